Background: an optimization exercise with open tools, aiming at small area, a short achievable clock period and few clock cycles. Do not read the settings as production practice. Function was checked by simulation only, so behaviour that the tests miss may differ from the original. The runs stand in the order in which they began. Some may have run side by side, so a run need not build on the results above it, and the first need not be the original design. Some runs may be left out. An edit can pass the tests and still lose a function that they never use.

File: design/flow/design.v
module resampler (
    input  wire        clk,
    input  wire        rst,         
    input  wire        cmd_valid,
    input  wire        cmd_op,      
    input  wire [23:0] cmd_x,       
    input  wire [31:0] cmd_t,       
    output wire        cmd_ready,
    output reg         out_valid,
    output reg  [23:0] out_y,       
    output reg         out_sat,
    output reg         out_err
);
    localparam S_IDLE   = 3'd0;
    localparam S_SEARCH = 3'd1;
    localparam S_DIV    = 3'd2;
    localparam S_MAC    = 3'd3;
    localparam S_DONE   = 3'd4;
    reg [2:0] state;
    reg [23:0] proto [0:512];
    initial $readmemh("proto.hex", proto);
    reg [23:0] hist_x   [0:15];
    reg [31:0] hist_tau [0:15];
    reg [3:0]  wptr;
    reg [4:0]  count;
    assign cmd_ready = (state == S_IDLE);
    wire accept_push = cmd_valid && cmd_ready && !cmd_op;
    wire accept_comp = cmd_valid && cmd_ready &&  cmd_op;
    function [3:0] slot_of;
        input [3:0] wp;
        input [4:0] cnt;
        input [4:0] j;
        reg   [4:0] s;
        begin
            s = {1'b0, wp} - cnt + j;
            slot_of = s[3:0];
        end
    endfunction
    reg [31:0] u;
    reg        found;
    reg [4:0]  idx;         
    integer    j;
    always @(*) begin
        found = 1'b0;
        idx   = 5'd0;
        for (j = 0; j < 16; j = j + 1) begin
            if (j < count && hist_tau[slot_of(wptr, count, j)] <= u) begin
                found = 1'b1;
                idx   = j[4:0];
            end
        end
    end
    wire search_ok = found && (idx >= 5'd3) && (idx + 5'd4 < count);
    reg [4:0]  base;        
    reg [32:0] rem;
    reg [31:0] den;
    reg [15:0] mu;
    reg [3:0]  step;
    reg [2:0]  tap;         
    reg signed [55:0] acc;
    wire [10:0] q     = 11'd896 - {1'b0, tap, 7'd0} + {4'd0, mu[15:9]};
    wire [10:0] q1    = q + 11'd1;
    wire [8:0]  a     = mu[8:0];
    wire [9:0]  hidx0 = (q  <= 11'd512) ? q[9:0]  : (11'd1024 - q);
    wire [9:0]  hidx1 = (q1 <= 11'd512) ? q1[9:0] : (11'd1024 - q1);
    wire signed [23:0] h0 = proto[hidx0];
    wire signed [23:0] h1 = proto[hidx1];
    wire signed [24:0] hdiff  = h1 - h0;
    wire signed [34:0] interp = hdiff * $signed({1'b0, a});
    wire signed [25:0] c      = h0 + (interp >>> 9);
    wire [4:0]  xage = base + {2'b0, tap} - 5'd3;
    wire signed [23:0] xk = hist_x[slot_of(wptr, count, xage)];
    wire signed [49:0] prod = c * xk;
    wire signed [55:0] acc_next = acc + prod;
    wire        neg     = acc[55];
    wire [55:0] mag     = neg ? (~acc + 56'd1) : acc;
    wire [55:0] mag_rnd = (mag + 56'd2097152) >> 22;
    wire        ovf_pos = !neg && (mag_rnd > 56'd8388607);
    wire        ovf_neg =  neg && (mag_rnd > 56'd8388608);
    wire [23:0] y_rnd   = neg ? (~mag_rnd[23:0] + 24'd1) : mag_rnd[23:0];
    always @(posedge clk) begin
        if (rst) begin
            state     <= S_IDLE;
            wptr      <= 4'd0;
            count     <= 5'd0;
            out_valid <= 1'b0;
            out_y     <= 24'd0;
            out_sat   <= 1'b0;
            out_err   <= 1'b0;
        end else begin
            out_valid <= 1'b0;
            case (state)
                S_IDLE: begin
                    if (accept_push) begin
                        hist_x[wptr]   <= cmd_x;
                        hist_tau[wptr] <= cmd_t;
                        wptr           <= wptr + 4'd1;
                        if (count != 5'd16)
                            count <= count + 5'd1;
                    end else if (accept_comp) begin
                        u     <= cmd_t;
                        state <= S_SEARCH;
                    end
                end
                S_SEARCH: begin
                    if (search_ok) begin
                        base  <= idx;
                        rem   <= {1'b0, u - hist_tau[slot_of(wptr, count, idx)]};
                        den   <= hist_tau[slot_of(wptr, count, idx + 5'd1)]
                               - hist_tau[slot_of(wptr, count, idx)];
                        step  <= 4'd0;
                        state <= S_DIV;
                    end else begin
                        out_valid <= 1'b1;
                        out_y     <= 24'd0;
                        out_sat   <= 1'b0;
                        out_err   <= 1'b1;
                        state     <= S_IDLE;
                    end
                end
                S_DIV: begin
                    if ({rem[31:0], 1'b0} >= {1'b0, den}) begin
                        rem <= {rem[31:0], 1'b0} - {1'b0, den};
                        mu  <= {mu[14:0], 1'b1};
                    end else begin
                        rem <= {rem[31:0], 1'b0};
                        mu  <= {mu[14:0], 1'b0};
                    end
                    step <= step + 4'd1;
                    if (step == 4'd15) begin
                        tap   <= 3'd0;
                        acc   <= 56'sd0;
                        state <= S_MAC;
                    end
                end
                S_MAC: begin
                    acc <= acc_next;
                    tap <= tap + 3'd1;
                    if (tap == 3'd7)
                        state <= S_DONE;
                end
                S_DONE: begin
                    out_valid <= 1'b1;
                    out_err   <= 1'b0;
                    out_sat   <= ovf_pos || ovf_neg;
                    out_y     <= ovf_pos ? 24'h7fffff :
                                 ovf_neg ? 24'h800000 : y_rnd;
                    state     <= S_IDLE;
                end
                default: state <= S_IDLE;
            endcase
        end
    end
endmodule
File: design/flow/proto.hex
000000
000000
000000
ffffff
fffffe
fffffd
fffffa
fffff6
fffff2
ffffec
ffffe4
ffffdb
ffffcf
ffffc2
ffffb3
ffffa1
ffff8d
ffff76
ffff5d
ffff40
ffff21
fffefe
fffed8
fffeae
fffe81
fffe50
fffe1c
fffde3
fffda7
fffd66
fffd21
fffcd8
fffc8a
fffc39
fffbe2
fffb87
fffb28
fffac4
fffa5c
fff9ee
fff97d
fff907
fff88c
fff80c
fff789
fff700
fff674
fff5e3
fff54e
fff4b5
fff417
fff376
fff2d1
fff229
fff17d
fff0ce
fff01c
ffef66
ffeeae
ffedf4
ffed38
ffec79
ffebb9
ffeaf7
ffea34
ffe970
ffe8ab
ffe7e7
ffe722
ffe65e
ffe59a
ffe4d8
ffe417
ffe358
ffe29c
ffe1e2
ffe12b
ffe078
ffdfc9
ffdf1e
ffde79
ffddd9
ffdd3f
ffdcab
ffdc1f
ffdb9a
ffdb1d
ffdaa8
ffda3d
ffd9db
ffd983
ffd937
ffd8f5
ffd8c0
ffd897
ffd87b
ffd86c
ffd86c
ffd87b
ffd899
ffd8c7
ffd906
ffd956
ffd9b7
ffda2b
ffdab2
ffdb4d
ffdbfb
ffdcbe
ffdd96
ffde85
ffdf89
ffe0a4
ffe1d7
ffe321
ffe484
ffe600
ffe795
ffe944
ffeb0d
ffecf1
ffeef0
fff10b
fff341
fff594
fff803
fffa90
fffd39
000000
0002e5
0005e7
000908
000c47
000fa5
001321
0016bb
001a74
001e4c
002243
002658
002a8c
002ede
00334e
0037dc
003c88
004151
004637
004b3b
00505a
005595
005aec
00605e
0065ea
006b90
00714e
007725
007d14
008319
008934
008f64
0095a7
009bfe
00a267
00a8e0
00af69
00b601
00bca6
00c357
00ca12
00d0d6
00d7a2
00de74
00e54b
00ec25
00f301
00f9dc
0100b5
01078a
010e5a
011522
011be1
012294
01293a
012fd1
013656
013cc7
014322
014966
014f8f
01559b
015b89
016155
0166fe
016c81
0171db
01770a
017c0c
0180de
01857e
0189e8
018e1b
019214
0195d0
01994d
019c87
019f7d
01a22c
01a491
01a6aa
01a873
01a9eb
01ab0e
01abdb
01ac4d
01ac64
01ac1c
01ab73
01aa67
01a8f4
01a718
01a4d2
01a21e
019efb
019b65
01975c
0192dc
018de3
018870
018280
017c11
017522
016db0
0165ba
015d3f
01543c
014ab0
014099
0135f7
012ac7
011f0a
0112bd
0105e0
00f871
00ea71
00dbde
00ccb8
00bcff
00acb1
009bcf
008a59
00784f
0065b1
005280
003ebb
002a64
00157a
000000
ffe9f6
ffd35c
ffbc35
ffa482
ff8c45
ff737e
ff5a31
ff405f
ff260a
ff0b35
feefe3
fed415
feb7cf
fe9b15
fe7de8
fe604d
fe4247
fe23d9
fe0508
fde5d8
fdc64c
fda66a
fd8636
fd65b3
fd44e9
fd23da
fd028d
fce107
fcbf4e
fc9d67
fc7b57
fc5926
fc36d9
fc1477
fbf205
fbcf8c
fbad11
fb8a9b
fb6832
fb45dd
fb23a3
fb018b
fadf9e
fabde3
fa9c63
fa7b24
fa5a2f
fa398d
fa1946
f9f963
f9d9eb
f9bae8
f99c63
f97e64
f960f5
f9441e
f927e8
f90c5d
f8f187
f8d76e
f8be1b
f8a599
f88df0
f8772b
f86153
f84c71
f8388e
f825b6
f813f0
f80348
f7f3c5
f7e573
f7d85a
f7cc84
f7c1fb
f7b8c8
f7b0f5
f7aa8a
f7a591
f7a214
f7a01b
f79fb0
f7a0dc
f7a3a7
f7a81a
f7ae3e
f7b61c
f7bfbc
f7cb25
f7d861
f7e778
f7f870
f80b52
f82026
f836f2
f84fbe
f86a91
f88771
f8a665
f8c773
f8eaa2
f90ff7
f93778
f9612b
f98d14
f9bb38
f9eb9c
fa1e45
fa5337
fa8a75
fac403
faffe4
fb3e1b
fb7eac
fbc197
fc06e0
fc4e89
fc9892
fce4fc
fd33c9
fd84fa
fdd88d
fe2e83
fe86dc
fee196
ff3eb1
ff9e2a
000000
006431
00cab9
013397
019ec6
020c43
027c09
02ee15
036262
03d8ea
0451a8
04cc96
0549ad
05c8e8
064a3f
06cdaa
075323
07daa1
08641b
08ef89
097ce2
0a0c1c
0a9d2e
0b300d
0bc4ae
0c5b08
0cf30f
0d8cb6
0e27f3
0ec4ba
0f62fd
1002b1
10a3c7
114633
11e9e7
128ed5
1334ef
13dc27
14846d
152db2
15d7e8
1682fe
172ee5
17db8d
1888e6
1936df
19e568
1a9470
1b43e5
1bf3b7
1ca3d4
1d542b
1e04aa
1eb53f
1f65d8
201663
20c6ce
217707
2226fb
22d698
2385cb
243481
24e2a9
25902e
263cff
26e909
279439
283e7c
28e7bf
298ff1
2a36fd
2adcd2
2b815d
2c248b
2cc64b
2d6689
2e0533
2ea238
2f3d85
2fd709
306eb2
31046e
31982b
3229da
32b968
3346c5
33d1e1
345aaa
34e111
356506
35e679
36655b
36e19d
375b30
37d205
38460e
38b73d
392585
3990d8
39f929
3a5e6c
3ac094
3b1f95
3b7b65
3bd3f6
3c2940
3c7b37
3cc9d2
3d1506
3d5ccb
3da117
3de1e3
3e1f26
3e58d9
3e8ef5
3ec172
3ef04c
3f1b7b
3f42fb
3f66c7
3f86da
3fa331
3fbbc7
3fd09a
3fe1a7
3feeed
3ff869
3ffe1a
400000
File: design/flow/run.sh
#!/bin/bash
# synth_recipe.tcl (not shown) runs the flow's synth.tcl, then flattens the netlist and writes it again
# the make line also repeats each setting of config.mk as NAME=value (left out here)
make -C /OpenROAD-flow-scripts/flow DESIGN_CONFIG=/design/flow/config.mk WORK_HOME=/design/flow/orfs CLKGATE_MAP_FILE= SYNTH_SCRIPT=/design/flow/synth_recipe.tcl finish
File: design/flow/config.mk
export PLATFORM = sky130hd
export DESIGN_NAME = resampler
export DESIGN_NICKNAME = resampler
export VERILOG_FILES = /design/flow/design.v
export SDC_FILE = /design/flow/constraint.sdc
export NUM_CORES = 4
export LEC_CHECK = 0
export CAP_MARGIN = 20
export CORE_MARGIN = 2
export CORE_UTILIZATION = 40
export PLACE_DENSITY = 0.6
export SLEW_MARGIN = 20
export SYNTH_MEMORY_MAX_BITS = 32768
File: design/flow/constraint.sdc
create_clock -name core_clock -period 24.0 [get_ports {clk}]
set_input_delay 4.8000 -clock core_clock [delete_from_list [all_inputs] [get_ports {clk}]]
set_output_delay 4.8000 -clock core_clock [all_outputs]
set_load 0.01 [all_outputs]
==> results of run 1 <==
[critical path, delay by kind of cell (launching register included)]
kind | cells | cell delay, ns
buffers and inverters | 17 | 2.77
adder cells (fa/ha/maj) | 18 | 8.00
XOR/XNOR | 8 | 1.76
AND/OR/NAND/NOR | 18 | 3.29
AO/OA/AOI/OAI | 25 | 6.47
flip-flops | 1 | 0.39
[cell usage in the layout (no fill, tap or decap), drive strengths merged, types with 692 or more instances in the layout]
cell    Yosys  routed
nor2      832     832
edfxtp   1075    1075
nand2    1222    1222
fa        927     927
buf       182     877
mux4     1108    1108
mux2i     692     692
ha        989     989
inv      1278    1286
a21oi     838     838
[cell type report]
type	count	area share
antenna	57	0.000900
inverter	1283	0.0304
clock buffer	167	0.0231
tap	4751	0.0375
clock inverter	78	0.00481
sequential	1114	0.209
multi-input combinational	10400	0.645
timing repair buffer	963	0.0498
[cell usage after synthesis, types with 44 or more instances]
cell type and count:
a21o_1 130, mux4_2 1108, edfxtp_1 1075, o31ai_1 77, o22ai_1 101, mux2i_1 692
a311oi_1 72, clkbuf_1 782, nand2b_1 74, or3_1 47, xor2_1 116, o221ai_1 66
inv_1 1276, nor4_1 76, o21a_1 66, o2111ai_1 44, nor2_1 832, buf_1 172
nor2b_1 98, a221oi_1 55, and2_1 208, fa_1 927, o211ai_1 131, and3_1 60
mux2_2 46, ha_1 989, o21ai_0 627, nor3_1 244, a211oi_1 139, a21oi_1 838
nand3_1 258, nand2_1 1222, a2111oi_0 49, a31oi_1 145, xnor2_1 218, nand4_1 143
o311ai_0 75
[path summary, 6_finish.rpt]
check                                 to  slack [ns]              startpoint  depth (start not counted)
setup reg to reg   acc[50]$_SDFFCE_PP0P_        0.99    tap[0]$_SDFFCE_PP0P_                         86
hold / removal    out_y[22]$_SDFFE_PP0P_        0.47  out_y[22]$_SDFFE_PP0P_                          1
setup / recovery   acc[50]$_SDFFCE_PP0P_        0.99    tap[0]$_SDFFCE_PP0P_                         86
hold reg to reg   out_y[22]$_SDFFE_PP0P_        0.47  out_y[22]$_SDFFE_PP0P_                          1
[per-stage QoR]
stage / setup slack, ns / area (um^2)
after global routing: -0.0748 / 158000
after CTS: 0.604 / 158000
after detailed placement: 0.657 / 154000
final: 0.987 / 159000
after floorplan: 1.47 / 143000
after global placement: 0.267 / 154000
[timing repair]
item	CTS	global route
gates resized for setup	0	22
setup buffers	0	5
setup endpoints to repair	0	23
[state kept, by name, summed over array words and instances, names as in the netlist, 5 cells and up]
register and count:
count 5, hist_x 384, acc 56, rem 32, hist_tau 512, u 32
mu 16, out_y 24, den 32
[layer usage]
layer / vias to the layer above / GRT usage / share of wire
met2: 8951 / 0.534 / 0.42
met5: - / 0 / 0.00065
met1: 65200 / 0.509 / 0.40
met3: 1960 / 0.123 / 0.12
met4: 62 / 0.202 / 0.064
li1: 52000 / - / -
[logic make-up (layout without fill, tap and decap cells)]
logic type,Yosys count,in the layout,share of synthesized area
other,0,57,0
AND/OR/NAND/NOR,3380,3380,0.109
multiplexers,1846,1846,0.227
buffers and inverters,2248,2491,0.0595
adder cells (fa/ha/maj),1916,1916,0.217
flip-flops,1114,1114,0.232
AO/OA/AOI/OAI,2958,2958,0.134
XOR/XNOR,335,335,0.0207
==> impl_metrics.env, run 1 <==
export IMPL_drc=0
export IMPL_cpPeakStageDelay_ns=0.79
export IMPL_syn_inst=13800
export IMPL_clkSlewWorstSetupHoldPaths_ns=0.07
export IMPL_maxSlewViolCount=0
export IMPL_viasPerCell=6.80
export IMPL_cts_buffers_inserted=140
export IMPL_drt_iter0_drc=17800
export IMPL_status="finished clean"
export IMPL_ys_warnings_count=1
export IMPL_slew_headroom=0.135
export IMPL_grt_pass1_wl_mm=972
export IMPL_rows=219
export IMPL_antenna_found_initial=81
export IMPL_worstPathRequired_ns=24.56
export IMPL_cp_slowest_cell="nor3_1"
export IMPL_portBuffers=87
export IMPL_die_h_um=601
export IMPL_place_gp_congestion=1.09
export IMPL_async_reset_ff_frac=0
export IMPL_fin_worst_skew_ns=0.108
export IMPL_fin_setup_tns_ns=0
export IMPL_cts_tree="done"
export IMPL_root_buffer="clkbuf_16"
export IMPL_yosys_most_used_dff="edfxtp_1"
export IMPL_n_fill_cell=33900
export IMPL_grt_pass1_vias=123000
export IMPL_cp_common_cell="fa_1"
export IMPL_crit_type="register to register"
export IMPL_clk_latency_ns=0.89
export IMPL_h_tree_depth=4
export IMPL_ant_nets=0
export IMPL_wire_per_inst_um=36.7
export IMPL_utilization=0.446
export IMPL_io_pins=88
export IMPL_cp_end_kind="register"
export IMPL_synth_largest_area_cell="edfxtp_1"
export IMPL_synthesis_area_um2=143000
export IMPL_grt_max_degree=140
export IMPL_post_route_period_util=0.959
export IMPL_dp_hpwl_mm=508
export IMPL_synth_seq_cells=1114
export IMPL_syn2layout_area_growth_pct=11.2
export IMPL_final_instance_count_excl_fill=18800
export IMPL_finalNetCount=15900
export IMPL_setup_viol=0
export IMPL_yosysSeqAreaShare=0.232
export IMPL_finalHoldViolCount=0
export IMPL_synthDistinctLibCells=100
export IMPL_yosysTopAreaCellShare=0.226
export IMPL_multi_input_area_um2=102000
export IMPL_cp_max_fo=44
export IMPL_period_needed_ns=23.01
export IMPL_cts_hold_buffers=0
export IMPL_worstMarginPinSlew_ns=1.29
export IMPL_core_area_um2=355000
export IMPL_syn_nets=15800
export IMPL_synth_edf_count=1075
export IMPL_die_w_um=601
export IMPL_die_area_um2=361000
export IMPL_via_count=128000
export IMPL_hp_class="register to register"
export IMPL_cts_buffer_depth=4
export IMPL_drv_cap=0
export IMPL_synth_area_per_cell_um2=10.3
export IMPL_final_seq_area_um2=33100
export IMPL_initial_core_util=0.401
export IMPL_clock_sinks=1114
export IMPL_drt_pre_antenna_iters=9
export IMPL_arrival_ns=23.58
export IMPL_track_usage=0.377
export IMPL_hold_ws_ns=0.467
export IMPL_wl_mm=693
export IMPL_grt_overflow=0
export IMPL_drive_gt1_frac=0.176
export IMPL_placed_cells=18500
export IMPL_fmax_mhz=43.5
export IMPL_cp_start_kind="register"
export IMPL_synth_area_leaders="edfxtp_1 23%, mux4_2 18%, fa_1 13%, ha_1 8.7%, mux2i_1 4.9%"
Testbench counts, summed over its fixed seeds: cycles 67,286.
Power of run 1 is not shown: default switching activity piles up to over one toggle a cycle in this logic, so the estimate is an artifact.
==> run 2: changes to the inputs <==
==> design/flow/design.v (replaced) <==
module resampler (
    input  wire        clk,
    input  wire        rst,         
    input  wire        cmd_valid,
    input  wire        cmd_op,      
    input  wire [23:0] cmd_x,       
    input  wire [31:0] cmd_t,       
    output wire        cmd_ready,
    output reg         out_valid,
    output reg  [23:0] out_y,       
    output reg         out_sat,
    output reg         out_err
);
    integer p, q, j, k, s, s2;
    reg        rdy;
    reg        c_v;
    reg        c_op;
    reg [23:0] c_x;
    reg [31:0] c_t;
    assign cmd_ready = rdy;
    wire take   = cmd_valid && rdy && !rst;
    wire c_push = c_v && !c_op;
    reg        da_v, da_ph, da_err;
    reg [31:0] da_rem, da_den;
    reg [7:0]  da_q;
    reg [3:0]  da_pos;
    wire da_free = !da_v || da_ph;
    wire c_comp  = c_v && c_op && da_free;    
    reg [23:0] hx  [0:16];
    reg [31:0] ht  [0:15];
    reg [15:0] vld;
    always @(posedge clk) begin
        if (c_push) begin
            for (p = 0; p < 16; p = p + 1) hx[p] <= hx[p + 1];
            hx[16] <= c_x;
            for (p = 0; p < 15; p = p + 1) ht[p] <= ht[p + 1];
            ht[15] <= c_t;
        end
        if (rst)
            vld <= 16'd0;
        else if (c_push)
            vld <= {1'b1, vld[15:1]};
    end
    reg [15:0] match;
    reg        found;
    reg [3:0]  ps;
    reg [31:0] tlo, thi;
    reg        s_ok3;
    always @(*) begin
        for (q = 0; q < 16; q = q + 1)
            match[q] = vld[q] && (ht[q] <= c_t);
        found = 1'b0;
        ps    = 4'd0;
        for (q = 0; q < 16; q = q + 1)
            if (match[q]) begin
                found = 1'b1;
                ps    = q[3:0];
            end
        tlo   = 32'd0;
        thi   = 32'd0;
        s_ok3 = 1'b0;
        for (q = 3; q <= 11; q = q + 1)
            if (ps == q[3:0]) begin
                tlo   = ht[q];
                thi   = ht[q + 1];
                s_ok3 = vld[q - 3];
            end
    end
    wire        s_err = !(found && s_ok3);
    wire [31:0] s_num = c_t - tlo;
    wire [31:0] s_den = thi - tlo;
    reg [31:0] da_r4;
    reg [3:0]  da_q4;
    reg [32:0] dv_r2;
    reg [33:0] dv_df;
    always @(*) begin
        da_r4 = da_rem;
        for (s = 0; s < 4; s = s + 1) begin
            dv_r2 = {da_r4, 1'b0};
            dv_df = {1'b0, dv_r2} - {2'b0, da_den};
            da_q4[3 - s] = !dv_df[33];
            da_r4 = dv_df[33] ? dv_r2[31:0] : dv_df[31:0];
        end
    end
    reg        db_v, db_ph, db_err;
    reg [31:0] db_rem, db_den;
    reg [11:0] db_q;
    reg [3:0]  db_pos;
    reg [31:0] db_r4;
    reg [3:0]  db_q4;
    reg [32:0] dw_r2;
    reg [33:0] dw_df;
    always @(*) begin
        db_r4 = db_rem;
        for (s2 = 0; s2 < 4; s2 = s2 + 1) begin
            dw_r2 = {db_r4, 1'b0};
            dw_df = {1'b0, dw_r2} - {2'b0, db_den};
            db_q4[3 - s2] = !dw_df[33];
            db_r4 = dw_df[33] ? dw_r2[31:0] : dw_df[31:0];
        end
    end
    reg        mq_v, mq_ph, mq_err;
    reg [15:0] mq_mu;
    reg [3:0]  mq_pos;
    reg        r_v, r_ph, r_err;
    reg [3:0]  r_pos;
    reg [9:0]  r_w;
    reg        i_v, i_ph, i_err;
    reg [4:0]  i_xi0, i_xi1, i_xi2, i_xi3;
    reg        x_v, x_ph, x_err;
    wire push_dec = c_push;    
    wire [3:0] da_pos_n = c_comp ? ps : (da_pos - {3'd0, push_dec});
    wire       da_live_n = c_comp ? !s_err : (da_v && !da_err && !da_ph);
    wire [3:0] db_pos_n = (da_v && da_ph) ? (da_pos - {3'd0, push_dec}) : (db_pos - {3'd0, push_dec});
    wire       db_live_n = (da_v && da_ph) ? !da_err : (db_v && !db_err && !db_ph);
    wire [3:0] mq_pos_n = (db_v && db_ph) ? (db_pos - {3'd0, push_dec}) : (mq_pos - {3'd0, push_dec});
    wire       mq_live_n = (db_v && db_ph) ? !db_err : (mq_v && !mq_err && !mq_ph);
    wire [3:0] r_pos_n  = mq_pos - {3'd0, push_dec};
    wire       r_live_n = mq_v && !mq_err;
    wire [3:0] i_pos_n  = r_pos - {3'd0, push_dec};
    wire       i_live_n = r_v && !r_err;
    wire danger = (da_live_n && da_pos_n <= 4'd3) || (db_live_n && db_pos_n <= 4'd3) ||
                  (mq_live_n && mq_pos_n <= 4'd3) || (r_live_n && r_pos_n <= 4'd3) ||
                  (i_live_n && i_pos_n <= 4'd3);
    wire c_leave  = c_push || c_comp;
    wire stuck_n  = take && cmd_op && c_comp;
    always @(posedge clk) begin
        if (rdy) begin
            c_op <= cmd_op;
            c_x  <= cmd_x;
            c_t  <= cmd_t;
        end
        if (rst) begin
            c_v <= 1'b0;
            rdy <= 1'b1;
        end else begin
            c_v <= rdy ? take : (c_v && !c_leave);
            rdy <= !stuck_n && !danger;
        end
    end
    always @(posedge clk) begin
        if (c_comp) begin
            da_rem <= s_num;
            da_den <= s_den;
            da_err <= s_err;
            da_pos <= ps;
            da_ph  <= 1'b0;
        end else begin
            da_rem <= da_r4;
            da_q   <= {da_q[3:0], da_q4};
            da_pos <= da_pos - {3'd0, push_dec};
            da_ph  <= 1'b1;
        end
        if (da_v && da_ph) begin
            db_rem <= da_r4;
            db_den <= da_den;
            db_q   <= {da_q[3:0], da_q4, 4'd0};
            db_err <= da_err;
            db_pos <= da_pos - {3'd0, push_dec};
            db_ph  <= 1'b0;
        end else begin
            db_rem <= db_r4;
            db_q   <= {db_q[11:4], db_q4};
            db_pos <= db_pos - {3'd0, push_dec};
            db_ph  <= 1'b1;
        end
        if (db_v && db_ph) begin
            mq_mu  <= {db_q[11:4], db_q[3:0], db_q4};
            mq_err <= db_err;
            mq_pos <= db_pos - {3'd0, push_dec};
            mq_ph  <= 1'b0;
        end else begin
            mq_pos <= mq_pos - {3'd0, push_dec};
            mq_ph  <= 1'b1;
        end
        if (rst) begin
            da_v <= 1'b0;
            db_v <= 1'b0;
            mq_v <= 1'b0;
        end else begin
            da_v <= c_comp || (da_v && !da_ph);
            db_v <= (da_v && da_ph) || (db_v && !db_ph);
            mq_v <= (db_v && db_ph) || (mq_v && !mq_ph);
        end
    end
    wire [6:0] mq_o = mq_ph ? ~mq_mu[15:9] : mq_mu[15:9];
    wire [6:0] r_o0 = mq_o;
    wire [6:0] r_o1 = mq_o;
    wire [6:0] r_o2 = mq_o;
    wire [6:0] r_o3 = mq_o;
    reg [25:0] rom0;
    always @(*) begin
        case (r_o0)
            7'd0: rom0 = 26'h0;
            7'd1: rom0 = 26'h0;
            7'd2: rom0 = 26'h7ff;
            7'd3: rom0 = 26'h3ffffff;
            7'd4: rom0 = 26'h3fff7ff;
            7'd5: rom0 = 26'h3ffeffd;
            7'd6: rom0 = 26'h3ffd7fc;
            7'd7: rom0 = 26'h3ffb7fc;
            7'd8: rom0 = 26'h3ff97fa;
            7'd9: rom0 = 26'h3ff67f8;
            7'd10: rom0 = 26'h3ff27f7;
            7'd11: rom0 = 26'h3fedff4;
            7'd12: rom0 = 26'h3fe7ff3;
            7'd13: rom0 = 26'h3fe17f1;
            7'd14: rom0 = 26'h3fd9fee;
            7'd15: rom0 = 26'h3fd0fec;
            7'd16: rom0 = 26'h3fc6fe9;
            7'd17: rom0 = 26'h3fbb7e7;
            7'd18: rom0 = 26'h3faefe3;
            7'd19: rom0 = 26'h3fa07e1;
            7'd20: rom0 = 26'h3f90fdd;
            7'd21: rom0 = 26'h3f7f7da;
            7'd22: rom0 = 26'h3f6c7d6;
            7'd23: rom0 = 26'h3f577d3;
            7'd24: rom0 = 26'h3f40fcf;
            7'd25: rom0 = 26'h3f287cc;
            7'd26: rom0 = 26'h3f0e7c7;
            7'd27: rom0 = 26'h3ef1fc4;
            7'd28: rom0 = 26'h3ed3fbf;
            7'd29: rom0 = 26'h3eb37bb;
            7'd30: rom0 = 26'h3e90fb7;
            7'd31: rom0 = 26'h3e6c7b2;
            7'd32: rom0 = 26'h3e457af;
            7'd33: rom0 = 26'h3e1cfa9;
            7'd34: rom0 = 26'h3df17a5;
            7'd35: rom0 = 26'h3dc3fa1;
            7'd36: rom0 = 26'h3d9479c;
            7'd37: rom0 = 26'h3d62798;
            7'd38: rom0 = 26'h3d2e792;
            7'd39: rom0 = 26'h3cf778f;
            7'd40: rom0 = 26'h3cbef8a;
            7'd41: rom0 = 26'h3c83f85;
            7'd42: rom0 = 26'h3c46780;
            7'd43: rom0 = 26'h3c0677d;
            7'd44: rom0 = 26'h3bc4f77;
            7'd45: rom0 = 26'h3b80774;
            7'd46: rom0 = 26'h3b3a76f;
            7'd47: rom0 = 26'h3af1f6b;
            7'd48: rom0 = 26'h3aa7767;
            7'd49: rom0 = 26'h3a5af62;
            7'd50: rom0 = 26'h3a0bf5f;
            7'd51: rom0 = 26'h39bb75b;
            7'd52: rom0 = 26'h3968f58;
            7'd53: rom0 = 26'h3914f54;
            7'd54: rom0 = 26'h38bef51;
            7'd55: rom0 = 26'h386774e;
            7'd56: rom0 = 26'h380e74a;
            7'd57: rom0 = 26'h37b3748;
            7'd58: rom0 = 26'h3757746;
            7'd59: rom0 = 26'h36fa744;
            7'd60: rom0 = 26'h369c741;
            7'd61: rom0 = 26'h363cf40;
            7'd62: rom0 = 26'h35dcf3e;
            7'd63: rom0 = 26'h357bf3d;
            7'd64: rom0 = 26'h351a73c;
            7'd65: rom0 = 26'h34b873b;
            7'd66: rom0 = 26'h3455f3c;
            7'd67: rom0 = 26'h33f3f3b;
            7'd68: rom0 = 26'h339173c;
            7'd69: rom0 = 26'h332f73c;
            7'd70: rom0 = 26'h32cd73e;
            7'd71: rom0 = 26'h326c73f;
            7'd72: rom0 = 26'h320bf41;
            7'd73: rom0 = 26'h31ac744;
            7'd74: rom0 = 26'h314e746;
            7'd75: rom0 = 26'h30f1749;
            7'd76: rom0 = 26'h3095f4d;
            7'd77: rom0 = 26'h303c751;
            7'd78: rom0 = 26'h2fe4f55;
            7'd79: rom0 = 26'h2f8f75b;
            7'd80: rom0 = 26'h2f3cf60;
            7'd81: rom0 = 26'h2eecf66;
            7'd82: rom0 = 26'h2e9ff6c;
            7'd83: rom0 = 26'h2e55f74;
            7'd84: rom0 = 26'h2e0ff7b;
            7'd85: rom0 = 26'h2dcd783;
            7'd86: rom0 = 26'h2d8ef8b;
            7'd87: rom0 = 26'h2d54795;
            7'd88: rom0 = 26'h2d1ef9e;
            7'd89: rom0 = 26'h2cedfa8;
            7'd90: rom0 = 26'h2cc1fb4;
            7'd91: rom0 = 26'h2c9bfbe;
            7'd92: rom0 = 26'h2c7afcb;
            7'd93: rom0 = 26'h2c607d7;
            7'd94: rom0 = 26'h2c4bfe4;
            7'd95: rom0 = 26'h2c3dff1;
            7'd96: rom0 = 26'h2c36000;
            7'd97: rom0 = 26'h2c3600f;
            7'd98: rom0 = 26'h2c3d81e;
            7'd99: rom0 = 26'h2c4c82e;
            7'd100: rom0 = 26'h2c6383f;
            7'd101: rom0 = 26'h2c83050;
            7'd102: rom0 = 26'h2cab061;
            7'd103: rom0 = 26'h2cdb874;
            7'd104: rom0 = 26'h2d15887;
            7'd105: rom0 = 26'h2d5909b;
            7'd106: rom0 = 26'h2da68ae;
            7'd107: rom0 = 26'h2dfd8c3;
            7'd108: rom0 = 26'h2e5f0d8;
            7'd109: rom0 = 26'h2ecb0ef;
            7'd110: rom0 = 26'h2f42904;
            7'd111: rom0 = 26'h2fc491b;
            7'd112: rom0 = 26'h3052133;
            7'd113: rom0 = 26'h30eb94a;
            7'd114: rom0 = 26'h3190963;
            7'd115: rom0 = 26'h324217c;
            7'd116: rom0 = 26'h3300195;
            7'd117: rom0 = 26'h33ca9af;
            7'd118: rom0 = 26'h34a21c9;
            7'd119: rom0 = 26'h35869e4;
            7'd120: rom0 = 26'h36789ff;
            7'd121: rom0 = 26'h377821b;
            7'd122: rom0 = 26'h3885a36;
            7'd123: rom0 = 26'h39a0a53;
            7'd124: rom0 = 26'h3aca26f;
            7'd125: rom0 = 26'h3c01a8d;
            7'd126: rom0 = 26'h3d482a9;
            7'd127: rom0 = 26'h3e9cac7;
            default: rom0 = 26'h0;
        endcase
    end
    wire signed [14:0] rom_h0 = rom0[25:11];
    wire signed [10:0] rom_d0 = rom0[10:0];
    reg [31:0] rom1;
    always @(*) begin
        case (r_o1)
            7'd0: rom1 = 32'h2e5;
            7'd1: rom1 = 32'hb94302;
            7'd2: rom1 = 32'h179c321;
            7'd3: rom1 = 32'h242033f;
            7'd4: rom1 = 32'h311c35e;
            7'd5: rom1 = 32'h3e9437c;
            7'd6: rom1 = 32'h4c8439a;
            7'd7: rom1 = 32'h5aec3b9;
            7'd8: rom1 = 32'h69d03d8;
            7'd9: rom1 = 32'h79303f7;
            7'd10: rom1 = 32'h890c415;
            7'd11: rom1 = 32'h9960434;
            7'd12: rom1 = 32'haa30452;
            7'd13: rom1 = 32'hbb78470;
            7'd14: rom1 = 32'hcd3848e;
            7'd15: rom1 = 32'hdf704ac;
            7'd16: rom1 = 32'hf2204c9;
            7'd17: rom1 = 32'h105444e6;
            7'd18: rom1 = 32'h118dc504;
            7'd19: rom1 = 32'h12cec51f;
            7'd20: rom1 = 32'h1416853b;
            7'd21: rom1 = 32'h15654557;
            7'd22: rom1 = 32'h16bb0572;
            7'd23: rom1 = 32'h1817858c;
            7'd24: rom1 = 32'h197a85a6;
            7'd25: rom1 = 32'h1ae405be;
            7'd26: rom1 = 32'h1c5385d7;
            7'd27: rom1 = 32'h1dc945ef;
            7'd28: rom1 = 32'h1f450605;
            7'd29: rom1 = 32'h20c6461b;
            7'd30: rom1 = 32'h224d0630;
            7'd31: rom1 = 32'h23d90643;
            7'd32: rom1 = 32'h2569c657;
            7'd33: rom1 = 32'h26ff8669;
            7'd34: rom1 = 32'h2899c679;
            7'd35: rom1 = 32'h2a380689;
            7'd36: rom1 = 32'h2bda4698;
            7'd37: rom1 = 32'h2d8046a5;
            7'd38: rom1 = 32'h2f2986b1;
            7'd39: rom1 = 32'h30d5c6bb;
            7'd40: rom1 = 32'h328486c4;
            7'd41: rom1 = 32'h343586cc;
            7'd42: rom1 = 32'h35e886d2;
            7'd43: rom1 = 32'h379d06d7;
            7'd44: rom1 = 32'h3952c6da;
            7'd45: rom1 = 32'h3b0946dc;
            7'd46: rom1 = 32'h3cc046db;
            7'd47: rom1 = 32'h3e7706d9;
            7'd48: rom1 = 32'h402d46d5;
            7'd49: rom1 = 32'h41e286d0;
            7'd50: rom1 = 32'h439686c8;
            7'd51: rom1 = 32'h454886bf;
            7'd52: rom1 = 32'h46f846b3;
            7'd53: rom1 = 32'h48a506a6;
            7'd54: rom1 = 32'h4a4e8697;
            7'd55: rom1 = 32'h4bf44685;
            7'd56: rom1 = 32'h4d958671;
            7'd57: rom1 = 32'h4f31c65b;
            7'd58: rom1 = 32'h50c88644;
            7'd59: rom1 = 32'h52598629;
            7'd60: rom1 = 32'h53e3c60c;
            7'd61: rom1 = 32'h5566c5ee;
            7'd62: rom1 = 32'h56e245cc;
            7'd63: rom1 = 32'h585545a9;
            7'd64: rom1 = 32'h59bf8583;
            7'd65: rom1 = 32'h5b20455a;
            7'd66: rom1 = 32'h5c76c52f;
            7'd67: rom1 = 32'h5dc28502;
            7'd68: rom1 = 32'h5f0304d2;
            7'd69: rom1 = 32'h603784a0;
            7'd70: rom1 = 32'h615f846a;
            7'd71: rom1 = 32'h627a0433;
            7'd72: rom1 = 32'h6386c3f9;
            7'd73: rom1 = 32'h648503bc;
            7'd74: rom1 = 32'h6574037d;
            7'd75: rom1 = 32'h6653433a;
            7'd76: rom1 = 32'h6721c2f6;
            7'd77: rom1 = 32'h67df42af;
            7'd78: rom1 = 32'h688b0265;
            7'd79: rom1 = 32'h69244219;
            7'd80: rom1 = 32'h69aa81c9;
            7'd81: rom1 = 32'h6a1cc178;
            7'd82: rom1 = 32'h6a7ac123;
            7'd83: rom1 = 32'h6ac380cd;
            7'd84: rom1 = 32'h6af6c072;
            7'd85: rom1 = 32'h6b134017;
            7'd86: rom1 = 32'h6b193fb8;
            7'd87: rom1 = 32'h6b073f57;
            7'd88: rom1 = 32'h6adcfef4;
            7'd89: rom1 = 32'h6a99fe8d;
            7'd90: rom1 = 32'h6a3d3e24;
            7'd91: rom1 = 32'h69c63dba;
            7'd92: rom1 = 32'h6934bd4c;
            7'd93: rom1 = 32'h6887bcdd;
            7'd94: rom1 = 32'h67befc6a;
            7'd95: rom1 = 32'h66d97bf7;
            7'd96: rom1 = 32'h65d73b80;
            7'd97: rom1 = 32'h64b73b07;
            7'd98: rom1 = 32'h6378fa8d;
            7'd99: rom1 = 32'h621c3a10;
            7'd100: rom1 = 32'h60a03991;
            7'd101: rom1 = 32'h5f047911;
            7'd102: rom1 = 32'h5d48b88e;
            7'd103: rom1 = 32'h5b6c380a;
            7'd104: rom1 = 32'h596eb785;
            7'd105: rom1 = 32'h574ff6fd;
            7'd106: rom1 = 32'h550f3674;
            7'd107: rom1 = 32'h52ac35e9;
            7'd108: rom1 = 32'h5026755e;
            7'd109: rom1 = 32'h4d7df4d0;
            7'd110: rom1 = 32'h4ab1f443;
            7'd111: rom1 = 32'h47c2b3b3;
            7'd112: rom1 = 32'h44af7323;
            7'd113: rom1 = 32'h41783291;
            7'd114: rom1 = 32'h3e1c7200;
            7'd115: rom1 = 32'h3a9c716d;
            7'd116: rom1 = 32'h36f7b0da;
            7'd117: rom1 = 32'h332e3047;
            7'd118: rom1 = 32'h2f3fefb2;
            7'd119: rom1 = 32'h2b2c6f1e;
            7'd120: rom1 = 32'h26f3ee8a;
            7'd121: rom1 = 32'h22966df6;
            7'd122: rom1 = 32'h1e13ed62;
            7'd123: rom1 = 32'h196c6ccf;
            7'd124: rom1 = 32'h14a02c3b;
            7'd125: rom1 = 32'hfaeeba9;
            7'd126: rom1 = 32'ha992b16;
            7'd127: rom1 = 32'h55eaa86;
            default: rom1 = 32'h0;
        endcase
    end
    wire signed [17:0] rom_h1 = rom1[31:14];
    wire signed [13:0] rom_d1 = rom1[13:0];
    reg [36:0] rom2;
    always @(*) begin
        case (r_o2)
            7'd0: rom2 = 37'he9f6;
            7'd1: rom2 = 37'h1fe9f6e966;
            7'd2: rom2 = 37'h1fd35ce8d9;
            7'd3: rom2 = 37'h1fbc35e84d;
            7'd4: rom2 = 37'h1fa482e7c3;
            7'd5: rom2 = 37'h1f8c45e739;
            7'd6: rom2 = 37'h1f737ee6b3;
            7'd7: rom2 = 37'h1f5a31e62e;
            7'd8: rom2 = 37'h1f405fe5ab;
            7'd9: rom2 = 37'h1f260ae52b;
            7'd10: rom2 = 37'h1f0b35e4ae;
            7'd11: rom2 = 37'h1eefe3e432;
            7'd12: rom2 = 37'h1ed415e3ba;
            7'd13: rom2 = 37'h1eb7cfe346;
            7'd14: rom2 = 37'h1e9b15e2d3;
            7'd15: rom2 = 37'h1e7de8e265;
            7'd16: rom2 = 37'h1e604de1fa;
            7'd17: rom2 = 37'h1e4247e192;
            7'd18: rom2 = 37'h1e23d9e12f;
            7'd19: rom2 = 37'h1e0508e0d0;
            7'd20: rom2 = 37'h1de5d8e074;
            7'd21: rom2 = 37'h1dc64ce01e;
            7'd22: rom2 = 37'h1da66adfcc;
            7'd23: rom2 = 37'h1d8636df7d;
            7'd24: rom2 = 37'h1d65b3df36;
            7'd25: rom2 = 37'h1d44e9def1;
            7'd26: rom2 = 37'h1d23dadeb3;
            7'd27: rom2 = 37'h1d028dde7a;
            7'd28: rom2 = 37'h1ce107de47;
            7'd29: rom2 = 37'h1cbf4ede19;
            7'd30: rom2 = 37'h1c9d67ddf0;
            7'd31: rom2 = 37'h1c7b57ddcf;
            7'd32: rom2 = 37'h1c5926ddb3;
            7'd33: rom2 = 37'h1c36d9dd9e;
            7'd34: rom2 = 37'h1c1477dd8e;
            7'd35: rom2 = 37'h1bf205dd87;
            7'd36: rom2 = 37'h1bcf8cdd85;
            7'd37: rom2 = 37'h1bad11dd8a;
            7'd38: rom2 = 37'h1b8a9bdd97;
            7'd39: rom2 = 37'h1b6832ddab;
            7'd40: rom2 = 37'h1b45ddddc6;
            7'd41: rom2 = 37'h1b23a3dde8;
            7'd42: rom2 = 37'h1b018bde13;
            7'd43: rom2 = 37'h1adf9ede45;
            7'd44: rom2 = 37'h1abde3de80;
            7'd45: rom2 = 37'h1a9c63dec1;
            7'd46: rom2 = 37'h1a7b24df0b;
            7'd47: rom2 = 37'h1a5a2fdf5e;
            7'd48: rom2 = 37'h1a398ddfb9;
            7'd49: rom2 = 37'h1a1946e01d;
            7'd50: rom2 = 37'h19f963e088;
            7'd51: rom2 = 37'h19d9ebe0fd;
            7'd52: rom2 = 37'h19bae8e17b;
            7'd53: rom2 = 37'h199c63e201;
            7'd54: rom2 = 37'h197e64e291;
            7'd55: rom2 = 37'h1960f5e329;
            7'd56: rom2 = 37'h19441ee3ca;
            7'd57: rom2 = 37'h1927e8e475;
            7'd58: rom2 = 37'h190c5de52a;
            7'd59: rom2 = 37'h18f187e5e7;
            7'd60: rom2 = 37'h18d76ee6ad;
            7'd61: rom2 = 37'h18be1be77e;
            7'd62: rom2 = 37'h18a599e857;
            7'd63: rom2 = 37'h188df0e93b;
            7'd64: rom2 = 37'h18772bea28;
            7'd65: rom2 = 37'h186153eb1e;
            7'd66: rom2 = 37'h184c71ec1d;
            7'd67: rom2 = 37'h18388eed28;
            7'd68: rom2 = 37'h1825b6ee3a;
            7'd69: rom2 = 37'h1813f0ef58;
            7'd70: rom2 = 37'h180348f07d;
            7'd71: rom2 = 37'h17f3c5f1ae;
            7'd72: rom2 = 37'h17e573f2e7;
            7'd73: rom2 = 37'h17d85af42a;
            7'd74: rom2 = 37'h17cc84f577;
            7'd75: rom2 = 37'h17c1fbf6cd;
            7'd76: rom2 = 37'h17b8c8f82d;
            7'd77: rom2 = 37'h17b0f5f995;
            7'd78: rom2 = 37'h17aa8afb07;
            7'd79: rom2 = 37'h17a591fc83;
            7'd80: rom2 = 37'h17a214fe07;
            7'd81: rom2 = 37'h17a01bff95;
            7'd82: rom2 = 37'h179fb0012c;
            7'd83: rom2 = 37'h17a0dc02cb;
            7'd84: rom2 = 37'h17a3a70473;
            7'd85: rom2 = 37'h17a81a0624;
            7'd86: rom2 = 37'h17ae3e07de;
            7'd87: rom2 = 37'h17b61c09a0;
            7'd88: rom2 = 37'h17bfbc0b69;
            7'd89: rom2 = 37'h17cb250d3c;
            7'd90: rom2 = 37'h17d8610f17;
            7'd91: rom2 = 37'h17e77810f8;
            7'd92: rom2 = 37'h17f87012e2;
            7'd93: rom2 = 37'h180b5214d4;
            7'd94: rom2 = 37'h18202616cc;
            7'd95: rom2 = 37'h1836f218cc;
            7'd96: rom2 = 37'h184fbe1ad3;
            7'd97: rom2 = 37'h186a911ce0;
            7'd98: rom2 = 37'h1887711ef4;
            7'd99: rom2 = 37'h18a665210e;
            7'd100: rom2 = 37'h18c773232f;
            7'd101: rom2 = 37'h18eaa22555;
            7'd102: rom2 = 37'h190ff72781;
            7'd103: rom2 = 37'h19377829b3;
            7'd104: rom2 = 37'h19612b2be9;
            7'd105: rom2 = 37'h198d142e24;
            7'd106: rom2 = 37'h19bb383064;
            7'd107: rom2 = 37'h19eb9c32a9;
            7'd108: rom2 = 37'h1a1e4534f2;
            7'd109: rom2 = 37'h1a5337373e;
            7'd110: rom2 = 37'h1a8a75398e;
            7'd111: rom2 = 37'h1ac4033be1;
            7'd112: rom2 = 37'h1affe43e37;
            7'd113: rom2 = 37'h1b3e1b4091;
            7'd114: rom2 = 37'h1b7eac42eb;
            7'd115: rom2 = 37'h1bc1974549;
            7'd116: rom2 = 37'h1c06e047a9;
            7'd117: rom2 = 37'h1c4e894a09;
            7'd118: rom2 = 37'h1c98924c6a;
            7'd119: rom2 = 37'h1ce4fc4ecd;
            7'd120: rom2 = 37'h1d33c95131;
            7'd121: rom2 = 37'h1d84fa5393;
            7'd122: rom2 = 37'h1dd88d55f6;
            7'd123: rom2 = 37'h1e2e835859;
            7'd124: rom2 = 37'h1e86dc5aba;
            7'd125: rom2 = 37'h1ee1965d1b;
            7'd126: rom2 = 37'h1f3eb15f79;
            7'd127: rom2 = 37'h1f9e2a61d6;
            default: rom2 = 37'h0;
        endcase
    end
    wire signed [20:0] rom_h2 = rom2[36:16];
    wire signed [15:0] rom_d2 = rom2[15:0];
    reg [39:0] rom3;
    always @(*) begin
        case (r_o3)
            7'd0: rom3 = 40'h6431;
            7'd1: rom3 = 40'hc8626688;
            7'd2: rom3 = 40'h1957268de;
            7'd3: rom3 = 40'h2672e6b2f;
            7'd4: rom3 = 40'h33d8c6d7d;
            7'd5: rom3 = 40'h418866fc6;
            7'd6: rom3 = 40'h4f812720c;
            7'd7: rom3 = 40'h5dc2a744d;
            7'd8: rom3 = 40'h6c4c47688;
            7'd9: rom3 = 40'h7b1d478be;
            7'd10: rom3 = 40'h8a3507aee;
            7'd11: rom3 = 40'h9992c7d17;
            7'd12: rom3 = 40'ha935a7f3b;
            7'd13: rom3 = 40'hb91d08157;
            7'd14: rom3 = 40'hc947e836b;
            7'd15: rom3 = 40'hd9b548579;
            7'd16: rom3 = 40'hea646877e;
            7'd17: rom3 = 40'hfb542897a;
            7'd18: rom3 = 40'h10c8368b6e;
            7'd19: rom3 = 40'h11df128d59;
            7'd20: rom3 = 40'h12f9c48f3a;
            7'd21: rom3 = 40'h1418389112;
            7'd22: rom3 = 40'h153a5c92df;
            7'd23: rom3 = 40'h16601a94a1;
            7'd24: rom3 = 40'h17895c965a;
            7'd25: rom3 = 40'h18b6109807;
            7'd26: rom3 = 40'h19e61e99a7;
            7'd27: rom3 = 40'h1b196c9b3d;
            7'd28: rom3 = 40'h1c4fe69cc7;
            7'd29: rom3 = 40'h1d89749e43;
            7'd30: rom3 = 40'h1ec5fa9fb4;
            7'd31: rom3 = 40'h200562a116;
            7'd32: rom3 = 40'h21478ea26c;
            7'd33: rom3 = 40'h228c66a3b4;
            7'd34: rom3 = 40'h23d3cea4ee;
            7'd35: rom3 = 40'h251daaa61a;
            7'd36: rom3 = 40'h2669dea738;
            7'd37: rom3 = 40'h27b84ea846;
            7'd38: rom3 = 40'h2908daa945;
            7'd39: rom3 = 40'h2a5b64aa36;
            7'd40: rom3 = 40'h2bafd0ab16;
            7'd41: rom3 = 40'h2d05fcabe7;
            7'd42: rom3 = 40'h2e5dcaaca8;
            7'd43: rom3 = 40'h2fb71aad59;
            7'd44: rom3 = 40'h3111ccadf9;
            7'd45: rom3 = 40'h326dbeae89;
            7'd46: rom3 = 40'h33cad0af08;
            7'd47: rom3 = 40'h3528e0af75;
            7'd48: rom3 = 40'h3687caafd2;
            7'd49: rom3 = 40'h37e76eb01d;
            7'd50: rom3 = 40'h3947a8b057;
            7'd51: rom3 = 40'h3aa856b07f;
            7'd52: rom3 = 40'h3c0954b095;
            7'd53: rom3 = 40'h3d6a7eb099;
            7'd54: rom3 = 40'h3ecbb0b08b;
            7'd55: rom3 = 40'h402cc6b06b;
            7'd56: rom3 = 40'h418d9cb039;
            7'd57: rom3 = 40'h42ee0eaff4;
            7'd58: rom3 = 40'h444df6af9d;
            7'd59: rom3 = 40'h45ad30af33;
            7'd60: rom3 = 40'h470b96aeb6;
            7'd61: rom3 = 40'h486902ae28;
            7'd62: rom3 = 40'h49c552ad85;
            7'd63: rom3 = 40'h4b205cacd1;
            7'd64: rom3 = 40'h4c79feac0a;
            7'd65: rom3 = 40'h4dd212ab30;
            7'd66: rom3 = 40'h4f2872aa43;
            7'd67: rom3 = 40'h507cf8a943;
            7'd68: rom3 = 40'h51cf7ea832;
            7'd69: rom3 = 40'h531fe2a70c;
            7'd70: rom3 = 40'h546dfaa5d5;
            7'd71: rom3 = 40'h55b9a4a48b;
            7'd72: rom3 = 40'h5702baa32e;
            7'd73: rom3 = 40'h584916a1c0;
            7'd74: rom3 = 40'h598c96a03e;
            7'd75: rom3 = 40'h5acd129eaa;
            7'd76: rom3 = 40'h5c0a669d05;
            7'd77: rom3 = 40'h5d44709b4d;
            7'd78: rom3 = 40'h5e7b0a9984;
            7'd79: rom3 = 40'h5fae1297a9;
            7'd80: rom3 = 40'h60dd6495bc;
            7'd81: rom3 = 40'h6208dc93bd;
            7'd82: rom3 = 40'h63305691af;
            7'd83: rom3 = 40'h6453b48f8e;
            7'd84: rom3 = 40'h6572d08d5d;
            7'd85: rom3 = 40'h668d8a8b1c;
            7'd86: rom3 = 40'h67a3c288c9;
            7'd87: rom3 = 40'h68b5548667;
            7'd88: rom3 = 40'h69c22283f5;
            7'd89: rom3 = 40'h6aca0c8173;
            7'd90: rom3 = 40'h6bccf27ee2;
            7'd91: rom3 = 40'h6ccab67c42;
            7'd92: rom3 = 40'h6dc33a7993;
            7'd93: rom3 = 40'h6eb66076d5;
            7'd94: rom3 = 40'h6fa40a7409;
            7'd95: rom3 = 40'h708c1c712f;
            7'd96: rom3 = 40'h716e7a6e48;
            7'd97: rom3 = 40'h724b0a6b53;
            7'd98: rom3 = 40'h7321b06851;
            7'd99: rom3 = 40'h73f2526543;
            7'd100: rom3 = 40'h74bcd86228;
            7'd101: rom3 = 40'h7581285f01;
            7'd102: rom3 = 40'h763f2a5bd0;
            7'd103: rom3 = 40'h76f6ca5891;
            7'd104: rom3 = 40'h77a7ec554a;
            7'd105: rom3 = 40'h78528051f7;
            7'd106: rom3 = 40'h78f66e4e9b;
            7'd107: rom3 = 40'h7993a44b34;
            7'd108: rom3 = 40'h7a2a0c47c5;
            7'd109: rom3 = 40'h7ab996444c;
            7'd110: rom3 = 40'h7b422e40cc;
            7'd111: rom3 = 40'h7bc3c63d43;
            7'd112: rom3 = 40'h7c3e4c39b3;
            7'd113: rom3 = 40'h7cb1b2361c;
            7'd114: rom3 = 40'h7d1dea327d;
            7'd115: rom3 = 40'h7d82e42eda;
            7'd116: rom3 = 40'h7de0982b2f;
            7'd117: rom3 = 40'h7e36f62780;
            7'd118: rom3 = 40'h7e85f623cc;
            7'd119: rom3 = 40'h7ecd8e2013;
            7'd120: rom3 = 40'h7f0db41c57;
            7'd121: rom3 = 40'h7f46621896;
            7'd122: rom3 = 40'h7f778e14d3;
            7'd123: rom3 = 40'h7fa134110d;
            7'd124: rom3 = 40'h7fc34e0d46;
            7'd125: rom3 = 40'h7fddda097c;
            7'd126: rom3 = 40'h7ff0d205b1;
            7'd127: rom3 = 40'h7ffc3401e6;
            default: rom3 = 40'h0;
        endcase
    end
    wire signed [22:0] rom_h3 = rom3[39:17];
    wire signed [16:0] rom_d3 = rom3[16:0];
    reg signed [15-1:0] r_h0;
    reg signed [18-1:0] r_h1;
    reg signed [21-1:0] r_h2;
    reg signed [23-1:0] r_h3;
    reg signed [11-1:0] r_d0;
    reg signed [14-1:0] r_d1;
    reg signed [16-1:0] r_d2;
    reg signed [17-1:0] r_d3;
    always @(posedge clk) begin
        r_h0  <= rom_h0;
        r_h1  <= rom_h1;
        r_h2  <= rom_h2;
        r_h3  <= rom_h3;
        r_d0  <= rom_d0;
        r_d1  <= rom_d1;
        r_d2  <= rom_d2;
        r_d3  <= rom_d3;
        r_w   <= mq_ph ? (10'd512 - {1'b0, mq_mu[8:0]}) : {1'b0, mq_mu[8:0]};
        r_ph  <= mq_ph;
        r_err <= mq_err;
        r_pos <= mq_pos - {3'd0, push_dec};
        r_v   <= !rst && mq_v;
    end
    wire signed [10:0] r_ws = $signed({1'b0, r_w});
    wire signed [11+10:0] i_p0 = r_ws * r_d0;
    wire signed [14+10:0] i_p1 = r_ws * r_d1;
    wire signed [16+10:0] i_p2 = r_ws * r_d2;
    wire signed [17+10:0] i_p3 = r_ws * r_d3;
    wire signed [15-1:0] i_c0 = r_h0 + (i_p0 >>> 9);
    wire signed [18-1:0] i_c1 = r_h1 + (i_p1 >>> 9);
    wire signed [21-1:0] i_c2 = r_h2 + (i_p2 >>> 9);
    wire signed [24-1:0] i_c3 = r_h3 + (i_p3 >>> 9);
    reg signed [15-1:0] i_c0r;
    reg signed [18-1:0] i_c1r;
    reg signed [21-1:0] i_c2r;
    reg signed [24-1:0] i_c3r;
    wire [3:0] i_pos = r_pos - {3'd0, push_dec};
    always @(posedge clk) begin
        i_c0r <= i_c0;
        i_c1r <= i_c1;
        i_c2r <= i_c2;
        i_c3r <= i_c3;
        i_xi0 <= r_ph ? ({1'b0, i_pos} - 5'd2) : ({1'b0, i_pos} + 5'd5);
        i_xi1 <= r_ph ? ({1'b0, i_pos} - 5'd1) : ({1'b0, i_pos} + 5'd4);
        i_xi2 <= r_ph ? ({1'b0, i_pos} + 5'd0) : ({1'b0, i_pos} + 5'd3);
        i_xi3 <= r_ph ? ({1'b0, i_pos} + 5'd1) : ({1'b0, i_pos} + 5'd2);
        i_ph  <= r_ph;
        i_err <= r_err;
        i_v   <= !rst && r_v;
    end
    reg signed [23:0] xk0, xk1, xk2, xk3;
    always @(*) begin
        xk0 = 24'sd0; xk1 = 24'sd0; xk2 = 24'sd0; xk3 = 24'sd0;
        for (j = 0; j <= 16; j = j + 1) begin
            if (i_xi0 == j[4:0]) xk0 = hx[j];
            if (i_xi1 == j[4:0]) xk1 = hx[j];
            if (i_xi2 == j[4:0]) xk2 = hx[j];
            if (i_xi3 == j[4:0]) xk3 = hx[j];
        end
    end
    wire signed [47:0] x_sum = i_c0r * xk0 + i_c1r * xk1 + i_c2r * xk2 + i_c3r * xk3;
    reg signed [47:0] x_s, x_prev;
    always @(posedge clk) begin
        x_s   <= x_sum;
        x_prev <= x_s;
        x_ph  <= i_ph;
        x_err <= i_err;
        x_v   <= !rst && i_v;
    end
    wire signed [47:0] y_acc = x_prev + x_s;
    wire        y_neg = y_acc[47];
    wire [47:0] y_rnd = y_acc + 48'd2097152 - {47'd0, y_neg};
    wire signed [25:0] y_q = y_rnd[47:22];
    wire        y_ovp = !y_q[25] && (y_q[24:23] != 2'b00);
    wire        y_ovn =  y_q[25] && (y_q[24:23] != 2'b11);
    always @(posedge clk) begin
        if (rst)
            out_valid <= 1'b0;
        else
            out_valid <= x_v && x_ph;
        out_err <= x_err;
        out_sat <= !x_err && (y_ovp || y_ovn);
        out_y   <= x_err ? 24'd0 : y_ovp ? 24'h7fffff : y_ovn ? 24'h800000 : y_q[23:0];
    end
endmodule
removed: design/flow/proto.hex
==> run 2 against run 1 <==
Still clean on timing, DRC and antenna. Clock skew rose by 0.055 ns. Sequential share of layout area shrank 1.2 points. Critical path depth decreased by 36. Synthesized cell count is 53% higher. Final cell count grew 47%. Maximum frequency up 53%. Cell area grew 34%.
==> impl_metrics.env, run 2 <==
export IMPL_status="finished clean"
export IMPL_period_needed_ns=15.06
export IMPL_largestRegisters="ht: 512 flops, hx: 408 flops"
export IMPL_cpPeakStageDelay_ns=0.78
export IMPL_core_area_um2=486000
export IMPL_post_route_period_util=0.628
export IMPL_grt_max_degree=165
export IMPL_cts_buffers_inserted=197
export IMPL_die_h_um=702
export IMPL_final_area_um2=212000
export IMPL_cts_buffer_depth=4
export IMPL_layout_common_cells="3045 x inv_1, 2651 x fa_1, 2233 x nand2_1, 1586 x ha_1, 1175 x a21oi_1"
export IMPL_synthXorXnorAreaFrac=0.0247
export IMPL_grt_pass1_vias=168000
export IMPL_arrival_ns=15.82
export IMPL_syn_nets=25400
export IMPL_synthAdderAreaFrac=0.375
export IMPL_synth_most_common_cell="inv_1"
export IMPL_cp_max_fo=47
export IMPL_drt_iter0_drc=17900
export IMPL_cts_hold_buffers=0
export IMPL_synthDistinctLibCells=98
export IMPL_fin_worst_skew_ns=0.163
export IMPL_finalNetCount=25300
export IMPL_wire_per_inst_um=31.1
export IMPL_yosysSeqAreaShare=0.214
export IMPL_yosys_most_used_dff="edfxtp_1"
export IMPL_worstMarginPinSlew_ns=1.32
export IMPL_wl_mm=858
export IMPL_synth_area_leaders="fa_1 27%, edfxtp_1 17%, ha_1 10%, inv_1 5.9%, dfxtp_1 4.9%"
export IMPL_rows=256
export IMPL_async_reset_ff_frac=0
export IMPL_slew_headroom=0.114
export IMPL_initial_core_util=0.401
export IMPL_n_fill_cell=47600
export IMPL_die_area_um2=493000
export IMPL_synth_edf_count=1072
export IMPL_synth_mux_area_frac=0.0118
export IMPL_clkSlewWorstSetupHoldPaths_ns=0.06
export IMPL_yosys_area_share_simple=0.143
export IMPL_synth_comb_area_leader="adder cells"
export IMPL_synth_commonest_cells="3049 x inv_1, 2651 x fa_1, 2240 x nand2_1"
export IMPL_dp_hpwl_mm=666
export IMPL_ant_nets=0
export IMPL_clk_latency_ns=1.00
export IMPL_synth_seq_cells=1550
export IMPL_largest_reg_flops=512
export IMPL_cp_start_kind="register"
export IMPL_synthesis_area_um2=195000
export IMPL_syn2layout_area_growth_pct=9.06
export IMPL_finalHoldViolCount=0
export IMPL_synth_largest_area_cell="fa_1"
export IMPL_grt_pass1_wl_mm=1220
export IMPL_cp_end_kind="register"
export IMPL_grt_overflow=0
export IMPL_io_pins=88
export IMPL_rsz0062_at_grt="no"
export IMPL_antenna_found_initial=102
export IMPL_fmax_mhz=66.4
export IMPL_crit_type="register to register"
export IMPL_h_tree_depth=4
export IMPL_via_count=167000
export IMPL_clock_sinks=1550
export IMPL_root_buffer="clkbuf_16"
export IMPL_drc=0
export IMPL_hp_class="register to register"
export IMPL_track_usage=0.344
export IMPL_postCtsSetupRepairBufs=0
export IMPL_layout_commonest_cell="inv_1"
export IMPL_die_w_um=702
export IMPL_final_seq_area_um2=41800
export IMPL_fin_setup_tns_ns=0
export IMPL_ys_warnings_count=3
export IMPL_cts_tree="done"
export IMPL_maxSlewViolCount=0
export IMPL_cp_common_cell="a21oi_1"
export IMPL_placed_cells=27200
export IMPL_cp_slowest_cell="inv_2"
export IMPL_synth_compound_area_frac=0.153
export IMPL_place_area_um2=206000
export IMPL_synth_area_per_cell_um2=9.23
export IMPL_place_gp_congestion=1.09
export IMPL_yosysTopAreaCellShare=0.272
export IMPL_cts_resized_gates=0
export IMPL_setup_viol=0
export IMPL_final_instance_count_excl_fill=27600
export IMPL_drt_pre_antenna_iters=10
export IMPL_multi_input_area_um2=139000
export IMPL_syn_inst=21100
export IMPL_portBuffers=87
export IMPL_top_register="ht"
export IMPL_worstPathRequired_ns=24.75
export IMPL_viasPerCell=6.03
export IMPL_drv_cap=0
export IMPL_drive_gt1_frac=0.0629
## run 2: changes by cell type after synthesis, sizes merged, moves of 440 or more
cell,change
mux2i,-564
o21ai,+440
and2,+770
fa,+1724
inv,+1777
nand2,+1018
mux4,-1107
ha,+605
## run 2: worst paths after layout
| kind | slack [ns] | from | cells after the start | to |
|---|---|---|---|---|
| worst max-delay path | 8.94 | da_den[26]$_DFFE_PP_ | 50 | da_rem[1]$_DFF_P_ |
| worst min-delay path | 0.35 | x_s[24]$_DFF_P_ | 0 | x_prev[24]$_DFF_P_ |
| worst max register to register | 8.94 | da_den[26]$_DFFE_PP_ | 50 | da_rem[1]$_DFF_P_ |
| worst min register to register | 0.35 | x_s[24]$_DFF_P_ | 0 | x_prev[24]$_DFF_P_ |
## run 2: per-layer routing
| metal | up-vias | global-route usage | share of wire |
|---|---|---|---|
| met5 | - | 0 | 0.00036 |
| met4 | 48 | 0.214 | 0.078 |
| met3 | 2676 | 0.0873 | 0.094 |
| li1 | 71000 | - | - |
| met1 | 84200 | 0.423 | 0.38 |
| met2 | 8707 | 0.541 | 0.44 |
## run 2: logic make-up after synthesis
kind of cell               count (synthesis)
and+or+nand+nor                         5864
AOI/OAI and AO/OA                       4595
muxes                                    217
adders and majority gates               4245
DFF                                     1550
xor gates and xnor gates                 548
buffers and inverters                   4085
## run 2: final cells by class
cell class | instances | share of cell area
inverters | 3058 | 0.0541
multi-input cells | 15500 | 0.653
diodes | 54 | 0.000636
clock inverters | 130 | 0.00690
clock buffers | 234 | 0.0245
flip-flops and latches | 1550 | 0.197
repair buffers | 683 | 0.0257
well taps | 6450 | 0.0380
## run 2: critical path, delay by kind of cell (launching register included)
family | cells | cell delay (ns)
AOI/OAI and AO/OA | 19 | 4.80
and+or+nand+nor | 15 | 3.79
buffers and inverters | 7 | 2.66
muxes | 5 | 1.72
adders and majority gates | 4 | 1.50
DFF | 1 | 0.34
## run 2: through the flow
stage               hold slack (ns)   util  worst slack [ns]
finish                        0.348  0.438              8.94
global route                  0.350  0.437              8.00
CTS                           0.350  0.437              9.16
detailed placement            0.330  0.423              9.23
global placement              0.340  0.423              9.02
floorplan                     0.310      -              8.32
Testbench counts for the RTL of run 2, summed over its fixed seeds: cycles 5,038.
Power of run 2 is left out for the same reason.
## Run 3: large edit since run 2, in outline
design/flow/design.v: 819 -> 3140 lines; modules unchanged: 0
  resampler: edited, 819 -> 3140 lines, shown in part
==> module resampler, changes in run 3, first 63 of 2773 lines <==
@@ -13,3 +13,3 @@
 );
-    integer p, q, j, k, s, s2;
+    integer p, q, j;
     reg        rdy;
@@ -19,2 +19,3 @@
     reg [31:0] c_t;
+    reg        cl;         
     assign cmd_ready = rdy;
@@ -22,8 +23,5 @@
     wire c_push = c_v && !c_op;
-    reg        da_v, da_ph, da_err;
-    reg [31:0] da_rem, da_den;
-    reg [7:0]  da_q;
-    reg [3:0]  da_pos;
-    wire da_free = !da_v || da_ph;
-    wire c_comp  = c_v && c_op && da_free;    
+    wire c_comp = c_v && c_op && !cl;      
+    wire c_leave = c_push || c_comp;
+    wire push_dec = c_push;                 
     reg [23:0] hx  [0:16];
@@ -46,3 +44,2 @@
     reg [3:0]  ps;
-    reg [31:0] tlo, thi;
     reg        s_ok3;
@@ -58,43 +55,122 @@
             end
-        tlo   = 32'd0;
-        thi   = 32'd0;
         s_ok3 = 1'b0;
         for (q = 3; q <= 11; q = q + 1)
-            if (ps == q[3:0]) begin
-                tlo   = ht[q];
-                thi   = ht[q + 1];
+            if (ps == q[3:0])
                 s_ok3 = vld[q - 3];
-            end
     end
-    wire        s_err = !(found && s_ok3);
-    wire [31:0] s_num = c_t - tlo;
-    wire [31:0] s_den = thi - tlo;
-    reg [31:0] da_r4;
-    reg [3:0]  da_q4;
-    reg [32:0] dv_r2;
-    reg [33:0] dv_df;
-    always @(*) begin
-        da_r4 = da_rem;
-        for (s = 0; s < 4; s = s + 1) begin
-            dv_r2 = {da_r4, 1'b0};
-            dv_df = {1'b0, dv_r2} - {2'b0, da_den};
-            da_q4[3 - s] = !dv_df[33];
-            da_r4 = dv_df[33] ? dv_r2[31:0] : dv_df[31:0];
-        end
-    end
-    reg        db_v, db_ph, db_err;
-    reg [31:0] db_rem, db_den;
-    reg [11:0] db_q;
-    reg [3:0]  db_pos;
-    reg [31:0] db_r4;
-    reg [3:0]  db_q4;
-    reg [32:0] dw_r2;
-    reg [33:0] dw_df;
+    wire s_err = !(found && s_ok3);
==> run 3 against run 2 <==
Now fails the layout checks on max-capacitance violations, max-slew violations. First-iteration DRC count increased by 38%. Worst hold slack worse by 0.024 ns. Cell area is 11% lower. Synthesized cell count down 12%. Worst setup slack better by 6.7 ns. Core utilization increased by 0.11 points. Via count is 6.4% lower.
==> impl_metrics.env, run 3 <==
export IMPL_grt_pass1_vias=148000
export IMPL_syn_nets=21200
export IMPL_so_faults="max-capacitance violations, max-slew violations"
export IMPL_cts_hold_buffers=0
export IMPL_fin_setup_tns_ns=0
export IMPL_finalNetCount=20800
export IMPL_wire_per_inst_um=33.2
export IMPL_portBuffers=87
export IMPL_clk_latency_ns=1.00
export IMPL_hp_class="register to register"
export IMPL_multi_input_area_um2=114000
export IMPL_async_reset_ff_frac=0
export IMPL_n_fill_cell=41500
export IMPL_drv_cap=1
export IMPL_dp_hpwl_mm=586
export IMPL_period_needed_ns=8.35
export IMPL_h_tree_depth=4
export IMPL_synth_edf_count=1126
export IMPL_core_area_um2=430000
export IMPL_drc=0
export IMPL_antenna_found_initial=92
export IMPL_clkSlewWorstSetupHoldPaths_ns=0.06
export IMPL_synth_seq_cells=1842
export IMPL_ys_warnings_count=3
export IMPL_synth_area_leaders="edfxtp_1 20%, fa_1 14%, ha_1 9.7%, dfxtp_1 8.3%, xnor2_1 6.6%"
export IMPL_die_h_um=661
export IMPL_cts_tree="done"
export IMPL_r2r_slack_ns=15.65
export IMPL_maxSlewViolCount=13
export IMPL_final_seq_area_um2=48200
export IMPL_setup_viol=0
export IMPL_clock_sinks=1842
export IMPL_finalHoldViolCount=0
export IMPL_arrival_ns=9.20
export IMPL_synth_area_per_cell_um2=9.29
export IMPL_cts_buffers_inserted=221
export IMPL_synthDistinctLibCells=103
export IMPL_cp_start_kind="register"
export IMPL_worstPathRequired_ns=24.85
export IMPL_synthesis_area_um2=173000
export IMPL_initial_core_util=0.401
export IMPL_crit_type="register to register"
export IMPL_via_count=156000
export IMPL_rsz0062_at_grt="no"
export IMPL_r2r_end="i_c1r[17]$_DFF_P_"
export IMPL_drive_gt1_frac=0.0694
export IMPL_r2r_start="r_w[7]$_DFF_P_"
export IMPL_largestRegisters="ht: 480 flops, hx: 408 flops, x2_s: 48 flops"
export IMPL_yosys_most_used_dff="edfxtp_1"
export IMPL_hp_start="i_ph$_DFF_P_"
export IMPL_rows=241
export IMPL_grt_overflow=0
export IMPL_worstMarginPinSlew_ns=1.56
export IMPL_top_register="ht"
export IMPL_layout_common_cells="1752 x inv_1, 1331 x ha_1, 1294 x xnor2_1, 1284 x a22oi_1, 1239 x fa_1"
export IMPL_rr_worst_depth=21
export IMPL_cp_max_fo=29
export IMPL_track_usage=0.355
export IMPL_synth_commonest_cells="1756 x inv_1, 1340 x ha_1, 1297 x xnor2_1"
export IMPL_grt_max_degree=192
export IMPL_yosysSeqAreaShare=0.279
export IMPL_die_w_um=661
export IMPL_wl_mm=801
export IMPL_yosysTopAreaCellShare=0.196
export IMPL_synth_largest_area_cell="edfxtp_1"
export IMPL_largest_reg_flops=480
export IMPL_synth_most_common_cell="inv_1"
export IMPL_syn2layout_area_growth_pct=9.38
export IMPL_slew_headroom=-0.0480
export IMPL_place_gp_congestion=1.11
export IMPL_cts_buffer_depth=4
export IMPL_hold_depth=0
export IMPL_holdPathEnd="x1_ph$_DFF_P_"
export IMPL_cp_end_kind="register"
export IMPL_grt_pass1_wl_mm=1130
export IMPL_viasPerCell=6.46
export IMPL_fin_worst_skew_ns=0.0778
export IMPL_drt_iter0_drc=24700
export IMPL_hold_ws_ns=0.324
export IMPL_drt_pre_antenna_iters=14
export IMPL_post_route_period_util=0.348
export IMPL_root_buffer="clkbuf_16"
export IMPL_status="failed layout checks"
export IMPL_die_area_um2=437000
export IMPL_syn_inst=18600
export IMPL_fmax_mhz=120
export IMPL_postCtsSetupRepairBufs=0
export IMPL_cts_resized_gates=0
export IMPL_layout_commonest_cell="inv_1"
export IMPL_ant_nets=0
export IMPL_io_pins=88
run 3: cell count changes after synthesis, sizes merged, moves of 176 or more:
| cell | before | now |
|---|---|---|
| fa | 2651 | 1239 |
| a22oi | 352 | 1284 |
| nand2 | 2240 | 1090 |
| inv | 3055 | 1776 |
| clkbuf | 912 | 1088 |
| dfxtp | 478 | 716 |
| and2 | 981 | 143 |
| ha | 1594 | 1340 |
| xnor2 | 382 | 1297 |
| xor2 | 165 | 402 |
run 3: logic make-up (layout without fill, tap and decap cells):
| group | after synthesis | after routing | share of synthesized area |
|---|---|---|---|
| multiplexers | 212 | 212 | 0.0130 |
| adder cells (fa/ha/maj) | 2579 | 2579 | 0.241 |
| AND/OR/NAND/NOR | 3702 | 3702 | 0.0999 |
| XOR/XNOR | 1699 | 1699 | 0.0862 |
| flip-flops | 1842 | 1842 | 0.279 |
| AO/OA/AOI/OAI | 5487 | 5487 | 0.214 |
| buffers and inverters | 3063 | 2824 | 0.0670 |
| other | 0 | 89 | 0 |
run 3: through the flow:
stage               area, um^2   util  worst slack (ns)  instances
global placement        181000  0.420             15.77      23600
global route            189000  0.438             15.23      24100
detailed placement      181000  0.420             15.75      23600
CTS                     188000  0.438             15.72      24100
finish                  189000  0.439             15.65      24100
floorplan               173000      -              9.10      18600
run 3: layer usage:
metal / vias up / track usage / share of wire
li1: 65900 / - / -
met1: 76600 / 0.462 / 0.39
met2: 11100 / 0.504 / 0.40
met3: 2485 / 0.140 / 0.14
met4: 48 / 0.188 / 0.067
met5: - / 0.00953 / 0.00076
run 3: worst max path at each step:
stage,endpoint,start,depth (start not counted),slack (ns)
floorplan,rdy$_SDFF_PP1_,c_op$_DFFE_PP_,13,9.10
global placement,i_c1r[17]$_DFF_P_,r_w[7]$_DFF_P_,21,15.77
detailed placement,i_c1r[17]$_DFF_P_,r_w[7]$_DFF_P_,21,15.75
CTS,d3_rem[1]$_DFF_P_,d2_den[18]$_DFFE_PP_,25,15.72
global route,i_c1r[17]$_DFF_P_,r_w[7]$_DFF_P_,21,15.23
finish,i_c1r[17]$_DFF_P_,r_w[7]$_DFF_P_,21,15.65
run 3: layout make-up:
type | instances | area share
multi-input cells | 13700 | 0.602
clock buffers | 305 | 0.0346
well taps | 5710 | 0.0378
clock inverters | 109 | 0.00701
flip-flops and latches | 1842 | 0.255
inverters | 1786 | 0.0356
diodes | 89 | 0.00118
repair buffers | 624 | 0.0264
run 3: worst max-delay path: stages, from the launching register on:
cell       delay [ns]
dfxtp_1          0.43
ha_1             0.26
nand2b_2         0.47
buf_4            0.61
clkinv_1         0.79
buf_4            0.50
xnor2_1          0.20
fa_1             0.55
inv_1            0.05
fa_1             0.54
fa_1             0.43
fa_1             0.49
inv_1            0.04
ha_1             0.32
a2111oi_0        0.40
a21oi_1          0.22
o41ai_2          0.68
o21ai_1          0.27
o41ai_1          0.48
o21bai_1         0.17
a21oi_1          0.21
xnor2_1          0.14
Testbench counts for the RTL of run 3, summed over its fixed seeds: cycles 5,089.
Power of run 3 is left out for the same reason.
## Run 4: large edit since run 3, in outline
design/flow/design.v: 3140 -> 3949 lines; modules unchanged: 0
  resampler: edited, 3140 -> 3949 lines, shown in part
==> module resampler, changes in run 4, first 46 of 5657 lines <==
@@ -26,3 +26,4 @@
     wire push_dec = c_push;                 
-    reg [23:0] hx  [0:16];
+    localparam SP = 4;    
+    reg [23:0] hx  [0:15+SP];
     reg [31:0] ht  [0:15];
@@ -31,4 +32,4 @@
         if (c_push) begin
-            for (p = 0; p < 16; p = p + 1) hx[p] <= hx[p + 1];
-            hx[16] <= c_x;
+            for (p = 0; p < 15 + SP; p = p + 1) hx[p] <= hx[p + 1];
+            hx[15 + SP] <= c_x;
             for (p = 0; p < 15; p = p + 1) ht[p] <= ht[p + 1];
@@ -62,3 +63,4 @@
     reg        s1_v, s1_err;
-    reg [3:0]  s1_pos;
+    reg [3:0]  s1_pos;      
+    reg [11:3] s1_sel;      
     reg [31:0] s1_u;
@@ -66,3 +68,5 @@
         s1_err <= s_err;
-        s1_pos <= ps;
+        s1_pos <= ps + SP;
+        for (q = 3; q <= 11; q = q + 1)
+            s1_sel[q] <= (ps == q[3:0]);
         s1_u   <= c_t;
@@ -74,7 +78,6 @@
         thi = 32'd0;
-        for (q = 3; q <= 11; q = q + 1)
-            if (s1_pos == q[3:0]) begin
-                tlo = ht[q];
-                thi = ht[q + 1];
-            end
+        for (q = 3; q <= 11; q = q + 1) begin
+            tlo = tlo | ({32{s1_sel[q]}} & ht[q]);
+            thi = thi | ({32{s1_sel[q]}} & ht[q + 1]);
+        end
     end
@@ -82,105 +85,60 @@
     wire [31:0] s2_den = thi - tlo;
-    reg        d0_v, d0_ph, d0_err;  reg [3:0] d0_pos;  reg [31:0] d0_rem, d0_den;  reg [1:0] d0_qm;
-    reg        d1_v, d1_ph, d1_err;  reg [3:0] d1_pos;  reg [31:0] d1_rem, d1_den;  reg [1:0] d1_qm;  reg [3:0]  d1_qh;
-    reg        d2_v, d2_ph, d2_err;  reg [3:0] d2_pos;  reg [31:0] d2_rem, d2_den;  reg [1:0] d2_qm;  reg [7:0]  d2_qh;
-    reg        d3_v, d3_ph, d3_err;  reg [3:0] d3_pos;  reg [31:0] d3_rem, d3_den;  reg [1:0] d3_qm;  reg [11:0] d3_qh;
-    function [33:0] dstep2;
-        input [31:0] r;
--- a/design/flow/config.mk
+++ b/design/flow/config.mk
@@ -7,7 +7,7 @@
 export LEC_CHECK = 0
-export CAP_MARGIN = 20
+export CAP_MARGIN = 40
 export CORE_MARGIN = 2
-export CORE_UTILIZATION = 40
-export PLACE_DENSITY = 0.6
-export SLEW_MARGIN = 20
+export CORE_UTILIZATION = 50
+export PLACE_DENSITY = 0.65
+export SLEW_MARGIN = 40
 export SYNTH_MEMORY_MAX_BITS = 32768
==> run 4 against run 3 <==
Core utilization grew 11 points. The run now finishes clean. Worst hold slack gained 0.0017 ns. Cell area up 9.7%. Highest routed layer unchanged. Via count increased by 3.5%.
==> impl_metrics.env, run 4 <==
export IMPL_antenna_found_initial=61
export IMPL_slew_headroom=0.295
export IMPL_cts_buffer_depth=4
export IMPL_cpPeakStageDelay_ns=0.57
export IMPL_status="finished clean"
export IMPL_rows=226
export IMPL_drt_iter0_drc=22400
export IMPL_syn_nets=21700
export IMPL_track_usage=0.413
export IMPL_period_needed_ns=6.76
export IMPL_die_area_um2=384000
export IMPL_async_reset_ff_frac=0
export IMPL_synth_seq_cells=2524
export IMPL_cts_buffers_inserted=293
export IMPL_grt_pass1_vias=158000
export IMPL_rsz0062_at_grt="no"
export IMPL_synthesis_area_um2=189000
export IMPL_grt_pass1_wl_mm=1150
export IMPL_synth_area_per_cell_um2=9.87
export IMPL_core_area_um2=378000
export IMPL_path_cells="clkdlybuf4s50_1"
export IMPL_largestRegisters="ht: 512 flops, hx: 480 flops"
export IMPL_crit_family="buffers and inverters"
export IMPL_clk_latency_ns=0.97
export IMPL_h_tree_depth=5
export IMPL_cp_max_fo=4
export IMPL_yosysTopAreaCellShare=0.219
export IMPL_worstMarginPinSlew_ns=1.05
export IMPL_yosysSeqAreaShare=0.340
export IMPL_yosys_most_used_dff="edfxtp_1"
export IMPL_top_register="ht"
export IMPL_drive_gt1_frac=0.0735
export IMPL_viasPerCell=6.69
export IMPL_drt_pre_antenna_iters=13
export IMPL_cp_start_kind="register"
export IMPL_grt_max_degree=163
export IMPL_io_pins=88
export IMPL_placed_cells=23600
export IMPL_dp_hpwl_mm=578
export IMPL_crit_buf_inv=1
export IMPL_crit_type="register to output pin"
export IMPL_die_w_um=619
export IMPL_utilization=0.548
export IMPL_path_depth=1
export IMPL_syn2layout_area_growth_pct=9.32
export IMPL_setup_viol=0
export IMPL_synth_edf_count=1379
export IMPL_worstPathRequired_ns=19.20
export IMPL_cts_tree="done"
export IMPL_drc=0
export IMPL_via_count=162000
export IMPL_clkSlewWorstSetupHoldPaths_ns=0.06
export IMPL_arrival_ns=1.96
export IMPL_crit_start="rdy$_SDFF_PP1_"
export IMPL_r2r_end="x1_r1[26]$_DFF_P_"
export IMPL_synth_area_leaders="edfxtp_1 22%, fa_1 13%, dfxtp_1 12%, ha_1 8.2%, a22oi_1 6.0%"
export IMPL_postCtsSetupRepairBufs=0
export IMPL_ant_nets=0
export IMPL_synthDistinctLibCells=107
export IMPL_place_gp_congestion=1.07
export IMPL_drv_cap=0
export IMPL_fmax_mhz=148
export IMPL_hp_class="register to register"
export IMPL_layout_commonest_cell="inv_1"
export IMPL_cp_slowest_cell="clkdlybuf4s50_1"
export IMPL_r2r_slack_ns=18.07
export IMPL_cts_resized_gates=0
export IMPL_grt_overflow=0
export IMPL_post_route_period_util=0.282
export IMPL_wl_mm=806
export IMPL_r2r_start="i_x3r[14]$_DFF_P_"
export IMPL_synth_commonest_cells="1670 x inv_1, 1522 x a22oi_1, 1379 x edfxtp_1"
export IMPL_ys_warnings_count=3
export IMPL_cts_hold_buffers=0
export IMPL_finalHoldViolCount=0
export IMPL_fin_worst_skew_ns=0.0831
export IMPL_fin_setup_tns_ns=0
export IMPL_synth_largest_area_cell="edfxtp_1"
export IMPL_clock_sinks=2524
export IMPL_wire_per_inst_um=33.4
export IMPL_final_instance_count_excl_fill=24100
export IMPL_maxSlewViolCount=0
export IMPL_synth_most_common_cell="inv_1"
export IMPL_largest_reg_flops=512
export IMPL_rr_worst_depth=14
export IMPL_syn_inst=19200
export IMPL_cp_end_kind="output pin"
export IMPL_finalNetCount=21400
export IMPL_initial_core_util=0.501
export IMPL_root_buffer="clkbuf_16"
export IMPL_portBuffers=87
export IMPL_die_h_um=619
export IMPL_critical_path_endpoint="cmd_ready"
export IMPL_layout_common_cells="1666 x inv_1, 1522 x a22oi_1, 1379 x edfxtp_1, 1250 x fa_1, 1234 x ha_1"
[run 4: worst register-to-register path: cells and delay by family (launching register included)]
kind	cells	cell delay [ns]
adder cells (fa/ha/maj)	7	3.63
flip-flops	1	0.92
buffers and inverters	5	0.86
AO/OA/AOI/OAI	1	0.20
XOR/XNOR	1	0.19
[run 4: worst min path at each step]
stage,from,to,slack [ns],depth (start not counted)
4_1_cts,r_ph$_DFF_P_,i1_ph$_DFF_P_,0.33,0
3_5_place_dp,i_ph$_DFF_P_,x1_ph$_DFF_P_,0.31,0
6_report,r_ph$_DFF_P_,i1_ph$_DFF_P_,0.33,0
2_1_floorplan,r_err$_DFF_P_,i1_err$_DFF_P_,0.31,0
3_3_place_gp,i_ph$_DFF_P_,x1_ph$_DFF_P_,0.31,0
5_1_grt,i_ph$_DFF_P_,x1_ph$_DFF_P_,0.33,0
[run 4: cell type report]
| cell class | count | area (um^2) |
|---|---|---|
| timing repair buffer | 650 | 5330 |
| clock inverter | 125 | 1440 |
| inverter | 1690 | 6360 |
| multi-input combinational | 13700 | 115000 |
| clock buffer | 412 | 8450 |
| sequential | 2524 | 64500 |
| tap | 5016 | 6280 |
| antenna | 52 | 130 |
| fill | 33400 | 171000 |
[run 4: through the flow]
step                cell area (um^2)  setup WS, ns  hold slack [ns]
finish                        207000         17.24            0.326
global route                  207000         17.20            0.333
CTS                           207000         17.18            0.326
detailed placement            197000         17.87            0.312
global placement              196000         17.95            0.312
floorplan                     189000          7.58            0.310
[run 4: metal layers]
metal	routed length, um	share of wire	vias up	GRT usage
met5	305	0.00038	-	0.00126
met4	73300	0.091	38	0.305
met3	90700	0.11	2943	0.113
met2	340000	0.42	10500	0.612
met1	302000	0.37	79400	0.517
li1	-	-	68700	-
[run 4: cells by family after synthesis]
family                     count (synthesis)  share of synthesized area
AOI/OAI and AO/OA                       5650                      0.203
and+or+nand+nor                         3510                     0.0871
buffers and inverters                   2987                     0.0596
DFF                                     2524                      0.340
adders and majority gates               2488                      0.214
xor gates and xnor gates                1694                     0.0784
muxes                                    336                     0.0182
Testbench counts for the RTL of run 4, summed over its fixed seeds: cycles 5,154.
Power of run 4 is left out for the same reason.
==> run 5: changes to the inputs <==
--- a/design/flow/design.v
+++ b/design/flow/design.v
@@ -13,3 +13,3 @@
 );
-    integer p, q, j;
+    integer p, j, qa, qb, qc, qd, qe, qf;
     reg        rdy;
@@ -47,15 +47,16 @@
     always @(*) begin
-        for (q = 0; q < 16; q = q + 1)
-            match[q] = vld[q] && (ht[q] <= c_t);
+        match[2:0] = 3'b000;
+        for (qa = 3; qa < 16; qa = qa + 1)
+            match[qa] = vld[qa] && (ht[qa] <= c_t);
         found = 1'b0;
         ps    = 4'd0;
-        for (q = 0; q < 16; q = q + 1)
-            if (match[q]) begin
+        for (qa = 0; qa < 16; qa = qa + 1)
+            if (match[qa]) begin
                 found = 1'b1;
-                ps    = q[3:0];
+                ps    = qa[3:0];
             end
         s_ok3 = 1'b0;
-        for (q = 3; q <= 11; q = q + 1)
-            if (ps == q[3:0])
-                s_ok3 = vld[q - 3];
+        for (qa = 3; qa <= 11; qa = qa + 1)
+            if (ps == qa[3:0])
+                s_ok3 = vld[qa - 3];
     end
@@ -69,4 +70,4 @@
         s1_pos <= ps + SP;
-        for (q = 3; q <= 11; q = q + 1)
-            s1_sel[q] <= (ps == q[3:0]);
+        for (qb = 3; qb <= 11; qb = qb + 1)
+            s1_sel[qb] <= (ps == qb[3:0]);
         s1_u   <= c_t;
@@ -78,5 +79,5 @@
         thi = 32'd0;
-        for (q = 3; q <= 11; q = q + 1) begin
-            tlo = tlo | ({32{s1_sel[q]}} & ht[q]);
-            thi = thi | ({32{s1_sel[q]}} & ht[q + 1]);
+        for (qc = 3; qc <= 11; qc = qc + 1) begin
+            tlo = tlo | ({32{s1_sel[qc]}} & ht[qc]);
+            thi = thi | ({32{s1_sel[qc]}} & ht[qc + 1]);
         end
@@ -160,10 +161,10 @@
         dlive = 1'b0;
-        for (q = 0; q < 8; q = q + 1) begin
-            if (q == 0 ? s1_v : dout[q - 1]) begin
-                dpn = (q == 0) ? s1_pos : dpos[(q - 1)*4 +: 4];
-                if (((q == 0) ? !s1_err : !derr[q - 1]) && dpn - {3'd0, push_dec} <= 4'd4)
+        for (qd = 0; qd < 8; qd = qd + 1) begin
+            if (qd == 0 ? s1_v : dout[qd - 1]) begin
+                dpn = (qd == 0) ? s1_pos : dpos[(qd - 1)*4 +: 4];
+                if (((qd == 0) ? !s1_err : !derr[qd - 1]) && dpn - {3'd0, push_dec} <= 4'd4)
                     dlive = 1'b1;
             end else begin
-                dpn = dpos[q*4 +: 4];
-                if (dv[q] && !dph[q] && !derr[q] && dpn - {3'd0, push_dec} <= 4'd4)
+                dpn = dpos[qd*4 +: 4];
+                if (dv[qd] && !dph[qd] && !derr[qd] && dpn - {3'd0, push_dec} <= 4'd4)
                     dlive = 1'b1;
@@ -201,6 +202,6 @@
     always @(posedge clk) begin
-        for (q = 0; q < 6; q = q + 1) begin
-            r_bn[q] <= mq_we[2*q + 2] & ~(mq_we[2*q + 1] & mq_we[2*q]);
-            r_bo[q] <= mq_we[2*q + 1] ^ mq_we[2*q];
-            r_bt[q] <= (mq_we[2*q + 2] & ~mq_we[2*q + 1] & ~mq_we[2*q]) | (~mq_we[2*q + 2] & mq_we[2*q + 1] & mq_we[2*q]);
+        for (qe = 0; qe < 6; qe = qe + 1) begin
+            r_bn[qe] <= mq_we[2*qe + 2] & ~(mq_we[2*qe + 1] & mq_we[2*qe]);
+            r_bo[qe] <= mq_we[2*qe + 1] ^ mq_we[2*qe];
+            r_bt[qe] <= (mq_we[2*qe + 2] & ~mq_we[2*qe + 1] & ~mq_we[2*qe]) | (~mq_we[2*qe + 2] & mq_we[2*qe + 1] & mq_we[2*qe]);
         end
@@ -1621,24 +1622,24 @@
     always @(posedge clk) begin
-        for (q = 0; q < 8; q = q + 1) begin
-            i2_bn0[q] <= i2_m0[2*q + 2] & ~(i2_m0[2*q + 1] & i2_m0[2*q]);
-            i2_bo0[q] <= i2_m0[2*q + 1] ^ i2_m0[2*q];
-            i2_bt0[q] <= (i2_m0[2*q + 2] & ~i2_m0[2*q + 1] & ~i2_m0[2*q]) | (~i2_m0[2*q + 2] & i2_m0[2*q + 1] & i2_m0[2*q]);
+        for (qf = 0; qf < 8; qf = qf + 1) begin
+            i2_bn0[qf] <= i2_m0[2*qf + 2] & ~(i2_m0[2*qf + 1] & i2_m0[2*qf]);
+            i2_bo0[qf] <= i2_m0[2*qf + 1] ^ i2_m0[2*qf];
+            i2_bt0[qf] <= (i2_m0[2*qf + 2] & ~i2_m0[2*qf + 1] & ~i2_m0[2*qf]) | (~i2_m0[2*qf + 2] & i2_m0[2*qf + 1] & i2_m0[2*qf]);
         end
         i_x0r <= i_xv0;
-        for (q = 0; q < 9; q = q + 1) begin
-            i2_bn1[q] <= i2_m1[2*q + 2] & ~(i2_m1[2*q + 1] & i2_m1[2*q]);
-            i2_bo1[q] <= i2_m1[2*q + 1] ^ i2_m1[2*q];
-            i2_bt1[q] <= (i2_m1[2*q + 2] & ~i2_m1[2*q + 1] & ~i2_m1[2*q]) | (~i2_m1[2*q + 2] & i2_m1[2*q + 1] & i2_m1[2*q]);
+        for (qf = 0; qf < 9; qf = qf + 1) begin
+            i2_bn1[qf] <= i2_m1[2*qf + 2] & ~(i2_m1[2*qf + 1] & i2_m1[2*qf]);
+            i2_bo1[qf] <= i2_m1[2*qf + 1] ^ i2_m1[2*qf];
+            i2_bt1[qf] <= (i2_m1[2*qf + 2] & ~i2_m1[2*qf + 1] & ~i2_m1[2*qf]) | (~i2_m1[2*qf + 2] & i2_m1[2*qf + 1] & i2_m1[2*qf]);
         end
         i_x1r <= i_xv1;
-        for (q = 0; q < 11; q = q + 1) begin
-            i2_bn2[q] <= i2_m2[2*q + 2] & ~(i2_m2[2*q + 1] & i2_m2[2*q]);
-            i2_bo2[q] <= i2_m2[2*q + 1] ^ i2_m2[2*q];
-            i2_bt2[q] <= (i2_m2[2*q + 2] & ~i2_m2[2*q + 1] & ~i2_m2[2*q]) | (~i2_m2[2*q + 2] & i2_m2[2*q + 1] & i2_m2[2*q]);
+        for (qf = 0; qf < 11; qf = qf + 1) begin
+            i2_bn2[qf] <= i2_m2[2*qf + 2] & ~(i2_m2[2*qf + 1] & i2_m2[2*qf]);
+            i2_bo2[qf] <= i2_m2[2*qf + 1] ^ i2_m2[2*qf];
+            i2_bt2[qf] <= (i2_m2[2*qf + 2] & ~i2_m2[2*qf + 1] & ~i2_m2[2*qf]) | (~i2_m2[2*qf + 2] & i2_m2[2*qf + 1] & i2_m2[2*qf]);
         end
         i_x2r <= i_xv2;
-        for (q = 0; q < 12; q = q + 1) begin
-            i2_bn3[q] <= i2_m3[2*q + 2] & ~(i2_m3[2*q + 1] & i2_m3[2*q]);
-            i2_bo3[q] <= i2_m3[2*q + 1] ^ i2_m3[2*q];
-            i2_bt3[q] <= (i2_m3[2*q + 2] & ~i2_m3[2*q + 1] & ~i2_m3[2*q]) | (~i2_m3[2*q + 2] & i2_m3[2*q + 1] & i2_m3[2*q]);
+        for (qf = 0; qf < 12; qf = qf + 1) begin
+            i2_bn3[qf] <= i2_m3[2*qf + 2] & ~(i2_m3[2*qf + 1] & i2_m3[2*qf]);
+            i2_bo3[qf] <= i2_m3[2*qf + 1] ^ i2_m3[2*qf];
+            i2_bt3[qf] <= (i2_m3[2*qf + 2] & ~i2_m3[2*qf + 1] & ~i2_m3[2*qf]) | (~i2_m3[2*qf + 2] & i2_m3[2*qf + 1] & i2_m3[2*qf]);
         end
==> design/flow/flow/run.sh (new file) <==
#!/bin/bash
# The standard layout (standard.sh: standard synthesis, then ORFS to
# finish), with one change: the buffers that global placement puts on every
# input and output port are sky130_fd_sc_hd__buf_4 instead of the cell
# buffer_ports picks by itself (a slow clkdlybuf4s50_1).
set -euo pipefail
export BUFFER_PORTS_ARGS="-buffer_cell sky130_fd_sc_hd__buf_4"
bash standard.sh synth > synth.log 2>&1
bash standard.sh > layout.log 2>&1
==> design/flow/standard.sh (new file) <==
#!/bin/bash
# synth_recipe.tcl (not shown) runs the flow's synth.tcl, then flattens the netlist and writes it again
# the make line also repeats each setting of config.mk as NAME=value (left out here)
make -C /OpenROAD-flow-scripts/flow DESIGN_CONFIG=/design/flow/config.mk WORK_HOME=/design/flow/orfs CLKGATE_MAP_FILE= SYNTH_SCRIPT=/design/flow/synth_recipe.tcl "${@:-finish}"
removed: design/flow/run.sh
==> run 5 against run 4 <==
Still clean on timing, DRC and antenna. Area after synthesis fell by 2.5%. Synthesized cell count fell by 1.9%. Non-clock buffer count rose by 4. Critical path depth did not move. Count of clock-buffer cells in the layout fell by 33. Worst hold slack got worse by 0.011 ns. Sequential cell count fell by 96. Maximum frequency rose by 5.5%. First-iteration DRC count fell by 0.37%. Die area fell by 2.5%. Global-route usage rose by 0.87 points. Register-to-register slack improved by 0.09 ns. Critical endpoint unchanged. Highest routed layer unchanged.
==> impl_metrics.env, run 5 <==
export IMPL_rsz0062_at_grt="no"
export IMPL_rows=223
export IMPL_post_route_period_util=0.267
export IMPL_grt_pass1_wl_mm=1140
export IMPL_layout_commonest_cell="inv_1"
export IMPL_period_needed_ns=6.41
export IMPL_finalHoldViolCount=0
export IMPL_via_count=159000
export IMPL_syn_inst=18800
export IMPL_cts_buffer_depth=4
export IMPL_path_depth=1
export IMPL_r2r_start="s1_sel[4]$_DFF_P_"
export IMPL_viasPerCell=6.73
export IMPL_synth_edf_count=1283
export IMPL_synth_area_per_cell_um2=9.81
export IMPL_layout_common_cells="1648 x inv_1, 1557 x a22oi_1, 1283 x edfxtp_1, 1250 x fa_1, 1137 x ha_1"
export IMPL_hp_start="c_t[24]$_DFFE_PN_"
export IMPL_fin_worst_skew_ns=0.143
export IMPL_worstMarginPinSlew_ns=1.08
export IMPL_final_seq_area_um2=61600
export IMPL_largest_reg_flops=480
export IMPL_synthesis_area_um2=185000
export IMPL_ys_warnings_count=3
export IMPL_dp_hpwl_mm=582
export IMPL_die_area_um2=374000
export IMPL_yosysSeqAreaShare=0.333
export IMPL_synth_most_common_cell="inv_1"
export IMPL_place_gp_congestion=1.07
export IMPL_crit_family="flip-flops"
export IMPL_grt_pass1_vias=154000
export IMPL_rr_worst_depth=19
export IMPL_io_pins=88
export IMPL_wire_per_inst_um=34.1
export IMPL_critical_path_endpoint="cmd_ready"
export IMPL_fmax_mhz=156
export IMPL_async_reset_ff_frac=0
export IMPL_postCtsSetupRepairBufs=0
export IMPL_pre_cts_slack_ns=17.72
export IMPL_r2r_slack_ns=18.16
export IMPL_path_cells="buf_4"
export IMPL_synthDistinctLibCells=108
export IMPL_maxSlewViolCount=0
export IMPL_core_area_um2=368000
export IMPL_drv_cap=0
export IMPL_slew_headroom=0.280
export IMPL_cpPeakStageDelay_ns=0.52
export IMPL_crit_buf_inv=1
export IMPL_drc=0
export IMPL_crit_start="rdy$_SDFF_PP1_"
export IMPL_grt_max_degree=169
export IMPL_root_buffer="clkbuf_16"
export IMPL_syn2layout_area_growth_pct=9.55
export IMPL_synth_seq_cells=2428
export IMPL_grt_overflow=0
export IMPL_r2r_end="dden[30]$_DFFE_PP_"
export IMPL_status="finished clean"
export IMPL_hp_class="register to register"
export IMPL_cp_slowest_cell="dfxtp_1"
export IMPL_yosys_most_used_dff="edfxtp_1"
export IMPL_h_tree_depth=5
export IMPL_cts_hold_buffers=0
export IMPL_fin_setup_tns_ns=0
export IMPL_multi_input_area_um2=113000
export IMPL_worstPathRequired_ns=19.20
export IMPL_yosysTopAreaCellShare=0.209
export IMPL_ant_nets=0
export IMPL_clk_latency_ns=1.01
export IMPL_cp_end_kind="output pin"
export IMPL_die_w_um=612
export IMPL_wl_mm=806
export IMPL_initial_core_util=0.501
export IMPL_clock_sinks=2428
export IMPL_largestRegisters="hx: 480 flops, ht: 416 flops"
export IMPL_cp_start_kind="register"
export IMPL_arrival_ns=1.61
export IMPL_worst_slack_ns=17.59
export IMPL_n_fill_cell=32700
export IMPL_portBuffers=87
export IMPL_cp_max_fo=4
export IMPL_drt_pre_antenna_iters=13
export IMPL_final_area_um2=202000
export IMPL_drt_iter0_drc=22400
export IMPL_cts_tree="done"
export IMPL_crit_type="register to output pin"
export IMPL_top_register="hx"
export IMPL_clkSlewWorstSetupHoldPaths_ns=0.06
export IMPL_antenna_found_initial=88
export IMPL_synth_area_leaders="edfxtp_1 21%, fa_1 14%, dfxtp_1 12%, ha_1 7.7%, a22oi_1 6.3%"
export IMPL_drive_gt1_frac=0.0825
export IMPL_synth_largest_area_cell="edfxtp_1"
export IMPL_syn_nets=21300
export IMPL_setup_viol=0
export IMPL_finalNetCount=21000
export IMPL_cts_buffers_inserted=286
export IMPL_cts_resized_gates=0
export IMPL_synth_commonest_cells="1654 x inv_1, 1557 x a22oi_1, 1283 x edfxtp_1"
export IMPL_place_area_um2=192000
export IMPL_track_usage=0.422
export IMPL_die_h_um=612
-- run 5: worst min path at each step --
stage / end / depth (start not counted)
finish: s1_u[24]$_DFF_P_ / 0
global route: x1_ph$_DFF_P_ / 0
CTS: i1_ph$_DFF_P_ / 0
detailed placement: x1_ph$_DFF_P_ / 0
global placement: i1_ph$_DFF_P_ / 0
floorplan: i1_err$_DFF_P_ / 0
-- run 5: area by class of cell --
type                            instances  area share
Sequential cell                      2428       0.304
Inverter                             1670      0.0311
Timing Repair Buffer                  654      0.0256
Antenna cell                           79    0.000977
Tap cell                             4837      0.0299
Clock buffer                          379      0.0395
Clock inverter                        148     0.00850
Multi-Input combinational cell      13500       0.560
-- run 5: worst reg2reg max path, delay by kind of cell (launching register included) --
family / cells / cell delay, ns
compound gates: 13 / 3.90
buf+inv: 2 / 0.59
flops: 1 / 0.36
fa+ha+maj: 1 / 0.36
simple gates: 2 / 0.25
xor+xnor: 1 / 0.08
-- run 5: metal layers --
| layer | GRT usage | part of all wire | wire length, um | up-vias |
|---|---|---|---|---|
| li1 | - | - | - | 67300 |
| met1 | 0.534 | 0.38 | 304000 | 78000 |
| met2 | 0.614 | 0.42 | 337000 | 11000 |
| met3 | 0.134 | 0.12 | 98200 | 2901 |
| met4 | 0.289 | 0.083 | 66800 | 62 |
| met5 | 0.00245 | 0.00079 | 633 | - |
-- run 5: through the flow --
stage / hold slack (ns) / utilization / std cells
2_1_floorplan: 0.310 / - / 18800
3_3_place_gp: 0.311 / 0.520 / 23000
3_5_place_dp: 0.317 / 0.522 / 23000
4_1_cts: 0.330 / 0.548 / 23600
5_1_grt: 0.340 / 0.549 / 23600
6_report: 0.314 / 0.549 / 23700
-- run 5: logic make-up (layout without fill, tap and decap cells) --
group	count (synthesis)	in the layout	synth area share
buffers and inverters	2927	2851	0.0602
adder cells (fa/ha/maj)	2392	2392	0.213
multiplexers	433	433	0.0238
AO/OA/AOI/OAI	5433	5433	0.201
AND/OR/NAND/NOR	3501	3501	0.0885
flip-flops	2428	2428	0.333
other	0	79	0
XOR/XNOR	1703	1703	0.0809
Testbench counts for the RTL of run 5, summed over its fixed seeds: cycles 5,154.
Power of run 5 is left out for the same reason.
==> run 6: changes to the inputs <==
--- a/design/flow/design.v
+++ b/design/flow/design.v
@@ -14,3 +14,4 @@
     integer p, j, qa, qb, qc, qd, qe, qf;
-    reg        rdy;
+    reg        rdy;        
+    reg        rdy_n;      
     reg        c_v;
@@ -21,3 +22,3 @@
     assign cmd_ready = rdy;
-    wire take   = cmd_valid && rdy && !rst;
+    wire take   = cmd_valid && !rdy_n && !rst;
     wire c_push = c_v && !c_op;
@@ -190,6 +191,8 @@
             rdy <= 1'b1;
+            rdy_n <= 1'b0;
         end else begin
-            c_v <= rdy ? take : (c_v && !c_leave);
+            c_v <= !rdy_n ? take : (c_v && !c_leave);
             cl  <= c_comp;
             rdy <= !stuck_n && !danger;
+            rdy_n <= stuck_n || danger;
         end
@@ -1610,6 +1613,6 @@
         for (j = 0; j <= 15 + SP; j = j + 1) begin
-            if (i_xi0 == j[4:0]) i_xv0 = hx[j];
-            if (i_xi1 == j[4:0]) i_xv1 = hx[j];
-            if (i_xi2 == j[4:0]) i_xv2 = hx[j];
-            if (i_xi3 == j[4:0]) i_xv3 = hx[j];
+            if (j >= 0 && j <= 19 && i_xi0 == j[4:0]) i_xv0 = hx[j];
+            if (j >= 1 && j <= 18 && i_xi1 == j[4:0]) i_xv1 = hx[j];
+            if (j >= 2 && j <= 17 && i_xi2 == j[4:0]) i_xv2 = hx[j];
+            if (j >= 3 && j <= 16 && i_xi3 == j[4:0]) i_xv3 = hx[j];
         end
@@ -3628,96 +3631,7 @@
     wire xc_2496 = ~bx2_p10[24] & ~bx3_p10[24];
-    wire xs_2497 = xs_2325 ^ bx2_n0;
-    wire xc_2498 = xs_2325 & bx2_n0;
-    wire xs_2499 = xc_2326 ^ xs_2327 ^ bx2_p0[1];
-    wire xc_2500 = (xc_2326 & xs_2327) | (xc_2326 & bx2_p0[1]) | (xs_2327 & bx2_p0[1]);
-    wire xs_2501 = xc_2328 ^ xs_2329 ^ xs_2331;
-    wire xc_2502 = (xc_2328 & xs_2329) | (xc_2328 & xs_2331) | (xs_2329 & xs_2331);
-    wire xs_2503 = xc_2330 ^ xc_2332 ^ xs_2333;
-    wire xc_2504 = (xc_2330 & xc_2332) | (xc_2330 & xs_2333) | (xc_2332 & xs_2333);
-    wire xs_2505 = xc_2334 ^ xc_2336 ^ xs_2337;
-    wire xc_2506 = (xc_2334 & xc_2336) | (xc_2334 & xs_2337) | (xc_2336 & xs_2337);
-    wire xs_2507 = xc_2338 ^ xc_2340 ^ xs_2341;
-    wire xc_2508 = (xc_2338 & xc_2340) | (xc_2338 & xs_2341) | (xc_2340 & xs_2341);
-    wire xs_2509 = xc_2342 ^ xc_2344 ^ xs_2345;
-    wire xc_2510 = (xc_2342 & xc_2344) | (xc_2342 & xs_2345) | (xc_2344 & xs_2345);
-    wire xs_2511 = xc_2346 ^ xc_2348 ^ xs_2349;
-    wire xc_2512 = (xc_2346 & xc_2348) | (xc_2346 & xs_2349) | (xc_2348 & xs_2349);
-    wire xs_2513 = xc_2350 ^ xc_2352 ^ xs_2353;
-    wire xc_2514 = (xc_2350 & xc_2352) | (xc_2350 & xs_2353) | (xc_2352 & xs_2353);
-    wire xs_2515 = xc_2354 ^ xc_2356 ^ xs_2357;
-    wire xc_2516 = (xc_2354 & xc_2356) | (xc_2354 & xs_2357) | (xc_2356 & xs_2357);
-    wire xs_2517 = xc_2358 ^ xc_2360 ^ xs_2361;
-    wire xc_2518 = (xc_2358 & xc_2360) | (xc_2358 & xs_2361) | (xc_2360 & xs_2361);
-    wire xs_2519 = xc_2362 ^ xc_2364 ^ xs_2365;
-    wire xc_2520 = (xc_2362 & xc_2364) | (xc_2362 & xs_2365) | (xc_2364 & xs_2365);
-    wire xs_2521 = xc_2366 ^ xc_2368 ^ xs_2369;
-    wire xc_2522 = (xc_2366 & xc_2368) | (xc_2366 & xs_2369) | (xc_2368 & xs_2369);
-    wire xs_2523 = xc_2370 ^ xc_2372 ^ xs_2373;
-    wire xc_2524 = (xc_2370 & xc_2372) | (xc_2370 & xs_2373) | (xc_2372 & xs_2373);
-    wire xs_2525 = xc_2374 ^ xc_2376 ^ xs_2377;
-    wire xc_2526 = (xc_2374 & xc_2376) | (xc_2374 & xs_2377) | (xc_2376 & xs_2377);
-    wire xs_2527 = xc_2378 ^ xc_2380 ^ xs_2381;
-    wire xc_2528 = (xc_2378 & xc_2380) | (xc_2378 & xs_2381) | (xc_2380 & xs_2381);
-    wire xs_2529 = xc_2382 ^ xc_2384 ^ xs_2385;
-    wire xc_2530 = (xc_2382 & xc_2384) | (xc_2382 & xs_2385) | (xc_2384 & xs_2385);
-    wire xs_2531 = xc_2386 ^ xc_2388 ^ xs_2389;
-    wire xc_2532 = (xc_2386 & xc_2388) | (xc_2386 & xs_2389) | (xc_2388 & xs_2389);
-    wire xs_2533 = xc_2390 ^ xc_2392 ^ xs_2393;
-    wire xc_2534 = (xc_2390 & xc_2392) | (xc_2390 & xs_2393) | (xc_2392 & xs_2393);
-    wire xs_2535 = xc_2394 ^ xc_2396 ^ xs_2397;
-    wire xc_2536 = (xc_2394 & xc_2396) | (xc_2394 & xs_2397) | (xc_2396 & xs_2397);
-    wire xs_2537 = xc_2398 ^ xc_2400 ^ xs_2401;
-    wire xc_2538 = (xc_2398 & xc_2400) | (xc_2398 & xs_2401) | (xc_2400 & xs_2401);
-    wire xs_2539 = xc_2402 ^ xc_2404 ^ xs_2405;
-    wire xc_2540 = (xc_2402 & xc_2404) | (xc_2402 & xs_2405) | (xc_2404 & xs_2405);
-    wire xs_2541 = xc_2406 ^ xc_2408 ^ xs_2409;
-    wire xc_2542 = (xc_2406 & xc_2408) | (xc_2406 & xs_2409) | (xc_2408 & xs_2409);
-    wire xs_2543 = xc_2410 ^ xc_2412 ^ xs_2413;
-    wire xc_2544 = (xc_2410 & xc_2412) | (xc_2410 & xs_2413) | (xc_2412 & xs_2413);
-    wire xs_2545 = xc_2414 ^ xc_2416 ^ xs_2417;
-    wire xc_2546 = (xc_2414 & xc_2416) | (xc_2414 & xs_2417) | (xc_2416 & xs_2417);
-    wire xs_2547 = xc_2418 ^ xc_2420 ^ xs_2421;
-    wire xc_2548 = (xc_2418 & xc_2420) | (xc_2418 & xs_2421) | (xc_2420 & xs_2421);
-    wire xs_2549 = xc_2422 ^ xc_2424 ^ xs_2425;
-    wire xc_2550 = (xc_2422 & xc_2424) | (xc_2422 & xs_2425) | (xc_2424 & xs_2425);
-    wire xs_2551 = xc_2426 ^ xc_2428 ^ xs_2429;
-    wire xc_2552 = (xc_2426 & xc_2428) | (xc_2426 & xs_2429) | (xc_2428 & xs_2429);
-    wire xs_2553 = xc_2430 ^ xc_2432 ^ xs_2433;
-    wire xc_2554 = (xc_2430 & xc_2432) | (xc_2430 & xs_2433) | (xc_2432 & xs_2433);
-    wire xs_2555 = xc_2434 ^ xc_2436 ^ xs_2437;
-    wire xc_2556 = (xc_2434 & xc_2436) | (xc_2434 & xs_2437) | (xc_2436 & xs_2437);
-    wire xs_2557 = xc_2438 ^ xc_2440 ^ xs_2441;
-    wire xc_2558 = (xc_2438 & xc_2440) | (xc_2438 & xs_2441) | (xc_2440 & xs_2441);
-    wire xs_2559 = xc_2442 ^ xc_2444 ^ xs_2445;
-    wire xc_2560 = (xc_2442 & xc_2444) | (xc_2442 & xs_2445) | (xc_2444 & xs_2445);
-    wire xs_2561 = xc_2446 ^ xc_2448 ^ xs_2449;
-    wire xc_2562 = (xc_2446 & xc_2448) | (xc_2446 & xs_2449) | (xc_2448 & xs_2449);
-    wire xs_2563 = xc_2450 ^ xc_2452 ^ xs_2453;
-    wire xc_2564 = (xc_2450 & xc_2452) | (xc_2450 & xs_2453) | (xc_2452 & xs_2453);
-    wire xs_2565 = xc_2454 ^ xc_2456 ^ xs_2457;
-    wire xc_2566 = (xc_2454 & xc_2456) | (xc_2454 & xs_2457) | (xc_2456 & xs_2457);
-    wire xs_2567 = xc_2458 ^ xc_2460 ^ xs_2461;
-    wire xc_2568 = (xc_2458 & xc_2460) | (xc_2458 & xs_2461) | (xc_2460 & xs_2461);
-    wire xs_2569 = xc_2462 ^ xc_2464 ^ xs_2465;
-    wire xc_2570 = (xc_2462 & xc_2464) | (xc_2462 & xs_2465) | (xc_2464 & xs_2465);
-    wire xs_2571 = xc_2466 ^ xc_2468 ^ xs_2469;
-    wire xc_2572 = (xc_2466 & xc_2468) | (xc_2466 & xs_2469) | (xc_2468 & xs_2469);
-    wire xs_2573 = xc_2470 ^ xc_2472 ^ xs_2473;
-    wire xc_2574 = (xc_2470 & xc_2472) | (xc_2470 & xs_2473) | (xc_2472 & xs_2473);
-    wire xs_2575 = xc_2474 ^ xc_2476 ^ xs_2477;
-    wire xc_2576 = (xc_2474 & xc_2476) | (xc_2474 & xs_2477) | (xc_2476 & xs_2477);
-    wire xs_2577 = xc_2478 ^ xc_2480 ^ xs_2481;
-    wire xc_2578 = (xc_2478 & xc_2480) | (xc_2478 & xs_2481) | (xc_2480 & xs_2481);
-    wire xs_2579 = xc_2482 ^ xc_2484 ^ xs_2485;
-    wire xc_2580 = (xc_2482 & xc_2484) | (xc_2482 & xs_2485) | (xc_2484 & xs_2485);
-    wire xs_2581 = xc_2486 ^ xc_2488 ^ xs_2489;
-    wire xc_2582 = (xc_2486 & xc_2488) | (xc_2486 & xs_2489) | (xc_2488 & xs_2489);
-    wire xs_2583 = xc_2490 ^ xc_2492 ^ xs_2493;
-    wire xc_2584 = (xc_2490 & xc_2492) | (xc_2490 & xs_2493) | (xc_2492 & xs_2493);
-    wire xs_2585 = xc_2494 ^ xs_2495 ^ bx3_p11[22];
-    wire xc_2586 = (xc_2494 & xs_2495) | (xc_2494 & bx3_p11[22]) | (xs_2495 & bx3_p11[22]);
-    wire [47:0] x1_0 = {1'b1, ~bx3_p11[24], xc_2586, xc_2584, xc_2582, xc_2580, xc_2578, xc_2576, xc_2574, xc_2572, xc_2570, xc_2568, xc_2566, xc_2564, xc_2562, xc_2560, xc_2558, xc_2556, xc_2554, xc_2552, xc_2550, xc_2548, xc_2546, xc_2544, xc_2542, xc_2540, xc_2538, xc_2536, xc_2534, xc_2532, xc_2530, xc_2528, xc_2526, xc_2524, xc_2522, xc_2520, xc_2518, xc_2516, xc_2514, xc_2512, xc_2510, xc_2508, xc_2506, xc_2504, xc_2502, xc_2500, xc_2498, xs_2497};
-    wire [47:0] x1_1 = {1'b0, 1'b0, xc_2496, xs_2585, xs_2583, xs_2581, xs_2579, xs_2577, xs_2575, xs_2573, xs_2571, xs_2569, xs_2567, xs_2565, xs_2563, xs_2561, xs_2559, xs_2557, xs_2555, xs_2553, xs_2551, xs_2549, xs_2547, xs_2545, xs_2543, xs_2541, xs_2539, xs_2537, xs_2535, xs_2533, xs_2531, xs_2529, xs_2527, xs_2525, xs_2523, xs_2521, xs_2519, xs_2517, xs_2515, xs_2513, xs_2511, xs_2509, xs_2507, xs_2505, xs_2503, xs_2501, xs_2499, bx3_p0[0]};
-    wire [47:0] x1_2 = {1'b0, 1'b0, bx3_p11[23], 1'b1, bx3_p11[21], xs_2491, xs_2487, xs_2483, xs_2479, xs_2475, xs_2471, xs_2467, xs_2463, xs_2459, xs_2455, xs_2451, xs_2447, xs_2443, xs_2439, xs_2435, xs_2431, xs_2427, xs_2423, xs_2419, xs_2415, xs_2411, xs_2407, xs_2403, xs_2399, xs_2395, xs_2391, xs_2387, xs_2383, xs_2379, xs_2375, xs_2371, xs_2367, xs_2363, xs_2359, xs_2355, xs_2351, xs_2347, xs_2343, xs_2339, xs_2335, bx3_n1, bx3_p0[1], bx3_n0};
-    reg [47:0] x1_r0, x1_r1, x1_r2;
+    wire [47:0] x1_0 = {1'b1, ~bx3_p11[24], xc_2496, xc_2494, xc_2490, xc_2486, xc_2482, xc_2478, xc_2474, xc_2470, xc_2466, xc_2462, xc_2458, xc_2454, xc_2450, xc_2446, xc_2442, xc_2438, xc_2434, xc_2430, xc_2426, xc_2422, xc_2418, xc_2414, xc_2410, xc_2406, xc_2402, xc_2398, xc_2394, xc_2390, xc_2386, xc_2382, xc_2378, xc_2374, xc_2370, xc_2366, xc_2362, xc_2358, xc_2354, xc_2350, xc_2346, xc_2342, xc_2338, xc_2334, xc_2330, xc_2328, xc_2326, xs_2325};
+    wire [47:0] x1_1 = {1'b0, 1'b0, bx3_p11[23], xs_2495, xc_2492, xc_2488, xc_2484, xc_2480, xc_2476, xc_2472, xc_2468, xc_2464, xc_2460, xc_2456, xc_2452, xc_2448, xc_2444, xc_2440, xc_2436, xc_2432, xc_2428, xc_2424, xc_2420, xc_2416, xc_2412, xc_2408, xc_2404, xc_2400, xc_2396, xc_2392, xc_2388, xc_2384, xc_2380, xc_2376, xc_2372, xc_2368, xc_2364, xc_2360, xc_2356, xc_2352, xc_2348, xc_2344, xc_2340, xc_2336, xc_2332, xs_2329, xs_2327, bx2_n0};
+    wire [47:0] x1_2 = {1'b0, 1'b0, 1'b0, bx3_p11[22], xs_2493, xs_2489, xs_2485, xs_2481, xs_2477, xs_2473, xs_2469, xs_2465, xs_2461, xs_2457, xs_2453, xs_2449, xs_2445, xs_2441, xs_2437, xs_2433, xs_2429, xs_2425, xs_2421, xs_2417, xs_2413, xs_2409, xs_2405, xs_2401, xs_2397, xs_2393, xs_2389, xs_2385, xs_2381, xs_2377, xs_2373, xs_2369, xs_2365, xs_2361, xs_2357, xs_2353, xs_2349, xs_2345, xs_2341, xs_2337, xs_2333, xs_2331, bx2_p0[1], bx3_p0[0]};
+    wire [47:0] x1_3 = {1'b0, 1'b0, 1'b0, 1'b1, bx3_p11[21], xs_2491, xs_2487, xs_2483, xs_2479, xs_2475, xs_2471, xs_2467, xs_2463, xs_2459, xs_2455, xs_2451, xs_2447, xs_2443, xs_2439, xs_2435, xs_2431, xs_2427, xs_2423, xs_2419, xs_2415, xs_2411, xs_2407, xs_2403, xs_2399, xs_2395, xs_2391, xs_2387, xs_2383, xs_2379, xs_2375, xs_2371, xs_2367, xs_2363, xs_2359, xs_2355, xs_2351, xs_2347, xs_2343, xs_2339, xs_2335, bx3_n1, bx3_p0[1], bx3_n0};
+    reg [47:0] x1_r0, x1_r1, x1_r2, x1_r3;
     reg        x1_v, x1_ph, x1_err;
@@ -3727,2 +3641,3 @@
         x1_r2 <= x1_2;
+        x1_r3 <= x1_3;
         x1_ph  <= i_ph;
@@ -3733,196 +3648,292 @@
     wire [47:0] x2_acc = x1_ph ? x2_s : 48'd0;
-    wire xs_2587 = x1_r0[0] ^ x1_r1[0];
-    wire xc_2588 = x1_r0[0] & x1_r1[0];
-    wire xs_2589 = x1_r0[1] ^ x1_r1[1] ^ x1_r2[1];
-    wire xc_2590 = (x1_r0[1] & x1_r1[1]) | (x1_r0[1] & x1_r2[1]) | (x1_r1[1] & x1_r2[1]);
-    wire xs_2591 = x1_r0[2] ^ x1_r1[2] ^ x1_r2[2];
-    wire xc_2592 = (x1_r0[2] & x1_r1[2]) | (x1_r0[2] & x1_r2[2]) | (x1_r1[2] & x1_r2[2]);
-    wire xs_2593 = x1_r0[3] ^ x1_r1[3] ^ x1_r2[3];
-    wire xc_2594 = (x1_r0[3] & x1_r1[3]) | (x1_r0[3] & x1_r2[3]) | (x1_r1[3] & x1_r2[3]);
-    wire xs_2595 = x1_r0[4] ^ x1_r1[4] ^ x1_r2[4];
-    wire xc_2596 = (x1_r0[4] & x1_r1[4]) | (x1_r0[4] & x1_r2[4]) | (x1_r1[4] & x1_r2[4]);
-    wire xs_2597 = x1_r0[5] ^ x1_r1[5] ^ x1_r2[5];
-    wire xc_2598 = (x1_r0[5] & x1_r1[5]) | (x1_r0[5] & x1_r2[5]) | (x1_r1[5] & x1_r2[5]);
-    wire xs_2599 = x1_r0[6] ^ x1_r1[6] ^ x1_r2[6];
-    wire xc_2600 = (x1_r0[6] & x1_r1[6]) | (x1_r0[6] & x1_r2[6]) | (x1_r1[6] & x1_r2[6]);
-    wire xs_2601 = x1_r0[7] ^ x1_r1[7] ^ x1_r2[7];
-    wire xc_2602 = (x1_r0[7] & x1_r1[7]) | (x1_r0[7] & x1_r2[7]) | (x1_r1[7] & x1_r2[7]);
-    wire xs_2603 = x1_r0[8] ^ x1_r1[8] ^ x1_r2[8];
-    wire xc_2604 = (x1_r0[8] & x1_r1[8]) | (x1_r0[8] & x1_r2[8]) | (x1_r1[8] & x1_r2[8]);
-    wire xs_2605 = x1_r0[9] ^ x1_r1[9] ^ x1_r2[9];
-    wire xc_2606 = (x1_r0[9] & x1_r1[9]) | (x1_r0[9] & x1_r2[9]) | (x1_r1[9] & x1_r2[9]);
-    wire xs_2607 = x1_r0[10] ^ x1_r1[10] ^ x1_r2[10];
-    wire xc_2608 = (x1_r0[10] & x1_r1[10]) | (x1_r0[10] & x1_r2[10]) | (x1_r1[10] & x1_r2[10]);
-    wire xs_2609 = x1_r0[11] ^ x1_r1[11] ^ x1_r2[11];
-    wire xc_2610 = (x1_r0[11] & x1_r1[11]) | (x1_r0[11] & x1_r2[11]) | (x1_r1[11] & x1_r2[11]);
-    wire xs_2611 = x1_r0[12] ^ x1_r1[12] ^ x1_r2[12];
-    wire xc_2612 = (x1_r0[12] & x1_r1[12]) | (x1_r0[12] & x1_r2[12]) | (x1_r1[12] & x1_r2[12]);
-    wire xs_2613 = x1_r0[13] ^ x1_r1[13] ^ x1_r2[13];
-    wire xc_2614 = (x1_r0[13] & x1_r1[13]) | (x1_r0[13] & x1_r2[13]) | (x1_r1[13] & x1_r2[13]);
-    wire xs_2615 = x1_r0[14] ^ x1_r1[14] ^ x1_r2[14];
-    wire xc_2616 = (x1_r0[14] & x1_r1[14]) | (x1_r0[14] & x1_r2[14]) | (x1_r1[14] & x1_r2[14]);
-    wire xs_2617 = x1_r0[15] ^ x1_r1[15] ^ x1_r2[15];
-    wire xc_2618 = (x1_r0[15] & x1_r1[15]) | (x1_r0[15] & x1_r2[15]) | (x1_r1[15] & x1_r2[15]);
-    wire xs_2619 = x1_r0[16] ^ x1_r1[16] ^ x1_r2[16];
-    wire xc_2620 = (x1_r0[16] & x1_r1[16]) | (x1_r0[16] & x1_r2[16]) | (x1_r1[16] & x1_r2[16]);
-    wire xs_2621 = x1_r0[17] ^ x1_r1[17] ^ x1_r2[17];
-    wire xc_2622 = (x1_r0[17] & x1_r1[17]) | (x1_r0[17] & x1_r2[17]) | (x1_r1[17] & x1_r2[17]);
-    wire xs_2623 = x1_r0[18] ^ x1_r1[18] ^ x1_r2[18];
-    wire xc_2624 = (x1_r0[18] & x1_r1[18]) | (x1_r0[18] & x1_r2[18]) | (x1_r1[18] & x1_r2[18]);
-    wire xs_2625 = x1_r0[19] ^ x1_r1[19] ^ x1_r2[19];
-    wire xc_2626 = (x1_r0[19] & x1_r1[19]) | (x1_r0[19] & x1_r2[19]) | (x1_r1[19] & x1_r2[19]);
-    wire xs_2627 = x1_r0[20] ^ x1_r1[20] ^ x1_r2[20];
-    wire xc_2628 = (x1_r0[20] & x1_r1[20]) | (x1_r0[20] & x1_r2[20]) | (x1_r1[20] & x1_r2[20]);
-    wire xs_2629 = x1_r0[21] ^ x1_r1[21] ^ x1_r2[21];
-    wire xc_2630 = (x1_r0[21] & x1_r1[21]) | (x1_r0[21] & x1_r2[21]) | (x1_r1[21] & x1_r2[21]);
-    wire xs_2631 = x1_r0[22] ^ x1_r1[22] ^ x1_r2[22];
-    wire xc_2632 = (x1_r0[22] & x1_r1[22]) | (x1_r0[22] & x1_r2[22]) | (x1_r1[22] & x1_r2[22]);
-    wire xs_2633 = x1_r0[23] ^ x1_r1[23] ^ x1_r2[23];
-    wire xc_2634 = (x1_r0[23] & x1_r1[23]) | (x1_r0[23] & x1_r2[23]) | (x1_r1[23] & x1_r2[23]);
-    wire xs_2635 = x1_r0[24] ^ x1_r1[24] ^ x1_r2[24];
-    wire xc_2636 = (x1_r0[24] & x1_r1[24]) | (x1_r0[24] & x1_r2[24]) | (x1_r1[24] & x1_r2[24]);
-    wire xs_2637 = x1_r0[25] ^ x1_r1[25] ^ x1_r2[25];
-    wire xc_2638 = (x1_r0[25] & x1_r1[25]) | (x1_r0[25] & x1_r2[25]) | (x1_r1[25] & x1_r2[25]);
-    wire xs_2639 = x1_r0[26] ^ x1_r1[26] ^ x1_r2[26];
-    wire xc_2640 = (x1_r0[26] & x1_r1[26]) | (x1_r0[26] & x1_r2[26]) | (x1_r1[26] & x1_r2[26]);
-    wire xs_2641 = x1_r0[27] ^ x1_r1[27] ^ x1_r2[27];
-    wire xc_2642 = (x1_r0[27] & x1_r1[27]) | (x1_r0[27] & x1_r2[27]) | (x1_r1[27] & x1_r2[27]);
-    wire xs_2643 = x1_r0[28] ^ x1_r1[28] ^ x1_r2[28];
-    wire xc_2644 = (x1_r0[28] & x1_r1[28]) | (x1_r0[28] & x1_r2[28]) | (x1_r1[28] & x1_r2[28]);
-    wire xs_2645 = x1_r0[29] ^ x1_r1[29] ^ x1_r2[29];
-    wire xc_2646 = (x1_r0[29] & x1_r1[29]) | (x1_r0[29] & x1_r2[29]) | (x1_r1[29] & x1_r2[29]);
-    wire xs_2647 = x1_r0[30] ^ x1_r1[30] ^ x1_r2[30];
-    wire xc_2648 = (x1_r0[30] & x1_r1[30]) | (x1_r0[30] & x1_r2[30]) | (x1_r1[30] & x1_r2[30]);
-    wire xs_2649 = x1_r0[31] ^ x1_r1[31] ^ x1_r2[31];
-    wire xc_2650 = (x1_r0[31] & x1_r1[31]) | (x1_r0[31] & x1_r2[31]) | (x1_r1[31] & x1_r2[31]);
-    wire xs_2651 = x1_r0[32] ^ x1_r1[32] ^ x1_r2[32];
-    wire xc_2652 = (x1_r0[32] & x1_r1[32]) | (x1_r0[32] & x1_r2[32]) | (x1_r1[32] & x1_r2[32]);
-    wire xs_2653 = x1_r0[33] ^ x1_r1[33] ^ x1_r2[33];
-    wire xc_2654 = (x1_r0[33] & x1_r1[33]) | (x1_r0[33] & x1_r2[33]) | (x1_r1[33] & x1_r2[33]);
-    wire xs_2655 = x1_r0[34] ^ x1_r1[34] ^ x1_r2[34];
-    wire xc_2656 = (x1_r0[34] & x1_r1[34]) | (x1_r0[34] & x1_r2[34]) | (x1_r1[34] & x1_r2[34]);
-    wire xs_2657 = x1_r0[35] ^ x1_r1[35] ^ x1_r2[35];
-    wire xc_2658 = (x1_r0[35] & x1_r1[35]) | (x1_r0[35] & x1_r2[35]) | (x1_r1[35] & x1_r2[35]);
-    wire xs_2659 = x1_r0[36] ^ x1_r1[36] ^ x1_r2[36];
-    wire xc_2660 = (x1_r0[36] & x1_r1[36]) | (x1_r0[36] & x1_r2[36]) | (x1_r1[36] & x1_r2[36]);
-    wire xs_2661 = x1_r0[37] ^ x1_r1[37] ^ x1_r2[37];
-    wire xc_2662 = (x1_r0[37] & x1_r1[37]) | (x1_r0[37] & x1_r2[37]) | (x1_r1[37] & x1_r2[37]);
-    wire xs_2663 = x1_r0[38] ^ x1_r1[38] ^ x1_r2[38];
-    wire xc_2664 = (x1_r0[38] & x1_r1[38]) | (x1_r0[38] & x1_r2[38]) | (x1_r1[38] & x1_r2[38]);
-    wire xs_2665 = x1_r0[39] ^ x1_r1[39] ^ x1_r2[39];
-    wire xc_2666 = (x1_r0[39] & x1_r1[39]) | (x1_r0[39] & x1_r2[39]) | (x1_r1[39] & x1_r2[39]);
-    wire xs_2667 = x1_r0[40] ^ x1_r1[40] ^ x1_r2[40];
-    wire xc_2668 = (x1_r0[40] & x1_r1[40]) | (x1_r0[40] & x1_r2[40]) | (x1_r1[40] & x1_r2[40]);
-    wire xs_2669 = x1_r0[41] ^ x1_r1[41] ^ x1_r2[41];
-    wire xc_2670 = (x1_r0[41] & x1_r1[41]) | (x1_r0[41] & x1_r2[41]) | (x1_r1[41] & x1_r2[41]);
-    wire xs_2671 = x1_r0[42] ^ x1_r1[42] ^ x1_r2[42];
-    wire xc_2672 = (x1_r0[42] & x1_r1[42]) | (x1_r0[42] & x1_r2[42]) | (x1_r1[42] & x1_r2[42]);
-    wire xs_2673 = x1_r0[43] ^ x1_r1[43] ^ x1_r2[43];
-    wire xc_2674 = (x1_r0[43] & x1_r1[43]) | (x1_r0[43] & x1_r2[43]) | (x1_r1[43] & x1_r2[43]);
-    wire xs_2675 = x1_r0[44] ^ x1_r1[44] ^ x1_r2[44];
-    wire xc_2676 = (x1_r0[44] & x1_r1[44]) | (x1_r0[44] & x1_r2[44]) | (x1_r1[44] & x1_r2[44]);
-    wire xs_2677 = x1_r0[45] ^ x1_r1[45] ^ x1_r2[45];
-    wire xc_2678 = (x1_r0[45] & x1_r1[45]) | (x1_r0[45] & x1_r2[45]) | (x1_r1[45] & x1_r2[45]);
-    wire xs_2679 = x1_r0[46] ^ x1_r1[46] ^ x1_r2[46];
-    wire xc_2680 = (x1_r0[46] & x1_r1[46]) | (x1_r0[46] & x1_r2[46]) | (x1_r1[46] & x1_r2[46]);
-    wire xs_2681 = x1_r0[47] ^ x1_r1[47] ^ x1_r2[47];
-    wire xc_2682 = (x1_r0[47] & x1_r1[47]) | (x1_r0[47] & x1_r2[47]) | (x1_r1[47] & x1_r2[47]);
-    wire xs_2683 = xs_2587 ^ x1_r2[0];
-    wire xc_2684 = xs_2587 & x1_r2[0];
-    wire xs_2685 = xc_2588 ^ xs_2589 ^ x2_acc[1];
-    wire xc_2686 = (xc_2588 & xs_2589) | (xc_2588 & x2_acc[1]) | (xs_2589 & x2_acc[1]);
-    wire xs_2687 = xc_2590 ^ xs_2591 ^ x2_acc[2];
-    wire xc_2688 = (xc_2590 & xs_2591) | (xc_2590 & x2_acc[2]) | (xs_2591 & x2_acc[2]);
-    wire xs_2689 = xc_2592 ^ xs_2593 ^ x2_acc[3];
-    wire xc_2690 = (xc_2592 & xs_2593) | (xc_2592 & x2_acc[3]) | (xs_2593 & x2_acc[3]);
-    wire xs_2691 = xc_2594 ^ xs_2595 ^ x2_acc[4];
-    wire xc_2692 = (xc_2594 & xs_2595) | (xc_2594 & x2_acc[4]) | (xs_2595 & x2_acc[4]);
-    wire xs_2693 = xc_2596 ^ xs_2597 ^ x2_acc[5];
-    wire xc_2694 = (xc_2596 & xs_2597) | (xc_2596 & x2_acc[5]) | (xs_2597 & x2_acc[5]);
-    wire xs_2695 = xc_2598 ^ xs_2599 ^ x2_acc[6];
-    wire xc_2696 = (xc_2598 & xs_2599) | (xc_2598 & x2_acc[6]) | (xs_2599 & x2_acc[6]);
-    wire xs_2697 = xc_2600 ^ xs_2601 ^ x2_acc[7];
-    wire xc_2698 = (xc_2600 & xs_2601) | (xc_2600 & x2_acc[7]) | (xs_2601 & x2_acc[7]);
-    wire xs_2699 = xc_2602 ^ xs_2603 ^ x2_acc[8];
-    wire xc_2700 = (xc_2602 & xs_2603) | (xc_2602 & x2_acc[8]) | (xs_2603 & x2_acc[8]);
-    wire xs_2701 = xc_2604 ^ xs_2605 ^ x2_acc[9];
-    wire xc_2702 = (xc_2604 & xs_2605) | (xc_2604 & x2_acc[9]) | (xs_2605 & x2_acc[9]);
-    wire xs_2703 = xc_2606 ^ xs_2607 ^ x2_acc[10];
-    wire xc_2704 = (xc_2606 & xs_2607) | (xc_2606 & x2_acc[10]) | (xs_2607 & x2_acc[10]);
-    wire xs_2705 = xc_2608 ^ xs_2609 ^ x2_acc[11];
-    wire xc_2706 = (xc_2608 & xs_2609) | (xc_2608 & x2_acc[11]) | (xs_2609 & x2_acc[11]);
-    wire xs_2707 = xc_2610 ^ xs_2611 ^ x2_acc[12];
-    wire xc_2708 = (xc_2610 & xs_2611) | (xc_2610 & x2_acc[12]) | (xs_2611 & x2_acc[12]);
-    wire xs_2709 = xc_2612 ^ xs_2613 ^ x2_acc[13];
-    wire xc_2710 = (xc_2612 & xs_2613) | (xc_2612 & x2_acc[13]) | (xs_2613 & x2_acc[13]);
-    wire xs_2711 = xc_2614 ^ xs_2615 ^ x2_acc[14];
-    wire xc_2712 = (xc_2614 & xs_2615) | (xc_2614 & x2_acc[14]) | (xs_2615 & x2_acc[14]);
-    wire xs_2713 = xc_2616 ^ xs_2617 ^ x2_acc[15];
-    wire xc_2714 = (xc_2616 & xs_2617) | (xc_2616 & x2_acc[15]) | (xs_2617 & x2_acc[15]);
-    wire xs_2715 = xc_2618 ^ xs_2619 ^ x2_acc[16];
-    wire xc_2716 = (xc_2618 & xs_2619) | (xc_2618 & x2_acc[16]) | (xs_2619 & x2_acc[16]);
-    wire xs_2717 = xc_2620 ^ xs_2621 ^ x2_acc[17];
-    wire xc_2718 = (xc_2620 & xs_2621) | (xc_2620 & x2_acc[17]) | (xs_2621 & x2_acc[17]);
-    wire xs_2719 = xc_2622 ^ xs_2623 ^ x2_acc[18];
-    wire xc_2720 = (xc_2622 & xs_2623) | (xc_2622 & x2_acc[18]) | (xs_2623 & x2_acc[18]);
-    wire xs_2721 = xc_2624 ^ xs_2625 ^ x2_acc[19];
-    wire xc_2722 = (xc_2624 & xs_2625) | (xc_2624 & x2_acc[19]) | (xs_2625 & x2_acc[19]);
-    wire xs_2723 = xc_2626 ^ xs_2627 ^ x2_acc[20];
-    wire xc_2724 = (xc_2626 & xs_2627) | (xc_2626 & x2_acc[20]) | (xs_2627 & x2_acc[20]);
-    wire xs_2725 = xc_2628 ^ xs_2629 ^ x2_acc[21];
-    wire xc_2726 = (xc_2628 & xs_2629) | (xc_2628 & x2_acc[21]) | (xs_2629 & x2_acc[21]);
-    wire xs_2727 = xc_2630 ^ xs_2631 ^ x2_acc[22];
-    wire xc_2728 = (xc_2630 & xs_2631) | (xc_2630 & x2_acc[22]) | (xs_2631 & x2_acc[22]);
-    wire xs_2729 = xc_2632 ^ xs_2633 ^ x2_acc[23];
-    wire xc_2730 = (xc_2632 & xs_2633) | (xc_2632 & x2_acc[23]) | (xs_2633 & x2_acc[23]);
-    wire xs_2731 = xc_2634 ^ xs_2635 ^ x2_acc[24];
-    wire xc_2732 = (xc_2634 & xs_2635) | (xc_2634 & x2_acc[24]) | (xs_2635 & x2_acc[24]);
-    wire xs_2733 = xc_2636 ^ xs_2637 ^ x2_acc[25];
-    wire xc_2734 = (xc_2636 & xs_2637) | (xc_2636 & x2_acc[25]) | (xs_2637 & x2_acc[25]);
-    wire xs_2735 = xc_2638 ^ xs_2639 ^ x2_acc[26];
-    wire xc_2736 = (xc_2638 & xs_2639) | (xc_2638 & x2_acc[26]) | (xs_2639 & x2_acc[26]);
-    wire xs_2737 = xc_2640 ^ xs_2641 ^ x2_acc[27];
-    wire xc_2738 = (xc_2640 & xs_2641) | (xc_2640 & x2_acc[27]) | (xs_2641 & x2_acc[27]);
-    wire xs_2739 = xc_2642 ^ xs_2643 ^ x2_acc[28];
-    wire xc_2740 = (xc_2642 & xs_2643) | (xc_2642 & x2_acc[28]) | (xs_2643 & x2_acc[28]);
-    wire xs_2741 = xc_2644 ^ xs_2645 ^ x2_acc[29];
-    wire xc_2742 = (xc_2644 & xs_2645) | (xc_2644 & x2_acc[29]) | (xs_2645 & x2_acc[29]);
-    wire xs_2743 = xc_2646 ^ xs_2647 ^ x2_acc[30];
-    wire xc_2744 = (xc_2646 & xs_2647) | (xc_2646 & x2_acc[30]) | (xs_2647 & x2_acc[30]);
-    wire xs_2745 = xc_2648 ^ xs_2649 ^ x2_acc[31];
-    wire xc_2746 = (xc_2648 & xs_2649) | (xc_2648 & x2_acc[31]) | (xs_2649 & x2_acc[31]);
-    wire xs_2747 = xc_2650 ^ xs_2651 ^ x2_acc[32];
-    wire xc_2748 = (xc_2650 & xs_2651) | (xc_2650 & x2_acc[32]) | (xs_2651 & x2_acc[32]);
-    wire xs_2749 = xc_2652 ^ xs_2653 ^ x2_acc[33];
-    wire xc_2750 = (xc_2652 & xs_2653) | (xc_2652 & x2_acc[33]) | (xs_2653 & x2_acc[33]);
-    wire xs_2751 = xc_2654 ^ xs_2655 ^ x2_acc[34];
-    wire xc_2752 = (xc_2654 & xs_2655) | (xc_2654 & x2_acc[34]) | (xs_2655 & x2_acc[34]);
-    wire xs_2753 = xc_2656 ^ xs_2657 ^ x2_acc[35];
-    wire xc_2754 = (xc_2656 & xs_2657) | (xc_2656 & x2_acc[35]) | (xs_2657 & x2_acc[35]);
-    wire xs_2755 = xc_2658 ^ xs_2659 ^ x2_acc[36];
-    wire xc_2756 = (xc_2658 & xs_2659) | (xc_2658 & x2_acc[36]) | (xs_2659 & x2_acc[36]);
-    wire xs_2757 = xc_2660 ^ xs_2661 ^ x2_acc[37];
-    wire xc_2758 = (xc_2660 & xs_2661) | (xc_2660 & x2_acc[37]) | (xs_2661 & x2_acc[37]);
-    wire xs_2759 = xc_2662 ^ xs_2663 ^ x2_acc[38];
-    wire xc_2760 = (xc_2662 & xs_2663) | (xc_2662 & x2_acc[38]) | (xs_2663 & x2_acc[38]);
-    wire xs_2761 = xc_2664 ^ xs_2665 ^ x2_acc[39];
-    wire xc_2762 = (xc_2664 & xs_2665) | (xc_2664 & x2_acc[39]) | (xs_2665 & x2_acc[39]);
-    wire xs_2763 = xc_2666 ^ xs_2667 ^ x2_acc[40];
-    wire xc_2764 = (xc_2666 & xs_2667) | (xc_2666 & x2_acc[40]) | (xs_2667 & x2_acc[40]);
-    wire xs_2765 = xc_2668 ^ xs_2669 ^ x2_acc[41];
-    wire xc_2766 = (xc_2668 & xs_2669) | (xc_2668 & x2_acc[41]) | (xs_2669 & x2_acc[41]);
-    wire xs_2767 = xc_2670 ^ xs_2671 ^ x2_acc[42];
-    wire xc_2768 = (xc_2670 & xs_2671) | (xc_2670 & x2_acc[42]) | (xs_2671 & x2_acc[42]);
-    wire xs_2769 = xc_2672 ^ xs_2673 ^ x2_acc[43];
-    wire xc_2770 = (xc_2672 & xs_2673) | (xc_2672 & x2_acc[43]) | (xs_2673 & x2_acc[43]);
-    wire xs_2771 = xc_2674 ^ xs_2675 ^ x2_acc[44];
-    wire xc_2772 = (xc_2674 & xs_2675) | (xc_2674 & x2_acc[44]) | (xs_2675 & x2_acc[44]);
-    wire xs_2773 = xc_2676 ^ xs_2677 ^ x2_acc[45];
-    wire xc_2774 = (xc_2676 & xs_2677) | (xc_2676 & x2_acc[45]) | (xs_2677 & x2_acc[45]);
-    wire xs_2775 = xc_2678 ^ xs_2679 ^ x2_acc[46];
-    wire xc_2776 = (xc_2678 & xs_2679) | (xc_2678 & x2_acc[46]) | (xs_2679 & x2_acc[46]);
-    wire xs_2777 = xc_2680 ^ xs_2681 ^ x2_acc[47];
-    wire xc_2778 = (xc_2680 & xs_2681) | (xc_2680 & x2_acc[47]) | (xs_2681 & x2_acc[47]);
-    wire [47:0] x2_0 = {xc_2776, xc_2774, xc_2772, xc_2770, xc_2768, xc_2766, xc_2764, xc_2762, xc_2760, xc_2758, xc_2756, xc_2754, xc_2752, xc_2750, xc_2748, xc_2746, xc_2744, xc_2742, xc_2740, xc_2738, xc_2736, xc_2734, xc_2732, xc_2730, xc_2728, xc_2726, xc_2724, xc_2722, xc_2720, xc_2718, xc_2716, xc_2714, xc_2712, xc_2710, xc_2708, xc_2706, xc_2704, xc_2702, xc_2700, xc_2698, xc_2696, xc_2694, xc_2692, xc_2690, xc_2688, xc_2686, xc_2684, xs_2683};
-    wire [47:0] x2_1 = {xs_2777, xs_2775, xs_2773, xs_2771, xs_2769, xs_2767, xs_2765, xs_2763, xs_2761, xs_2759, xs_2757, xs_2755, xs_2753, xs_2751, xs_2749, xs_2747, xs_2745, xs_2743, xs_2741, xs_2739, xs_2737, xs_2735, xs_2733, xs_2731, xs_2729, xs_2727, xs_2725, xs_2723, xs_2721, xs_2719, xs_2717, xs_2715, xs_2713, xs_2711, xs_2709, xs_2707, xs_2705, xs_2703, xs_2701, xs_2699, xs_2697, xs_2695, xs_2693, xs_2691, xs_2689, xs_2687, xs_2685, x2_acc[0]};
+    wire xs_2497 = x1_r0[0] ^ x1_r1[0];
+    wire xc_2498 = x1_r0[0] & x1_r1[0];
+    wire xs_2499 = x1_r0[1] ^ x1_r1[1] ^ x1_r2[1];
+    wire xc_2500 = (x1_r0[1] & x1_r1[1]) | (x1_r0[1] & x1_r2[1]) | (x1_r1[1] & x1_r2[1]);
+    wire xs_2501 = x1_r0[2] ^ x1_r1[2] ^ x1_r2[2];
+    wire xc_2502 = (x1_r0[2] & x1_r1[2]) | (x1_r0[2] & x1_r2[2]) | (x1_r1[2] & x1_r2[2]);
+    wire xs_2503 = x1_r0[3] ^ x1_r1[3] ^ x1_r2[3];
+    wire xc_2504 = (x1_r0[3] & x1_r1[3]) | (x1_r0[3] & x1_r2[3]) | (x1_r1[3] & x1_r2[3]);
+    wire xs_2505 = x1_r0[4] ^ x1_r1[4] ^ x1_r2[4];
+    wire xc_2506 = (x1_r0[4] & x1_r1[4]) | (x1_r0[4] & x1_r2[4]) | (x1_r1[4] & x1_r2[4]);
+    wire xs_2507 = x1_r0[5] ^ x1_r1[5] ^ x1_r2[5];
+    wire xc_2508 = (x1_r0[5] & x1_r1[5]) | (x1_r0[5] & x1_r2[5]) | (x1_r1[5] & x1_r2[5]);
+    wire xs_2509 = x1_r0[6] ^ x1_r1[6] ^ x1_r2[6];
+    wire xc_2510 = (x1_r0[6] & x1_r1[6]) | (x1_r0[6] & x1_r2[6]) | (x1_r1[6] & x1_r2[6]);
+    wire xs_2511 = x1_r0[7] ^ x1_r1[7] ^ x1_r2[7];
+    wire xc_2512 = (x1_r0[7] & x1_r1[7]) | (x1_r0[7] & x1_r2[7]) | (x1_r1[7] & x1_r2[7]);
+    wire xs_2513 = x1_r0[8] ^ x1_r1[8] ^ x1_r2[8];
+    wire xc_2514 = (x1_r0[8] & x1_r1[8]) | (x1_r0[8] & x1_r2[8]) | (x1_r1[8] & x1_r2[8]);
+    wire xs_2515 = x1_r0[9] ^ x1_r1[9] ^ x1_r2[9];
+    wire xc_2516 = (x1_r0[9] & x1_r1[9]) | (x1_r0[9] & x1_r2[9]) | (x1_r1[9] & x1_r2[9]);
+    wire xs_2517 = x1_r0[10] ^ x1_r1[10] ^ x1_r2[10];
+    wire xc_2518 = (x1_r0[10] & x1_r1[10]) | (x1_r0[10] & x1_r2[10]) | (x1_r1[10] & x1_r2[10]);
+    wire xs_2519 = x1_r0[11] ^ x1_r1[11] ^ x1_r2[11];
+    wire xc_2520 = (x1_r0[11] & x1_r1[11]) | (x1_r0[11] & x1_r2[11]) | (x1_r1[11] & x1_r2[11]);
+    wire xs_2521 = x1_r0[12] ^ x1_r1[12] ^ x1_r2[12];
+    wire xc_2522 = (x1_r0[12] & x1_r1[12]) | (x1_r0[12] & x1_r2[12]) | (x1_r1[12] & x1_r2[12]);
+    wire xs_2523 = x1_r0[13] ^ x1_r1[13] ^ x1_r2[13];
+    wire xc_2524 = (x1_r0[13] & x1_r1[13]) | (x1_r0[13] & x1_r2[13]) | (x1_r1[13] & x1_r2[13]);
+    wire xs_2525 = x1_r0[14] ^ x1_r1[14] ^ x1_r2[14];
+    wire xc_2526 = (x1_r0[14] & x1_r1[14]) | (x1_r0[14] & x1_r2[14]) | (x1_r1[14] & x1_r2[14]);
+    wire xs_2527 = x1_r0[15] ^ x1_r1[15] ^ x1_r2[15];
+    wire xc_2528 = (x1_r0[15] & x1_r1[15]) | (x1_r0[15] & x1_r2[15]) | (x1_r1[15] & x1_r2[15]);
+    wire xs_2529 = x1_r0[16] ^ x1_r1[16] ^ x1_r2[16];
+    wire xc_2530 = (x1_r0[16] & x1_r1[16]) | (x1_r0[16] & x1_r2[16]) | (x1_r1[16] & x1_r2[16]);
+    wire xs_2531 = x1_r0[17] ^ x1_r1[17] ^ x1_r2[17];
+    wire xc_2532 = (x1_r0[17] & x1_r1[17]) | (x1_r0[17] & x1_r2[17]) | (x1_r1[17] & x1_r2[17]);
+    wire xs_2533 = x1_r0[18] ^ x1_r1[18] ^ x1_r2[18];
+    wire xc_2534 = (x1_r0[18] & x1_r1[18]) | (x1_r0[18] & x1_r2[18]) | (x1_r1[18] & x1_r2[18]);
+    wire xs_2535 = x1_r0[19] ^ x1_r1[19] ^ x1_r2[19];
+    wire xc_2536 = (x1_r0[19] & x1_r1[19]) | (x1_r0[19] & x1_r2[19]) | (x1_r1[19] & x1_r2[19]);
+    wire xs_2537 = x1_r0[20] ^ x1_r1[20] ^ x1_r2[20];
+    wire xc_2538 = (x1_r0[20] & x1_r1[20]) | (x1_r0[20] & x1_r2[20]) | (x1_r1[20] & x1_r2[20]);
+    wire xs_2539 = x1_r0[21] ^ x1_r1[21] ^ x1_r2[21];
+    wire xc_2540 = (x1_r0[21] & x1_r1[21]) | (x1_r0[21] & x1_r2[21]) | (x1_r1[21] & x1_r2[21]);
+    wire xs_2541 = x1_r0[22] ^ x1_r1[22] ^ x1_r2[22];
+    wire xc_2542 = (x1_r0[22] & x1_r1[22]) | (x1_r0[22] & x1_r2[22]) | (x1_r1[22] & x1_r2[22]);
+    wire xs_2543 = x1_r0[23] ^ x1_r1[23] ^ x1_r2[23];
+    wire xc_2544 = (x1_r0[23] & x1_r1[23]) | (x1_r0[23] & x1_r2[23]) | (x1_r1[23] & x1_r2[23]);
+    wire xs_2545 = x1_r0[24] ^ x1_r1[24] ^ x1_r2[24];
+    wire xc_2546 = (x1_r0[24] & x1_r1[24]) | (x1_r0[24] & x1_r2[24]) | (x1_r1[24] & x1_r2[24]);
+    wire xs_2547 = x1_r0[25] ^ x1_r1[25] ^ x1_r2[25];
+    wire xc_2548 = (x1_r0[25] & x1_r1[25]) | (x1_r0[25] & x1_r2[25]) | (x1_r1[25] & x1_r2[25]);
+    wire xs_2549 = x1_r0[26] ^ x1_r1[26] ^ x1_r2[26];
+    wire xc_2550 = (x1_r0[26] & x1_r1[26]) | (x1_r0[26] & x1_r2[26]) | (x1_r1[26] & x1_r2[26]);
+    wire xs_2551 = x1_r0[27] ^ x1_r1[27] ^ x1_r2[27];
+    wire xc_2552 = (x1_r0[27] & x1_r1[27]) | (x1_r0[27] & x1_r2[27]) | (x1_r1[27] & x1_r2[27]);
+    wire xs_2553 = x1_r0[28] ^ x1_r1[28] ^ x1_r2[28];
+    wire xc_2554 = (x1_r0[28] & x1_r1[28]) | (x1_r0[28] & x1_r2[28]) | (x1_r1[28] & x1_r2[28]);
+    wire xs_2555 = x1_r0[29] ^ x1_r1[29] ^ x1_r2[29];
+    wire xc_2556 = (x1_r0[29] & x1_r1[29]) | (x1_r0[29] & x1_r2[29]) | (x1_r1[29] & x1_r2[29]);
+    wire xs_2557 = x1_r0[30] ^ x1_r1[30] ^ x1_r2[30];
+    wire xc_2558 = (x1_r0[30] & x1_r1[30]) | (x1_r0[30] & x1_r2[30]) | (x1_r1[30] & x1_r2[30]);
+    wire xs_2559 = x1_r0[31] ^ x1_r1[31] ^ x1_r2[31];
+    wire xc_2560 = (x1_r0[31] & x1_r1[31]) | (x1_r0[31] & x1_r2[31]) | (x1_r1[31] & x1_r2[31]);
+    wire xs_2561 = x1_r0[32] ^ x1_r1[32] ^ x1_r2[32];
+    wire xc_2562 = (x1_r0[32] & x1_r1[32]) | (x1_r0[32] & x1_r2[32]) | (x1_r1[32] & x1_r2[32]);
+    wire xs_2563 = x1_r0[33] ^ x1_r1[33] ^ x1_r2[33];
+    wire xc_2564 = (x1_r0[33] & x1_r1[33]) | (x1_r0[33] & x1_r2[33]) | (x1_r1[33] & x1_r2[33]);
+    wire xs_2565 = x1_r0[34] ^ x1_r1[34] ^ x1_r2[34];
+    wire xc_2566 = (x1_r0[34] & x1_r1[34]) | (x1_r0[34] & x1_r2[34]) | (x1_r1[34] & x1_r2[34]);
+    wire xs_2567 = x1_r0[35] ^ x1_r1[35] ^ x1_r2[35];
+    wire xc_2568 = (x1_r0[35] & x1_r1[35]) | (x1_r0[35] & x1_r2[35]) | (x1_r1[35] & x1_r2[35]);
+    wire xs_2569 = x1_r0[36] ^ x1_r1[36] ^ x1_r2[36];
+    wire xc_2570 = (x1_r0[36] & x1_r1[36]) | (x1_r0[36] & x1_r2[36]) | (x1_r1[36] & x1_r2[36]);
+    wire xs_2571 = x1_r0[37] ^ x1_r1[37] ^ x1_r2[37];
+    wire xc_2572 = (x1_r0[37] & x1_r1[37]) | (x1_r0[37] & x1_r2[37]) | (x1_r1[37] & x1_r2[37]);
+    wire xs_2573 = x1_r0[38] ^ x1_r1[38] ^ x1_r2[38];
+    wire xc_2574 = (x1_r0[38] & x1_r1[38]) | (x1_r0[38] & x1_r2[38]) | (x1_r1[38] & x1_r2[38]);
+    wire xs_2575 = x1_r0[39] ^ x1_r1[39] ^ x1_r2[39];
+    wire xc_2576 = (x1_r0[39] & x1_r1[39]) | (x1_r0[39] & x1_r2[39]) | (x1_r1[39] & x1_r2[39]);
+    wire xs_2577 = x1_r0[40] ^ x1_r1[40] ^ x1_r2[40];
+    wire xc_2578 = (x1_r0[40] & x1_r1[40]) | (x1_r0[40] & x1_r2[40]) | (x1_r1[40] & x1_r2[40]);
+    wire xs_2579 = x1_r0[41] ^ x1_r1[41] ^ x1_r2[41];
+    wire xc_2580 = (x1_r0[41] & x1_r1[41]) | (x1_r0[41] & x1_r2[41]) | (x1_r1[41] & x1_r2[41]);
+    wire xs_2581 = x1_r0[42] ^ x1_r1[42] ^ x1_r2[42];
+    wire xc_2582 = (x1_r0[42] & x1_r1[42]) | (x1_r0[42] & x1_r2[42]) | (x1_r1[42] & x1_r2[42]);
+    wire xs_2583 = x1_r0[43] ^ x1_r1[43] ^ x1_r2[43];
+    wire xc_2584 = (x1_r0[43] & x1_r1[43]) | (x1_r0[43] & x1_r2[43]) | (x1_r1[43] & x1_r2[43]);
+    wire xs_2585 = x1_r0[44] ^ x1_r1[44] ^ x1_r2[44];
+    wire xc_2586 = (x1_r0[44] & x1_r1[44]) | (x1_r0[44] & x1_r2[44]) | (x1_r1[44] & x1_r2[44]);
+    wire xs_2587 = x1_r0[45] ^ x1_r1[45] ^ x1_r2[45];
+    wire xc_2588 = (x1_r0[45] & x1_r1[45]) | (x1_r0[45] & x1_r2[45]) | (x1_r1[45] & x1_r2[45]);
+    wire xs_2589 = x1_r0[46] ^ x1_r1[46] ^ x1_r2[46];
+    wire xc_2590 = (x1_r0[46] & x1_r1[46]) | (x1_r0[46] & x1_r2[46]) | (x1_r1[46] & x1_r2[46]);
+    wire xs_2591 = x1_r0[47] ^ x1_r1[47] ^ x1_r2[47];
+    wire xc_2592 = (x1_r0[47] & x1_r1[47]) | (x1_r0[47] & x1_r2[47]) | (x1_r1[47] & x1_r2[47]);
+    wire xs_2593 = xs_2497 ^ x1_r2[0];
+    wire xc_2594 = xs_2497 & x1_r2[0];
+    wire xs_2595 = xc_2498 ^ xs_2499 ^ x1_r3[1];
+    wire xc_2596 = (xc_2498 & xs_2499) | (xc_2498 & x1_r3[1]) | (xs_2499 & x1_r3[1]);
+    wire xs_2597 = xc_2500 ^ xs_2501 ^ x1_r3[2];
+    wire xc_2598 = (xc_2500 & xs_2501) | (xc_2500 & x1_r3[2]) | (xs_2501 & x1_r3[2]);
+    wire xs_2599 = xc_2502 ^ xs_2503 ^ x1_r3[3];
+    wire xc_2600 = (xc_2502 & xs_2503) | (xc_2502 & x1_r3[3]) | (xs_2503 & x1_r3[3]);
+    wire xs_2601 = xc_2504 ^ xs_2505 ^ x1_r3[4];
+    wire xc_2602 = (xc_2504 & xs_2505) | (xc_2504 & x1_r3[4]) | (xs_2505 & x1_r3[4]);
+    wire xs_2603 = xc_2506 ^ xs_2507 ^ x1_r3[5];
+    wire xc_2604 = (xc_2506 & xs_2507) | (xc_2506 & x1_r3[5]) | (xs_2507 & x1_r3[5]);
+    wire xs_2605 = xc_2508 ^ xs_2509 ^ x1_r3[6];
+    wire xc_2606 = (xc_2508 & xs_2509) | (xc_2508 & x1_r3[6]) | (xs_2509 & x1_r3[6]);
+    wire xs_2607 = xc_2510 ^ xs_2511 ^ x1_r3[7];
+    wire xc_2608 = (xc_2510 & xs_2511) | (xc_2510 & x1_r3[7]) | (xs_2511 & x1_r3[7]);
+    wire xs_2609 = xc_2512 ^ xs_2513 ^ x1_r3[8];
+    wire xc_2610 = (xc_2512 & xs_2513) | (xc_2512 & x1_r3[8]) | (xs_2513 & x1_r3[8]);
+    wire xs_2611 = xc_2514 ^ xs_2515 ^ x1_r3[9];
+    wire xc_2612 = (xc_2514 & xs_2515) | (xc_2514 & x1_r3[9]) | (xs_2515 & x1_r3[9]);
+    wire xs_2613 = xc_2516 ^ xs_2517 ^ x1_r3[10];
+    wire xc_2614 = (xc_2516 & xs_2517) | (xc_2516 & x1_r3[10]) | (xs_2517 & x1_r3[10]);
+    wire xs_2615 = xc_2518 ^ xs_2519 ^ x1_r3[11];
+    wire xc_2616 = (xc_2518 & xs_2519) | (xc_2518 & x1_r3[11]) | (xs_2519 & x1_r3[11]);
+    wire xs_2617 = xc_2520 ^ xs_2521 ^ x1_r3[12];
+    wire xc_2618 = (xc_2520 & xs_2521) | (xc_2520 & x1_r3[12]) | (xs_2521 & x1_r3[12]);
+    wire xs_2619 = xc_2522 ^ xs_2523 ^ x1_r3[13];
+    wire xc_2620 = (xc_2522 & xs_2523) | (xc_2522 & x1_r3[13]) | (xs_2523 & x1_r3[13]);
+    wire xs_2621 = xc_2524 ^ xs_2525 ^ x1_r3[14];
+    wire xc_2622 = (xc_2524 & xs_2525) | (xc_2524 & x1_r3[14]) | (xs_2525 & x1_r3[14]);
+    wire xs_2623 = xc_2526 ^ xs_2527 ^ x1_r3[15];
+    wire xc_2624 = (xc_2526 & xs_2527) | (xc_2526 & x1_r3[15]) | (xs_2527 & x1_r3[15]);
+    wire xs_2625 = xc_2528 ^ xs_2529 ^ x1_r3[16];
+    wire xc_2626 = (xc_2528 & xs_2529) | (xc_2528 & x1_r3[16]) | (xs_2529 & x1_r3[16]);
+    wire xs_2627 = xc_2530 ^ xs_2531 ^ x1_r3[17];
+    wire xc_2628 = (xc_2530 & xs_2531) | (xc_2530 & x1_r3[17]) | (xs_2531 & x1_r3[17]);
+    wire xs_2629 = xc_2532 ^ xs_2533 ^ x1_r3[18];
+    wire xc_2630 = (xc_2532 & xs_2533) | (xc_2532 & x1_r3[18]) | (xs_2533 & x1_r3[18]);
+    wire xs_2631 = xc_2534 ^ xs_2535 ^ x1_r3[19];
+    wire xc_2632 = (xc_2534 & xs_2535) | (xc_2534 & x1_r3[19]) | (xs_2535 & x1_r3[19]);
+    wire xs_2633 = xc_2536 ^ xs_2537 ^ x1_r3[20];
+    wire xc_2634 = (xc_2536 & xs_2537) | (xc_2536 & x1_r3[20]) | (xs_2537 & x1_r3[20]);
+    wire xs_2635 = xc_2538 ^ xs_2539 ^ x1_r3[21];
+    wire xc_2636 = (xc_2538 & xs_2539) | (xc_2538 & x1_r3[21]) | (xs_2539 & x1_r3[21]);
+    wire xs_2637 = xc_2540 ^ xs_2541 ^ x1_r3[22];
+    wire xc_2638 = (xc_2540 & xs_2541) | (xc_2540 & x1_r3[22]) | (xs_2541 & x1_r3[22]);
+    wire xs_2639 = xc_2542 ^ xs_2543 ^ x1_r3[23];
+    wire xc_2640 = (xc_2542 & xs_2543) | (xc_2542 & x1_r3[23]) | (xs_2543 & x1_r3[23]);
+    wire xs_2641 = xc_2544 ^ xs_2545 ^ x1_r3[24];
+    wire xc_2642 = (xc_2544 & xs_2545) | (xc_2544 & x1_r3[24]) | (xs_2545 & x1_r3[24]);
+    wire xs_2643 = xc_2546 ^ xs_2547 ^ x1_r3[25];
+    wire xc_2644 = (xc_2546 & xs_2547) | (xc_2546 & x1_r3[25]) | (xs_2547 & x1_r3[25]);
+    wire xs_2645 = xc_2548 ^ xs_2549 ^ x1_r3[26];
+    wire xc_2646 = (xc_2548 & xs_2549) | (xc_2548 & x1_r3[26]) | (xs_2549 & x1_r3[26]);
+    wire xs_2647 = xc_2550 ^ xs_2551 ^ x1_r3[27];
+    wire xc_2648 = (xc_2550 & xs_2551) | (xc_2550 & x1_r3[27]) | (xs_2551 & x1_r3[27]);
+    wire xs_2649 = xc_2552 ^ xs_2553 ^ x1_r3[28];
+    wire xc_2650 = (xc_2552 & xs_2553) | (xc_2552 & x1_r3[28]) | (xs_2553 & x1_r3[28]);
+    wire xs_2651 = xc_2554 ^ xs_2555 ^ x1_r3[29];
+    wire xc_2652 = (xc_2554 & xs_2555) | (xc_2554 & x1_r3[29]) | (xs_2555 & x1_r3[29]);
+    wire xs_2653 = xc_2556 ^ xs_2557 ^ x1_r3[30];
+    wire xc_2654 = (xc_2556 & xs_2557) | (xc_2556 & x1_r3[30]) | (xs_2557 & x1_r3[30]);
+    wire xs_2655 = xc_2558 ^ xs_2559 ^ x1_r3[31];
+    wire xc_2656 = (xc_2558 & xs_2559) | (xc_2558 & x1_r3[31]) | (xs_2559 & x1_r3[31]);
+    wire xs_2657 = xc_2560 ^ xs_2561 ^ x1_r3[32];
+    wire xc_2658 = (xc_2560 & xs_2561) | (xc_2560 & x1_r3[32]) | (xs_2561 & x1_r3[32]);
+    wire xs_2659 = xc_2562 ^ xs_2563 ^ x1_r3[33];
+    wire xc_2660 = (xc_2562 & xs_2563) | (xc_2562 & x1_r3[33]) | (xs_2563 & x1_r3[33]);
+    wire xs_2661 = xc_2564 ^ xs_2565 ^ x1_r3[34];
+    wire xc_2662 = (xc_2564 & xs_2565) | (xc_2564 & x1_r3[34]) | (xs_2565 & x1_r3[34]);
+    wire xs_2663 = xc_2566 ^ xs_2567 ^ x1_r3[35];
+    wire xc_2664 = (xc_2566 & xs_2567) | (xc_2566 & x1_r3[35]) | (xs_2567 & x1_r3[35]);
+    wire xs_2665 = xc_2568 ^ xs_2569 ^ x1_r3[36];
+    wire xc_2666 = (xc_2568 & xs_2569) | (xc_2568 & x1_r3[36]) | (xs_2569 & x1_r3[36]);
+    wire xs_2667 = xc_2570 ^ xs_2571 ^ x1_r3[37];
+    wire xc_2668 = (xc_2570 & xs_2571) | (xc_2570 & x1_r3[37]) | (xs_2571 & x1_r3[37]);
+    wire xs_2669 = xc_2572 ^ xs_2573 ^ x1_r3[38];
+    wire xc_2670 = (xc_2572 & xs_2573) | (xc_2572 & x1_r3[38]) | (xs_2573 & x1_r3[38]);
+    wire xs_2671 = xc_2574 ^ xs_2575 ^ x1_r3[39];
+    wire xc_2672 = (xc_2574 & xs_2575) | (xc_2574 & x1_r3[39]) | (xs_2575 & x1_r3[39]);
+    wire xs_2673 = xc_2576 ^ xs_2577 ^ x1_r3[40];
+    wire xc_2674 = (xc_2576 & xs_2577) | (xc_2576 & x1_r3[40]) | (xs_2577 & x1_r3[40]);
+    wire xs_2675 = xc_2578 ^ xs_2579 ^ x1_r3[41];
+    wire xc_2676 = (xc_2578 & xs_2579) | (xc_2578 & x1_r3[41]) | (xs_2579 & x1_r3[41]);
+    wire xs_2677 = xc_2580 ^ xs_2581 ^ x1_r3[42];
+    wire xc_2678 = (xc_2580 & xs_2581) | (xc_2580 & x1_r3[42]) | (xs_2581 & x1_r3[42]);
+    wire xs_2679 = xc_2582 ^ xs_2583 ^ x1_r3[43];
+    wire xc_2680 = (xc_2582 & xs_2583) | (xc_2582 & x1_r3[43]) | (xs_2583 & x1_r3[43]);
+    wire xs_2681 = xc_2584 ^ xs_2585 ^ x1_r3[44];
+    wire xc_2682 = (xc_2584 & xs_2585) | (xc_2584 & x1_r3[44]) | (xs_2585 & x1_r3[44]);
+    wire xs_2683 = xc_2586 ^ xs_2587 ^ x1_r3[45];
+    wire xc_2684 = (xc_2586 & xs_2587) | (xc_2586 & x1_r3[45]) | (xs_2587 & x1_r3[45]);
+    wire xs_2685 = xc_2588 ^ xs_2589 ^ x1_r3[46];
+    wire xc_2686 = (xc_2588 & xs_2589) | (xc_2588 & x1_r3[46]) | (xs_2589 & x1_r3[46]);
+    wire xs_2687 = xc_2590 ^ xs_2591 ^ x1_r3[47];
+    wire xc_2688 = (xc_2590 & xs_2591) | (xc_2590 & x1_r3[47]) | (xs_2591 & x1_r3[47]);
+    wire xs_2689 = xs_2593 ^ x1_r3[0];
+    wire xc_2690 = xs_2593 & x1_r3[0];
+    wire xs_2691 = xc_2594 ^ xs_2595 ^ x2_acc[1];
+    wire xc_2692 = (xc_2594 & xs_2595) | (xc_2594 & x2_acc[1]) | (xs_2595 & x2_acc[1]);
+    wire xs_2693 = xc_2596 ^ xs_2597 ^ x2_acc[2];
+    wire xc_2694 = (xc_2596 & xs_2597) | (xc_2596 & x2_acc[2]) | (xs_2597 & x2_acc[2]);
+    wire xs_2695 = xc_2598 ^ xs_2599 ^ x2_acc[3];
+    wire xc_2696 = (xc_2598 & xs_2599) | (xc_2598 & x2_acc[3]) | (xs_2599 & x2_acc[3]);
+    wire xs_2697 = xc_2600 ^ xs_2601 ^ x2_acc[4];
+    wire xc_2698 = (xc_2600 & xs_2601) | (xc_2600 & x2_acc[4]) | (xs_2601 & x2_acc[4]);
+    wire xs_2699 = xc_2602 ^ xs_2603 ^ x2_acc[5];
+    wire xc_2700 = (xc_2602 & xs_2603) | (xc_2602 & x2_acc[5]) | (xs_2603 & x2_acc[5]);
+    wire xs_2701 = xc_2604 ^ xs_2605 ^ x2_acc[6];
+    wire xc_2702 = (xc_2604 & xs_2605) | (xc_2604 & x2_acc[6]) | (xs_2605 & x2_acc[6]);
+    wire xs_2703 = xc_2606 ^ xs_2607 ^ x2_acc[7];
+    wire xc_2704 = (xc_2606 & xs_2607) | (xc_2606 & x2_acc[7]) | (xs_2607 & x2_acc[7]);
+    wire xs_2705 = xc_2608 ^ xs_2609 ^ x2_acc[8];
+    wire xc_2706 = (xc_2608 & xs_2609) | (xc_2608 & x2_acc[8]) | (xs_2609 & x2_acc[8]);
+    wire xs_2707 = xc_2610 ^ xs_2611 ^ x2_acc[9];
+    wire xc_2708 = (xc_2610 & xs_2611) | (xc_2610 & x2_acc[9]) | (xs_2611 & x2_acc[9]);
+    wire xs_2709 = xc_2612 ^ xs_2613 ^ x2_acc[10];
+    wire xc_2710 = (xc_2612 & xs_2613) | (xc_2612 & x2_acc[10]) | (xs_2613 & x2_acc[10]);
+    wire xs_2711 = xc_2614 ^ xs_2615 ^ x2_acc[11];
+    wire xc_2712 = (xc_2614 & xs_2615) | (xc_2614 & x2_acc[11]) | (xs_2615 & x2_acc[11]);
+    wire xs_2713 = xc_2616 ^ xs_2617 ^ x2_acc[12];
+    wire xc_2714 = (xc_2616 & xs_2617) | (xc_2616 & x2_acc[12]) | (xs_2617 & x2_acc[12]);
+    wire xs_2715 = xc_2618 ^ xs_2619 ^ x2_acc[13];
+    wire xc_2716 = (xc_2618 & xs_2619) | (xc_2618 & x2_acc[13]) | (xs_2619 & x2_acc[13]);
+    wire xs_2717 = xc_2620 ^ xs_2621 ^ x2_acc[14];
+    wire xc_2718 = (xc_2620 & xs_2621) | (xc_2620 & x2_acc[14]) | (xs_2621 & x2_acc[14]);
+    wire xs_2719 = xc_2622 ^ xs_2623 ^ x2_acc[15];
+    wire xc_2720 = (xc_2622 & xs_2623) | (xc_2622 & x2_acc[15]) | (xs_2623 & x2_acc[15]);
+    wire xs_2721 = xc_2624 ^ xs_2625 ^ x2_acc[16];
+    wire xc_2722 = (xc_2624 & xs_2625) | (xc_2624 & x2_acc[16]) | (xs_2625 & x2_acc[16]);
+    wire xs_2723 = xc_2626 ^ xs_2627 ^ x2_acc[17];
+    wire xc_2724 = (xc_2626 & xs_2627) | (xc_2626 & x2_acc[17]) | (xs_2627 & x2_acc[17]);
+    wire xs_2725 = xc_2628 ^ xs_2629 ^ x2_acc[18];
+    wire xc_2726 = (xc_2628 & xs_2629) | (xc_2628 & x2_acc[18]) | (xs_2629 & x2_acc[18]);
+    wire xs_2727 = xc_2630 ^ xs_2631 ^ x2_acc[19];
+    wire xc_2728 = (xc_2630 & xs_2631) | (xc_2630 & x2_acc[19]) | (xs_2631 & x2_acc[19]);
+    wire xs_2729 = xc_2632 ^ xs_2633 ^ x2_acc[20];
+    wire xc_2730 = (xc_2632 & xs_2633) | (xc_2632 & x2_acc[20]) | (xs_2633 & x2_acc[20]);
+    wire xs_2731 = xc_2634 ^ xs_2635 ^ x2_acc[21];
+    wire xc_2732 = (xc_2634 & xs_2635) | (xc_2634 & x2_acc[21]) | (xs_2635 & x2_acc[21]);
+    wire xs_2733 = xc_2636 ^ xs_2637 ^ x2_acc[22];
+    wire xc_2734 = (xc_2636 & xs_2637) | (xc_2636 & x2_acc[22]) | (xs_2637 & x2_acc[22]);
+    wire xs_2735 = xc_2638 ^ xs_2639 ^ x2_acc[23];
+    wire xc_2736 = (xc_2638 & xs_2639) | (xc_2638 & x2_acc[23]) | (xs_2639 & x2_acc[23]);
+    wire xs_2737 = xc_2640 ^ xs_2641 ^ x2_acc[24];
+    wire xc_2738 = (xc_2640 & xs_2641) | (xc_2640 & x2_acc[24]) | (xs_2641 & x2_acc[24]);
+    wire xs_2739 = xc_2642 ^ xs_2643 ^ x2_acc[25];
+    wire xc_2740 = (xc_2642 & xs_2643) | (xc_2642 & x2_acc[25]) | (xs_2643 & x2_acc[25]);
+    wire xs_2741 = xc_2644 ^ xs_2645 ^ x2_acc[26];
+    wire xc_2742 = (xc_2644 & xs_2645) | (xc_2644 & x2_acc[26]) | (xs_2645 & x2_acc[26]);
+    wire xs_2743 = xc_2646 ^ xs_2647 ^ x2_acc[27];
+    wire xc_2744 = (xc_2646 & xs_2647) | (xc_2646 & x2_acc[27]) | (xs_2647 & x2_acc[27]);
+    wire xs_2745 = xc_2648 ^ xs_2649 ^ x2_acc[28];
+    wire xc_2746 = (xc_2648 & xs_2649) | (xc_2648 & x2_acc[28]) | (xs_2649 & x2_acc[28]);
+    wire xs_2747 = xc_2650 ^ xs_2651 ^ x2_acc[29];
+    wire xc_2748 = (xc_2650 & xs_2651) | (xc_2650 & x2_acc[29]) | (xs_2651 & x2_acc[29]);
+    wire xs_2749 = xc_2652 ^ xs_2653 ^ x2_acc[30];
+    wire xc_2750 = (xc_2652 & xs_2653) | (xc_2652 & x2_acc[30]) | (xs_2653 & x2_acc[30]);
+    wire xs_2751 = xc_2654 ^ xs_2655 ^ x2_acc[31];
+    wire xc_2752 = (xc_2654 & xs_2655) | (xc_2654 & x2_acc[31]) | (xs_2655 & x2_acc[31]);
+    wire xs_2753 = xc_2656 ^ xs_2657 ^ x2_acc[32];
+    wire xc_2754 = (xc_2656 & xs_2657) | (xc_2656 & x2_acc[32]) | (xs_2657 & x2_acc[32]);
+    wire xs_2755 = xc_2658 ^ xs_2659 ^ x2_acc[33];
+    wire xc_2756 = (xc_2658 & xs_2659) | (xc_2658 & x2_acc[33]) | (xs_2659 & x2_acc[33]);
+    wire xs_2757 = xc_2660 ^ xs_2661 ^ x2_acc[34];
+    wire xc_2758 = (xc_2660 & xs_2661) | (xc_2660 & x2_acc[34]) | (xs_2661 & x2_acc[34]);
+    wire xs_2759 = xc_2662 ^ xs_2663 ^ x2_acc[35];
+    wire xc_2760 = (xc_2662 & xs_2663) | (xc_2662 & x2_acc[35]) | (xs_2663 & x2_acc[35]);
+    wire xs_2761 = xc_2664 ^ xs_2665 ^ x2_acc[36];
+    wire xc_2762 = (xc_2664 & xs_2665) | (xc_2664 & x2_acc[36]) | (xs_2665 & x2_acc[36]);
+    wire xs_2763 = xc_2666 ^ xs_2667 ^ x2_acc[37];
+    wire xc_2764 = (xc_2666 & xs_2667) | (xc_2666 & x2_acc[37]) | (xs_2667 & x2_acc[37]);
+    wire xs_2765 = xc_2668 ^ xs_2669 ^ x2_acc[38];
+    wire xc_2766 = (xc_2668 & xs_2669) | (xc_2668 & x2_acc[38]) | (xs_2669 & x2_acc[38]);
+    wire xs_2767 = xc_2670 ^ xs_2671 ^ x2_acc[39];
+    wire xc_2768 = (xc_2670 & xs_2671) | (xc_2670 & x2_acc[39]) | (xs_2671 & x2_acc[39]);
+    wire xs_2769 = xc_2672 ^ xs_2673 ^ x2_acc[40];
+    wire xc_2770 = (xc_2672 & xs_2673) | (xc_2672 & x2_acc[40]) | (xs_2673 & x2_acc[40]);
+    wire xs_2771 = xc_2674 ^ xs_2675 ^ x2_acc[41];
+    wire xc_2772 = (xc_2674 & xs_2675) | (xc_2674 & x2_acc[41]) | (xs_2675 & x2_acc[41]);
+    wire xs_2773 = xc_2676 ^ xs_2677 ^ x2_acc[42];
+    wire xc_2774 = (xc_2676 & xs_2677) | (xc_2676 & x2_acc[42]) | (xs_2677 & x2_acc[42]);
+    wire xs_2775 = xc_2678 ^ xs_2679 ^ x2_acc[43];
+    wire xc_2776 = (xc_2678 & xs_2679) | (xc_2678 & x2_acc[43]) | (xs_2679 & x2_acc[43]);
+    wire xs_2777 = xc_2680 ^ xs_2681 ^ x2_acc[44];
+    wire xc_2778 = (xc_2680 & xs_2681) | (xc_2680 & x2_acc[44]) | (xs_2681 & x2_acc[44]);
+    wire xs_2779 = xc_2682 ^ xs_2683 ^ x2_acc[45];
+    wire xc_2780 = (xc_2682 & xs_2683) | (xc_2682 & x2_acc[45]) | (xs_2683 & x2_acc[45]);
+    wire xs_2781 = xc_2684 ^ xs_2685 ^ x2_acc[46];
+    wire xc_2782 = (xc_2684 & xs_2685) | (xc_2684 & x2_acc[46]) | (xs_2685 & x2_acc[46]);
+    wire xs_2783 = xc_2686 ^ xs_2687 ^ x2_acc[47];
+    wire xc_2784 = (xc_2686 & xs_2687) | (xc_2686 & x2_acc[47]) | (xs_2687 & x2_acc[47]);
+    wire [47:0] x2_0 = {xc_2782, xc_2780, xc_2778, xc_2776, xc_2774, xc_2772, xc_2770, xc_2768, xc_2766, xc_2764, xc_2762, xc_2760, xc_2758, xc_2756, xc_2754, xc_2752, xc_2750, xc_2748, xc_2746, xc_2744, xc_2742, xc_2740, xc_2738, xc_2736, xc_2734, xc_2732, xc_2730, xc_2728, xc_2726, xc_2724, xc_2722, xc_2720, xc_2718, xc_2716, xc_2714, xc_2712, xc_2710, xc_2708, xc_2706, xc_2704, xc_2702, xc_2700, xc_2698, xc_2696, xc_2694, xc_2692, xc_2690, xs_2689};
+    wire [47:0] x2_1 = {xs_2783, xs_2781, xs_2779, xs_2777, xs_2775, xs_2773, xs_2771, xs_2769, xs_2767, xs_2765, xs_2763, xs_2761, xs_2759, xs_2757, xs_2755, xs_2753, xs_2751, xs_2749, xs_2747, xs_2745, xs_2743, xs_2741, xs_2739, xs_2737, xs_2735, xs_2733, xs_2731, xs_2729, xs_2727, xs_2725, xs_2723, xs_2721, xs_2719, xs_2717, xs_2715, xs_2713, xs_2711, xs_2709, xs_2707, xs_2705, xs_2703, xs_2701, xs_2699, xs_2697, xs_2695, xs_2693, xs_2691, x2_acc[0]};
     wire [47:0] x2_sum = x2_0 + x2_1;
==> run 6 against run 5 <==
Non-clock buffer count down 20. Register-to-register slack worse by 0.26 ns. Global-route usage is 1.7 points lower. Area after synthesis is 0.89% lower. Worst setup slack got worse by 0.13 ns. First-iteration DRC count is 3.0% higher. Clock skew fell by 0.065 ns. Final cell count down 1.5%. Sequential cell count is 45 higher. Maximum frequency shrank 2.0%. Count of clock-buffer cells in the layout decreased by 3. Synthesized cell count down 1.6%.
==> impl_metrics.env, run 6 <==
export IMPL_r2r_end="x2_s[46]$_DFF_P_"
export IMPL_critical_path_endpoint="cmd_ready"
export IMPL_drt_iter0_drc=23000
export IMPL_fin_worst_skew_ns=0.0783
export IMPL_utilization=0.549
export IMPL_root_buffer="clkbuf_16"
export IMPL_crit_start="rdy$_SDFF_PP1_"
export IMPL_rows=222
export IMPL_drc=0
export IMPL_worstPathRequired_ns=19.20
export IMPL_die_w_um=609
export IMPL_track_usage=0.405
export IMPL_largest_reg_flops=480
export IMPL_cp_end_kind="output pin"
export IMPL_cp_slowest_cell="dfxtp_1"
export IMPL_largestRegisters="hx: 480 flops, ht: 416 flops"
export IMPL_syn2layout_area_growth_pct=9.46
export IMPL_cts_resized_gates=0
export IMPL_hp_class="register to register"
export IMPL_wire_per_inst_um=33.0
export IMPL_crit_buf_inv=1
export IMPL_place_area_um2=190000
export IMPL_core_area_um2=365000
export IMPL_layout_commonest_cell="inv_1"
export IMPL_yosysTopAreaCellShare=0.211
export IMPL_h_tree_depth=5
export IMPL_synth_mux_area_frac=0.0186
export IMPL_final_area_um2=200000
export IMPL_viasPerCell=6.68
export IMPL_antenna_found_initial=71
export IMPL_synth_area_per_cell_um2=9.88
export IMPL_initial_core_util=0.501
export IMPL_post_route_period_util=0.272
export IMPL_syn_inst=18500
export IMPL_via_count=156000
export IMPL_die_h_um=609
export IMPL_path_cells="buf_4"
export IMPL_setup_viol=0
export IMPL_io_pins=88
export IMPL_synth_comb_area_leader="adder cells"
export IMPL_yosysSeqAreaShare=0.341
export IMPL_die_area_um2=371000
export IMPL_ys_warnings_count=3
export IMPL_r2r_slack_ns=17.90
export IMPL_postCtsSetupRepairBufs=0
export IMPL_cts_buffers_inserted=289
export IMPL_cts_hold_buffers=0
export IMPL_synthXorXnorAreaFrac=0.0814
export IMPL_synthesis_area_um2=183000
export IMPL_r2r_start="x1_r0[1]$_DFF_P_"
export IMPL_crit_family="flip-flops"
export IMPL_yosys_area_share_simple=0.0903
export IMPL_grt_overflow=0
export IMPL_fin_setup_tns_ns=0
export IMPL_path_depth=1
export IMPL_synth_seq_cells=2473
export IMPL_arrival_ns=1.74
export IMPL_synth_commonest_cells="1610 x inv_1, 1509 x a22oi_1, 1283 x edfxtp_1"
export IMPL_async_reset_ff_frac=0
export IMPL_maxSlewViolCount=0
export IMPL_worstMarginPinSlew_ns=1.02
export IMPL_drive_gt1_frac=0.0812
export IMPL_cts_buffer_depth=4
export IMPL_synthDistinctLibCells=99
export IMPL_cp_start_kind="register"
export IMPL_synth_most_common_cell="inv_1"
export IMPL_drt_pre_antenna_iters=17
export IMPL_clkSlewWorstSetupHoldPaths_ns=0.06
export IMPL_syn_nets=21000
export IMPL_synth_edf_count=1283
export IMPL_crit_type="register to output pin"
export IMPL_slew_headroom=0.314
export IMPL_cpPeakStageDelay_ns=0.58
export IMPL_fmax_mhz=153
export IMPL_finalHoldViolCount=0
export IMPL_yosys_most_used_dff="edfxtp_1"
export IMPL_rsz0062_at_grt="no"
export IMPL_grt_pass1_wl_mm=1100
export IMPL_place_gp_congestion=1.11
export IMPL_synth_largest_area_cell="edfxtp_1"
export IMPL_synth_compound_area_frac=0.195
export IMPL_wl_mm=768
export IMPL_layout_common_cells="1606 x inv_1, 1509 x a22oi_1, 1283 x edfxtp_1, 1249 x fa_1, 1140 x ha_1"
export IMPL_period_needed_ns=6.54
export IMPL_cp_max_fo=1
export IMPL_ant_nets=0
export IMPL_finalNetCount=20600
export IMPL_synthAdderAreaFrac=0.215
export IMPL_status="finished clean"
export IMPL_synth_area_leaders="edfxtp_1 21%, fa_1 14%, dfxtp_1 13%, ha_1 7.8%, a22oi_1 6.2%"
export IMPL_clock_sinks=2473
export IMPL_grt_pass1_vias=152000
export IMPL_dp_hpwl_mm=557
export IMPL_top_register="hx"
export IMPL_rr_worst_depth=19
export IMPL_drv_cap=0
export IMPL_portBuffers=87
export IMPL_cts_tree="done"
export IMPL_clk_latency_ns=0.97
export IMPL_grt_max_degree=138
[run 6: cell count changes after synthesis, moves of 44 or more]
cell     previous run  this run
inv_1            1654      1610
nand4_1           207       147
o21ai_0           897       825
dfxtp_1          1145      1190
a22oi_1          1557      1509
mux2i_1           405       304
nand2_1          1002      1055
a21o_1            196       246
a22o_1            117        57
[run 6: through the flow]
| stage | hold slack (ns) | setup WS (ns) | cells |
|---|---|---|---|
| after floorplan | 0.310 | 8.43 | 18500 |
| after global placement | 0.313 | 17.54 | 22700 |
| after detailed placement | 0.314 | 17.49 | 22700 |
| after CTS | 0.327 | 17.39 | 23200 |
| after global routing | 0.341 | 17.43 | 23300 |
| final | 0.324 | 17.46 | 23300 |
[run 6: layout make-up]
class                   instances  area (um^2)
fillers                     32200       165000
well taps                    4816         6030
repair buffers                634         5050
clock inverters               147         1610
clock buffers                 376         8110
inverters                    1624         6110
multi-input cells           13200       111000
flip-flops and latches       2473        62500
diodes                         55          138
[run 6: per-layer routing]
metal	track usage	part of all wire	wire [um]	vias to the layer above
met2	0.592	0.42	320000	10900
li1	-	-	-	66000
met5	0.00220	0.00038	290	-
met3	0.133	0.13	96700	2896
met4	0.259	0.080	61300	44
met1	0.514	0.38	290000	75900
[run 6: cell families after synthesis]
| logic type | Yosys count |
|---|---|
| adders and majority gates | 2392 |
| DFF | 2473 |
| AOI/OAI and AO/OA | 5218 |
| muxes | 333 |
| and+or+nand+nor | 3532 |
| buffers and inverters | 2869 |
| xor gates and xnor gates | 1700 |
[run 6: worst min path at each step]
stage | startpoint | end | slack [ns] | cells past startpoint
CTS | i_err$_DFF_P_ | x1_err$_DFF_P_ | 0.33 | 0
finish | i_err$_DFF_P_ | x1_err$_DFF_P_ | 0.32 | 0
floorplan | r_err$_DFF_P_ | i1_err$_DFF_P_ | 0.31 | 0
global route | i_err$_DFF_P_ | x1_err$_DFF_P_ | 0.34 | 0
global placement | r_ph$_DFF_P_ | i1_ph$_DFF_P_ | 0.31 | 0
detailed placement | i_err$_DFF_P_ | x1_err$_DFF_P_ | 0.31 | 0
Testbench counts for the RTL of run 6, summed over its fixed seeds: cycles 5,154.
Power of run 6 is left out for the same reason.
==> run 7: changes to the inputs <==
--- a/design/flow/design.v
+++ b/design/flow/design.v
@@ -3631,7 +3631,96 @@
     wire xc_2496 = ~bx2_p10[24] & ~bx3_p10[24];
-    wire [47:0] x1_0 = {1'b1, ~bx3_p11[24], xc_2496, xc_2494, xc_2490, xc_2486, xc_2482, xc_2478, xc_2474, xc_2470, xc_2466, xc_2462, xc_2458, xc_2454, xc_2450, xc_2446, xc_2442, xc_2438, xc_2434, xc_2430, xc_2426, xc_2422, xc_2418, xc_2414, xc_2410, xc_2406, xc_2402, xc_2398, xc_2394, xc_2390, xc_2386, xc_2382, xc_2378, xc_2374, xc_2370, xc_2366, xc_2362, xc_2358, xc_2354, xc_2350, xc_2346, xc_2342, xc_2338, xc_2334, xc_2330, xc_2328, xc_2326, xs_2325};
-    wire [47:0] x1_1 = {1'b0, 1'b0, bx3_p11[23], xs_2495, xc_2492, xc_2488, xc_2484, xc_2480, xc_2476, xc_2472, xc_2468, xc_2464, xc_2460, xc_2456, xc_2452, xc_2448, xc_2444, xc_2440, xc_2436, xc_2432, xc_2428, xc_2424, xc_2420, xc_2416, xc_2412, xc_2408, xc_2404, xc_2400, xc_2396, xc_2392, xc_2388, xc_2384, xc_2380, xc_2376, xc_2372, xc_2368, xc_2364, xc_2360, xc_2356, xc_2352, xc_2348, xc_2344, xc_2340, xc_2336, xc_2332, xs_2329, xs_2327, bx2_n0};
-    wire [47:0] x1_2 = {1'b0, 1'b0, 1'b0, bx3_p11[22], xs_2493, xs_2489, xs_2485, xs_2481, xs_2477, xs_2473, xs_2469, xs_2465, xs_2461, xs_2457, xs_2453, xs_2449, xs_2445, xs_2441, xs_2437, xs_2433, xs_2429, xs_2425, xs_2421, xs_2417, xs_2413, xs_2409, xs_2405, xs_2401, xs_2397, xs_2393, xs_2389, xs_2385, xs_2381, xs_2377, xs_2373, xs_2369, xs_2365, xs_2361, xs_2357, xs_2353, xs_2349, xs_2345, xs_2341, xs_2337, xs_2333, xs_2331, bx2_p0[1], bx3_p0[0]};
-    wire [47:0] x1_3 = {1'b0, 1'b0, 1'b0, 1'b1, bx3_p11[21], xs_2491, xs_2487, xs_2483, xs_2479, xs_2475, xs_2471, xs_2467, xs_2463, xs_2459, xs_2455, xs_2451, xs_2447, xs_2443, xs_2439, xs_2435, xs_2431, xs_2427, xs_2423, xs_2419, xs_2415, xs_2411, xs_2407, xs_2403, xs_2399, xs_2395, xs_2391, xs_2387, xs_2383, xs_2379, xs_2375, xs_2371, xs_2367, xs_2363, xs_2359, xs_2355, xs_2351, xs_2347, xs_2343, xs_2339, xs_2335, bx3_n1, bx3_p0[1], bx3_n0};
-    reg [47:0] x1_r0, x1_r1, x1_r2, x1_r3;
+    wire xs_2497 = xs_2325 ^ bx2_n0;
+    wire xc_2498 = xs_2325 & bx2_n0;
+    wire xs_2499 = xc_2326 ^ xs_2327 ^ bx2_p0[1];
+    wire xc_2500 = (xc_2326 & xs_2327) | (xc_2326 & bx2_p0[1]) | (xs_2327 & bx2_p0[1]);
+    wire xs_2501 = xc_2328 ^ xs_2329 ^ xs_2331;
+    wire xc_2502 = (xc_2328 & xs_2329) | (xc_2328 & xs_2331) | (xs_2329 & xs_2331);
+    wire xs_2503 = xc_2330 ^ xc_2332 ^ xs_2333;
+    wire xc_2504 = (xc_2330 & xc_2332) | (xc_2330 & xs_2333) | (xc_2332 & xs_2333);
+    wire xs_2505 = xc_2334 ^ xc_2336 ^ xs_2337;
+    wire xc_2506 = (xc_2334 & xc_2336) | (xc_2334 & xs_2337) | (xc_2336 & xs_2337);
+    wire xs_2507 = xc_2338 ^ xc_2340 ^ xs_2341;
+    wire xc_2508 = (xc_2338 & xc_2340) | (xc_2338 & xs_2341) | (xc_2340 & xs_2341);
+    wire xs_2509 = xc_2342 ^ xc_2344 ^ xs_2345;
+    wire xc_2510 = (xc_2342 & xc_2344) | (xc_2342 & xs_2345) | (xc_2344 & xs_2345);
+    wire xs_2511 = xc_2346 ^ xc_2348 ^ xs_2349;
+    wire xc_2512 = (xc_2346 & xc_2348) | (xc_2346 & xs_2349) | (xc_2348 & xs_2349);
+    wire xs_2513 = xc_2350 ^ xc_2352 ^ xs_2353;
+    wire xc_2514 = (xc_2350 & xc_2352) | (xc_2350 & xs_2353) | (xc_2352 & xs_2353);
+    wire xs_2515 = xc_2354 ^ xc_2356 ^ xs_2357;
+    wire xc_2516 = (xc_2354 & xc_2356) | (xc_2354 & xs_2357) | (xc_2356 & xs_2357);
+    wire xs_2517 = xc_2358 ^ xc_2360 ^ xs_2361;
+    wire xc_2518 = (xc_2358 & xc_2360) | (xc_2358 & xs_2361) | (xc_2360 & xs_2361);
+    wire xs_2519 = xc_2362 ^ xc_2364 ^ xs_2365;
+    wire xc_2520 = (xc_2362 & xc_2364) | (xc_2362 & xs_2365) | (xc_2364 & xs_2365);
+    wire xs_2521 = xc_2366 ^ xc_2368 ^ xs_2369;
+    wire xc_2522 = (xc_2366 & xc_2368) | (xc_2366 & xs_2369) | (xc_2368 & xs_2369);
+    wire xs_2523 = xc_2370 ^ xc_2372 ^ xs_2373;
+    wire xc_2524 = (xc_2370 & xc_2372) | (xc_2370 & xs_2373) | (xc_2372 & xs_2373);
+    wire xs_2525 = xc_2374 ^ xc_2376 ^ xs_2377;
+    wire xc_2526 = (xc_2374 & xc_2376) | (xc_2374 & xs_2377) | (xc_2376 & xs_2377);
+    wire xs_2527 = xc_2378 ^ xc_2380 ^ xs_2381;
+    wire xc_2528 = (xc_2378 & xc_2380) | (xc_2378 & xs_2381) | (xc_2380 & xs_2381);
+    wire xs_2529 = xc_2382 ^ xc_2384 ^ xs_2385;
+    wire xc_2530 = (xc_2382 & xc_2384) | (xc_2382 & xs_2385) | (xc_2384 & xs_2385);
+    wire xs_2531 = xc_2386 ^ xc_2388 ^ xs_2389;
+    wire xc_2532 = (xc_2386 & xc_2388) | (xc_2386 & xs_2389) | (xc_2388 & xs_2389);
+    wire xs_2533 = xc_2390 ^ xc_2392 ^ xs_2393;
+    wire xc_2534 = (xc_2390 & xc_2392) | (xc_2390 & xs_2393) | (xc_2392 & xs_2393);
+    wire xs_2535 = xc_2394 ^ xc_2396 ^ xs_2397;
+    wire xc_2536 = (xc_2394 & xc_2396) | (xc_2394 & xs_2397) | (xc_2396 & xs_2397);
+    wire xs_2537 = xc_2398 ^ xc_2400 ^ xs_2401;
+    wire xc_2538 = (xc_2398 & xc_2400) | (xc_2398 & xs_2401) | (xc_2400 & xs_2401);
+    wire xs_2539 = xc_2402 ^ xc_2404 ^ xs_2405;
+    wire xc_2540 = (xc_2402 & xc_2404) | (xc_2402 & xs_2405) | (xc_2404 & xs_2405);
+    wire xs_2541 = xc_2406 ^ xc_2408 ^ xs_2409;
+    wire xc_2542 = (xc_2406 & xc_2408) | (xc_2406 & xs_2409) | (xc_2408 & xs_2409);
+    wire xs_2543 = xc_2410 ^ xc_2412 ^ xs_2413;
+    wire xc_2544 = (xc_2410 & xc_2412) | (xc_2410 & xs_2413) | (xc_2412 & xs_2413);
+    wire xs_2545 = xc_2414 ^ xc_2416 ^ xs_2417;
+    wire xc_2546 = (xc_2414 & xc_2416) | (xc_2414 & xs_2417) | (xc_2416 & xs_2417);
+    wire xs_2547 = xc_2418 ^ xc_2420 ^ xs_2421;
+    wire xc_2548 = (xc_2418 & xc_2420) | (xc_2418 & xs_2421) | (xc_2420 & xs_2421);
+    wire xs_2549 = xc_2422 ^ xc_2424 ^ xs_2425;
+    wire xc_2550 = (xc_2422 & xc_2424) | (xc_2422 & xs_2425) | (xc_2424 & xs_2425);
+    wire xs_2551 = xc_2426 ^ xc_2428 ^ xs_2429;
+    wire xc_2552 = (xc_2426 & xc_2428) | (xc_2426 & xs_2429) | (xc_2428 & xs_2429);
+    wire xs_2553 = xc_2430 ^ xc_2432 ^ xs_2433;
+    wire xc_2554 = (xc_2430 & xc_2432) | (xc_2430 & xs_2433) | (xc_2432 & xs_2433);
+    wire xs_2555 = xc_2434 ^ xc_2436 ^ xs_2437;
+    wire xc_2556 = (xc_2434 & xc_2436) | (xc_2434 & xs_2437) | (xc_2436 & xs_2437);
+    wire xs_2557 = xc_2438 ^ xc_2440 ^ xs_2441;
+    wire xc_2558 = (xc_2438 & xc_2440) | (xc_2438 & xs_2441) | (xc_2440 & xs_2441);
+    wire xs_2559 = xc_2442 ^ xc_2444 ^ xs_2445;
+    wire xc_2560 = (xc_2442 & xc_2444) | (xc_2442 & xs_2445) | (xc_2444 & xs_2445);
+    wire xs_2561 = xc_2446 ^ xc_2448 ^ xs_2449;
+    wire xc_2562 = (xc_2446 & xc_2448) | (xc_2446 & xs_2449) | (xc_2448 & xs_2449);
+    wire xs_2563 = xc_2450 ^ xc_2452 ^ xs_2453;
+    wire xc_2564 = (xc_2450 & xc_2452) | (xc_2450 & xs_2453) | (xc_2452 & xs_2453);
+    wire xs_2565 = xc_2454 ^ xc_2456 ^ xs_2457;
+    wire xc_2566 = (xc_2454 & xc_2456) | (xc_2454 & xs_2457) | (xc_2456 & xs_2457);
+    wire xs_2567 = xc_2458 ^ xc_2460 ^ xs_2461;
+    wire xc_2568 = (xc_2458 & xc_2460) | (xc_2458 & xs_2461) | (xc_2460 & xs_2461);
+    wire xs_2569 = xc_2462 ^ xc_2464 ^ xs_2465;
+    wire xc_2570 = (xc_2462 & xc_2464) | (xc_2462 & xs_2465) | (xc_2464 & xs_2465);
+    wire xs_2571 = xc_2466 ^ xc_2468 ^ xs_2469;
+    wire xc_2572 = (xc_2466 & xc_2468) | (xc_2466 & xs_2469) | (xc_2468 & xs_2469);
+    wire xs_2573 = xc_2470 ^ xc_2472 ^ xs_2473;
+    wire xc_2574 = (xc_2470 & xc_2472) | (xc_2470 & xs_2473) | (xc_2472 & xs_2473);
+    wire xs_2575 = xc_2474 ^ xc_2476 ^ xs_2477;
+    wire xc_2576 = (xc_2474 & xc_2476) | (xc_2474 & xs_2477) | (xc_2476 & xs_2477);
+    wire xs_2577 = xc_2478 ^ xc_2480 ^ xs_2481;
+    wire xc_2578 = (xc_2478 & xc_2480) | (xc_2478 & xs_2481) | (xc_2480 & xs_2481);
+    wire xs_2579 = xc_2482 ^ xc_2484 ^ xs_2485;
+    wire xc_2580 = (xc_2482 & xc_2484) | (xc_2482 & xs_2485) | (xc_2484 & xs_2485);
+    wire xs_2581 = xc_2486 ^ xc_2488 ^ xs_2489;
+    wire xc_2582 = (xc_2486 & xc_2488) | (xc_2486 & xs_2489) | (xc_2488 & xs_2489);
+    wire xs_2583 = xc_2490 ^ xc_2492 ^ xs_2493;
+    wire xc_2584 = (xc_2490 & xc_2492) | (xc_2490 & xs_2493) | (xc_2492 & xs_2493);
+    wire xs_2585 = xc_2494 ^ xs_2495 ^ bx3_p11[22];
+    wire xc_2586 = (xc_2494 & xs_2495) | (xc_2494 & bx3_p11[22]) | (xs_2495 & bx3_p11[22]);
+    wire [47:0] x1_0 = {1'b1, ~bx3_p11[24], xc_2586, xc_2584, xc_2582, xc_2580, xc_2578, xc_2576, xc_2574, xc_2572, xc_2570, xc_2568, xc_2566, xc_2564, xc_2562, xc_2560, xc_2558, xc_2556, xc_2554, xc_2552, xc_2550, xc_2548, xc_2546, xc_2544, xc_2542, xc_2540, xc_2538, xc_2536, xc_2534, xc_2532, xc_2530, xc_2528, xc_2526, xc_2524, xc_2522, xc_2520, xc_2518, xc_2516, xc_2514, xc_2512, xc_2510, xc_2508, xc_2506, xc_2504, xc_2502, xc_2500, xc_2498, xs_2497};
+    wire [47:0] x1_1 = {1'b0, 1'b0, xc_2496, xs_2585, xs_2583, xs_2581, xs_2579, xs_2577, xs_2575, xs_2573, xs_2571, xs_2569, xs_2567, xs_2565, xs_2563, xs_2561, xs_2559, xs_2557, xs_2555, xs_2553, xs_2551, xs_2549, xs_2547, xs_2545, xs_2543, xs_2541, xs_2539, xs_2537, xs_2535, xs_2533, xs_2531, xs_2529, xs_2527, xs_2525, xs_2523, xs_2521, xs_2519, xs_2517, xs_2515, xs_2513, xs_2511, xs_2509, xs_2507, xs_2505, xs_2503, xs_2501, xs_2499, bx3_p0[0]};
+    wire [47:0] x1_2 = {1'b0, 1'b0, bx3_p11[23], 1'b1, bx3_p11[21], xs_2491, xs_2487, xs_2483, xs_2479, xs_2475, xs_2471, xs_2467, xs_2463, xs_2459, xs_2455, xs_2451, xs_2447, xs_2443, xs_2439, xs_2435, xs_2431, xs_2427, xs_2423, xs_2419, xs_2415, xs_2411, xs_2407, xs_2403, xs_2399, xs_2395, xs_2391, xs_2387, xs_2383, xs_2379, xs_2375, xs_2371, xs_2367, xs_2363, xs_2359, xs_2355, xs_2351, xs_2347, xs_2343, xs_2339, xs_2335, bx3_n1, bx3_p0[1], bx3_n0};
+    reg [47:0] x1_r0, x1_r1, x1_r2;
     reg        x1_v, x1_ph, x1_err;
@@ -3641,3 +3730,2 @@
         x1_r2 <= x1_2;
-        x1_r3 <= x1_3;
         x1_ph  <= i_ph;
@@ -3648,292 +3736,196 @@
     wire [47:0] x2_acc = x1_ph ? x2_s : 48'd0;
-    wire xs_2497 = x1_r0[0] ^ x1_r1[0];
-    wire xc_2498 = x1_r0[0] & x1_r1[0];
-    wire xs_2499 = x1_r0[1] ^ x1_r1[1] ^ x1_r2[1];
-    wire xc_2500 = (x1_r0[1] & x1_r1[1]) | (x1_r0[1] & x1_r2[1]) | (x1_r1[1] & x1_r2[1]);
-    wire xs_2501 = x1_r0[2] ^ x1_r1[2] ^ x1_r2[2];
-    wire xc_2502 = (x1_r0[2] & x1_r1[2]) | (x1_r0[2] & x1_r2[2]) | (x1_r1[2] & x1_r2[2]);
-    wire xs_2503 = x1_r0[3] ^ x1_r1[3] ^ x1_r2[3];
-    wire xc_2504 = (x1_r0[3] & x1_r1[3]) | (x1_r0[3] & x1_r2[3]) | (x1_r1[3] & x1_r2[3]);
-    wire xs_2505 = x1_r0[4] ^ x1_r1[4] ^ x1_r2[4];
-    wire xc_2506 = (x1_r0[4] & x1_r1[4]) | (x1_r0[4] & x1_r2[4]) | (x1_r1[4] & x1_r2[4]);
-    wire xs_2507 = x1_r0[5] ^ x1_r1[5] ^ x1_r2[5];
-    wire xc_2508 = (x1_r0[5] & x1_r1[5]) | (x1_r0[5] & x1_r2[5]) | (x1_r1[5] & x1_r2[5]);
-    wire xs_2509 = x1_r0[6] ^ x1_r1[6] ^ x1_r2[6];
-    wire xc_2510 = (x1_r0[6] & x1_r1[6]) | (x1_r0[6] & x1_r2[6]) | (x1_r1[6] & x1_r2[6]);
-    wire xs_2511 = x1_r0[7] ^ x1_r1[7] ^ x1_r2[7];
-    wire xc_2512 = (x1_r0[7] & x1_r1[7]) | (x1_r0[7] & x1_r2[7]) | (x1_r1[7] & x1_r2[7]);
-    wire xs_2513 = x1_r0[8] ^ x1_r1[8] ^ x1_r2[8];
-    wire xc_2514 = (x1_r0[8] & x1_r1[8]) | (x1_r0[8] & x1_r2[8]) | (x1_r1[8] & x1_r2[8]);
-    wire xs_2515 = x1_r0[9] ^ x1_r1[9] ^ x1_r2[9];
-    wire xc_2516 = (x1_r0[9] & x1_r1[9]) | (x1_r0[9] & x1_r2[9]) | (x1_r1[9] & x1_r2[9]);
-    wire xs_2517 = x1_r0[10] ^ x1_r1[10] ^ x1_r2[10];
-    wire xc_2518 = (x1_r0[10] & x1_r1[10]) | (x1_r0[10] & x1_r2[10]) | (x1_r1[10] & x1_r2[10]);
-    wire xs_2519 = x1_r0[11] ^ x1_r1[11] ^ x1_r2[11];
-    wire xc_2520 = (x1_r0[11] & x1_r1[11]) | (x1_r0[11] & x1_r2[11]) | (x1_r1[11] & x1_r2[11]);
-    wire xs_2521 = x1_r0[12] ^ x1_r1[12] ^ x1_r2[12];
-    wire xc_2522 = (x1_r0[12] & x1_r1[12]) | (x1_r0[12] & x1_r2[12]) | (x1_r1[12] & x1_r2[12]);
-    wire xs_2523 = x1_r0[13] ^ x1_r1[13] ^ x1_r2[13];
-    wire xc_2524 = (x1_r0[13] & x1_r1[13]) | (x1_r0[13] & x1_r2[13]) | (x1_r1[13] & x1_r2[13]);
-    wire xs_2525 = x1_r0[14] ^ x1_r1[14] ^ x1_r2[14];
-    wire xc_2526 = (x1_r0[14] & x1_r1[14]) | (x1_r0[14] & x1_r2[14]) | (x1_r1[14] & x1_r2[14]);
-    wire xs_2527 = x1_r0[15] ^ x1_r1[15] ^ x1_r2[15];
-    wire xc_2528 = (x1_r0[15] & x1_r1[15]) | (x1_r0[15] & x1_r2[15]) | (x1_r1[15] & x1_r2[15]);
-    wire xs_2529 = x1_r0[16] ^ x1_r1[16] ^ x1_r2[16];
-    wire xc_2530 = (x1_r0[16] & x1_r1[16]) | (x1_r0[16] & x1_r2[16]) | (x1_r1[16] & x1_r2[16]);
-    wire xs_2531 = x1_r0[17] ^ x1_r1[17] ^ x1_r2[17];
-    wire xc_2532 = (x1_r0[17] & x1_r1[17]) | (x1_r0[17] & x1_r2[17]) | (x1_r1[17] & x1_r2[17]);
-    wire xs_2533 = x1_r0[18] ^ x1_r1[18] ^ x1_r2[18];
-    wire xc_2534 = (x1_r0[18] & x1_r1[18]) | (x1_r0[18] & x1_r2[18]) | (x1_r1[18] & x1_r2[18]);
-    wire xs_2535 = x1_r0[19] ^ x1_r1[19] ^ x1_r2[19];
-    wire xc_2536 = (x1_r0[19] & x1_r1[19]) | (x1_r0[19] & x1_r2[19]) | (x1_r1[19] & x1_r2[19]);
-    wire xs_2537 = x1_r0[20] ^ x1_r1[20] ^ x1_r2[20];
-    wire xc_2538 = (x1_r0[20] & x1_r1[20]) | (x1_r0[20] & x1_r2[20]) | (x1_r1[20] & x1_r2[20]);
-    wire xs_2539 = x1_r0[21] ^ x1_r1[21] ^ x1_r2[21];
-    wire xc_2540 = (x1_r0[21] & x1_r1[21]) | (x1_r0[21] & x1_r2[21]) | (x1_r1[21] & x1_r2[21]);
-    wire xs_2541 = x1_r0[22] ^ x1_r1[22] ^ x1_r2[22];
-    wire xc_2542 = (x1_r0[22] & x1_r1[22]) | (x1_r0[22] & x1_r2[22]) | (x1_r1[22] & x1_r2[22]);
-    wire xs_2543 = x1_r0[23] ^ x1_r1[23] ^ x1_r2[23];
-    wire xc_2544 = (x1_r0[23] & x1_r1[23]) | (x1_r0[23] & x1_r2[23]) | (x1_r1[23] & x1_r2[23]);
-    wire xs_2545 = x1_r0[24] ^ x1_r1[24] ^ x1_r2[24];
-    wire xc_2546 = (x1_r0[24] & x1_r1[24]) | (x1_r0[24] & x1_r2[24]) | (x1_r1[24] & x1_r2[24]);
-    wire xs_2547 = x1_r0[25] ^ x1_r1[25] ^ x1_r2[25];
-    wire xc_2548 = (x1_r0[25] & x1_r1[25]) | (x1_r0[25] & x1_r2[25]) | (x1_r1[25] & x1_r2[25]);
-    wire xs_2549 = x1_r0[26] ^ x1_r1[26] ^ x1_r2[26];
-    wire xc_2550 = (x1_r0[26] & x1_r1[26]) | (x1_r0[26] & x1_r2[26]) | (x1_r1[26] & x1_r2[26]);
-    wire xs_2551 = x1_r0[27] ^ x1_r1[27] ^ x1_r2[27];
-    wire xc_2552 = (x1_r0[27] & x1_r1[27]) | (x1_r0[27] & x1_r2[27]) | (x1_r1[27] & x1_r2[27]);
-    wire xs_2553 = x1_r0[28] ^ x1_r1[28] ^ x1_r2[28];
-    wire xc_2554 = (x1_r0[28] & x1_r1[28]) | (x1_r0[28] & x1_r2[28]) | (x1_r1[28] & x1_r2[28]);
-    wire xs_2555 = x1_r0[29] ^ x1_r1[29] ^ x1_r2[29];
-    wire xc_2556 = (x1_r0[29] & x1_r1[29]) | (x1_r0[29] & x1_r2[29]) | (x1_r1[29] & x1_r2[29]);
-    wire xs_2557 = x1_r0[30] ^ x1_r1[30] ^ x1_r2[30];
-    wire xc_2558 = (x1_r0[30] & x1_r1[30]) | (x1_r0[30] & x1_r2[30]) | (x1_r1[30] & x1_r2[30]);
-    wire xs_2559 = x1_r0[31] ^ x1_r1[31] ^ x1_r2[31];
-    wire xc_2560 = (x1_r0[31] & x1_r1[31]) | (x1_r0[31] & x1_r2[31]) | (x1_r1[31] & x1_r2[31]);
-    wire xs_2561 = x1_r0[32] ^ x1_r1[32] ^ x1_r2[32];
-    wire xc_2562 = (x1_r0[32] & x1_r1[32]) | (x1_r0[32] & x1_r2[32]) | (x1_r1[32] & x1_r2[32]);
-    wire xs_2563 = x1_r0[33] ^ x1_r1[33] ^ x1_r2[33];
-    wire xc_2564 = (x1_r0[33] & x1_r1[33]) | (x1_r0[33] & x1_r2[33]) | (x1_r1[33] & x1_r2[33]);
-    wire xs_2565 = x1_r0[34] ^ x1_r1[34] ^ x1_r2[34];
-    wire xc_2566 = (x1_r0[34] & x1_r1[34]) | (x1_r0[34] & x1_r2[34]) | (x1_r1[34] & x1_r2[34]);
-    wire xs_2567 = x1_r0[35] ^ x1_r1[35] ^ x1_r2[35];
-    wire xc_2568 = (x1_r0[35] & x1_r1[35]) | (x1_r0[35] & x1_r2[35]) | (x1_r1[35] & x1_r2[35]);
-    wire xs_2569 = x1_r0[36] ^ x1_r1[36] ^ x1_r2[36];
-    wire xc_2570 = (x1_r0[36] & x1_r1[36]) | (x1_r0[36] & x1_r2[36]) | (x1_r1[36] & x1_r2[36]);
-    wire xs_2571 = x1_r0[37] ^ x1_r1[37] ^ x1_r2[37];
-    wire xc_2572 = (x1_r0[37] & x1_r1[37]) | (x1_r0[37] & x1_r2[37]) | (x1_r1[37] & x1_r2[37]);
-    wire xs_2573 = x1_r0[38] ^ x1_r1[38] ^ x1_r2[38];
-    wire xc_2574 = (x1_r0[38] & x1_r1[38]) | (x1_r0[38] & x1_r2[38]) | (x1_r1[38] & x1_r2[38]);
-    wire xs_2575 = x1_r0[39] ^ x1_r1[39] ^ x1_r2[39];
-    wire xc_2576 = (x1_r0[39] & x1_r1[39]) | (x1_r0[39] & x1_r2[39]) | (x1_r1[39] & x1_r2[39]);
-    wire xs_2577 = x1_r0[40] ^ x1_r1[40] ^ x1_r2[40];
-    wire xc_2578 = (x1_r0[40] & x1_r1[40]) | (x1_r0[40] & x1_r2[40]) | (x1_r1[40] & x1_r2[40]);
-    wire xs_2579 = x1_r0[41] ^ x1_r1[41] ^ x1_r2[41];
-    wire xc_2580 = (x1_r0[41] & x1_r1[41]) | (x1_r0[41] & x1_r2[41]) | (x1_r1[41] & x1_r2[41]);
-    wire xs_2581 = x1_r0[42] ^ x1_r1[42] ^ x1_r2[42];
-    wire xc_2582 = (x1_r0[42] & x1_r1[42]) | (x1_r0[42] & x1_r2[42]) | (x1_r1[42] & x1_r2[42]);
-    wire xs_2583 = x1_r0[43] ^ x1_r1[43] ^ x1_r2[43];
-    wire xc_2584 = (x1_r0[43] & x1_r1[43]) | (x1_r0[43] & x1_r2[43]) | (x1_r1[43] & x1_r2[43]);
-    wire xs_2585 = x1_r0[44] ^ x1_r1[44] ^ x1_r2[44];
-    wire xc_2586 = (x1_r0[44] & x1_r1[44]) | (x1_r0[44] & x1_r2[44]) | (x1_r1[44] & x1_r2[44]);
-    wire xs_2587 = x1_r0[45] ^ x1_r1[45] ^ x1_r2[45];
-    wire xc_2588 = (x1_r0[45] & x1_r1[45]) | (x1_r0[45] & x1_r2[45]) | (x1_r1[45] & x1_r2[45]);
-    wire xs_2589 = x1_r0[46] ^ x1_r1[46] ^ x1_r2[46];
-    wire xc_2590 = (x1_r0[46] & x1_r1[46]) | (x1_r0[46] & x1_r2[46]) | (x1_r1[46] & x1_r2[46]);
-    wire xs_2591 = x1_r0[47] ^ x1_r1[47] ^ x1_r2[47];
-    wire xc_2592 = (x1_r0[47] & x1_r1[47]) | (x1_r0[47] & x1_r2[47]) | (x1_r1[47] & x1_r2[47]);
-    wire xs_2593 = xs_2497 ^ x1_r2[0];
-    wire xc_2594 = xs_2497 & x1_r2[0];
-    wire xs_2595 = xc_2498 ^ xs_2499 ^ x1_r3[1];
-    wire xc_2596 = (xc_2498 & xs_2499) | (xc_2498 & x1_r3[1]) | (xs_2499 & x1_r3[1]);
-    wire xs_2597 = xc_2500 ^ xs_2501 ^ x1_r3[2];
-    wire xc_2598 = (xc_2500 & xs_2501) | (xc_2500 & x1_r3[2]) | (xs_2501 & x1_r3[2]);
-    wire xs_2599 = xc_2502 ^ xs_2503 ^ x1_r3[3];
-    wire xc_2600 = (xc_2502 & xs_2503) | (xc_2502 & x1_r3[3]) | (xs_2503 & x1_r3[3]);
-    wire xs_2601 = xc_2504 ^ xs_2505 ^ x1_r3[4];
-    wire xc_2602 = (xc_2504 & xs_2505) | (xc_2504 & x1_r3[4]) | (xs_2505 & x1_r3[4]);
-    wire xs_2603 = xc_2506 ^ xs_2507 ^ x1_r3[5];
-    wire xc_2604 = (xc_2506 & xs_2507) | (xc_2506 & x1_r3[5]) | (xs_2507 & x1_r3[5]);
-    wire xs_2605 = xc_2508 ^ xs_2509 ^ x1_r3[6];
-    wire xc_2606 = (xc_2508 & xs_2509) | (xc_2508 & x1_r3[6]) | (xs_2509 & x1_r3[6]);
-    wire xs_2607 = xc_2510 ^ xs_2511 ^ x1_r3[7];
-    wire xc_2608 = (xc_2510 & xs_2511) | (xc_2510 & x1_r3[7]) | (xs_2511 & x1_r3[7]);
-    wire xs_2609 = xc_2512 ^ xs_2513 ^ x1_r3[8];
-    wire xc_2610 = (xc_2512 & xs_2513) | (xc_2512 & x1_r3[8]) | (xs_2513 & x1_r3[8]);
-    wire xs_2611 = xc_2514 ^ xs_2515 ^ x1_r3[9];
-    wire xc_2612 = (xc_2514 & xs_2515) | (xc_2514 & x1_r3[9]) | (xs_2515 & x1_r3[9]);
-    wire xs_2613 = xc_2516 ^ xs_2517 ^ x1_r3[10];
-    wire xc_2614 = (xc_2516 & xs_2517) | (xc_2516 & x1_r3[10]) | (xs_2517 & x1_r3[10]);
-    wire xs_2615 = xc_2518 ^ xs_2519 ^ x1_r3[11];
-    wire xc_2616 = (xc_2518 & xs_2519) | (xc_2518 & x1_r3[11]) | (xs_2519 & x1_r3[11]);
-    wire xs_2617 = xc_2520 ^ xs_2521 ^ x1_r3[12];
-    wire xc_2618 = (xc_2520 & xs_2521) | (xc_2520 & x1_r3[12]) | (xs_2521 & x1_r3[12]);
-    wire xs_2619 = xc_2522 ^ xs_2523 ^ x1_r3[13];
-    wire xc_2620 = (xc_2522 & xs_2523) | (xc_2522 & x1_r3[13]) | (xs_2523 & x1_r3[13]);
-    wire xs_2621 = xc_2524 ^ xs_2525 ^ x1_r3[14];
-    wire xc_2622 = (xc_2524 & xs_2525) | (xc_2524 & x1_r3[14]) | (xs_2525 & x1_r3[14]);
-    wire xs_2623 = xc_2526 ^ xs_2527 ^ x1_r3[15];
-    wire xc_2624 = (xc_2526 & xs_2527) | (xc_2526 & x1_r3[15]) | (xs_2527 & x1_r3[15]);
-    wire xs_2625 = xc_2528 ^ xs_2529 ^ x1_r3[16];
-    wire xc_2626 = (xc_2528 & xs_2529) | (xc_2528 & x1_r3[16]) | (xs_2529 & x1_r3[16]);
-    wire xs_2627 = xc_2530 ^ xs_2531 ^ x1_r3[17];
-    wire xc_2628 = (xc_2530 & xs_2531) | (xc_2530 & x1_r3[17]) | (xs_2531 & x1_r3[17]);
-    wire xs_2629 = xc_2532 ^ xs_2533 ^ x1_r3[18];
-    wire xc_2630 = (xc_2532 & xs_2533) | (xc_2532 & x1_r3[18]) | (xs_2533 & x1_r3[18]);
-    wire xs_2631 = xc_2534 ^ xs_2535 ^ x1_r3[19];
-    wire xc_2632 = (xc_2534 & xs_2535) | (xc_2534 & x1_r3[19]) | (xs_2535 & x1_r3[19]);
-    wire xs_2633 = xc_2536 ^ xs_2537 ^ x1_r3[20];
-    wire xc_2634 = (xc_2536 & xs_2537) | (xc_2536 & x1_r3[20]) | (xs_2537 & x1_r3[20]);
-    wire xs_2635 = xc_2538 ^ xs_2539 ^ x1_r3[21];
-    wire xc_2636 = (xc_2538 & xs_2539) | (xc_2538 & x1_r3[21]) | (xs_2539 & x1_r3[21]);
-    wire xs_2637 = xc_2540 ^ xs_2541 ^ x1_r3[22];
-    wire xc_2638 = (xc_2540 & xs_2541) | (xc_2540 & x1_r3[22]) | (xs_2541 & x1_r3[22]);
-    wire xs_2639 = xc_2542 ^ xs_2543 ^ x1_r3[23];
-    wire xc_2640 = (xc_2542 & xs_2543) | (xc_2542 & x1_r3[23]) | (xs_2543 & x1_r3[23]);
-    wire xs_2641 = xc_2544 ^ xs_2545 ^ x1_r3[24];
-    wire xc_2642 = (xc_2544 & xs_2545) | (xc_2544 & x1_r3[24]) | (xs_2545 & x1_r3[24]);
-    wire xs_2643 = xc_2546 ^ xs_2547 ^ x1_r3[25];
-    wire xc_2644 = (xc_2546 & xs_2547) | (xc_2546 & x1_r3[25]) | (xs_2547 & x1_r3[25]);
-    wire xs_2645 = xc_2548 ^ xs_2549 ^ x1_r3[26];
-    wire xc_2646 = (xc_2548 & xs_2549) | (xc_2548 & x1_r3[26]) | (xs_2549 & x1_r3[26]);
-    wire xs_2647 = xc_2550 ^ xs_2551 ^ x1_r3[27];
-    wire xc_2648 = (xc_2550 & xs_2551) | (xc_2550 & x1_r3[27]) | (xs_2551 & x1_r3[27]);
-    wire xs_2649 = xc_2552 ^ xs_2553 ^ x1_r3[28];
-    wire xc_2650 = (xc_2552 & xs_2553) | (xc_2552 & x1_r3[28]) | (xs_2553 & x1_r3[28]);
-    wire xs_2651 = xc_2554 ^ xs_2555 ^ x1_r3[29];
-    wire xc_2652 = (xc_2554 & xs_2555) | (xc_2554 & x1_r3[29]) | (xs_2555 & x1_r3[29]);
-    wire xs_2653 = xc_2556 ^ xs_2557 ^ x1_r3[30];
-    wire xc_2654 = (xc_2556 & xs_2557) | (xc_2556 & x1_r3[30]) | (xs_2557 & x1_r3[30]);
-    wire xs_2655 = xc_2558 ^ xs_2559 ^ x1_r3[31];
-    wire xc_2656 = (xc_2558 & xs_2559) | (xc_2558 & x1_r3[31]) | (xs_2559 & x1_r3[31]);
-    wire xs_2657 = xc_2560 ^ xs_2561 ^ x1_r3[32];
-    wire xc_2658 = (xc_2560 & xs_2561) | (xc_2560 & x1_r3[32]) | (xs_2561 & x1_r3[32]);
-    wire xs_2659 = xc_2562 ^ xs_2563 ^ x1_r3[33];
-    wire xc_2660 = (xc_2562 & xs_2563) | (xc_2562 & x1_r3[33]) | (xs_2563 & x1_r3[33]);
-    wire xs_2661 = xc_2564 ^ xs_2565 ^ x1_r3[34];
-    wire xc_2662 = (xc_2564 & xs_2565) | (xc_2564 & x1_r3[34]) | (xs_2565 & x1_r3[34]);
-    wire xs_2663 = xc_2566 ^ xs_2567 ^ x1_r3[35];
-    wire xc_2664 = (xc_2566 & xs_2567) | (xc_2566 & x1_r3[35]) | (xs_2567 & x1_r3[35]);
-    wire xs_2665 = xc_2568 ^ xs_2569 ^ x1_r3[36];
-    wire xc_2666 = (xc_2568 & xs_2569) | (xc_2568 & x1_r3[36]) | (xs_2569 & x1_r3[36]);
-    wire xs_2667 = xc_2570 ^ xs_2571 ^ x1_r3[37];
-    wire xc_2668 = (xc_2570 & xs_2571) | (xc_2570 & x1_r3[37]) | (xs_2571 & x1_r3[37]);
-    wire xs_2669 = xc_2572 ^ xs_2573 ^ x1_r3[38];
-    wire xc_2670 = (xc_2572 & xs_2573) | (xc_2572 & x1_r3[38]) | (xs_2573 & x1_r3[38]);
-    wire xs_2671 = xc_2574 ^ xs_2575 ^ x1_r3[39];
-    wire xc_2672 = (xc_2574 & xs_2575) | (xc_2574 & x1_r3[39]) | (xs_2575 & x1_r3[39]);
-    wire xs_2673 = xc_2576 ^ xs_2577 ^ x1_r3[40];
-    wire xc_2674 = (xc_2576 & xs_2577) | (xc_2576 & x1_r3[40]) | (xs_2577 & x1_r3[40]);
-    wire xs_2675 = xc_2578 ^ xs_2579 ^ x1_r3[41];
-    wire xc_2676 = (xc_2578 & xs_2579) | (xc_2578 & x1_r3[41]) | (xs_2579 & x1_r3[41]);
-    wire xs_2677 = xc_2580 ^ xs_2581 ^ x1_r3[42];
-    wire xc_2678 = (xc_2580 & xs_2581) | (xc_2580 & x1_r3[42]) | (xs_2581 & x1_r3[42]);
-    wire xs_2679 = xc_2582 ^ xs_2583 ^ x1_r3[43];
-    wire xc_2680 = (xc_2582 & xs_2583) | (xc_2582 & x1_r3[43]) | (xs_2583 & x1_r3[43]);
-    wire xs_2681 = xc_2584 ^ xs_2585 ^ x1_r3[44];
-    wire xc_2682 = (xc_2584 & xs_2585) | (xc_2584 & x1_r3[44]) | (xs_2585 & x1_r3[44]);
-    wire xs_2683 = xc_2586 ^ xs_2587 ^ x1_r3[45];
-    wire xc_2684 = (xc_2586 & xs_2587) | (xc_2586 & x1_r3[45]) | (xs_2587 & x1_r3[45]);
-    wire xs_2685 = xc_2588 ^ xs_2589 ^ x1_r3[46];
-    wire xc_2686 = (xc_2588 & xs_2589) | (xc_2588 & x1_r3[46]) | (xs_2589 & x1_r3[46]);
-    wire xs_2687 = xc_2590 ^ xs_2591 ^ x1_r3[47];
-    wire xc_2688 = (xc_2590 & xs_2591) | (xc_2590 & x1_r3[47]) | (xs_2591 & x1_r3[47]);
-    wire xs_2689 = xs_2593 ^ x1_r3[0];
-    wire xc_2690 = xs_2593 & x1_r3[0];
-    wire xs_2691 = xc_2594 ^ xs_2595 ^ x2_acc[1];
-    wire xc_2692 = (xc_2594 & xs_2595) | (xc_2594 & x2_acc[1]) | (xs_2595 & x2_acc[1]);
-    wire xs_2693 = xc_2596 ^ xs_2597 ^ x2_acc[2];
-    wire xc_2694 = (xc_2596 & xs_2597) | (xc_2596 & x2_acc[2]) | (xs_2597 & x2_acc[2]);
-    wire xs_2695 = xc_2598 ^ xs_2599 ^ x2_acc[3];
-    wire xc_2696 = (xc_2598 & xs_2599) | (xc_2598 & x2_acc[3]) | (xs_2599 & x2_acc[3]);
-    wire xs_2697 = xc_2600 ^ xs_2601 ^ x2_acc[4];
-    wire xc_2698 = (xc_2600 & xs_2601) | (xc_2600 & x2_acc[4]) | (xs_2601 & x2_acc[4]);
-    wire xs_2699 = xc_2602 ^ xs_2603 ^ x2_acc[5];
-    wire xc_2700 = (xc_2602 & xs_2603) | (xc_2602 & x2_acc[5]) | (xs_2603 & x2_acc[5]);
-    wire xs_2701 = xc_2604 ^ xs_2605 ^ x2_acc[6];
-    wire xc_2702 = (xc_2604 & xs_2605) | (xc_2604 & x2_acc[6]) | (xs_2605 & x2_acc[6]);
-    wire xs_2703 = xc_2606 ^ xs_2607 ^ x2_acc[7];
-    wire xc_2704 = (xc_2606 & xs_2607) | (xc_2606 & x2_acc[7]) | (xs_2607 & x2_acc[7]);
-    wire xs_2705 = xc_2608 ^ xs_2609 ^ x2_acc[8];
-    wire xc_2706 = (xc_2608 & xs_2609) | (xc_2608 & x2_acc[8]) | (xs_2609 & x2_acc[8]);
-    wire xs_2707 = xc_2610 ^ xs_2611 ^ x2_acc[9];
-    wire xc_2708 = (xc_2610 & xs_2611) | (xc_2610 & x2_acc[9]) | (xs_2611 & x2_acc[9]);
-    wire xs_2709 = xc_2612 ^ xs_2613 ^ x2_acc[10];
-    wire xc_2710 = (xc_2612 & xs_2613) | (xc_2612 & x2_acc[10]) | (xs_2613 & x2_acc[10]);
-    wire xs_2711 = xc_2614 ^ xs_2615 ^ x2_acc[11];
-    wire xc_2712 = (xc_2614 & xs_2615) | (xc_2614 & x2_acc[11]) | (xs_2615 & x2_acc[11]);
-    wire xs_2713 = xc_2616 ^ xs_2617 ^ x2_acc[12];
-    wire xc_2714 = (xc_2616 & xs_2617) | (xc_2616 & x2_acc[12]) | (xs_2617 & x2_acc[12]);
-    wire xs_2715 = xc_2618 ^ xs_2619 ^ x2_acc[13];
-    wire xc_2716 = (xc_2618 & xs_2619) | (xc_2618 & x2_acc[13]) | (xs_2619 & x2_acc[13]);
-    wire xs_2717 = xc_2620 ^ xs_2621 ^ x2_acc[14];
-    wire xc_2718 = (xc_2620 & xs_2621) | (xc_2620 & x2_acc[14]) | (xs_2621 & x2_acc[14]);
-    wire xs_2719 = xc_2622 ^ xs_2623 ^ x2_acc[15];
-    wire xc_2720 = (xc_2622 & xs_2623) | (xc_2622 & x2_acc[15]) | (xs_2623 & x2_acc[15]);
-    wire xs_2721 = xc_2624 ^ xs_2625 ^ x2_acc[16];
-    wire xc_2722 = (xc_2624 & xs_2625) | (xc_2624 & x2_acc[16]) | (xs_2625 & x2_acc[16]);
-    wire xs_2723 = xc_2626 ^ xs_2627 ^ x2_acc[17];
-    wire xc_2724 = (xc_2626 & xs_2627) | (xc_2626 & x2_acc[17]) | (xs_2627 & x2_acc[17]);
-    wire xs_2725 = xc_2628 ^ xs_2629 ^ x2_acc[18];
-    wire xc_2726 = (xc_2628 & xs_2629) | (xc_2628 & x2_acc[18]) | (xs_2629 & x2_acc[18]);
-    wire xs_2727 = xc_2630 ^ xs_2631 ^ x2_acc[19];
-    wire xc_2728 = (xc_2630 & xs_2631) | (xc_2630 & x2_acc[19]) | (xs_2631 & x2_acc[19]);
-    wire xs_2729 = xc_2632 ^ xs_2633 ^ x2_acc[20];
-    wire xc_2730 = (xc_2632 & xs_2633) | (xc_2632 & x2_acc[20]) | (xs_2633 & x2_acc[20]);
-    wire xs_2731 = xc_2634 ^ xs_2635 ^ x2_acc[21];
-    wire xc_2732 = (xc_2634 & xs_2635) | (xc_2634 & x2_acc[21]) | (xs_2635 & x2_acc[21]);
-    wire xs_2733 = xc_2636 ^ xs_2637 ^ x2_acc[22];
-    wire xc_2734 = (xc_2636 & xs_2637) | (xc_2636 & x2_acc[22]) | (xs_2637 & x2_acc[22]);
-    wire xs_2735 = xc_2638 ^ xs_2639 ^ x2_acc[23];
-    wire xc_2736 = (xc_2638 & xs_2639) | (xc_2638 & x2_acc[23]) | (xs_2639 & x2_acc[23]);
-    wire xs_2737 = xc_2640 ^ xs_2641 ^ x2_acc[24];
-    wire xc_2738 = (xc_2640 & xs_2641) | (xc_2640 & x2_acc[24]) | (xs_2641 & x2_acc[24]);
-    wire xs_2739 = xc_2642 ^ xs_2643 ^ x2_acc[25];
-    wire xc_2740 = (xc_2642 & xs_2643) | (xc_2642 & x2_acc[25]) | (xs_2643 & x2_acc[25]);
-    wire xs_2741 = xc_2644 ^ xs_2645 ^ x2_acc[26];
-    wire xc_2742 = (xc_2644 & xs_2645) | (xc_2644 & x2_acc[26]) | (xs_2645 & x2_acc[26]);
-    wire xs_2743 = xc_2646 ^ xs_2647 ^ x2_acc[27];
-    wire xc_2744 = (xc_2646 & xs_2647) | (xc_2646 & x2_acc[27]) | (xs_2647 & x2_acc[27]);
-    wire xs_2745 = xc_2648 ^ xs_2649 ^ x2_acc[28];
-    wire xc_2746 = (xc_2648 & xs_2649) | (xc_2648 & x2_acc[28]) | (xs_2649 & x2_acc[28]);
-    wire xs_2747 = xc_2650 ^ xs_2651 ^ x2_acc[29];
-    wire xc_2748 = (xc_2650 & xs_2651) | (xc_2650 & x2_acc[29]) | (xs_2651 & x2_acc[29]);
-    wire xs_2749 = xc_2652 ^ xs_2653 ^ x2_acc[30];
-    wire xc_2750 = (xc_2652 & xs_2653) | (xc_2652 & x2_acc[30]) | (xs_2653 & x2_acc[30]);
-    wire xs_2751 = xc_2654 ^ xs_2655 ^ x2_acc[31];
-    wire xc_2752 = (xc_2654 & xs_2655) | (xc_2654 & x2_acc[31]) | (xs_2655 & x2_acc[31]);
-    wire xs_2753 = xc_2656 ^ xs_2657 ^ x2_acc[32];
-    wire xc_2754 = (xc_2656 & xs_2657) | (xc_2656 & x2_acc[32]) | (xs_2657 & x2_acc[32]);
-    wire xs_2755 = xc_2658 ^ xs_2659 ^ x2_acc[33];
-    wire xc_2756 = (xc_2658 & xs_2659) | (xc_2658 & x2_acc[33]) | (xs_2659 & x2_acc[33]);
-    wire xs_2757 = xc_2660 ^ xs_2661 ^ x2_acc[34];
-    wire xc_2758 = (xc_2660 & xs_2661) | (xc_2660 & x2_acc[34]) | (xs_2661 & x2_acc[34]);
-    wire xs_2759 = xc_2662 ^ xs_2663 ^ x2_acc[35];
-    wire xc_2760 = (xc_2662 & xs_2663) | (xc_2662 & x2_acc[35]) | (xs_2663 & x2_acc[35]);
-    wire xs_2761 = xc_2664 ^ xs_2665 ^ x2_acc[36];
-    wire xc_2762 = (xc_2664 & xs_2665) | (xc_2664 & x2_acc[36]) | (xs_2665 & x2_acc[36]);
-    wire xs_2763 = xc_2666 ^ xs_2667 ^ x2_acc[37];
-    wire xc_2764 = (xc_2666 & xs_2667) | (xc_2666 & x2_acc[37]) | (xs_2667 & x2_acc[37]);
-    wire xs_2765 = xc_2668 ^ xs_2669 ^ x2_acc[38];
-    wire xc_2766 = (xc_2668 & xs_2669) | (xc_2668 & x2_acc[38]) | (xs_2669 & x2_acc[38]);
-    wire xs_2767 = xc_2670 ^ xs_2671 ^ x2_acc[39];
-    wire xc_2768 = (xc_2670 & xs_2671) | (xc_2670 & x2_acc[39]) | (xs_2671 & x2_acc[39]);
-    wire xs_2769 = xc_2672 ^ xs_2673 ^ x2_acc[40];
-    wire xc_2770 = (xc_2672 & xs_2673) | (xc_2672 & x2_acc[40]) | (xs_2673 & x2_acc[40]);
-    wire xs_2771 = xc_2674 ^ xs_2675 ^ x2_acc[41];
-    wire xc_2772 = (xc_2674 & xs_2675) | (xc_2674 & x2_acc[41]) | (xs_2675 & x2_acc[41]);
-    wire xs_2773 = xc_2676 ^ xs_2677 ^ x2_acc[42];
-    wire xc_2774 = (xc_2676 & xs_2677) | (xc_2676 & x2_acc[42]) | (xs_2677 & x2_acc[42]);
-    wire xs_2775 = xc_2678 ^ xs_2679 ^ x2_acc[43];
-    wire xc_2776 = (xc_2678 & xs_2679) | (xc_2678 & x2_acc[43]) | (xs_2679 & x2_acc[43]);
-    wire xs_2777 = xc_2680 ^ xs_2681 ^ x2_acc[44];
-    wire xc_2778 = (xc_2680 & xs_2681) | (xc_2680 & x2_acc[44]) | (xs_2681 & x2_acc[44]);
-    wire xs_2779 = xc_2682 ^ xs_2683 ^ x2_acc[45];
-    wire xc_2780 = (xc_2682 & xs_2683) | (xc_2682 & x2_acc[45]) | (xs_2683 & x2_acc[45]);
-    wire xs_2781 = xc_2684 ^ xs_2685 ^ x2_acc[46];
-    wire xc_2782 = (xc_2684 & xs_2685) | (xc_2684 & x2_acc[46]) | (xs_2685 & x2_acc[46]);
-    wire xs_2783 = xc_2686 ^ xs_2687 ^ x2_acc[47];
-    wire xc_2784 = (xc_2686 & xs_2687) | (xc_2686 & x2_acc[47]) | (xs_2687 & x2_acc[47]);
-    wire [47:0] x2_0 = {xc_2782, xc_2780, xc_2778, xc_2776, xc_2774, xc_2772, xc_2770, xc_2768, xc_2766, xc_2764, xc_2762, xc_2760, xc_2758, xc_2756, xc_2754, xc_2752, xc_2750, xc_2748, xc_2746, xc_2744, xc_2742, xc_2740, xc_2738, xc_2736, xc_2734, xc_2732, xc_2730, xc_2728, xc_2726, xc_2724, xc_2722, xc_2720, xc_2718, xc_2716, xc_2714, xc_2712, xc_2710, xc_2708, xc_2706, xc_2704, xc_2702, xc_2700, xc_2698, xc_2696, xc_2694, xc_2692, xc_2690, xs_2689};
-    wire [47:0] x2_1 = {xs_2783, xs_2781, xs_2779, xs_2777, xs_2775, xs_2773, xs_2771, xs_2769, xs_2767, xs_2765, xs_2763, xs_2761, xs_2759, xs_2757, xs_2755, xs_2753, xs_2751, xs_2749, xs_2747, xs_2745, xs_2743, xs_2741, xs_2739, xs_2737, xs_2735, xs_2733, xs_2731, xs_2729, xs_2727, xs_2725, xs_2723, xs_2721, xs_2719, xs_2717, xs_2715, xs_2713, xs_2711, xs_2709, xs_2707, xs_2705, xs_2703, xs_2701, xs_2699, xs_2697, xs_2695, xs_2693, xs_2691, x2_acc[0]};
+    wire xs_2587 = x1_r0[0] ^ x1_r1[0];
+    wire xc_2588 = x1_r0[0] & x1_r1[0];
+    wire xs_2589 = x1_r0[1] ^ x1_r1[1] ^ x1_r2[1];
+    wire xc_2590 = (x1_r0[1] & x1_r1[1]) | (x1_r0[1] & x1_r2[1]) | (x1_r1[1] & x1_r2[1]);
+    wire xs_2591 = x1_r0[2] ^ x1_r1[2] ^ x1_r2[2];
+    wire xc_2592 = (x1_r0[2] & x1_r1[2]) | (x1_r0[2] & x1_r2[2]) | (x1_r1[2] & x1_r2[2]);
+    wire xs_2593 = x1_r0[3] ^ x1_r1[3] ^ x1_r2[3];
+    wire xc_2594 = (x1_r0[3] & x1_r1[3]) | (x1_r0[3] & x1_r2[3]) | (x1_r1[3] & x1_r2[3]);
+    wire xs_2595 = x1_r0[4] ^ x1_r1[4] ^ x1_r2[4];
+    wire xc_2596 = (x1_r0[4] & x1_r1[4]) | (x1_r0[4] & x1_r2[4]) | (x1_r1[4] & x1_r2[4]);
+    wire xs_2597 = x1_r0[5] ^ x1_r1[5] ^ x1_r2[5];
+    wire xc_2598 = (x1_r0[5] & x1_r1[5]) | (x1_r0[5] & x1_r2[5]) | (x1_r1[5] & x1_r2[5]);
+    wire xs_2599 = x1_r0[6] ^ x1_r1[6] ^ x1_r2[6];
+    wire xc_2600 = (x1_r0[6] & x1_r1[6]) | (x1_r0[6] & x1_r2[6]) | (x1_r1[6] & x1_r2[6]);
+    wire xs_2601 = x1_r0[7] ^ x1_r1[7] ^ x1_r2[7];
+    wire xc_2602 = (x1_r0[7] & x1_r1[7]) | (x1_r0[7] & x1_r2[7]) | (x1_r1[7] & x1_r2[7]);
+    wire xs_2603 = x1_r0[8] ^ x1_r1[8] ^ x1_r2[8];
+    wire xc_2604 = (x1_r0[8] & x1_r1[8]) | (x1_r0[8] & x1_r2[8]) | (x1_r1[8] & x1_r2[8]);
+    wire xs_2605 = x1_r0[9] ^ x1_r1[9] ^ x1_r2[9];
+    wire xc_2606 = (x1_r0[9] & x1_r1[9]) | (x1_r0[9] & x1_r2[9]) | (x1_r1[9] & x1_r2[9]);
+    wire xs_2607 = x1_r0[10] ^ x1_r1[10] ^ x1_r2[10];
+    wire xc_2608 = (x1_r0[10] & x1_r1[10]) | (x1_r0[10] & x1_r2[10]) | (x1_r1[10] & x1_r2[10]);
+    wire xs_2609 = x1_r0[11] ^ x1_r1[11] ^ x1_r2[11];
+    wire xc_2610 = (x1_r0[11] & x1_r1[11]) | (x1_r0[11] & x1_r2[11]) | (x1_r1[11] & x1_r2[11]);
+    wire xs_2611 = x1_r0[12] ^ x1_r1[12] ^ x1_r2[12];
+    wire xc_2612 = (x1_r0[12] & x1_r1[12]) | (x1_r0[12] & x1_r2[12]) | (x1_r1[12] & x1_r2[12]);
+    wire xs_2613 = x1_r0[13] ^ x1_r1[13] ^ x1_r2[13];
+    wire xc_2614 = (x1_r0[13] & x1_r1[13]) | (x1_r0[13] & x1_r2[13]) | (x1_r1[13] & x1_r2[13]);
+    wire xs_2615 = x1_r0[14] ^ x1_r1[14] ^ x1_r2[14];
+    wire xc_2616 = (x1_r0[14] & x1_r1[14]) | (x1_r0[14] & x1_r2[14]) | (x1_r1[14] & x1_r2[14]);
+    wire xs_2617 = x1_r0[15] ^ x1_r1[15] ^ x1_r2[15];
+    wire xc_2618 = (x1_r0[15] & x1_r1[15]) | (x1_r0[15] & x1_r2[15]) | (x1_r1[15] & x1_r2[15]);
+    wire xs_2619 = x1_r0[16] ^ x1_r1[16] ^ x1_r2[16];
+    wire xc_2620 = (x1_r0[16] & x1_r1[16]) | (x1_r0[16] & x1_r2[16]) | (x1_r1[16] & x1_r2[16]);
+    wire xs_2621 = x1_r0[17] ^ x1_r1[17] ^ x1_r2[17];
+    wire xc_2622 = (x1_r0[17] & x1_r1[17]) | (x1_r0[17] & x1_r2[17]) | (x1_r1[17] & x1_r2[17]);
+    wire xs_2623 = x1_r0[18] ^ x1_r1[18] ^ x1_r2[18];
+    wire xc_2624 = (x1_r0[18] & x1_r1[18]) | (x1_r0[18] & x1_r2[18]) | (x1_r1[18] & x1_r2[18]);
+    wire xs_2625 = x1_r0[19] ^ x1_r1[19] ^ x1_r2[19];
+    wire xc_2626 = (x1_r0[19] & x1_r1[19]) | (x1_r0[19] & x1_r2[19]) | (x1_r1[19] & x1_r2[19]);
+    wire xs_2627 = x1_r0[20] ^ x1_r1[20] ^ x1_r2[20];
+    wire xc_2628 = (x1_r0[20] & x1_r1[20]) | (x1_r0[20] & x1_r2[20]) | (x1_r1[20] & x1_r2[20]);
+    wire xs_2629 = x1_r0[21] ^ x1_r1[21] ^ x1_r2[21];
+    wire xc_2630 = (x1_r0[21] & x1_r1[21]) | (x1_r0[21] & x1_r2[21]) | (x1_r1[21] & x1_r2[21]);
+    wire xs_2631 = x1_r0[22] ^ x1_r1[22] ^ x1_r2[22];
+    wire xc_2632 = (x1_r0[22] & x1_r1[22]) | (x1_r0[22] & x1_r2[22]) | (x1_r1[22] & x1_r2[22]);
+    wire xs_2633 = x1_r0[23] ^ x1_r1[23] ^ x1_r2[23];
+    wire xc_2634 = (x1_r0[23] & x1_r1[23]) | (x1_r0[23] & x1_r2[23]) | (x1_r1[23] & x1_r2[23]);
+    wire xs_2635 = x1_r0[24] ^ x1_r1[24] ^ x1_r2[24];
+    wire xc_2636 = (x1_r0[24] & x1_r1[24]) | (x1_r0[24] & x1_r2[24]) | (x1_r1[24] & x1_r2[24]);
+    wire xs_2637 = x1_r0[25] ^ x1_r1[25] ^ x1_r2[25];
+    wire xc_2638 = (x1_r0[25] & x1_r1[25]) | (x1_r0[25] & x1_r2[25]) | (x1_r1[25] & x1_r2[25]);
+    wire xs_2639 = x1_r0[26] ^ x1_r1[26] ^ x1_r2[26];
+    wire xc_2640 = (x1_r0[26] & x1_r1[26]) | (x1_r0[26] & x1_r2[26]) | (x1_r1[26] & x1_r2[26]);
+    wire xs_2641 = x1_r0[27] ^ x1_r1[27] ^ x1_r2[27];
+    wire xc_2642 = (x1_r0[27] & x1_r1[27]) | (x1_r0[27] & x1_r2[27]) | (x1_r1[27] & x1_r2[27]);
+    wire xs_2643 = x1_r0[28] ^ x1_r1[28] ^ x1_r2[28];
+    wire xc_2644 = (x1_r0[28] & x1_r1[28]) | (x1_r0[28] & x1_r2[28]) | (x1_r1[28] & x1_r2[28]);
+    wire xs_2645 = x1_r0[29] ^ x1_r1[29] ^ x1_r2[29];
+    wire xc_2646 = (x1_r0[29] & x1_r1[29]) | (x1_r0[29] & x1_r2[29]) | (x1_r1[29] & x1_r2[29]);
+    wire xs_2647 = x1_r0[30] ^ x1_r1[30] ^ x1_r2[30];
+    wire xc_2648 = (x1_r0[30] & x1_r1[30]) | (x1_r0[30] & x1_r2[30]) | (x1_r1[30] & x1_r2[30]);
+    wire xs_2649 = x1_r0[31] ^ x1_r1[31] ^ x1_r2[31];
+    wire xc_2650 = (x1_r0[31] & x1_r1[31]) | (x1_r0[31] & x1_r2[31]) | (x1_r1[31] & x1_r2[31]);
+    wire xs_2651 = x1_r0[32] ^ x1_r1[32] ^ x1_r2[32];
+    wire xc_2652 = (x1_r0[32] & x1_r1[32]) | (x1_r0[32] & x1_r2[32]) | (x1_r1[32] & x1_r2[32]);
+    wire xs_2653 = x1_r0[33] ^ x1_r1[33] ^ x1_r2[33];
+    wire xc_2654 = (x1_r0[33] & x1_r1[33]) | (x1_r0[33] & x1_r2[33]) | (x1_r1[33] & x1_r2[33]);
+    wire xs_2655 = x1_r0[34] ^ x1_r1[34] ^ x1_r2[34];
+    wire xc_2656 = (x1_r0[34] & x1_r1[34]) | (x1_r0[34] & x1_r2[34]) | (x1_r1[34] & x1_r2[34]);
+    wire xs_2657 = x1_r0[35] ^ x1_r1[35] ^ x1_r2[35];
+    wire xc_2658 = (x1_r0[35] & x1_r1[35]) | (x1_r0[35] & x1_r2[35]) | (x1_r1[35] & x1_r2[35]);
+    wire xs_2659 = x1_r0[36] ^ x1_r1[36] ^ x1_r2[36];
+    wire xc_2660 = (x1_r0[36] & x1_r1[36]) | (x1_r0[36] & x1_r2[36]) | (x1_r1[36] & x1_r2[36]);
+    wire xs_2661 = x1_r0[37] ^ x1_r1[37] ^ x1_r2[37];
+    wire xc_2662 = (x1_r0[37] & x1_r1[37]) | (x1_r0[37] & x1_r2[37]) | (x1_r1[37] & x1_r2[37]);
+    wire xs_2663 = x1_r0[38] ^ x1_r1[38] ^ x1_r2[38];
+    wire xc_2664 = (x1_r0[38] & x1_r1[38]) | (x1_r0[38] & x1_r2[38]) | (x1_r1[38] & x1_r2[38]);
+    wire xs_2665 = x1_r0[39] ^ x1_r1[39] ^ x1_r2[39];
+    wire xc_2666 = (x1_r0[39] & x1_r1[39]) | (x1_r0[39] & x1_r2[39]) | (x1_r1[39] & x1_r2[39]);
+    wire xs_2667 = x1_r0[40] ^ x1_r1[40] ^ x1_r2[40];
+    wire xc_2668 = (x1_r0[40] & x1_r1[40]) | (x1_r0[40] & x1_r2[40]) | (x1_r1[40] & x1_r2[40]);
+    wire xs_2669 = x1_r0[41] ^ x1_r1[41] ^ x1_r2[41];
+    wire xc_2670 = (x1_r0[41] & x1_r1[41]) | (x1_r0[41] & x1_r2[41]) | (x1_r1[41] & x1_r2[41]);
+    wire xs_2671 = x1_r0[42] ^ x1_r1[42] ^ x1_r2[42];
+    wire xc_2672 = (x1_r0[42] & x1_r1[42]) | (x1_r0[42] & x1_r2[42]) | (x1_r1[42] & x1_r2[42]);
+    wire xs_2673 = x1_r0[43] ^ x1_r1[43] ^ x1_r2[43];
+    wire xc_2674 = (x1_r0[43] & x1_r1[43]) | (x1_r0[43] & x1_r2[43]) | (x1_r1[43] & x1_r2[43]);
+    wire xs_2675 = x1_r0[44] ^ x1_r1[44] ^ x1_r2[44];
+    wire xc_2676 = (x1_r0[44] & x1_r1[44]) | (x1_r0[44] & x1_r2[44]) | (x1_r1[44] & x1_r2[44]);
+    wire xs_2677 = x1_r0[45] ^ x1_r1[45] ^ x1_r2[45];
+    wire xc_2678 = (x1_r0[45] & x1_r1[45]) | (x1_r0[45] & x1_r2[45]) | (x1_r1[45] & x1_r2[45]);
+    wire xs_2679 = x1_r0[46] ^ x1_r1[46] ^ x1_r2[46];
+    wire xc_2680 = (x1_r0[46] & x1_r1[46]) | (x1_r0[46] & x1_r2[46]) | (x1_r1[46] & x1_r2[46]);
+    wire xs_2681 = x1_r0[47] ^ x1_r1[47] ^ x1_r2[47];
+    wire xc_2682 = (x1_r0[47] & x1_r1[47]) | (x1_r0[47] & x1_r2[47]) | (x1_r1[47] & x1_r2[47]);
+    wire xs_2683 = xs_2587 ^ x1_r2[0];
+    wire xc_2684 = xs_2587 & x1_r2[0];
+    wire xs_2685 = xc_2588 ^ xs_2589 ^ x2_acc[1];
+    wire xc_2686 = (xc_2588 & xs_2589) | (xc_2588 & x2_acc[1]) | (xs_2589 & x2_acc[1]);
+    wire xs_2687 = xc_2590 ^ xs_2591 ^ x2_acc[2];
+    wire xc_2688 = (xc_2590 & xs_2591) | (xc_2590 & x2_acc[2]) | (xs_2591 & x2_acc[2]);
+    wire xs_2689 = xc_2592 ^ xs_2593 ^ x2_acc[3];
+    wire xc_2690 = (xc_2592 & xs_2593) | (xc_2592 & x2_acc[3]) | (xs_2593 & x2_acc[3]);
+    wire xs_2691 = xc_2594 ^ xs_2595 ^ x2_acc[4];
+    wire xc_2692 = (xc_2594 & xs_2595) | (xc_2594 & x2_acc[4]) | (xs_2595 & x2_acc[4]);
+    wire xs_2693 = xc_2596 ^ xs_2597 ^ x2_acc[5];
+    wire xc_2694 = (xc_2596 & xs_2597) | (xc_2596 & x2_acc[5]) | (xs_2597 & x2_acc[5]);
+    wire xs_2695 = xc_2598 ^ xs_2599 ^ x2_acc[6];
+    wire xc_2696 = (xc_2598 & xs_2599) | (xc_2598 & x2_acc[6]) | (xs_2599 & x2_acc[6]);
+    wire xs_2697 = xc_2600 ^ xs_2601 ^ x2_acc[7];
+    wire xc_2698 = (xc_2600 & xs_2601) | (xc_2600 & x2_acc[7]) | (xs_2601 & x2_acc[7]);
+    wire xs_2699 = xc_2602 ^ xs_2603 ^ x2_acc[8];
+    wire xc_2700 = (xc_2602 & xs_2603) | (xc_2602 & x2_acc[8]) | (xs_2603 & x2_acc[8]);
+    wire xs_2701 = xc_2604 ^ xs_2605 ^ x2_acc[9];
+    wire xc_2702 = (xc_2604 & xs_2605) | (xc_2604 & x2_acc[9]) | (xs_2605 & x2_acc[9]);
+    wire xs_2703 = xc_2606 ^ xs_2607 ^ x2_acc[10];
+    wire xc_2704 = (xc_2606 & xs_2607) | (xc_2606 & x2_acc[10]) | (xs_2607 & x2_acc[10]);
+    wire xs_2705 = xc_2608 ^ xs_2609 ^ x2_acc[11];
+    wire xc_2706 = (xc_2608 & xs_2609) | (xc_2608 & x2_acc[11]) | (xs_2609 & x2_acc[11]);
+    wire xs_2707 = xc_2610 ^ xs_2611 ^ x2_acc[12];
+    wire xc_2708 = (xc_2610 & xs_2611) | (xc_2610 & x2_acc[12]) | (xs_2611 & x2_acc[12]);
+    wire xs_2709 = xc_2612 ^ xs_2613 ^ x2_acc[13];
+    wire xc_2710 = (xc_2612 & xs_2613) | (xc_2612 & x2_acc[13]) | (xs_2613 & x2_acc[13]);
+    wire xs_2711 = xc_2614 ^ xs_2615 ^ x2_acc[14];
+    wire xc_2712 = (xc_2614 & xs_2615) | (xc_2614 & x2_acc[14]) | (xs_2615 & x2_acc[14]);
+    wire xs_2713 = xc_2616 ^ xs_2617 ^ x2_acc[15];
+    wire xc_2714 = (xc_2616 & xs_2617) | (xc_2616 & x2_acc[15]) | (xs_2617 & x2_acc[15]);
+    wire xs_2715 = xc_2618 ^ xs_2619 ^ x2_acc[16];
+    wire xc_2716 = (xc_2618 & xs_2619) | (xc_2618 & x2_acc[16]) | (xs_2619 & x2_acc[16]);
+    wire xs_2717 = xc_2620 ^ xs_2621 ^ x2_acc[17];
+    wire xc_2718 = (xc_2620 & xs_2621) | (xc_2620 & x2_acc[17]) | (xs_2621 & x2_acc[17]);
+    wire xs_2719 = xc_2622 ^ xs_2623 ^ x2_acc[18];
+    wire xc_2720 = (xc_2622 & xs_2623) | (xc_2622 & x2_acc[18]) | (xs_2623 & x2_acc[18]);
+    wire xs_2721 = xc_2624 ^ xs_2625 ^ x2_acc[19];
+    wire xc_2722 = (xc_2624 & xs_2625) | (xc_2624 & x2_acc[19]) | (xs_2625 & x2_acc[19]);
+    wire xs_2723 = xc_2626 ^ xs_2627 ^ x2_acc[20];
+    wire xc_2724 = (xc_2626 & xs_2627) | (xc_2626 & x2_acc[20]) | (xs_2627 & x2_acc[20]);
+    wire xs_2725 = xc_2628 ^ xs_2629 ^ x2_acc[21];
+    wire xc_2726 = (xc_2628 & xs_2629) | (xc_2628 & x2_acc[21]) | (xs_2629 & x2_acc[21]);
+    wire xs_2727 = xc_2630 ^ xs_2631 ^ x2_acc[22];
+    wire xc_2728 = (xc_2630 & xs_2631) | (xc_2630 & x2_acc[22]) | (xs_2631 & x2_acc[22]);
+    wire xs_2729 = xc_2632 ^ xs_2633 ^ x2_acc[23];
+    wire xc_2730 = (xc_2632 & xs_2633) | (xc_2632 & x2_acc[23]) | (xs_2633 & x2_acc[23]);
+    wire xs_2731 = xc_2634 ^ xs_2635 ^ x2_acc[24];
+    wire xc_2732 = (xc_2634 & xs_2635) | (xc_2634 & x2_acc[24]) | (xs_2635 & x2_acc[24]);
+    wire xs_2733 = xc_2636 ^ xs_2637 ^ x2_acc[25];
+    wire xc_2734 = (xc_2636 & xs_2637) | (xc_2636 & x2_acc[25]) | (xs_2637 & x2_acc[25]);
+    wire xs_2735 = xc_2638 ^ xs_2639 ^ x2_acc[26];
+    wire xc_2736 = (xc_2638 & xs_2639) | (xc_2638 & x2_acc[26]) | (xs_2639 & x2_acc[26]);
+    wire xs_2737 = xc_2640 ^ xs_2641 ^ x2_acc[27];
+    wire xc_2738 = (xc_2640 & xs_2641) | (xc_2640 & x2_acc[27]) | (xs_2641 & x2_acc[27]);
+    wire xs_2739 = xc_2642 ^ xs_2643 ^ x2_acc[28];
+    wire xc_2740 = (xc_2642 & xs_2643) | (xc_2642 & x2_acc[28]) | (xs_2643 & x2_acc[28]);
+    wire xs_2741 = xc_2644 ^ xs_2645 ^ x2_acc[29];
+    wire xc_2742 = (xc_2644 & xs_2645) | (xc_2644 & x2_acc[29]) | (xs_2645 & x2_acc[29]);
+    wire xs_2743 = xc_2646 ^ xs_2647 ^ x2_acc[30];
+    wire xc_2744 = (xc_2646 & xs_2647) | (xc_2646 & x2_acc[30]) | (xs_2647 & x2_acc[30]);
+    wire xs_2745 = xc_2648 ^ xs_2649 ^ x2_acc[31];
+    wire xc_2746 = (xc_2648 & xs_2649) | (xc_2648 & x2_acc[31]) | (xs_2649 & x2_acc[31]);
+    wire xs_2747 = xc_2650 ^ xs_2651 ^ x2_acc[32];
+    wire xc_2748 = (xc_2650 & xs_2651) | (xc_2650 & x2_acc[32]) | (xs_2651 & x2_acc[32]);
+    wire xs_2749 = xc_2652 ^ xs_2653 ^ x2_acc[33];
+    wire xc_2750 = (xc_2652 & xs_2653) | (xc_2652 & x2_acc[33]) | (xs_2653 & x2_acc[33]);
+    wire xs_2751 = xc_2654 ^ xs_2655 ^ x2_acc[34];
+    wire xc_2752 = (xc_2654 & xs_2655) | (xc_2654 & x2_acc[34]) | (xs_2655 & x2_acc[34]);
+    wire xs_2753 = xc_2656 ^ xs_2657 ^ x2_acc[35];
+    wire xc_2754 = (xc_2656 & xs_2657) | (xc_2656 & x2_acc[35]) | (xs_2657 & x2_acc[35]);
+    wire xs_2755 = xc_2658 ^ xs_2659 ^ x2_acc[36];
+    wire xc_2756 = (xc_2658 & xs_2659) | (xc_2658 & x2_acc[36]) | (xs_2659 & x2_acc[36]);
+    wire xs_2757 = xc_2660 ^ xs_2661 ^ x2_acc[37];
+    wire xc_2758 = (xc_2660 & xs_2661) | (xc_2660 & x2_acc[37]) | (xs_2661 & x2_acc[37]);
+    wire xs_2759 = xc_2662 ^ xs_2663 ^ x2_acc[38];
+    wire xc_2760 = (xc_2662 & xs_2663) | (xc_2662 & x2_acc[38]) | (xs_2663 & x2_acc[38]);
+    wire xs_2761 = xc_2664 ^ xs_2665 ^ x2_acc[39];
+    wire xc_2762 = (xc_2664 & xs_2665) | (xc_2664 & x2_acc[39]) | (xs_2665 & x2_acc[39]);
+    wire xs_2763 = xc_2666 ^ xs_2667 ^ x2_acc[40];
+    wire xc_2764 = (xc_2666 & xs_2667) | (xc_2666 & x2_acc[40]) | (xs_2667 & x2_acc[40]);
+    wire xs_2765 = xc_2668 ^ xs_2669 ^ x2_acc[41];
+    wire xc_2766 = (xc_2668 & xs_2669) | (xc_2668 & x2_acc[41]) | (xs_2669 & x2_acc[41]);
+    wire xs_2767 = xc_2670 ^ xs_2671 ^ x2_acc[42];
+    wire xc_2768 = (xc_2670 & xs_2671) | (xc_2670 & x2_acc[42]) | (xs_2671 & x2_acc[42]);
+    wire xs_2769 = xc_2672 ^ xs_2673 ^ x2_acc[43];
+    wire xc_2770 = (xc_2672 & xs_2673) | (xc_2672 & x2_acc[43]) | (xs_2673 & x2_acc[43]);
+    wire xs_2771 = xc_2674 ^ xs_2675 ^ x2_acc[44];
+    wire xc_2772 = (xc_2674 & xs_2675) | (xc_2674 & x2_acc[44]) | (xs_2675 & x2_acc[44]);
+    wire xs_2773 = xc_2676 ^ xs_2677 ^ x2_acc[45];
+    wire xc_2774 = (xc_2676 & xs_2677) | (xc_2676 & x2_acc[45]) | (xs_2677 & x2_acc[45]);
+    wire xs_2775 = xc_2678 ^ xs_2679 ^ x2_acc[46];
+    wire xc_2776 = (xc_2678 & xs_2679) | (xc_2678 & x2_acc[46]) | (xs_2679 & x2_acc[46]);
+    wire xs_2777 = xc_2680 ^ xs_2681 ^ x2_acc[47];
+    wire xc_2778 = (xc_2680 & xs_2681) | (xc_2680 & x2_acc[47]) | (xs_2681 & x2_acc[47]);
+    wire [47:0] x2_0 = {xc_2776, xc_2774, xc_2772, xc_2770, xc_2768, xc_2766, xc_2764, xc_2762, xc_2760, xc_2758, xc_2756, xc_2754, xc_2752, xc_2750, xc_2748, xc_2746, xc_2744, xc_2742, xc_2740, xc_2738, xc_2736, xc_2734, xc_2732, xc_2730, xc_2728, xc_2726, xc_2724, xc_2722, xc_2720, xc_2718, xc_2716, xc_2714, xc_2712, xc_2710, xc_2708, xc_2706, xc_2704, xc_2702, xc_2700, xc_2698, xc_2696, xc_2694, xc_2692, xc_2690, xc_2688, xc_2686, xc_2684, xs_2683};
+    wire [47:0] x2_1 = {xs_2777, xs_2775, xs_2773, xs_2771, xs_2769, xs_2767, xs_2765, xs_2763, xs_2761, xs_2759, xs_2757, xs_2755, xs_2753, xs_2751, xs_2749, xs_2747, xs_2745, xs_2743, xs_2741, xs_2739, xs_2737, xs_2735, xs_2733, xs_2731, xs_2729, xs_2727, xs_2725, xs_2723, xs_2721, xs_2719, xs_2717, xs_2715, xs_2713, xs_2711, xs_2709, xs_2707, xs_2705, xs_2703, xs_2701, xs_2699, xs_2697, xs_2695, xs_2693, xs_2691, xs_2689, xs_2687, xs_2685, x2_acc[0]};
     wire [47:0] x2_sum = x2_0 + x2_1;
--- a/design/flow/config.mk
+++ b/design/flow/config.mk
@@ -9,4 +9,4 @@
 export CORE_MARGIN = 2
-export CORE_UTILIZATION = 50
-export PLACE_DENSITY = 0.65
+export CORE_UTILIZATION = 60
+export PLACE_DENSITY = 0.72
 export SLEW_MARGIN = 40
==> run 7 against run 6 <==
Still clean. Global-route usage rose by 7.9 points. Maximum frequency up 4.7%. Cell area fell by 1.4%. Critical path type unchanged. Largest cell class unchanged. Highest routed layer unchanged.
==> impl_metrics.env, run 7 <==
export IMPL_yosysTopAreaCellShare=0.211
export IMPL_finalHoldViolCount=0
export IMPL_synth_area_leaders="edfxtp_1 21%, fa_1 14%, dfxtp_1 13%, ha_1 7.8%, a22oi_1 6.1%"
export IMPL_n_fill_cell=23600
export IMPL_drt_iter0_drc=25900
export IMPL_top_register="hx"
export IMPL_fin_worst_skew_ns=0.0824
export IMPL_synth_largest_area_cell="edfxtp_1"
export IMPL_path_cells="buf_4"
export IMPL_arrival_ns=1.44
export IMPL_final_seq_area_um2=61600
export IMPL_cts_hold_buffers=0
export IMPL_viasPerCell=7.15
export IMPL_syn_inst=18500
export IMPL_grt_max_degree=170
export IMPL_clock_sinks=2429
export IMPL_ant_nets=0
export IMPL_hp_class="register to register"
export IMPL_cpPeakStageDelay_ns=0.38
export IMPL_crit_family="flip-flops"
export IMPL_place_gp_congestion=1.14
export IMPL_drt_pre_antenna_iters=17
export IMPL_via_count=160000
export IMPL_status="finished clean"
export IMPL_cts_resized_gates=0
export IMPL_worstMarginPinSlew_ns=1.28
export IMPL_rsz0062_at_grt="no"
export IMPL_cts_tree="done"
export IMPL_grt_pass1_wl_mm=1090
export IMPL_crit_type="register to output pin"
export IMPL_dp_hpwl_mm=534
export IMPL_cp_end_kind="output pin"
export IMPL_die_w_um=555
export IMPL_root_buffer="clkbuf_16"
export IMPL_post_route_period_util=0.260
export IMPL_clk_latency_ns=0.99
export IMPL_synthesis_area_um2=182000
export IMPL_rows=202
export IMPL_layout_commonest_cell="inv_1"
export IMPL_cts_buffer_depth=4
export IMPL_h_tree_depth=5
export IMPL_drc=0
export IMPL_largestRegisters="hx: 480 flops, ht: 416 flops"
export IMPL_synth_edf_count=1283
export IMPL_grt_overflow=0
export IMPL_syn_nets=20900
export IMPL_core_area_um2=303000
export IMPL_ys_warnings_count=3
export IMPL_finalNetCount=20500
export IMPL_synth_most_common_cell="inv_1"
export IMPL_portBuffers=87
export IMPL_track_usage=0.484
export IMPL_antenna_found_initial=78
export IMPL_postCtsSetupRepairBufs=0
export IMPL_clkSlewWorstSetupHoldPaths_ns=0.06
export IMPL_yosysSeqAreaShare=0.337
export IMPL_synthDistinctLibCells=115
export IMPL_period_needed_ns=6.24
export IMPL_fmax_mhz=160
export IMPL_grt_pass1_vias=156000
export IMPL_wl_mm=759
export IMPL_syn2layout_area_growth_pct=8.32
export IMPL_async_reset_ff_frac=0
export IMPL_synth_seq_cells=2429
export IMPL_wire_per_inst_um=34.0
export IMPL_die_area_um2=308000
export IMPL_synth_area_per_cell_um2=9.88
export IMPL_io_pins=88
export IMPL_yosys_most_used_dff="edfxtp_1"
export IMPL_drv_cap=0
export IMPL_worstPathRequired_ns=19.20
export IMPL_fin_setup_tns_ns=0
export IMPL_die_h_um=555
export IMPL_largest_reg_flops=480
export IMPL_crit_buf_inv=1
export IMPL_cp_start_kind="register"
export IMPL_slew_headroom=0.140
export IMPL_synth_commonest_cells="1685 x inv_1, 1486 x a22oi_1, 1283 x edfxtp_1"
export IMPL_drive_gt1_frac=0.0762
export IMPL_layout_common_cells="1681 x inv_1, 1486 x a22oi_1, 1283 x edfxtp_1, 1250 x fa_1, 1137 x ha_1"
export IMPL_cp_max_fo=1
export IMPL_multi_input_area_um2=111000
export IMPL_cp_slowest_cell="dfxtp_1"
export IMPL_maxSlewViolCount=0
export IMPL_cts_buffers_inserted=270
export IMPL_initial_core_util=0.603
export IMPL_setup_viol=0
[run 7: logic make-up after synthesis]
family	after synthesis	synth area share
xor gates and xnor gates	1697	0.0815
adders and majority gates	2392	0.216
muxes	315	0.0175
DFF	2429	0.337
and+or+nand+nor	3333	0.0856
AOI/OAI and AO/OA	5334	0.201
buffers and inverters	2956	0.0613
[run 7: stage by stage]
step / area [um^2] / hold WS (ns) / setup slack, ns / util / instances
2_1_floorplan: 182000 / 0.310 / 8.37 / - / 18500
3_3_place_gp: 188000 / 0.311 / 17.56 / 0.620 / 21800
3_5_place_dp: 188000 / 0.312 / 17.54 / 0.622 / 21800
4_1_cts: 197000 / 0.326 / 17.72 / 0.651 / 22300
5_1_grt: 197000 / 0.340 / 17.73 / 0.653 / 22300
6_report: 198000 / 0.327 / 17.76 / 0.653 / 22300
[run 7: layer usage]
metal	wire length, um	GRT usage	up-vias	share of wire
li1	-	-	65700	-
met1	261000	0.576	77200	0.34
met2	316000	0.704	12800	0.42
met3	107000	0.188	3773	0.14
met4	74800	0.371	58	0.099
met5	642	0.0133	-	0.00085
[run 7: worst paths after layout]
path                       to  cells past startpoint             from  slack (ns)
max                 cmd_ready                      1   rdy$_SDFF_PP1_       17.76
min             i1_ph$_DFF_P_                      0     r_ph$_DFF_P_        0.33
max reg2reg  r_d3[11]$_DFF_P_                      9  mq_o[2]$_DFF_P_       17.99
min reg2reg     i1_ph$_DFF_P_                      0     r_ph$_DFF_P_        0.33
[run 7: area by class of cell]
type                    instances  share of cell area
well taps                    3978              0.0252
inverters                    1703              0.0324
clock buffers                 357              0.0382
diodes                         64            0.000811
repair buffers                591              0.0234
flip-flops and latches       2429               0.312
clock inverters               132             0.00759
multi-input cells           13100               0.560
Testbench counts for the RTL of run 7, summed over its fixed seeds: cycles 5,154.
Power of run 7 is left out for the same reason.
==> run 8: changes to the inputs <==
==> design/flow/flow/run.sh (replaced) <==
#!/bin/bash
# The standard layout (standard.sh: standard synthesis, then ORFS to
# finish), with two changes, each in its own step:
#  - the buffers that global placement puts on every input and output port
#    are sky130_fd_sc_hd__buf_4 instead of the cell buffer_ports picks by
#    itself (a slow clkdlybuf4s50_1);
#  - after the floorplan, the flip-flops that drive the output ports get the
#    strongest drive of their cell (dfxtp_4), see upsize_out.tcl.
# Each step's full output goes to a log file of its own in this folder.
set -euo pipefail
export BUFFER_PORTS_ARGS="-buffer_cell sky130_fd_sc_hd__buf_4"
RESULTS=orfs/results/${FLOW_PLATFORM}/resampler/base
bash standard.sh synth > synth.log 2>&1
bash standard.sh floorplan > floorplan.log 2>&1
LIB=${FLOW_HOME}/platforms/${FLOW_PLATFORM}/lib/sky130_fd_sc_hd__tt_025C_1v80.lib \
ODB=${RESULTS}/2_floorplan.odb \
  openroad -no_init -exit flow/upsize_out.tcl > upsize.log 2>&1
bash standard.sh > layout.log 2>&1
==> design/flow/flow/upsize_out.tcl (new file) <==
# Gives the flip-flops that drive the output ports the strongest drive of their
# cell (sky130_fd_sc_hd__dfxtp_1/2 -> dfxtp_4), before placement.
read_liberty $::env(LIB)
read_db $::env(ODB)
set n 0
foreach port [get_ports -filter "direction == output"] {
  set net [get_nets [get_full_name $port]]
  foreach src [get_pins -of_objects $net -filter "direction == output"] {
    set ff [get_cells -of_objects $src]
    set master [get_property $ff ref_name]
    if {[string match "sky130_fd_sc_hd__dfxtp_*" $master] && $master ne "sky130_fd_sc_hd__dfxtp_4"} {
      replace_cell $ff sky130_fd_sc_hd__dfxtp_4
      incr n
    }
  }
}
puts "upsized $n flip-flops that drive output ports"
write_db $::env(ODB)
==> run 8 against run 7 <==
Still clean on timing, DRC and antenna. First-iteration DRC count up 0.31%. Cell area is essentially flat. Area after synthesis did not move. Non-clock buffer count shrank 1. Critical path type unchanged. Largest cell class unchanged.
==> impl_metrics.env, run 8 <==
export IMPL_synth_largest_area_cell="edfxtp_1"
export IMPL_synth_edf_count=1283
export IMPL_cpPeakStageDelay_ns=0.33
export IMPL_crit_family="flip-flops"
export IMPL_synthesis_area_um2=182000
export IMPL_clock_sinks=2429
export IMPL_synth_area_per_cell_um2=9.88
export IMPL_cp_start_kind="register"
export IMPL_core_area_um2=303000
export IMPL_fmax_mhz=161
export IMPL_finalHoldViolCount=0
export IMPL_antenna_found_initial=74
export IMPL_drt_pre_antenna_iters=13
export IMPL_cts_tree="done"
export IMPL_yosysSeqAreaShare=0.337
export IMPL_fin_setup_tns_ns=0
export IMPL_track_usage=0.476
export IMPL_syn_nets=20900
export IMPL_drt_iter0_drc=25900
export IMPL_cts_buffers_inserted=271
export IMPL_dp_hpwl_mm=529
export IMPL_yosys_most_used_dff="edfxtp_1"
export IMPL_status="finished clean"
export IMPL_period_needed_ns=6.19
export IMPL_path_cells="buf_4"
export IMPL_ys_warnings_count=3
export IMPL_die_h_um=555
export IMPL_async_reset_ff_frac=0
export IMPL_maxSlewViolCount=0
export IMPL_synth_most_common_cell="inv_1"
export IMPL_wl_mm=746
export IMPL_synthDistinctLibCells=115
export IMPL_die_area_um2=308000
export IMPL_grt_pass1_wl_mm=1070
export IMPL_synth_area_leaders="edfxtp_1 21%, fa_1 14%, dfxtp_1 13%, ha_1 7.8%, a22oi_1 6.1%"
export IMPL_finalNetCount=20500
export IMPL_grt_pass1_vias=154000
export IMPL_worstMarginPinSlew_ns=1.23
export IMPL_wire_per_inst_um=33.4
export IMPL_layout_common_cells="1681 x inv_1, 1486 x a22oi_1, 1283 x edfxtp_1, 1250 x fa_1, 1138 x ha_1"
export IMPL_clk_latency_ns=0.95
export IMPL_yosysTopAreaCellShare=0.211
export IMPL_largest_reg_flops=480
export IMPL_drv_cap=0
export IMPL_n_fill_cell=23500
export IMPL_clkSlewWorstSetupHoldPaths_ns=0.06
export IMPL_postCtsSetupRepairBufs=0
export IMPL_cts_resized_gates=0
export IMPL_cp_slowest_cell="dfxtp_4"
export IMPL_top_register="hx"
export IMPL_via_count=158000
export IMPL_syn_inst=18500
export IMPL_drc=0
export IMPL_hold_depth=0
export IMPL_largestRegisters="hx: 480 flops, ht: 416 flops"
export IMPL_grt_overflow=0
export IMPL_io_pins=88
export IMPL_fin_worst_skew_ns=0.0824
export IMPL_synth_commonest_cells="1685 x inv_1, 1486 x a22oi_1, 1283 x edfxtp_1"
export IMPL_path_depth=1
export IMPL_crit_buf_inv=1
export IMPL_place_gp_congestion=1.15
export IMPL_cts_buffer_depth=4
export IMPL_cts_hold_buffers=0
export IMPL_rsz0062_at_grt="no"
export IMPL_crit_type="register to output pin"
export IMPL_root_buffer="clkbuf_16"
export IMPL_portBuffers=87
export IMPL_h_tree_depth=5
export IMPL_syn2layout_area_growth_pct=8.42
export IMPL_layout_commonest_cell="inv_1"
export IMPL_rr_worst_depth=12
export IMPL_setup_viol=0
export IMPL_hp_class="register to register"
export IMPL_arrival_ns=1.39
export IMPL_worstPathRequired_ns=19.20
export IMPL_viasPerCell=7.08
export IMPL_cp_end_kind="output pin"
export IMPL_die_w_um=555
export IMPL_grt_max_degree=112
export IMPL_ant_nets=0
export IMPL_drive_gt1_frac=0.0789
export IMPL_post_route_period_util=0.258
export IMPL_synth_seq_cells=2429
export IMPL_cp_max_fo=1
export IMPL_slew_headroom=0.171
export IMPL_rows=202
export IMPL_initial_core_util=0.603
run 8: stage by stage:
stage	worst slack (ns)	hold slack, ns	util	cells	area [um^2]
2_1_floorplan	8.37	0.310	-	18500	182000
3_3_place_gp	17.58	0.311	0.620	21800	188000
3_5_place_dp	17.58	0.315	0.622	21800	188000
4_1_cts	17.77	0.329	0.652	22300	197000
5_1_grt	17.77	0.326	0.653	22300	198000
6_report	17.81	0.323	0.654	22300	198000
run 8: kinds of logic (layout without fill, tap and decap cells):
family / count (synthesis) / after routing / share of synthesized area
flops: 2429 / 2429 / 0.337
fa+ha+maj: 2392 / 2392 / 0.216
xor+xnor: 1697 / 1697 / 0.0815
mux: 315 / 315 / 0.0175
buf+inv: 2956 / 2786 / 0.0613
other cells: 0 / 84 / 0
simple gates: 3333 / 3333 / 0.0856
compound gates: 5334 / 5334 / 0.201
run 8: path summary, 6_finish.rpt:
path | end | slack (ns) | start
max | out_valid | 17.81 | out_valid$_SDFF_PP0_
min | x1_ph$_DFF_P_ | 0.32 | i_ph$_DFF_P_
max reg2reg | r_h3[16]$_DFF_P_ | 18.18 | mq_o[3]$_DFF_P_
min reg2reg | x1_ph$_DFF_P_ | 0.32 | i_ph$_DFF_P_
run 8: cell type report:
| type | instances | area (um^2) | share of cell area |
|---|---|---|---|
| Timing Repair Buffer | 590 | 4550 | 0.0230 |
| Antenna cell | 84 | 210 | 0.00106 |
| Inverter | 1703 | 6410 | 0.0324 |
| Tap cell | 3978 | 4980 | 0.0252 |
| Clock buffer | 363 | 7620 | 0.0385 |
| Clock inverter | 130 | 1520 | 0.00769 |
| Sequential cell | 2429 | 61700 | 0.312 |
| Multi-Input combinational cell | 13100 | 111000 | 0.560 |
run 8: metal layers:
metal  track usage  routed length, um
met1         0.570             260000
met2         0.687             309000
met3         0.182             103000
met4         0.365              73600
met5        0.0164                666
Power of run 8 is left out for the same reason.

[port drivers added, routing unchanged]
No port has a modelled driver above. Below, the same layouts with a new extraction and two added sets of constraints. Step 1 sets driving cells, clkbuf_16 on the clock port and buf_2 on the other inputs (assumed; they add their load-dependent delay and slew). Step 2 also shifts input and output timing later by t, the mid clock arrival at the registers, as if the neighbouring blocks saw the same clock. Slacks: no drivers / after step 1 / after step 2; pairs: no drivers / after step 1.
run	t (ns)	setup WS [ns]	clock arrival spread, ns	worst slew at a driven data input, ns	cell pins on the clock port's net
run 1	0.940	0.987 / 0.987 / 0.987	0.121 / 0.122	0.22	1
run 2	1.037	8.937 / 8.937 / 8.937	0.166 / 0.166	0.10	1
run 3	1.075	15.652 / 15.652 / 15.652	0.093 / 0.093	0.18	1
run 4	1.034	17.242 / 17.134 / 17.863	0.085 / 0.085	0.05	1
run 5	1.068	17.592 / 17.466 / 17.585	0.148 / 0.148	0.14	1
run 6	1.041	17.464 / 17.345 / 17.471	0.098 / 0.098	0.06	1
run 7	1.060	17.756 / 17.635 / 17.379	0.100 / 0.100	0.15	1
run 8	1.022	17.807 / 17.690 / 17.530	0.094 / 0.093	0.15	1
The setup slack of run 7, which loses most, moves by -0.121 ns with the drivers and by -0.377 ns with both steps.
